Context: an optimization exercise on an open-source flow, tuned for small area, a short achievable clock period and few clock cycles per item. The choices shown serve that exercise and are no tape-out recipe. In this exercise RTL edits were held to simulation tests only and were not proved equivalent to the original. The runs stand in the order in which they began. Some may have run side by side, so a run need not build on the results above it, and the first need not be the original design. Not every run is shown, and edits may drop behaviour that the tests do not exercise. Power figures rest on the tool's default switching activity, not on a simulated workload.

$ cat flow/design.v
module envelope_engine (
    input  wire         clk,
    input  wire         rst,
    input  wire         cmd_valid,
    output wire         cmd_ready,
    input  wire         cmd_check,      
    input  wire [63:0]  cmd_tag,        
    input  wire [31:0]  cmd_gen,        
    input  wire [1:0]   cmd_gen_mode,   
    input  wire [15:0]  cmd_gen_lag,    
    input  wire [3:0]   cmd_fmt,        
    input  wire         cmd_loaded,     
    input  wire         cmd_far,        
    input  wire [63:0]  cmd_pred_res,   
    input  wire         in_valid,
    output wire         in_ready,
    input  wire [63:0]  in_data,
    output wire         res_valid,
    input  wire         res_ready,
    output reg  [255:0] res_env,        
    output reg  [4:0]   res_bad         
);
    localparam [31:0] POLY = 32'h82F63B78;   
    localparam [1:0] S_IDLE = 2'd0, S_DATA = 2'd1, S_FIN = 2'd2, S_RESULT = 2'd3;
    function [31:0] crc_step64;
        input [31:0] c;
        input [63:0] d;
        integer i;
        reg [31:0] x;
        begin
            x = c;
            for (i = 0; i < 64; i = i + 1)
                x = (x >> 1) ^ ((x[0] ^ d[i]) ? POLY : 32'h0);
            crc_step64 = x;
        end
    endfunction
    function [31:0] crc_28bytes;
        input [223:0] d;
        integer i;
        reg [31:0] x;
        begin
            x = 32'hFFFFFFFF;
            for (i = 0; i < 224; i = i + 1)
                x = (x >> 1) ^ ((x[0] ^ d[i]) ? POLY : 32'h0);
            crc_28bytes = ~x;
        end
    endfunction
    function [10:0] byte_sum;
        input [63:0] d;
        integer b;
        reg [10:0] s;
        begin
            s = 11'd0;
            for (b = 0; b < 8; b = b + 1)
                s = s + {3'd0, d[8*b +: 8]};
            byte_sum = s;
        end
    endfunction
    reg [1:0]   state;
    reg [9:0]   beat;           
    reg         mode_check;
    reg [63:0]  tag;
    reg [31:0]  gen;
    reg [1:0]   gen_mode;
    reg [15:0]  gen_lag;
    reg [5:0]   flags;
    reg [63:0]  pred_res;
    reg [31:0]  crc;
    reg [7:0]   res [0:7];      
    reg [255:0] env_rx;         
    assign cmd_ready = (state == S_IDLE);
    assign in_ready  = (state == S_DATA);
    assign res_valid = (state == S_RESULT);
    wire       beat_fire   = in_valid && in_ready;
    wire       in_payload  = (beat < 10'd512);
    wire [9:0] last_beat   = mode_check ? 10'd515 : 10'd511;
    wire [11:0] res_sum  = {4'd0, res[beat[2:0]]} + {1'b0, byte_sum(in_data)};
    wire [11:0] res_mod  = res_sum % 12'd255;
    wire [7:0]  res_next = res_mod[7:0];
    wire [63:0] res_all = {res[7], res[6], res[5], res[4], res[3], res[2], res[1], res[0]};
    wire [223:0] built_body = {26'd0, flags, gen, tag, pred_res, ~crc};
    wire [223:0] own_body = mode_check ? env_rx[223:0] : built_body;
    wire [31:0]  own_calc = crc_28bytes(own_body);
    reg  [31:0] gen_expect;
    reg         gen_checked;
    always @(*) begin
        gen_checked = 1'b0;
        gen_expect  = 32'd0;
        case (gen_mode)
            2'd1: begin
                gen_checked = 1'b1;
                gen_expect  = 32'd0;
            end
            2'd2: begin
                gen_checked = 1'b1;
                if ({16'd0, gen_lag} >= gen)
                    gen_expect = 32'd0;
                else
                    gen_expect = gen - {16'd0, gen_lag};
            end
            default: ;
        endcase
    end
    integer k;
    always @(posedge clk) begin
        if (rst) begin
            state <= S_IDLE;
        end else begin
            case (state)
                S_IDLE: begin
                    if (cmd_valid) begin
                        mode_check <= cmd_check;
                        tag        <= cmd_tag;
                        gen        <= cmd_gen;
                        gen_mode   <= cmd_gen_mode;
                        gen_lag    <= cmd_gen_lag;
                        flags      <= {cmd_far, cmd_loaded, cmd_fmt};
                        pred_res   <= cmd_pred_res;
                        crc        <= 32'hFFFFFFFF;
                        for (k = 0; k < 8; k = k + 1)
                            res[k] <= 8'd0;
                        beat       <= 10'd0;
                        state      <= S_DATA;
                    end
                end
                S_DATA: begin
                    if (beat_fire) begin
                        if (in_payload) begin
                            crc <= crc_step64(crc, in_data);
                            res[beat[2:0]] <= res_next;
                        end else begin
                            env_rx[64*beat[1:0] +: 64] <= in_data;
                        end
                        beat <= beat + 10'd1;
                        if (beat == last_beat)
                            state <= S_FIN;
                    end
                end
                S_FIN: begin
                    if (mode_check) begin
                        res_env    <= env_rx;
                        res_bad[0] <= (own_calc != env_rx[255:224]);
                        res_bad[1] <= (~crc != env_rx[31:0]);
                        res_bad[2] <= (res_all != env_rx[95:32]);
                        res_bad[3] <= (tag != env_rx[159:96]);
                        res_bad[4] <= gen_checked && (gen_expect != env_rx[191:160]);
                    end else begin
                        res_env    <= {own_calc, built_body};
                        res_bad    <= {2'b00, (res_all != pred_res), 2'b00};
                    end
                    state <= S_RESULT;
                end
                S_RESULT: begin
                    if (res_ready)
                        state <= S_IDLE;
                end
            endcase
        end
    end
endmodule
$ cat flow/run.sh
#!/bin/bash
# synth_recipe.tcl (not shown) runs the flow's synth.tcl, then flattens the netlist and writes it again
# the make line also repeats each setting of config.mk as NAME=value (left out here)
make -C /OpenROAD-flow-scripts/flow DESIGN_CONFIG=/design/flow/config.mk WORK_HOME=/design/flow/orfs CLKGATE_MAP_FILE= SYNTH_SCRIPT=/design/flow/synth_recipe.tcl finish
$ cat flow/config.mk
export PLATFORM = sky130hd
export DESIGN_NAME = envelope_engine
export DESIGN_NICKNAME = envelope_engine
export VERILOG_FILES = /design/flow/design.v
export SDC_FILE = /design/flow/constraint.sdc
export NUM_CORES = 4
export LEC_CHECK = 0
export CAP_MARGIN = 20
export CORE_MARGIN = 2
export CORE_UTILIZATION = 40
export PLACE_DENSITY = 0.6
export SETUP_SLACK_MARGIN = 2
export SLEW_MARGIN = 20
$ cat flow/constraint.sdc
create_clock -name core_clock -period 30.0 [get_ports {clk}]
set_input_delay 6.0000 -clock core_clock [delete_from_list [all_inputs] [get_ports {clk}]]
set_output_delay 6.0000 -clock core_clock [all_outputs]
set_load 0.01 [all_outputs]
==> results of run 1 <==
==> per-stage QoR <==
stage                     util (%)  setup WS, ns
after CTS                    48.48         2.003
after global placement       45.64       -0.6580
after floorplan                  -         2.282
after global routing         49.22         1.212
after detailed placement     45.64       -0.6547
final                        49.22         1.795
==> worst min-delay path by stage <==
| stage | startpoint | to | slack [ns] | cells past startpoint |
|---|---|---|---|---|
| final | state[1]$_SDFFE_PP0P_ | state[1]$_SDFFE_PP0P_ | 0.57 | 2 |
| after CTS | state[1]$_SDFFE_PP0P_ | state[1]$_SDFFE_PP0P_ | 0.57 | 2 |
| after global routing | state[0]$_SDFFE_PP0P_ | state[0]$_SDFFE_PP0P_ | 0.60 | 2 |
| after floorplan | state[1]$_SDFFE_PP0P_ | state[1]$_SDFFE_PP0P_ | 0.51 | 2 |
| after global placement | state[1]$_SDFFE_PP0P_ | state[1]$_SDFFE_PP0P_ | 0.54 | 2 |
| after detailed placement | state[1]$_SDFFE_PP0P_ | state[1]$_SDFFE_PP0P_ | 0.56 | 2 |
==> worst register-to-register path: cells and delay by family, from the launching register on <==
kind,cells,cell delay [ns]
xor gates and xnor gates,58,23.00
buffers and inverters,16,3.12
and+or+nand+nor,1,0.57
DFF,1,0.44
AOI/OAI and AO/OA,2,0.42
muxes,1,0.34
==> per-layer routing <==
| metal | vias up | routed length [um] | share of wire [%] | GRT usage (%) |
|---|---|---|---|---|
| met2 | 2425 | 138900 | 44 | 44.18 |
| li1 | 23751 | - | - | - |
| met5 | - | 21 | 0.0067 | 0 |
| met3 | 536 | 24170 | 7.7 | 4.785 |
| met4 | 4 | 18980 | 6.1 | 14.72 |
| met1 | 27191 | 131300 | 42 | 39.73 |
==> cell usage in the layout, fill, tap and decap left out, types with 115 or more instances in the layout <==
cell	n
mux2_2	115
o21ai_0	301
buf_4	603
xnor3_1	622
xor3_1	118
inv_1	379
nor2_1	144
xnor3_2	234
edfxtp_1	808
clkdlybuf4s50_1	517
xnor2_1	1564
xnor2_2	162
nand2_1	340
xor2_1	607
==> state kept, by name (all words and copies together), names as in the netlist, 16 cells and up, named ones only <==
name	cells
pred_res	64
tag	64
crc	32
env_rx	256
gen	32
gen_lag	16
res_env	256
res	64
==> logic make-up after synthesis <==
logic type / count (synthesis)
buffers and inverters: 545
multiplexers: 250
XOR/XNOR: 3534
flip-flops: 813
AO/OA/AOI/OAI: 430
adder cells (fa/ha/maj): 96
AND/OR/NAND/NOR: 692
==> layout make-up <==
type	count	area, um^2	share of cell area [%]
Clock buffer	105	2415	2.364
Multi-Input combinational cell	5003	59590	58.35
Antenna cell	3	7.507	0.007350
Inverter	383	1471	1.441
Tap cell	2788	3488	3.415
Sequential cell	813	24360	23.85
Clock inverter	74	770.7	0.7546
Timing Repair Buffer	1138	10020	9.813
==> timing repair <==
item,CTS,global route
gates cloned,0,1
resized for setup,327,132
setup buffers,123,93
endpoints found under the setup margin,33,42
pin swaps,87,32
==> impl_metrics.env, run 1 <==
export IMPL_fin_crit_sh_pct=94.02
export IMPL_dieHeight_um=461.3
export IMPL_fin_worst_skew_ns=0.06453
export IMPL_synth_ff_type="edfxtp_1"
export IMPL_async_reset_ff_share_pct=0
export IMPL_synth_top_area_share_pct=29.01
export IMPL_synth_area_top_cells="edfxtp_1 29%, xnor3_1 21%, xnor2_1 18%, xor2_1 6.8%, xor3_1 4.2%"
export IMPL_cp_required_ns=30.45
export IMPL_synth_xor_area_share_pct=56.35
export IMPL_tightest_slew_ns=1.180
export IMPL_fin_area_um2=102100
export IMPL_detail_route_wirelength_um=313400
export IMPL_num_vias=53907
export IMPL_min_path_type="flop to flop"
export IMPL_critical_path_endpoint="res_bad[0]$_SDFFCE_PN0P_"
export IMPL_avgSynthCellArea_um2=13.15
export IMPL_dp_hpwl_um=249700
export IMPL_ys_seq_area_share_pct=29.13
export IMPL_grt_pass1_wl_um=428500
export IMPL_critPathLaunchType="flop"
export IMPL_worst_r2r_endpoint="res_bad[0]$_SDFFCE_PN0P_"
export IMPL_track_usage_pct=28.95
export IMPL_status="finished clean"
export IMPL_drv_cap=0
export IMPL_ys_types=73
export IMPL_critPathMaxStageDelay_ns=0.57
export IMPL_dieArea_um2=212800
export IMPL_drt_pass1_iter_count=6
export IMPL_placed_cells=9908
export IMPL_grt_max_degree=117
export IMPL_synth_enable_flop_cells=808
export IMPL_gp_congestion=0.9940
export IMPL_setup_violations=0
export IMPL_drive_gt1_share_pct=20.88
export IMPL_synth_commonest_cells="1,676 x xnor2_1, 808 x edfxtp_1, 785 x xnor3_1"
export IMPL_start_util_pct=40.31
export IMPL_cp_end_kind="flop"
export IMPL_synthAdderAreaFrac_pct=1.930
export IMPL_synth_top_cell_by_area="edfxtp_1"
export IMPL_r2r_start="mode_check$_DFFE_PP_"
export IMPL_placed_cell_area_um2=94690
export IMPL_grt_pass1_vias=54315
export IMPL_slowest_stage="xnor3_2"
export IMPL_io_pins=518
export IMPL_yosysWarnings=1
export IMPL_rows=167
export IMPL_antenna_found_initial=13
export IMPL_clk_latency_ns=0.79
export IMPL_slew_headroom_pct=20.58
export IMPL_arrival_ns=28.66
export IMPL_rr_worst_depth=78
export IMPL_worstSetupPathType="flop to flop"
export IMPL_synthMuxAreaShare_pct=3.472
export IMPL_grt_setup_unrepaired="true"
export IMPL_startpoint="mode_check$_DFFE_PP_"
export IMPL_layoutNonFillerInstCount=10307
export IMPL_fmax_mhz=35.45
export IMPL_nets=7784
export IMPL_clk_path_buf_depth=3
export IMPL_syn_cell_area_um2=83640
export IMPL_ant_nets=0
export IMPL_wl_per_cell_um=30.41
export IMPL_setup_tns_final_ns=0
export IMPL_drc=0
export IMPL_crit_path_max_fanout=16
export IMPL_io_buffers=517
export IMPL_synth_compound_area_share_pct=2.830
export IMPL_globalRouteOverflowTotal=0
export IMPL_clk_pin_slew_ns=0.06
export IMPL_worst_path_buf_inv=16
export IMPL_root_buffer="clkbuf_16"
export IMPL_finalHoldViolCount=0
export IMPL_synth_simple_area_share_pct=3.677
export IMPL_synth_comb_area_leader="XOR/XNOR gates"
export IMPL_cts_tree="done"
export IMPL_finalCriticalPeriod_ns=28.20
export IMPL_holdWs_ns=0.5675
export IMPL_syn_inst=6360
export IMPL_die_w_um=461.3
export IMPL_syn_to_final_growth_pct=22.12
export IMPL_synth_seq_cells=813
export IMPL_fillers=18316
export IMPL_holdBufCountCts=0
export IMPL_core_area_um2=207500
export IMPL_crit_cells=78
export IMPL_cts_buffers=95
export IMPL_drt_iter0_markers=5746
export IMPL_vias_per_cell=5.230
export IMPL_critPathTopFamily="XOR/XNOR gates"
export IMPL_synth_most_common_cell="xnor2_1"
export IMPL_r2r_slack_ns=1.80
export IMPL_cp_common_cell="xnor3_2"
export IMPL_clock_sinks=813
export IMPL_cts_max_level=3
export IMPL_drv_slew=0
Testbench counts, summed over its fixed seeds: cycles 49,596, blocks 96.
Power of run 1 is left out: the tool's default activity adds up to more than one toggle a clock period on the data nets, which glitch-free logic cannot reach.
==> inputs of run 2 (changes only) <==
==> flow/design.v (replaced) <==
module envelope_engine (
    input  wire         clk,
    input  wire         rst,
    input  wire         cmd_valid,
    output wire         cmd_ready,
    input  wire         cmd_check,      
    input  wire [63:0]  cmd_tag,        
    input  wire [31:0]  cmd_gen,        
    input  wire [1:0]   cmd_gen_mode,   
    input  wire [15:0]  cmd_gen_lag,    
    input  wire [3:0]   cmd_fmt,        
    input  wire         cmd_loaded,     
    input  wire         cmd_far,        
    input  wire [63:0]  cmd_pred_res,   
    input  wire         in_valid,
    output wire         in_ready,
    input  wire [63:0]  in_data,
    output wire         res_valid,
    input  wire         res_ready,
    output wire [255:0] res_env,        
    output reg  [4:0]   res_bad         
);
    localparam [31:0] POLY    = 32'h82F63B78;   
    localparam [31:0] RESIDUE = 32'hB798B438;   
    reg         cmd_rdy, in_rdy, res_vld;
    reg         mode_check;
    reg  [9:0]  cnt;            
    reg         v;              
    reg  [63:0] d;              
    assign cmd_ready = cmd_rdy;
    assign in_ready  = in_rdy;
    assign res_valid = res_vld;
    reg  [63:0] tag;
    reg  [31:0] gen;
    reg  [1:0]  gen_mode;
    reg  [15:0] gen_lag;
    reg  [5:0]  flags;
    reg  [63:0] pred_res;
    always @(posedge clk) begin
        if (cmd_rdy) begin
            mode_check <= cmd_check;
            tag        <= cmd_tag;
            gen        <= cmd_gen;
            gen_mode   <= cmd_gen_mode;
            gen_lag    <= cmd_gen_lag;
            flags      <= {cmd_far, cmd_loaded, cmd_fmt};
            pred_res   <= cmd_pred_res;
        end
    end
    wire       beat_fire = in_valid & in_rdy;
    wire [9:0] last_m1   = mode_check ? 10'd514 : 10'd510;
    wire       body_fire = ~cmd_rdy & ~in_rdy & ~mode_check &
                           (cnt == 10'd511 || cnt == 10'd512 || cnt == 10'd513 || cnt == 10'd514);
    always @(posedge clk) begin
        d <= in_data;
        if (rst) begin
            cmd_rdy <= 1'b1;
            in_rdy  <= 1'b0;
            res_vld <= 1'b0;
            v       <= 1'b0;
        end else begin
            v <= beat_fire | body_fire;
            if (cmd_rdy) begin
                if (cmd_valid) begin
                    cmd_rdy <= 1'b0;
                    in_rdy  <= 1'b1;
                end
            end
            if (beat_fire && cnt == last_m1)
                in_rdy <= 1'b0;
            if (v && cnt == 10'd515)
                res_vld <= 1'b1;
            if (res_vld && res_ready) begin
                res_vld <= 1'b0;
                cmd_rdy <= 1'b1;
            end
        end
    end
    always @(posedge clk) begin
        if (cmd_rdy)
            cnt <= 10'h3FF;
        else if (beat_fire | body_fire)
            cnt <= cnt + 10'd1;
    end
    wire       payload = ~cnt[9];
    wire [1:0] j       = cnt[1:0];
    wire       body    = cnt[9] & ~mode_check;
    reg  [31:0] crc_n;
    reg  [31:0] crc_field;      
    wire force_ones = (cnt == 10'd0) | (cnt[9] & (j == 2'd0) & mode_check);
    wire force_zero = body & (j == 2'd0);
    wire [31:0] crc_in = force_ones ? 32'hFFFFFFFF : force_zero ? 32'h0 : ~crc_n;
    reg  [63:0] body_word;
    always @(*) begin
        case (j)
            2'd0:    body_word = {~crc_n, 32'h0};
            2'd1:    body_word = pred_res;
            2'd2:    body_word = tag;
            default: body_word = {26'd0, flags, gen};
        endcase
    end
    wire [63:0] crc_data = body ? body_word : d;
    wire [31:0] crc_next;
    crc32c_step64 u_crc (.c(crc_in), .d(crc_data), .q(crc_next));
    reg  [63:0] rot;
    wire [7:0]  acc = (cnt[9:3] == 7'd0) ? 8'd0 : rot[7:0];
    wire [11:0] sum = acc + d[7:0] + d[15:8] + d[23:16] + d[31:24]
                          + d[39:32] + d[47:40] + d[55:48] + d[63:56];
    wire [8:0]  fold = sum[7:0] + sum[11:8];
    wire [7:0]  res_new = (fold >= 9'd255) ? (fold - 9'd255) : fold[7:0];
    wire        gen_checked = (gen_mode == 2'd1) | (gen_mode == 2'd2);
    wire        gen_pos     = (gen_mode == 2'd2) & (gen > {16'd0, gen_lag});
    wire [31:0] gen_expect  = gen_pos ? (gen - {16'd0, gen_lag}) : 32'd0;
    always @(posedge clk) begin
        if (v) begin
            crc_n <= ~crc_next;
            if (payload)
                rot <= {res_new, rot[63:8]};
            if (cnt[9] && j == 2'd0)
                crc_field <= crc_n;
            if (cnt[9]) begin
                case (j)
                    2'd0: begin
                        res_bad[1] <= mode_check & (d[31:0] != crc_n);
                        res_bad[2] <= mode_check ? (d[63:32] != rot[31:0]) : (pred_res != rot);
                    end
                    2'd1: begin
                        res_bad[2] <= res_bad[2] | (mode_check & (d[31:0] != rot[63:32]));
                        res_bad[3] <= mode_check & (d[63:32] != tag[31:0]);
                    end
                    2'd2: begin
                        res_bad[3] <= res_bad[3] | (mode_check & (d[31:0] != tag[63:32]));
                        res_bad[4] <= mode_check & gen_checked & (d[63:32] != gen_expect);
                    end
                    default: begin
                        res_bad[0] <= mode_check & (crc_next != RESIDUE);
                    end
                endcase
            end
        end
    end
    assign res_env = {crc_n, 26'd0, flags, gen, tag, pred_res, crc_field};
endmodule
module crc32c_step64 (input wire [31:0] c, input wire [63:0] d, output wire [31:0] q);
    wire [63:0] x = {d[63:32], c ^ d[31:0]};
    wire n64 = x[38] ^ x[47];
    wire n65 = x[14] ^ x[18];
    wire n66 = x[32] ^ x[55];
    wire n67 = x[1] ^ x[12];
    wire n68 = x[34] ^ x[57];
    wire n69 = x[33] ^ x[52];
    wire n70 = x[0] ^ x[11];
    wire n71 = x[15] ^ x[27];
    wire n72 = x[13] ^ x[58];
    wire n73 = x[25] ^ x[31];
    wire n74 = x[30] ^ x[35];
    wire n75 = x[23] ^ x[29];
    wire n76 = x[36] ^ x[45];
    wire n77 = x[53] ^ x[54];
    wire n78 = x[26] ^ n66;
    wire n79 = x[39] ^ x[48];
    wire n80 = x[24] ^ x[43];
    wire n81 = x[28] ^ n64;
    wire n82 = x[37] ^ x[46];
    wire n83 = x[40] ^ x[49];
    wire n84 = x[61] ^ n65;
    wire n85 = x[16] ^ x[63];
    wire n86 = x[2] ^ x[60];
    wire n87 = x[41] ^ x[62];
    wire n88 = x[22] ^ x[59];
    wire n89 = x[17] ^ x[42];
    wire n90 = x[10] ^ x[21];
    wire n91 = x[44] ^ n73;
    wire n92 = x[4] ^ n71;
    wire n93 = x[5] ^ x[51];
    wire n94 = x[56] ^ n77;
    wire n95 = x[3] ^ x[50];
    wire n96 = n69 ^ n74;
    wire n97 = x[7] ^ n83;
    wire n98 = x[20] ^ n76;
    wire n99 = x[8] ^ n80;
    wire n100 = n70 ^ n75;
    wire n101 = n72 ^ n86;
    wire n102 = x[19] ^ n68;
    wire n103 = x[6] ^ n79;
    wire n104 = n81 ^ n88;
    wire n105 = n82 ^ n90;
    wire n106 = n67 ^ n89;
    wire n107 = x[9] ^ n92;
    wire n108 = x[57] ^ x[59];
    wire n109 = n87 ^ n91;
    wire n110 = n78 ^ n85;
    wire n111 = x[3] ^ n84;
    wire n112 = x[12] ^ x[13];
    wire n113 = x[16] ^ n93;
    wire n114 = x[21] ^ n67;
    wire n115 = x[55] ^ x[63];
    wire n116 = x[61] ^ n101;
    wire n117 = x[31] ^ x[50];
    wire n118 = x[8] ^ n95;
    wire n119 = x[18] ^ n98;
    wire n120 = x[53] ^ n100;
    wire n121 = x[15] ^ n97;
    wire n122 = x[41] ^ n104;
    wire n123 = n77 ^ n113;
    wire n124 = x[51] ^ n80;
    wire n125 = n87 ^ n108;
    wire n126 = n73 ^ n75;
    wire n127 = n78 ^ n94;
    wire n128 = x[56] ^ n120;
    wire n129 = x[40] ^ n110;
    wire n130 = x[38] ^ n99;
    wire n131 = x[13] ^ n96;
    wire n132 = x[28] ^ n96;
    wire n133 = x[24] ^ x[39];
    wire n134 = x[10] ^ x[11];
    wire n135 = x[37] ^ x[58];
    wire n136 = x[29] ^ n105;
    wire n137 = x[42] ^ x[60];
    wire n138 = n102 ^ n109;
    wire n139 = x[34] ^ n65;
    wire n140 = x[17] ^ n68;
    wire n141 = x[44] ^ n103;
    wire n142 = x[48] ^ n115;
    wire n143 = x[0] ^ x[4];
    wire n144 = x[62] ^ n93;
    wire n145 = x[1] ^ n85;
    wire n146 = x[27] ^ n69;
    wire n147 = n126 ^ n134;
    wire n148 = x[22] ^ x[41];
    wire n149 = x[26] ^ n64;
    wire n150 = x[33] ^ n81;
    wire n151 = x[55] ^ n122;
    wire n152 = x[14] ^ n118;
    wire n153 = x[10] ^ n91;
    wire n154 = x[46] ^ n147;
    wire n155 = x[9] ^ x[60];
    wire n156 = x[49] ^ n89;
    wire n157 = x[25] ^ n141;
    wire n158 = n78 ^ n112;
    wire n159 = x[19] ^ n107;
    wire n160 = x[51] ^ n86;
    wire n161 = x[9] ^ n138;
    wire n162 = n84 ^ n102;
    wire n163 = x[43] ^ x[56];
    wire n164 = x[50] ^ n155;
    wire n165 = x[16] ^ n70;
    wire n166 = x[54] ^ n143;
    wire n167 = x[30] ^ n82;
    wire n168 = x[62] ^ n111;
    wire n169 = n94 ^ n124;
    wire n170 = n79 ^ n136;
    wire n171 = n109 ^ n145;
    wire n172 = n76 ^ n81;
    wire n173 = x[23] ^ n105;
    wire n174 = n107 ^ n150;
    wire n175 = x[35] ^ n84;
    wire n176 = x[20] ^ x[36];
    wire n177 = n106 ^ n128;
    wire n178 = n101 ^ n114;
    wire n179 = x[45] ^ n74;
    wire n180 = n135 ^ n149;
    wire n181 = n95 ^ n107;
    wire n182 = x[11] ^ n97;
    wire n183 = n99 ^ n112;
    wire n184 = x[6] ^ n164;
    wire n185 = n117 ^ n123;
    wire n186 = x[7] ^ x[15];
    wire n187 = x[61] ^ n130;
    wire n188 = n76 ^ n131;
    wire n189 = n82 ^ n98;
    wire n190 = x[51] ^ n106;
    wire n191 = x[38] ^ n79;
    wire n192 = x[59] ^ n90;
    wire n193 = x[44] ^ n132;
    wire n194 = x[32] ^ n148;
    wire n195 = n133 ^ n184;
    wire n196 = n70 ^ n159;
    wire n197 = x[12] ^ n72;
    wire n198 = n116 ^ n125;
    wire n199 = n103 ^ n154;
    wire n200 = n88 ^ n187;
    wire n201 = n72 ^ n144;
    wire n202 = n66 ^ n69;
    wire n203 = x[49] ^ n193;
    wire n204 = x[43] ^ n142;
    wire n205 = n114 ^ n119;
    wire n206 = x[17] ^ n165;
    wire n207 = n153 ^ n195;
    wire n208 = x[29] ^ x[58];
    wire n209 = x[63] ^ n160;
    wire n210 = x[18] ^ n163;
    wire n211 = n83 ^ n87;
    wire n212 = x[5] ^ n99;
    wire n213 = n100 ^ n180;
    wire n214 = x[20] ^ n177;
    wire n215 = x[36] ^ n170;
    wire n216 = x[35] ^ x[58];
    wire n217 = n117 ^ n191;
    wire n218 = n74 ^ n121;
    assign q[0] = x[5] ^ n101 ^ n102 ^ n146 ^ n151 ^ n206 ^ n210 ^ n215;
    assign q[1] = x[60] ^ n74 ^ n83 ^ n102 ^ n104 ^ n111 ^ n135 ^ n141 ^ n214;
    assign q[2] = x[19] ^ n75 ^ n80 ^ n166 ^ n198 ^ n205 ^ n217 ^ n218;
    assign q[3] = x[19] ^ x[21] ^ x[42] ^ n66 ^ n83 ^ n88 ^ n93 ^ n116 ^ n133 ^ n152 ^ n167 ^ n171 ^ n176;
    assign q[4] = x[28] ^ x[42] ^ n98 ^ n129 ^ n162 ^ n181 ^ n199 ^ n201;
    assign q[5] = x[22] ^ x[24] ^ x[38] ^ x[62] ^ n65 ^ n68 ^ n103 ^ n143 ^ n158 ^ n176 ^ n209 ^ n218;
    assign q[6] = x[1] ^ n86 ^ n104 ^ n118 ^ n121 ^ n140 ^ n154 ^ n175 ^ n204;
    assign q[7] = n140 ^ n144 ^ n158 ^ n173 ^ n181 ^ n200 ^ n203;
    assign q[8] = x[4] ^ x[22] ^ x[35] ^ n85 ^ n128 ^ n139 ^ n146 ^ n172 ^ n201 ^ n207;
    assign q[9] = x[6] ^ x[7] ^ x[23] ^ x[25] ^ x[33] ^ n64 ^ n71 ^ n84 ^ n129 ^ n148 ^ n169 ^ n178 ^ n179;
    assign q[10] = x[54] ^ n90 ^ n91 ^ n137 ^ n168 ^ n186 ^ n212 ^ n213;
    assign q[11] = x[30] ^ x[45] ^ x[62] ^ n67 ^ n110 ^ n157 ^ n196 ^ n200;
    assign q[12] = x[52] ^ n88 ^ n97 ^ n161 ^ n204 ^ n205 ^ n213;
    assign q[13] = x[47] ^ x[50] ^ n68 ^ n106 ^ n110 ^ n119 ^ n120 ^ n203 ^ n212;
    assign q[14] = x[52] ^ x[57] ^ n67 ^ n70 ^ n123 ^ n151 ^ n179 ^ n207;
    assign q[15] = x[7] ^ x[40] ^ x[52] ^ n76 ^ n116 ^ n127 ^ n190 ^ n199;
    assign q[16] = x[2] ^ x[47] ^ n111 ^ n125 ^ n127 ^ n146 ^ n167 ^ n182 ^ n183;
    assign q[17] = n94 ^ n137 ^ n138 ^ n142 ^ n152 ^ n174 ^ n197;
    assign q[18] = x[21] ^ x[54] ^ n69 ^ n149 ^ n156 ^ n175 ^ n189 ^ n194 ^ n196 ^ n209;
    assign q[19] = x[15] ^ n95 ^ n198 ^ n214;
    assign q[20] = x[30] ^ x[42] ^ n85 ^ n108 ^ n124 ^ n166 ^ n168 ^ n178;
    assign q[21] = x[56] ^ n68 ^ n70 ^ n92 ^ n111 ^ n150 ^ n171 ^ n215;
    assign q[22] = x[46] ^ x[63] ^ n67 ^ n78 ^ n92 ^ n137 ^ n188 ^ n192 ^ n210 ^ n211;
    assign q[23] = x[44] ^ x[52] ^ x[53] ^ n84 ^ n89 ^ n115 ^ n192 ^ n208 ^ n217;
    assign q[24] = x[0] ^ x[2] ^ x[30] ^ x[48] ^ n71 ^ n72 ^ n123 ^ n136 ^ n140 ^ n172 ^ n202 ^ n211;
    assign q[25] = x[11] ^ x[31] ^ n82 ^ n94 ^ n95 ^ n96 ^ n103 ^ n139 ^ n145 ^ n151 ^ n156 ^ n208;
    assign q[26] = x[42] ^ n92 ^ n132 ^ n173 ^ n182 ^ n185 ^ n194 ^ n197;
    assign q[27] = x[6] ^ x[14] ^ x[34] ^ x[36] ^ n89 ^ n100 ^ n122 ^ n183 ^ n185 ^ n202;
    assign q[28] = x[37] ^ n66 ^ n75 ^ n106 ^ n131 ^ n139 ^ n155 ^ n157 ^ n169 ^ n186;
    assign q[29] = x[2] ^ x[16] ^ x[26] ^ x[55] ^ n94 ^ n121 ^ n130 ^ n153 ^ n162 ^ n188;
    assign q[30] = x[39] ^ n71 ^ n127 ^ n152 ^ n161 ^ n189 ^ n206 ^ n216;
    assign q[31] = x[54] ^ x[56] ^ n105 ^ n108 ^ n119 ^ n129 ^ n174 ^ n190 ^ n216;
endmodule
==> run 2 against run 1 <==
Final cell count is 64% lower. Synthesized cell count shrank 63%. First-iteration DRC count decreased by 48%. Clock skew is 0.021 ns lower. Global-route usage grew 7.4 points. Die area is 68% lower. Critical path depth decreased by 49. Synthesized area decreased by 69%. Core utilization up 2.8 points. Still clean.
==> impl_metrics.env, run 2 <==
export IMPL_status="finished clean"
export IMPL_async_reset_ff_share_pct=0
export IMPL_finalCriticalPeriod_ns=7.935
export IMPL_syn_cell_area_um2=26110
export IMPL_hp_start="rot[47]$_DFFE_PP_"
export IMPL_synth_comb_area_leader="XOR/XNOR gates"
export IMPL_grt_max_degree=69
export IMPL_synthAdderAreaFrac_pct=6.258
export IMPL_rr_worst_depth=29
export IMPL_final_common_cell="xnor2_1"
export IMPL_final_cell_mix="493 x xnor2_1, 491 x clkdlybuf4s50_1, 318 x edfxtp_1"
export IMPL_num_vias=21478
export IMPL_drive_gt1_share_pct=7.576
export IMPL_start_util_pct=40.51
export IMPL_synth_xor_area_share_pct=26.17
export IMPL_worst_path_buf_inv=2
export IMPL_drv_cap=0
export IMPL_ys_types=95
export IMPL_root_buffer="clkbuf_16"
export IMPL_tightest_slew_ns=1.194
export IMPL_dieHeight_um=259.5
export IMPL_critPathTopFamily="adder cells"
export IMPL_nets=3152
export IMPL_synth_most_common_cell="xnor2_1"
export IMPL_grt_pass1_vias=20876
export IMPL_worst_r2r_endpoint="rot[57]$_DFFE_PP_"
export IMPL_p_leak_nw=12.19
export IMPL_n_antenna_cell=0
export IMPL_detail_route_wirelength_um=124500
export IMPL_fin_crit_sh_pct=26.45
export IMPL_grt_pass1_wl_um=168500
export IMPL_globalRouteOverflowTotal=0
export IMPL_cts_tree="done"
export IMPL_cp_required_ns=30.34
export IMPL_power_density_nw_per_um2=141.0
export IMPL_fin_worst_skew_ns=0.04362
export IMPL_cp_end_kind="flop"
export IMPL_synth_simple_area_share_pct=8.697
export IMPL_drc=0
export IMPL_cts_max_level=2
export IMPL_synth_top_area_share_pct=36.57
export IMPL_placed_cells=3608
export IMPL_finalHoldViolCount=0
export IMPL_holdBufCountCts=0
export IMPL_drv_slew=0
export IMPL_die_w_um=259.5
export IMPL_io_buffers=491
export IMPL_clock_sinks=396
export IMPL_syn_to_final_growth_pct=28.45
export IMPL_crit_path_max_fanout=9
export IMPL_gp_congestion=1.043
export IMPL_dieArea_um2=67340
export IMPL_cts_buffers=46
export IMPL_clk_pin_slew_ns=0.06
export IMPL_whs_endpoint="rot[39]$_DFFE_PP_"
export IMPL_r2r_slack_ns=22.06
export IMPL_setup_violations=0
export IMPL_ys_seq_area_share_pct=42.55
export IMPL_max_vdd_ir_drop_v=0.0001376
export IMPL_r2r_start="cnt[3]$_SDFFE_PP1P_"
export IMPL_cts_resized=0
export IMPL_setup_tns_final_ns=0
export IMPL_layoutNonFillerInstCount=3693
export IMPL_grt_setup_unrepaired="false"
export IMPL_ant_nets=0
export IMPL_avgSynthCellArea_um2=11.24
export IMPL_post_cts_buffers=0
export IMPL_holdPathStages=0
export IMPL_vias_per_cell=5.816
export IMPL_arrival_ns=8.28
export IMPL_cp_common_cell="fa_1"
export IMPL_antenna_found_initial=6
export IMPL_syn_inst=2324
export IMPL_dp_hpwl_um=101100
export IMPL_wl_per_cell_um=33.70
export IMPL_fmax_mhz=126.0
export IMPL_worstSetupPathType="flop to flop"
export IMPL_synth_top_cell_by_area="edfxtp_1"
export IMPL_synth_area_top_cells="edfxtp_1 37%, xnor2_1 17%, dfxtp_1 6.0%, xor2_1 5.9%, fa_1 4.3%"
export IMPL_track_usage_pct=36.33
export IMPL_rows=93
export IMPL_synth_ff_type="edfxtp_1"
export IMPL_critPathLaunchType="flop"
export IMPL_core_area_um2=64460
export IMPL_drt_pass1_iter_count=6
export IMPL_synthMuxAreaShare_pct=0.2108
export IMPL_critPathMaxStageDelay_ns=0.56
export IMPL_io_pins=518
export IMPL_slowest_stage="fa_1"
export IMPL_clk_path_buf_depth=3
export IMPL_slew_headroom_pct=20.37
export IMPL_yosysWarnings=1
export IMPL_min_path_type="flop to flop"
export IMPL_drt_iter0_markers=3003
export IMPL_startpoint="cnt[3]$_SDFFE_PP1P_"
export IMPL_synth_seq_cells=396
export IMPL_synth_compound_area_share_pct=11.04
export IMPL_clk_latency_ns=0.60
export IMPL_fillers=5750
export IMPL_synth_enable_flop_cells=318
export IMPL_synth_commonest_cells="493 x xnor2_1, 318 x edfxtp_1, 177 x xor2_1"
-- run 2: worst max-delay path by stage --
stage / to / slack [ns] / cells after the start
after floorplan: cmd_ready / 19.56 / 0
after global placement: cnt[5]$_SDFFE_PP1P_ / 21.92 / 5
after detailed placement: cnt[5]$_SDFFE_PP1P_ / 21.90 / 5
after CTS: res_env[50] / 22.08 / 1
after global routing: rot[60]$_DFFE_PP_ / 21.54 / 31
final: rot[57]$_DFFE_PP_ / 22.06 / 29
-- run 2: metal layers --
| layer | routed length, um | GRT usage, % |
|---|---|---|
| met2 | 55660 | 57.18 |
| met4 | 6233 | 15.09 |
| met1 | 50230 | 48.32 |
| met3 | 12280 | 8.133 |
| met5 | 46 | 0 |
-- run 2: final cells by class --
cell class,count,area (um^2),share of cell area [%]
timing repair buffer,549,5348,15.94
inverter,153,574.3,1.712
clock buffer,63,1381,4.118
tap,855,1070,3.189
sequential,396,11110,33.14
clock inverter,22,247.7,0.7386
multi-input combinational,1655,13810,41.16
-- run 2: power breakdown --
part | internal, mW | total (mW) | switching [mW]
clock | 0.353 | 0.592 | 0.239
combinational | 1.39 | 3.18 | 1.79
sequential | 0.823 | 0.955 | 0.132
-- run 2: kinds of logic after synthesis --
logic type,Yosys count
XOR/XNOR,719
multiplexers,5
buffers and inverters,298
flip-flops,396
other,1
AO/OA/AOI/OAI,403
AND/OR/NAND/NOR,405
adder cells (fa/ha/maj),97
-- run 2: per-stage QoR --
| stage | cell area [um^2] | hold slack, ns | power, mW | util, % | worst slack [ns] |
|---|---|---|---|---|---|
| 4_1_cts | 33540 | 0.5135 | 4.724 | 52.03 | 22.08 |
| 3_3_place_gp | 31910 | 0.5020 | 4.129 | 49.50 | 21.92 |
| 3_5_place_dp | 31910 | 0.5012 | 4.115 | 49.51 | 21.90 |
| 5_1_grt | 33540 | 0.5312 | 4.957 | 52.03 | 21.54 |
| 2_1_floorplan | 26210 | 0.4722 | 3.128 | - | 19.56 |
| 6_report | 33540 | 0.5158 | 4.729 | 52.03 | 22.06 |
-- run 2: worst register-to-register path, delay by kind of cell, from the launching register on --
kind	cells	cell delay, ns
AO/OA/AOI/OAI	8	1.42
XOR/XNOR	2	0.29
adder cells (fa/ha/maj)	7	2.95
buffers and inverters	2	0.09
flip-flops	1	0.40
multiplexers	1	0.36
AND/OR/NAND/NOR	9	2.16
Testbench counts for the RTL of run 2, summed over its fixed seeds: cycles 49,824, blocks 96.
==> inputs of run 3 (changes only) <==
--- a/flow/design.v
+++ b/flow/design.v
@@ -32,8 +32,6 @@
     assign res_valid = res_vld;
     reg  [63:0] tag;
     reg  [31:0] gen;
-    reg  [1:0]  gen_mode;
-    reg  [15:0] gen_lag;
     reg  [5:0]  flags;
     reg  [63:0] pred_res;
     always @(posedge clk) begin
@@ -41,10 +39,8 @@
             mode_check <= cmd_check;
             tag        <= cmd_tag;
             gen        <= cmd_gen;
-            gen_mode   <= cmd_gen_mode;
-            gen_lag    <= cmd_gen_lag;
             flags      <= {cmd_far, cmd_loaded, cmd_fmt};
-            pred_res   <= cmd_pred_res;
+            pred_res   <= cmd_check ? {46'd0, cmd_gen_mode, cmd_gen_lag} : cmd_pred_res;
         end
     end
     wire       beat_fire = in_valid & in_rdy;
@@ -103,14 +99,50 @@
     wire [31:0] crc_next;
     crc32c_step64 u_crc (.c(crc_in), .d(crc_data), .q(crc_next));
     reg  [63:0] rot;
+    function [15:0] csa;        
+        input [7:0] x, y, z;
+        reg [7:0] k;
+        begin
+            k   = (x & y) | (x & z) | (y & z);
+            csa = {k[6:0], k[7], x ^ y ^ z};
+        end
+    endfunction
     wire [7:0]  acc = (cnt[9:3] == 7'd0) ? 8'd0 : rot[7:0];
-    wire [11:0] sum = acc + d[7:0] + d[15:8] + d[23:16] + d[31:24]
-                          + d[39:32] + d[47:40] + d[55:48] + d[63:56];
-    wire [8:0]  fold = sum[7:0] + sum[11:8];
-    wire [7:0]  res_new = (fold >= 9'd255) ? (fold - 9'd255) : fold[7:0];
+    wire [15:0] l1a = csa(acc,     d[7:0],   d[15:8]);
+    wire [15:0] l1b = csa(d[23:16], d[31:24], d[39:32]);
+    wire [15:0] l1c = csa(d[47:40], d[55:48], d[63:56]);
+    wire [15:0] l2a = csa(l1a[7:0], l1a[15:8], l1b[7:0]);
+    wire [15:0] l2b = csa(l1b[15:8], l1c[7:0], l1c[15:8]);
+    wire [15:0] l3  = csa(l2a[7:0], l2a[15:8], l2b[7:0]);
+    wire [15:0] l4  = csa(l3[7:0], l3[15:8], l2b[15:8]);
+    wire [8:0]  s9  = l4[7:0] + l4[15:8];
+    wire        ge  = s9[8] | (&s9[7:0]);
+    wire [7:0]  s9p = s9[7:0] + {7'd0, ge};
+    wire [7:0]  res_new = (&l4) ? 8'd0 : s9p;
+    wire [15:0] gen_lag     = pred_res[15:0];
+    wire [1:0]  gen_mode    = pred_res[17:16];
     wire        gen_checked = (gen_mode == 2'd1) | (gen_mode == 2'd2);
     wire        gen_pos     = (gen_mode == 2'd2) & (gen > {16'd0, gen_lag});
     wire [31:0] gen_expect  = gen_pos ? (gen - {16'd0, gen_lag}) : 32'd0;
+    reg  [31:0] cmp_lo, cmp_hi;
+    always @(*) begin
+        case (j)
+            2'd0: begin
+                cmp_lo = crc_n;
+                cmp_hi = rot[31:0];
+            end
+            2'd1: begin
+                cmp_lo = mode_check ? rot[63:32] : rot[31:0];
+                cmp_hi = mode_check ? tag[31:0]  : rot[63:32];
+            end
+            default: begin
+                cmp_lo = tag[63:32];
+                cmp_hi = gen_expect;
+            end
+        endcase
+    end
+    wire ne_lo = (crc_data[31:0]  != cmp_lo);
+    wire ne_hi = (crc_data[63:32] != cmp_hi);
     always @(posedge clk) begin
         if (v) begin
             crc_n <= ~crc_next;
@@ -121,16 +153,16 @@
             if (cnt[9]) begin
                 case (j)
                     2'd0: begin
-                        res_bad[1] <= mode_check & (d[31:0] != crc_n);
-                        res_bad[2] <= mode_check ? (d[63:32] != rot[31:0]) : (pred_res != rot);
+                        res_bad[1] <= mode_check & ne_lo;
+                        res_bad[2] <= mode_check & ne_hi;
                     end
                     2'd1: begin
-                        res_bad[2] <= res_bad[2] | (mode_check & (d[31:0] != rot[63:32]));
-                        res_bad[3] <= mode_check & (d[63:32] != tag[31:0]);
+                        res_bad[2] <= mode_check ? (res_bad[2] | ne_lo) : (ne_lo | ne_hi);
+                        res_bad[3] <= mode_check & ne_hi;
                     end
                     2'd2: begin
-                        res_bad[3] <= res_bad[3] | (mode_check & (d[31:0] != tag[63:32]));
-                        res_bad[4] <= mode_check & gen_checked & (d[63:32] != gen_expect);
+                        res_bad[3] <= mode_check & (res_bad[3] | ne_lo);
+                        res_bad[4] <= mode_check & gen_checked & ne_hi;
                     end
                     default: begin
                         res_bad[0] <= mode_check & (crc_next != RESIDUE);
==> flow/flow/run.sh (new file) <==
#!/bin/bash
set -o pipefail
export BUFFER_PORTS_ARGS="-buffer_cell sky130_fd_sc_hd__buf_1"
bash standard.sh > standard.log 2>&1
==> flow/standard.sh (new file) <==
#!/bin/bash
# synth_recipe.tcl (not shown) runs the flow's synth.tcl, then flattens the netlist and writes it again
# the make line also repeats each setting of config.mk as NAME=value (left out here)
make -C /OpenROAD-flow-scripts/flow DESIGN_CONFIG=/design/flow/config.mk WORK_HOME=/design/flow/orfs CLKGATE_MAP_FILE= SYNTH_SCRIPT=/design/flow/synth_recipe.tcl "${@:-finish}"
--- a/flow/config.mk
+++ b/flow/config.mk
@@ -7,7 +7,7 @@
 export LEC_CHECK = 0
 export CAP_MARGIN = 20
 export CORE_MARGIN = 2
-export CORE_UTILIZATION = 40
-export PLACE_DENSITY = 0.6
+export CORE_UTILIZATION = 60
+export PLACE_DENSITY = 0.7
 export SETUP_SLACK_MARGIN = 2
 export SLEW_MARGIN = 20
removed: flow/run.sh
==> run 3 against run 2 <==
Sequential share of layout area up 4.0 points. Count of clock-buffer cells in the layout down 16. Critical path depth down 28. Clock skew down 0.015 ns. Highest routed layer unchanged. Core utilization up 18 points. Flip-flop and latch count down 18. Synthesized cell count down 4.7%. Register-to-register slack better by 0.59 ns. Critical path type is now flop to output port.
==> impl_metrics.env, run 3 <==
export IMPL_drt_pass1_iter_count=12
export IMPL_grt_pass1_vias=20706
export IMPL_startpoint="crc_n[12]$_DFFE_PP_"
export IMPL_clock_sinks=378
export IMPL_crit_chain="buf_1"
export IMPL_vias_per_cell=6.736
export IMPL_start_util_pct=60.68
export IMPL_track_usage_pct=49.70
export IMPL_wl_per_cell_um=33.14
export IMPL_fmax_mhz=132.7
export IMPL_status="finished clean"
export IMPL_rr_worst_depth=24
export IMPL_drc=0
export IMPL_critPathLaunchType="flop"
export IMPL_grt_setup_unrepaired="false"
export IMPL_ys_seq_area_share_pct=42.76
export IMPL_crit_cells=1
export IMPL_worst_path_buf_inv=1
export IMPL_dieHeight_um=207.0
export IMPL_synth_top_area_share_pct=36.44
export IMPL_globalRouteOverflowTotal=0
export IMPL_die_w_um=207.0
export IMPL_drive_gt1_share_pct=7.187
export IMPL_tightest_slew_ns=1.285
export IMPL_fin_worst_skew_ns=0.02825
export IMPL_yosysWarnings=1
export IMPL_io_buffers=491
export IMPL_dieArea_um2=42840
export IMPL_worstSetupPathType="flop to output port"
export IMPL_syn_cell_area_um2=24720
export IMPL_arrival_ns=1.53
export IMPL_multiInputGateArea_um2=13220
export IMPL_num_vias=21981
export IMPL_r2r_start="cnt[3]$_SDFFE_PP1P_"
export IMPL_synth_enable_flop_cells=300
export IMPL_dp_hpwl_um=84220
export IMPL_synth_commonest_cells="345 x xnor2_1, 300 x edfxtp_1, 162 x xor2_1"
export IMPL_async_reset_ff_share_pct=0
export IMPL_drv_cap=0
export IMPL_synth_seq_cells=378
export IMPL_setup_violations=0
export IMPL_cp_required_ns=24.00
export IMPL_syn_to_final_growth_pct=15.06
export IMPL_final_cell_mix="490 x buf_1, 345 x xnor2_1, 300 x edfxtp_1"
export IMPL_clk_path_buf_depth=3
export IMPL_critical_path_endpoint="res_env[236]"
export IMPL_clk_latency_ns=0.60
export IMPL_fillers=3064
export IMPL_ff_latch_area_um2=10570
export IMPL_synth_most_common_cell="xnor2_1"
export IMPL_io_pins=518
export IMPL_critPathMaxStageDelay_ns=0.74
export IMPL_root_buffer="clkbuf_16"
export IMPL_slowest_stage="edfxtp_1"
export IMPL_clk_pin_slew_ns=0.06
export IMPL_avgSynthCellArea_um2=11.16
export IMPL_cts_resized=0
export IMPL_drv_slew=0
export IMPL_synth_area_top_cells="edfxtp_1 36%, xnor2_1 12%, dfxtp_1 6.3%, xor2_1 5.7%, fa_1 4.7%"
export IMPL_rows=74
export IMPL_setup_tns_final_ns=0
export IMPL_holdBufCountCts=0
export IMPL_fin_crit_sh_pct=25.12
export IMPL_final_common_cell="buf_1"
export IMPL_post_cts_buffers=0
export IMPL_slew_headroom_pct=13.44
export IMPL_critPathTopFamily="flip-flops"
export IMPL_cts_tree="done"
export IMPL_nets=3043
export IMPL_core_area_um2=40740
export IMPL_crit_path_max_fanout=7
export IMPL_detail_route_wirelength_um=108100
export IMPL_gp_congestion=1.153
export IMPL_synth_top_cell_by_area="edfxtp_1"
export IMPL_drt_iter0_markers=4157
export IMPL_synth_ff_type="edfxtp_1"
export IMPL_cp_end_kind="output port"
export IMPL_ant_nets=0
export IMPL_r2r_slack_ns=22.65
export IMPL_cts_buffers=39
export IMPL_syn_inst=2215
export IMPL_finalHoldViolCount=0
export IMPL_finalCriticalPeriod_ns=7.535
export IMPL_ys_types=87
export IMPL_min_path_type="flop to flop"
export IMPL_grt_pass1_wl_um=147000
export IMPL_cts_max_level=2
export IMPL_antenna_found_initial=7
export IMPL_worst_r2r_endpoint="rot[60]$_SDFFCE_PP0P_"
export IMPL_grt_max_degree=77
-- run 3: changes by cell type after synthesis, sizes merged, moves of 18 or more --
cell	before	now
mux2	4	34
nand4	60	26
a221oi	14	56
xnor2	499	353
edfxtp	318	300
xor2	197	173
nor2b	30	69
inv	153	129
nor2	65	102
nand2	66	106
mux2i	1	58
-- run 3: worst min-delay path by stage --
stage	from	end	cells past startpoint
floorplan	rot[33]$_DFFE_PP_	rot[25]$_DFFE_PP_	0
global placement	rot[41]$_DFFE_PP_	rot[33]$_DFFE_PP_	0
detailed placement	rot[40]$_DFFE_PP_	rot[32]$_DFFE_PP_	0
CTS	rot[40]$_DFFE_PP_	rot[32]$_DFFE_PP_	0
global route	rot[40]$_DFFE_PP_	rot[32]$_DFFE_PP_	0
finish	rot[20]$_DFFE_PP_	rot[12]$_DFFE_PP_	0
-- run 3: cell families after synthesis --
kind of cell    Yosys count  synth area share (%)
xor+xnor                545                 21.04
simple gates            442                 9.131
compound gates          413                 12.45
flops                   378                 42.76
buf+inv                 253                 4.343
mux                      92                 3.897
fa+ha+maj                91                 6.367
other cells               1               0.01517
-- run 3: per-layer routing --
metal | share of wire [%] | routed length [um] | track usage, % | vias up
met5 | 0.043 | 46 | 0 | -
met4 | 9.4 | 10130 | 37.94 | 6
met3 | 15 | 16660 | 19.04 | 540
met2 | 42 | 45470 | 71.39 | 2141
met1 | 33 | 35840 | 60.32 | 10431
li1 | - | - | - | 8863
-- run 3: area by class of cell --
| type | instances | share of cell area (%) |
|---|---|---|
| clock buffers | 47 | 3.686 |
| multi-input cells | 1609 | 46.48 |
| flip-flops and latches | 378 | 37.18 |
| well taps | 532 | 2.340 |
| repair buffers | 540 | 7.764 |
| diodes | 4 | 0.03519 |
| clock inverters | 23 | 0.8050 |
| inverters | 130 | 1.716 |
-- run 3: metrics by stage --
step                cells  worst slack [ns]  hold slack, ns  utilization (%)  cell area (um^2)
global route         3259             22.45          0.4873            69.79             28430
floorplan            2240             19.94          0.4455                -             24810
CTS                  3253             22.50          0.4776            69.65             28380
finish               3263             22.47          0.4839            69.82             28440
detailed placement   3183             22.41          0.4648            66.52             27100
global placement     3182             22.42          0.4537            66.49             27090
Testbench counts for the RTL of run 3, summed over its fixed seeds: cycles 49,824, blocks 96.
Power of run 3 is not shown: the default activity estimate is doubtful for this run.
==> inputs of run 4 (changes only) <==
--- a/flow/design.v
+++ b/flow/design.v
@@ -82,17 +82,19 @@
     wire [1:0] j       = cnt[1:0];
     wire       body    = cnt[9] & ~mode_check;
     reg  [31:0] crc_n;
-    reg  [31:0] crc_field;      
-    wire force_ones = (cnt == 10'd0) | (cnt[9] & (j == 2'd0) & mode_check);
-    wire force_zero = body & (j == 2'd0);
+    reg  first1;
+    always @(posedge clk)
+        first1 <= cmd_rdy | (first1 & ~v);
+    wire force_ones = first1 | (cnt[9] & (j == 2'd0) & mode_check);
+    wire force_zero = body & (j == 2'd3);
     wire [31:0] crc_in = force_ones ? 32'hFFFFFFFF : force_zero ? 32'h0 : ~crc_n;
     reg  [63:0] body_word;
     always @(*) begin
         case (j)
-            2'd0:    body_word = {~crc_n, 32'h0};
-            2'd1:    body_word = pred_res;
-            2'd2:    body_word = tag;
-            default: body_word = {26'd0, flags, gen};
+            2'd0:    body_word = {pred_res[31:0], 32'h0};
+            2'd1:    body_word = {tag[31:0], pred_res[63:32]};
+            2'd2:    body_word = {gen, tag[63:32]};
+            default: body_word = {~crc_n ^ {26'd0, flags}, 32'h0};
         endcase
     end
     wire [63:0] crc_data = body ? body_word : d;
@@ -107,7 +109,10 @@
             csa = {k[6:0], k[7], x ^ y ^ z};
         end
     endfunction
-    wire [7:0]  acc = (cnt[9:3] == 7'd0) ? 8'd0 : rot[7:0];
+    reg         first8;
+    always @(posedge clk)
+        first8 <= cmd_rdy | (first8 & ~(v & (cnt[2:0] == 3'd7)));
+    wire [7:0]  acc = first8 ? 8'd0 : rot[7:0];
     wire [15:0] l1a = csa(acc,     d[7:0],   d[15:8]);
     wire [15:0] l1b = csa(d[23:16], d[31:24], d[39:32]);
     wire [15:0] l1c = csa(d[47:40], d[55:48], d[63:56]);
@@ -115,15 +120,15 @@
     wire [15:0] l2b = csa(l1b[15:8], l1c[7:0], l1c[15:8]);
     wire [15:0] l3  = csa(l2a[7:0], l2a[15:8], l2b[7:0]);
     wire [15:0] l4  = csa(l3[7:0], l3[15:8], l2b[15:8]);
-    wire [8:0]  s9  = l4[7:0] + l4[15:8];
-    wire        ge  = s9[8] | (&s9[7:0]);
-    wire [7:0]  s9p = s9[7:0] + {7'd0, ge};
-    wire [7:0]  res_new = (&l4) ? 8'd0 : s9p;
+    wire [8:0]  s0  = {1'b0, l4[7:0]} + {1'b0, l4[15:8]};
+    wire [8:0]  s1  = {1'b0, l4[7:0]} + {1'b0, l4[15:8]} + 9'd1;
+    wire [7:0]  res_new = (&l4) ? 8'd0 : s1[8] ? s1[7:0] : s0[7:0];
     wire [15:0] gen_lag     = pred_res[15:0];
     wire [1:0]  gen_mode    = pred_res[17:16];
     wire        gen_checked = (gen_mode == 2'd1) | (gen_mode == 2'd2);
-    wire        gen_pos     = (gen_mode == 2'd2) & (gen > {16'd0, gen_lag});
-    wire [31:0] gen_expect  = gen_pos ? (gen - {16'd0, gen_lag}) : 32'd0;
+    wire [32:0] gen_diff    = {1'b0, gen} - {17'd0, gen_lag};
+    wire        gen_pos     = (gen_mode == 2'd2) & ~gen_diff[32] & (|gen_diff[31:0]);
+    wire [31:0] gen_expect  = gen_diff[31:0] & {32{gen_pos}};
     reg  [31:0] cmp_lo, cmp_hi;
     always @(*) begin
         case (j)
@@ -132,8 +137,8 @@
                 cmp_hi = rot[31:0];
             end
             2'd1: begin
-                cmp_lo = mode_check ? rot[63:32] : rot[31:0];
-                cmp_hi = mode_check ? tag[31:0]  : rot[63:32];
+                cmp_lo = rot[63:32];
+                cmp_hi = tag[31:0];
             end
             default: begin
                 cmp_lo = tag[63:32];
@@ -148,16 +153,16 @@
             crc_n <= ~crc_next;
             if (payload)
                 rot <= {res_new, rot[63:8]};
-            if (cnt[9] && j == 2'd0)
-                crc_field <= crc_n;
+            else if (j == 2'd0)
+                rot[31:0] <= crc_n;
             if (cnt[9]) begin
                 case (j)
                     2'd0: begin
                         res_bad[1] <= mode_check & ne_lo;
-                        res_bad[2] <= mode_check & ne_hi;
+                        res_bad[2] <= ne_hi;
                     end
                     2'd1: begin
-                        res_bad[2] <= mode_check ? (res_bad[2] | ne_lo) : (ne_lo | ne_hi);
+                        res_bad[2] <= res_bad[2] | ne_lo;
                         res_bad[3] <= mode_check & ne_hi;
                     end
                     2'd2: begin
@@ -171,7 +176,7 @@
             end
         end
     end
-    assign res_env = {crc_n, 26'd0, flags, gen, tag, pred_res, crc_field};
+    assign res_env = {crc_n, 26'd0, flags, gen, tag, pred_res, rot[31:0]};
 endmodule
 module crc32c_step64 (input wire [31:0] c, input wire [63:0] d, output wire [31:0] q);
     wire [63:0] x = {d[63:32], c ^ d[31:0]};
==> flow/flow/run.sh (replaced) <==
#!/bin/bash
set -o pipefail
export BUFFER_PORTS_ARGS="-buffer_cell sky130_fd_sc_hd__buf_1"
bash standard.sh SETUP_SLACK_MARGIN=23 finish > standard.log 2>&1
--- a/flow/config.mk
+++ b/flow/config.mk
@@ -7,7 +7,7 @@
 export LEC_CHECK = 0
 export CAP_MARGIN = 20
 export CORE_MARGIN = 2
-export CORE_UTILIZATION = 60
-export PLACE_DENSITY = 0.7
+export CORE_UTILIZATION = 50
+export PLACE_DENSITY = 0.65
 export SETUP_SLACK_MARGIN = 2
 export SLEW_MARGIN = 20
==> run 4 against run 3 <==
Core utilization down 6.2 points. Routed wire length up 8.7%. Maximum frequency grew 2.4%. Sequential share of layout area down 6.1 points. Worst setup slack improved by 0.18 ns. Synthesized cell count is 1.2% higher.
==> impl_metrics.env, run 4 <==
export IMPL_crit_chain="buf_6"
export IMPL_core_area_um2=48850
export IMPL_worst_r2r_endpoint="res_bad[0]$_DFFE_PP_"
export IMPL_worst_path_buf_inv=1
export IMPL_holdWs_ns=0.4583
export IMPL_grt_pass1_wl_um=155100
export IMPL_synth_enable_flop_cells=268
export IMPL_rows=81
export IMPL_p_leak_nw=12.26
export IMPL_final_common_cell="xnor2_1"
export IMPL_clock_sinks=348
export IMPL_synth_xor_area_share_pct=21.45
export IMPL_track_usage_pct=43.89
export IMPL_fin_util_pct=63.57
export IMPL_drc=0
export IMPL_synth_ff_type="edfxtp_1"
export IMPL_finalCriticalPeriod_ns=7.358
export IMPL_synth_seq_cells=348
export IMPL_synthAdderAreaFrac_pct=6.430
export IMPL_synth_most_common_cell="xnor2_1"
export IMPL_async_reset_ff_share_pct=0
export IMPL_fin_crit_sh_pct=24.53
export IMPL_detail_route_wirelength_um=117500
export IMPL_synthMuxAreaShare_pct=4.432
export IMPL_ys_seq_area_share_pct=39.11
export IMPL_fmax_mhz=135.9
export IMPL_io_buffers=491
export IMPL_die_w_um=226.2
export IMPL_nets=3325
export IMPL_dieArea_um2=51140
export IMPL_fin_area_um2=31050
export IMPL_drt_pass1_iter_count=6
export IMPL_critPathLaunchType="flop"
export IMPL_slew_headroom_pct=14.86
export IMPL_r2r_start="cnt[0]$_SDFFE_PP1P_"
export IMPL_synth_top_area_share_pct=32.61
export IMPL_drv_slew=0
export IMPL_setup_tns_final_ns=0
export IMPL_slowest_stage="edfxtp_1"
export IMPL_worstSetupPathType="flop to output port"
export IMPL_fin_worst_skew_ns=0.04338
export IMPL_critPathTopFamily="flip-flops"
export IMPL_synth_simple_area_share_pct=9.817
export IMPL_cts_buffers=38
export IMPL_startpoint="crc_n[23]$_DFFE_PP_"
export IMPL_globalRouteOverflowTotal=0
export IMPL_clk_pin_slew_ns=0.07
export IMPL_ys_types=91
export IMPL_synth_area_top_cells="edfxtp_1 33%, xnor2_1 12%, dfxtp_1 6.5%, fa_1 4.7%, xor2_1 4.5%"
export IMPL_syn_to_final_growth_pct=25.86
export IMPL_syn_cell_area_um2=24670
export IMPL_power_density_nw_per_um2=112.1
export IMPL_clk_latency_ns=0.60
export IMPL_placed_cell_area_um2=26800
export IMPL_dp_hpwl_um=88950
export IMPL_synth_comb_area_leader="XOR/XNOR gates"
export IMPL_cts_tree="done"
export IMPL_crit_cells=1
export IMPL_r2r_slack_ns=23.09
export IMPL_pre_cts_ws_ns=22.65
export IMPL_grt_max_degree=77
export IMPL_crit_path_max_fanout=2
export IMPL_arrival_ns=1.36
export IMPL_cp_required_ns=24.00
export IMPL_grt_setup_unrepaired="true"
export IMPL_drv_cap=0
export IMPL_io_pins=518
export IMPL_num_vias=22414
export IMPL_start_util_pct=50.51
export IMPL_yosysWarnings=1
export IMPL_rr_worst_depth=15
export IMPL_finalHoldViolCount=0
export IMPL_gp_congestion=1.060
export IMPL_critPathMaxStageDelay_ns=0.55
export IMPL_root_buffer="clkbuf_16"
export IMPL_antenna_found_initial=4
export IMPL_cp_end_kind="output port"
export IMPL_tightest_slew_ns=1.269
export IMPL_max_vdd_ir_drop_v=0.00008765
export IMPL_critical_path_endpoint="res_env[247]"
export IMPL_cts_max_level=2
export IMPL_ant_nets=0
export IMPL_min_path_type="flop to flop"
export IMPL_grt_pass1_vias=21059
export IMPL_drt_iter0_markers=3353
export IMPL_final_cell_mix="338 x xnor2_1, 336 x buf_4, 283 x buf_1"
export IMPL_clk_path_buf_depth=3
export IMPL_avgSynthCellArea_um2=11.01
export IMPL_vias_per_cell=6.101
export IMPL_dieHeight_um=226.2
export IMPL_synth_top_cell_by_area="edfxtp_1"
export IMPL_drive_gt1_share_pct=25.86
export IMPL_setup_violations=0
export IMPL_setup_ws_ns=22.64
export IMPL_synth_commonest_cells="338 x xnor2_1, 268 x edfxtp_1, 135 x inv_1"
export IMPL_status="finished clean"
export IMPL_synth_compound_area_share_pct=12.71
export IMPL_syn_inst=2241
export IMPL_wl_per_cell_um=31.99
[run 4: power by group]
group | internal (mW) | switching [mW]
logic | 0.911 | 1.36
clock network | 0.295 | 0.217
registers | 0.663 | 0.0372
total | 1.87 | 1.61
[run 4: worst min-delay path by stage]
| stage | endpoint | startpoint | slack (ns) | depth (start not counted) |
|---|---|---|---|---|
| floorplan | rot[32]$_DFFE_PP_ | rot[40]$_DFFE_PP_ | 0.43 | 0 |
| global placement | rot[48]$_DFFE_PP_ | rot[56]$_SDFFCE_PP0P_ | 0.44 | 0 |
| detailed placement | rot[32]$_DFFE_PP_ | rot[40]$_DFFE_PP_ | 0.44 | 0 |
| CTS | rot[42]$_DFFE_PP_ | rot[50]$_DFFE_PP_ | 0.45 | 0 |
| global route | rot[33]$_DFFE_PP_ | rot[41]$_DFFE_PP_ | 0.47 | 0 |
| finish | rot[43]$_DFFE_PP_ | rot[51]$_DFFE_PP_ | 0.46 | 0 |
[run 4: through the flow]
| step | power, mW | std cells |
|---|---|---|
| 2_1_floorplan | 2.119 | 2266 |
| 3_3_place_gp | 2.833 | 3291 |
| 3_5_place_dp | 2.817 | 3291 |
| 4_1_cts | 3.391 | 3593 |
| 5_1_grt | 3.593 | 3673 |
| 6_report | 3.481 | 3674 |
[run 4: kinds of logic after synthesis]
family	Yosys count
mux	90
other cells	1
simple gates	453
flops	348
xor+xnor	527
compound gates	434
buf+inv	296
fa+ha+maj	92
[run 4: timing repair]
item                                    in CTS  in global routing
hold buffers                                 0                  0
gates resized for setup                    110                180
endpoints found under the setup margin     238                240
setup buffers                              233                 78
[run 4: metal layers]
layer,GRT usage (%),vias up,share of wire [%]
li1,-,9368,-
met3,11.81,427,12
met2,66.68,1707,44
met4,27.91,4,7.8
met1,55.46,10908,36
met5,0,-,0.020
[run 4: area by class of cell]
type | count | area [um^2]
Clock buffer | 52 | 1065
Sequential cell | 348 | 9657
Multi-Input combinational cell | 1622 | 13740
Clock inverter | 17 | 259.0
Inverter | 135 | 506.7
Timing Repair Buffer | 834 | 4991
Fill cell | 3840 | 17790
Antenna cell | 2 | 5.005
Tap cell | 664 | 830.8
Testbench counts for the RTL of run 4, summed over its fixed seeds: cycles 49,824, blocks 96.
==> inputs of run 5 (changes only) <==
==> flow/flow/run.sh (replaced) <==
#!/bin/bash
set -o pipefail
export BUFFER_PORTS_ARGS="-buffer_cell sky130_fd_sc_hd__buf_1"
bash standard.sh > standard.log 2>&1
==> run 5 against run 4 <==
Combinational power down 8.8%. Core utilization down 5.8 points. Worst hold slack better by 0.0067 ns. Critical path depth unchanged. Routed wire length down 7.7%. Flip-flop and latch count unchanged. Clock skew down 0.0070 ns. First-iteration DRC count down 13%. Worst setup slack worse by 0.25 ns. Synthesized cell count unchanged. Final cell count down 8.4%. Critical endpoint is now res_env[246]. Largest cell class unchanged. Largest power group unchanged.
==> impl_metrics.env, run 5 <==
export IMPL_status="finished clean"
export IMPL_cts_buffers=40
export IMPL_pwr_share_seq_pct=22.7
export IMPL_root_buffer="clkbuf_16"
export IMPL_synth_ff_type="edfxtp_1"
export IMPL_detail_route_wirelength_um=108500
export IMPL_p_leak_nw=10.08
export IMPL_p_sw_mw=1.565
export IMPL_ys_seq_area_share_pct=39.11
export IMPL_grt_pass1_vias=19826
export IMPL_worstSetupPathType="flop to output port"
export IMPL_synth_most_common_cell="xnor2_1"
export IMPL_die_w_um=226.2
export IMPL_vias_per_cell=6.196
export IMPL_drc=0
export IMPL_drv_cap=0
export IMPL_drt_iter0_markers=2932
export IMPL_grt_setup_unrepaired="false"
export IMPL_fmax_mhz=131.4
export IMPL_cp_required_ns=24.00
export IMPL_power_density_nw_per_um2=119.8
export IMPL_wl_per_cell_um=32.25
export IMPL_fin_area_um2=28220
export IMPL_synth_enable_flop_cells=268
export IMPL_io_pins=518
export IMPL_ys_types=91
export IMPL_fin_worst_skew_ns=0.03638
export IMPL_drv_slew=0
export IMPL_holdBufCountCts=0
export IMPL_crit_chain="buf_1"
export IMPL_crit_path_max_fanout=7
export IMPL_clkPwrFrac_pct=15.9
export IMPL_placed_cells=3288
export IMPL_dp_hpwl_um=86660
export IMPL_drive_gt1_share_pct=9.633
export IMPL_fin_crit_sh_pct=25.37
export IMPL_post_cts_buffers=0
export IMPL_final_common_cell="buf_1"
export IMPL_max_vdd_ir_drop_v=0.00007854
export IMPL_syn_cell_area_um2=24670
export IMPL_nets=3013
export IMPL_layoutNonFillerInstCount=3364
export IMPL_cts_resized=0
export IMPL_gp_congestion=1.076
export IMPL_clock_sinks=348
export IMPL_p_comb_share_pct=61.4
export IMPL_finalCriticalPeriod_ns=7.610
export IMPL_synth_top_cell_by_area="edfxtp_1"
export IMPL_slew_headroom_pct=18.81
export IMPL_cts_max_level=2
export IMPL_cts_tree="done"
export IMPL_clk_pin_slew_ns=0.07
export IMPL_finalHoldViolCount=0
export IMPL_core_area_um2=48850
export IMPL_slowest_stage="edfxtp_1"
export IMPL_synth_commonest_cells="338 x xnor2_1, 268 x edfxtp_1, 135 x inv_1"
export IMPL_grt_pass1_wl_um=147200
export IMPL_synth_area_top_cells="edfxtp_1 33%, xnor2_1 12%, dfxtp_1 6.5%, fa_1 4.7%, xor2_1 4.5%"
export IMPL_num_vias=20842
export IMPL_critPathLaunchType="flop"
export IMPL_final_cell_mix="490 x buf_1, 338 x xnor2_1, 268 x edfxtp_1"
export IMPL_syn_inst=2241
export IMPL_avgSynthCellArea_um2=11.01
export IMPL_worst_path_buf_inv=1
export IMPL_dieArea_um2=51140
export IMPL_critPathTopFamily="flip-flops"
export IMPL_ant_nets=0
export IMPL_drt_pass1_iter_count=7
export IMPL_p_int_mw=1.817
export IMPL_setup_tns_final_ns=0
export IMPL_start_util_pct=50.51
export IMPL_syn_to_final_growth_pct=14.37
export IMPL_rows=81
export IMPL_arrival_ns=1.61
export IMPL_p_sw_share_pct=46.28
export IMPL_globalRouteOverflowTotal=0
export IMPL_cp_end_kind="output port"
export IMPL_setup_violations=0
export IMPL_dieHeight_um=226.2
export IMPL_track_usage_pct=41.69
export IMPL_async_reset_ff_share_pct=0
export IMPL_fin_util_pct=57.77
export IMPL_min_path_type="flop to flop"
export IMPL_clk_path_buf_depth=3
export IMPL_grt_max_degree=85
export IMPL_synth_top_area_share_pct=32.61
export IMPL_tightest_slew_ns=1.218
export IMPL_yosysWarnings=1
export IMPL_critPathMaxStageDelay_ns=0.75
export IMPL_antenna_found_initial=5
export IMPL_clk_latency_ns=0.62
export IMPL_synth_seq_cells=348
export IMPL_placed_cell_area_um2=26750
export IMPL_io_buffers=491
-- run 5: cell types whose count changed in the layout (fill, tap and decap cells not counted), sizes merged --
cell / change
clkinv: +2
bufinv: +1
diode: -1
inv: +8
buf: -160
clkbuf: -160
-- run 5: cell families after synthesis --
logic type / count (synthesis) / synth area share, %
adders and majority gates: 92 / 6.430
xor gates and xnor gates: 527 / 21.45
muxes: 90 / 4.432
AOI/OAI and AO/OA: 434 / 12.71
other: 1 / 0.01520
and+or+nand+nor: 453 / 9.817
buffers and inverters: 296 / 6.034
DFF: 348 / 39.11
-- run 5: final timing paths --
path	cells after the start	slack (ns)	start	to
worst max-delay path	1	22.39	crc_n[22]$_DFFE_PP_	res_env[246]
worst min-delay path	0	0.46	rot[46]$_DFFE_PP_	rot[38]$_DFFE_PP_
worst max register to register	14	23.11	mode_check$_DFFE_PP_	res_bad[0]$_DFFE_PP_
worst min register to register	0	0.46	rot[46]$_DFFE_PP_	rot[38]$_DFFE_PP_
-- run 5: power by group through the flow --
| stage | clock network (mW) | logic, mW | registers, mW |
|---|---|---|---|
| 2_1_floorplan | 0 | 1.39 | 0.731 |
| 3_3_place_gp | 0 | 2.00 | 0.767 |
| 3_5_place_dp | 0 | 2.01 | 0.768 |
| 4_1_cts | 0.543 | 2.02 | 0.759 |
| 5_1_grt | 0.560 | 2.17 | 0.764 |
| 6_report | 0.539 | 2.07 | 0.768 |
-- run 5: area by class of cell --
cell class | instances | area [um^2]
fillers | 4256 | 20630
clock inverters | 28 | 376.6
flip-flops and latches | 348 | 9654
clock buffers | 46 | 1055
repair buffers | 520 | 2082
well taps | 664 | 830.8
diodes | 1 | 2.502
inverters | 135 | 506.7
multi-input cells | 1622 | 13710
-- run 5: metal layers --
layer | GRT usage, % | part of all wire (%)
met5 | 0 | 0.019
met4 | 26.34 | 7.5
met3 | 12.93 | 13
met2 | 61.29 | 43
met1 | 53.39 | 37
-- run 5: through the flow --
stage | hold slack [ns] | power (mW) | worst slack, ns
after global placement | 0.4332 | 2.771 | 22.67
final | 0.4650 | 3.381 | 22.39
after CTS | 0.4562 | 3.323 | 22.44
after detailed placement | 0.4391 | 2.774 | 22.64
after global routing | 0.4681 | 3.489 | 22.44
after floorplan | 0.4273 | 2.121 | 19.94
==> inputs of run 6 (changes only) <==
==> flow/design.v (replaced) <==
module envelope_engine (
    input  wire         clk,
    input  wire         rst,
    input  wire         cmd_valid,
    output wire         cmd_ready,
    input  wire         cmd_check,      
    input  wire [63:0]  cmd_tag,        
    input  wire [31:0]  cmd_gen,        
    input  wire [1:0]   cmd_gen_mode,   
    input  wire [15:0]  cmd_gen_lag,    
    input  wire [3:0]   cmd_fmt,        
    input  wire         cmd_loaded,     
    input  wire         cmd_far,        
    input  wire [63:0]  cmd_pred_res,   
    input  wire         in_valid,
    output wire         in_ready,
    input  wire [63:0]  in_data,
    output wire         res_valid,
    input  wire         res_ready,
    output wire [255:0] res_env,        
    output reg  [4:0]   res_bad         
);
    localparam [31:0] POLY    = 32'h82F63B78;   
    localparam [31:0] RESIDUE = 32'hB798B438;   
    reg         cmd_rdy, in_rdy, res_vld;
    reg         busy;           
    reg         mode_check;
    reg  [9:0]  cnt;            
    reg         v;              
    reg  [63:0] d;              
    assign cmd_ready = cmd_rdy;
    assign in_ready  = in_rdy;
    assign res_valid = res_vld;
    reg  [63:0] tag;
    reg  [31:0] gen;
    reg  [5:0]  flags;
    reg  [63:0] pred_res;
    always @(posedge clk) begin
        if (~busy) begin
            mode_check <= cmd_check;
            tag        <= cmd_tag;
            gen        <= cmd_gen;
            flags      <= {cmd_far, cmd_loaded, cmd_fmt};
            pred_res   <= cmd_check ? {46'd0, cmd_gen_mode, cmd_gen_lag} : cmd_pred_res;
        end
    end
    wire       beat_fire = in_valid & in_rdy;
    wire [9:0] last_m1   = mode_check ? 10'd514 : 10'd510;
    wire       body_fire = busy & ~in_rdy & ~mode_check &
                           (cnt == 10'd511 || cnt == 10'd512 || cnt == 10'd513 || cnt == 10'd514);
    always @(posedge clk) begin
        d <= in_data;
        if (rst) begin
            cmd_rdy <= 1'b1;
            busy    <= 1'b0;
            in_rdy  <= 1'b0;
            res_vld <= 1'b0;
            v       <= 1'b0;
        end else begin
            v <= beat_fire | body_fire;
            if (cmd_rdy) begin
                if (cmd_valid) begin
                    cmd_rdy <= 1'b0;
                    busy    <= 1'b1;
                    in_rdy  <= 1'b1;
                end
            end
            if (beat_fire && cnt == last_m1)
                in_rdy <= 1'b0;
            if (v && cnt == 10'd515)
                res_vld <= 1'b1;
            if (res_vld && res_ready) begin
                res_vld <= 1'b0;
                cmd_rdy <= 1'b1;
                busy    <= 1'b0;
            end
        end
    end
    always @(posedge clk) begin
        if (~busy)
            cnt <= 10'h3FF;
        else if (beat_fire | body_fire)
            cnt <= cnt + 10'd1;
    end
    wire       payload = ~cnt[9];
    wire [1:0] j       = cnt[1:0];
    wire       body    = cnt[9] & ~mode_check;
    reg  [31:0] crc_n;
    reg  first1;
    always @(posedge clk)
        first1 <= ~busy | (first1 & ~v);
    wire force_ones = first1 | (cnt[9] & (j == 2'd0) & mode_check);
    wire force_zero = body & (j == 2'd3);
    wire [31:0] crc_in = force_ones ? 32'hFFFFFFFF : force_zero ? 32'h0 : ~crc_n;
    reg  [63:0] body_word;
    always @(*) begin
        case (j)
            2'd0:    body_word = {pred_res[31:0], 32'h0};
            2'd1:    body_word = {tag[31:0], pred_res[63:32]};
            2'd2:    body_word = {gen, tag[63:32]};
            default: body_word = {~crc_n ^ {26'd0, flags}, 32'h0};
        endcase
    end
    wire [63:0] crc_data = body ? body_word : d;
    wire [31:0] crc_next;
    crc32c_step64 u_crc (.c(crc_in), .d(crc_data), .q(crc_next));
    reg  [63:0] rot;
    function [15:0] csa;        
        input [7:0] x, y, z;
        reg [7:0] k;
        begin
            k   = (x & y) | (x & z) | (y & z);
            csa = {k[6:0], k[7], x ^ y ^ z};
        end
    endfunction
    reg         first8;
    always @(posedge clk)
        first8 <= ~busy | (first8 & ~(v & (cnt[2:0] == 3'd7)));
    wire [7:0]  acc = first8 ? 8'd0 : rot[7:0];
    wire [15:0] l1a = csa(acc,     d[7:0],   d[15:8]);
    wire [15:0] l1b = csa(d[23:16], d[31:24], d[39:32]);
    wire [15:0] l1c = csa(d[47:40], d[55:48], d[63:56]);
    wire [15:0] l2a = csa(l1a[7:0], l1a[15:8], l1b[7:0]);
    wire [15:0] l2b = csa(l1b[15:8], l1c[7:0], l1c[15:8]);
    wire [15:0] l3  = csa(l2a[7:0], l2a[15:8], l2b[7:0]);
    wire [15:0] l4  = csa(l3[7:0], l3[15:8], l2b[15:8]);
    wire [8:0]  s0  = {1'b0, l4[7:0]} + {1'b0, l4[15:8]};
    wire [8:0]  s1  = {1'b0, l4[7:0]} + {1'b0, l4[15:8]} + 9'd1;
    wire [7:0]  res_new = (&l4) ? 8'd0 : s1[8] ? s1[7:0] : s0[7:0];
    wire [15:0] gen_lag     = pred_res[15:0];
    wire [1:0]  gen_mode    = pred_res[17:16];
    wire        gen_checked = (gen_mode == 2'd1) | (gen_mode == 2'd2);
    wire [32:0] gen_diff    = {1'b0, gen} - {17'd0, gen_lag};
    wire        gen_pos     = (gen_mode == 2'd2) & ~gen_diff[32] & (|gen_diff[31:0]);
    wire [31:0] gen_expect  = gen_diff[31:0] & {32{gen_pos}};
    reg  [31:0] cmp_lo, cmp_hi;
    always @(*) begin
        case (j)
            2'd0: begin
                cmp_lo = crc_n;
                cmp_hi = rot[31:0];
            end
            2'd1: begin
                cmp_lo = rot[63:32];
                cmp_hi = tag[31:0];
            end
            default: begin
                cmp_lo = tag[63:32];
                cmp_hi = gen_expect;
            end
        endcase
    end
    wire ne_lo = (crc_data[31:0]  != cmp_lo);
    wire ne_hi = (crc_data[63:32] != cmp_hi);
    always @(posedge clk) begin
        if (v) begin
            crc_n <= ~crc_next;
            if (payload)
                rot <= {res_new, rot[63:8]};
            else if (j == 2'd0)
                rot[31:0] <= crc_n;
            if (cnt[9]) begin
                case (j)
                    2'd0: begin
                        res_bad[1] <= mode_check & ne_lo;
                        res_bad[2] <= ne_hi;
                    end
                    2'd1: begin
                        res_bad[2] <= res_bad[2] | ne_lo;
                        res_bad[3] <= mode_check & ne_hi;
                    end
                    2'd2: begin
                        res_bad[3] <= mode_check & (res_bad[3] | ne_lo);
                        res_bad[4] <= mode_check & gen_checked & ne_hi;
                    end
                    default: begin
                        res_bad[0] <= mode_check & (crc_next != RESIDUE);
                    end
                endcase
            end
        end
    end
    assign res_env = {crc_n, 26'd0, flags, gen, tag, pred_res, rot[31:0]};
endmodule
module crc32c_step64 (input wire [31:0] c, input wire [63:0] d, output wire [31:0] q);
    wire [63:0] x;
    assign x[63:32] = d[63:32];
    genvar g;
    generate for (g = 0; g < 32; g = g + 1) begin : gx
        xor2_cell ux (.a(c[g]), .b(d[g]), .y(x[g]));
    end endgenerate
    wire n64;
    xor2_cell u0 (.a(x[38]), .b(x[47]), .y(n64));
    wire n65;
    xor2_cell u1 (.a(x[14]), .b(x[18]), .y(n65));
    wire n66;
    xor2_cell u2 (.a(x[32]), .b(x[55]), .y(n66));
    wire n67;
    xor2_cell u3 (.a(x[1]), .b(x[12]), .y(n67));
    wire n68;
    xor2_cell u4 (.a(x[34]), .b(x[57]), .y(n68));
    wire n69;
    xor2_cell u5 (.a(x[33]), .b(x[52]), .y(n69));
    wire n70;
    xor2_cell u6 (.a(x[0]), .b(x[11]), .y(n70));
    wire n71;
    xor2_cell u7 (.a(x[15]), .b(x[27]), .y(n71));
    wire n72;
    xor2_cell u8 (.a(x[13]), .b(x[58]), .y(n72));
    wire n73;
    xor2_cell u9 (.a(x[25]), .b(x[31]), .y(n73));
    wire n74;
    xor2_cell u10 (.a(x[30]), .b(x[35]), .y(n74));
    wire n75;
    xor2_cell u11 (.a(x[23]), .b(x[29]), .y(n75));
    wire n76;
    xor2_cell u12 (.a(x[36]), .b(x[45]), .y(n76));
    wire n77;
    xor2_cell u13 (.a(x[53]), .b(x[54]), .y(n77));
    wire n78;
    xor2_cell u14 (.a(x[26]), .b(n66), .y(n78));
    wire n79;
    xor2_cell u15 (.a(x[39]), .b(x[48]), .y(n79));
    wire n80;
    xor2_cell u16 (.a(x[24]), .b(x[43]), .y(n80));
    wire n81;
    xor2_cell u17 (.a(x[28]), .b(n64), .y(n81));
    wire n82;
    xor2_cell u18 (.a(x[37]), .b(x[46]), .y(n82));
    wire n83;
    xor2_cell u19 (.a(x[40]), .b(x[49]), .y(n83));
    wire n84;
    xor2_cell u20 (.a(x[61]), .b(n65), .y(n84));
    wire n85;
    xor2_cell u21 (.a(x[16]), .b(x[63]), .y(n85));
    wire n86;
    xor2_cell u22 (.a(x[2]), .b(x[60]), .y(n86));
    wire n87;
    xor2_cell u23 (.a(x[41]), .b(x[62]), .y(n87));
    wire n88;
    xor2_cell u24 (.a(x[22]), .b(x[59]), .y(n88));
    wire n89;
    xor2_cell u25 (.a(x[17]), .b(x[42]), .y(n89));
    wire n90;
    xor2_cell u26 (.a(x[10]), .b(x[21]), .y(n90));
    wire n91;
    xor2_cell u27 (.a(x[44]), .b(n73), .y(n91));
    wire n92;
    xor2_cell u28 (.a(x[4]), .b(n71), .y(n92));
    wire n93;
    xor2_cell u29 (.a(x[5]), .b(x[51]), .y(n93));
    wire n94;
    xor2_cell u30 (.a(x[56]), .b(n77), .y(n94));
    wire n95;
    xor2_cell u31 (.a(x[3]), .b(x[50]), .y(n95));
    wire n96;
    xor2_cell u32 (.a(n69), .b(n74), .y(n96));
    wire n97;
    xor2_cell u33 (.a(x[7]), .b(n83), .y(n97));
    wire n98;
    xor2_cell u34 (.a(x[20]), .b(n76), .y(n98));
    wire n99;
    xor2_cell u35 (.a(x[8]), .b(n80), .y(n99));
    wire n100;
    xor2_cell u36 (.a(n70), .b(n75), .y(n100));
    wire n101;
    xor2_cell u37 (.a(n72), .b(n86), .y(n101));
    wire n102;
    xor2_cell u38 (.a(x[19]), .b(n68), .y(n102));
    wire n103;
    xor2_cell u39 (.a(x[6]), .b(n79), .y(n103));
    wire n104;
    xor2_cell u40 (.a(n81), .b(n88), .y(n104));
    wire n105;
    xor2_cell u41 (.a(n82), .b(n90), .y(n105));
    wire n106;
    xor2_cell u42 (.a(n67), .b(n89), .y(n106));
    wire n107;
    xor2_cell u43 (.a(x[9]), .b(n92), .y(n107));
    wire n108;
    xor2_cell u44 (.a(x[57]), .b(x[59]), .y(n108));
    wire n109;
    xor2_cell u45 (.a(n87), .b(n91), .y(n109));
    wire n110;
    xor2_cell u46 (.a(n78), .b(n85), .y(n110));
    wire n111;
    xor2_cell u47 (.a(x[3]), .b(n84), .y(n111));
    wire n112;
    xor2_cell u48 (.a(x[12]), .b(x[13]), .y(n112));
    wire n113;
    xor2_cell u49 (.a(x[16]), .b(n93), .y(n113));
    wire n114;
    xor2_cell u50 (.a(x[21]), .b(n67), .y(n114));
    wire n115;
    xor2_cell u51 (.a(x[55]), .b(x[63]), .y(n115));
    wire n116;
    xor2_cell u52 (.a(x[61]), .b(n101), .y(n116));
    wire n117;
    xor2_cell u53 (.a(x[31]), .b(x[50]), .y(n117));
    wire n118;
    xor2_cell u54 (.a(x[8]), .b(n95), .y(n118));
    wire n119;
    xor2_cell u55 (.a(x[18]), .b(n98), .y(n119));
    wire n120;
    xor2_cell u56 (.a(x[53]), .b(n100), .y(n120));
    wire n121;
    xor2_cell u57 (.a(x[15]), .b(n97), .y(n121));
    wire n122;
    xor2_cell u58 (.a(x[41]), .b(n104), .y(n122));
    wire n123;
    xor2_cell u59 (.a(n77), .b(n113), .y(n123));
    wire n124;
    xor2_cell u60 (.a(x[51]), .b(n80), .y(n124));
    wire n125;
    xor2_cell u61 (.a(n87), .b(n108), .y(n125));
    wire n126;
    xor2_cell u62 (.a(n73), .b(n75), .y(n126));
    wire n127;
    xor2_cell u63 (.a(n78), .b(n94), .y(n127));
    wire n128;
    xor2_cell u64 (.a(x[56]), .b(n120), .y(n128));
    wire n129;
    xor2_cell u65 (.a(x[40]), .b(n110), .y(n129));
    wire n130;
    xor2_cell u66 (.a(x[38]), .b(n99), .y(n130));
    wire n131;
    xor2_cell u67 (.a(x[13]), .b(n96), .y(n131));
    wire n132;
    xor2_cell u68 (.a(x[28]), .b(n96), .y(n132));
    wire n133;
    xor2_cell u69 (.a(x[24]), .b(x[39]), .y(n133));
    wire n134;
    xor2_cell u70 (.a(x[10]), .b(x[11]), .y(n134));
    wire n135;
    xor2_cell u71 (.a(x[37]), .b(x[58]), .y(n135));
    wire n136;
    xor2_cell u72 (.a(x[29]), .b(n105), .y(n136));
    wire n137;
    xor2_cell u73 (.a(x[42]), .b(x[60]), .y(n137));
    wire n138;
    xor2_cell u74 (.a(n102), .b(n109), .y(n138));
    wire n139;
    xor2_cell u75 (.a(x[34]), .b(n65), .y(n139));
    wire n140;
    xor2_cell u76 (.a(x[17]), .b(n68), .y(n140));
    wire n141;
    xor2_cell u77 (.a(x[44]), .b(n103), .y(n141));
    wire n142;
    xor2_cell u78 (.a(x[48]), .b(n115), .y(n142));
    wire n143;
    xor2_cell u79 (.a(x[0]), .b(x[4]), .y(n143));
    wire n144;
    xor2_cell u80 (.a(x[62]), .b(n93), .y(n144));
    wire n145;
    xor2_cell u81 (.a(x[1]), .b(n85), .y(n145));
    wire n146;
    xor2_cell u82 (.a(x[27]), .b(n69), .y(n146));
    wire n147;
    xor2_cell u83 (.a(n126), .b(n134), .y(n147));
    wire n148;
    xor2_cell u84 (.a(x[22]), .b(x[41]), .y(n148));
    wire n149;
    xor2_cell u85 (.a(x[26]), .b(n64), .y(n149));
    wire n150;
    xor2_cell u86 (.a(x[33]), .b(n81), .y(n150));
    wire n151;
    xor2_cell u87 (.a(x[55]), .b(n122), .y(n151));
    wire n152;
    xor2_cell u88 (.a(x[14]), .b(n118), .y(n152));
    wire n153;
    xor2_cell u89 (.a(x[10]), .b(n91), .y(n153));
    wire n154;
    xor2_cell u90 (.a(x[46]), .b(n147), .y(n154));
    wire n155;
    xor2_cell u91 (.a(x[9]), .b(x[60]), .y(n155));
    wire n156;
    xor2_cell u92 (.a(x[49]), .b(n89), .y(n156));
    wire n157;
    xor2_cell u93 (.a(x[25]), .b(n141), .y(n157));
    wire n158;
    xor2_cell u94 (.a(n78), .b(n112), .y(n158));
    wire n159;
    xor2_cell u95 (.a(x[19]), .b(n107), .y(n159));
    wire n160;
    xor2_cell u96 (.a(x[51]), .b(n86), .y(n160));
    wire n161;
    xor2_cell u97 (.a(x[9]), .b(n138), .y(n161));
    wire n162;
    xor2_cell u98 (.a(n84), .b(n102), .y(n162));
    wire n163;
    xor2_cell u99 (.a(x[43]), .b(x[56]), .y(n163));
    wire n164;
    xor2_cell u100 (.a(x[50]), .b(n155), .y(n164));
    wire n165;
    xor2_cell u101 (.a(x[16]), .b(n70), .y(n165));
    wire n166;
    xor2_cell u102 (.a(x[54]), .b(n143), .y(n166));
    wire n167;
    xor2_cell u103 (.a(x[30]), .b(n82), .y(n167));
    wire n168;
    xor2_cell u104 (.a(x[62]), .b(n111), .y(n168));
    wire n169;
    xor2_cell u105 (.a(n94), .b(n124), .y(n169));
    wire n170;
    xor2_cell u106 (.a(n79), .b(n136), .y(n170));
    wire n171;
    xor2_cell u107 (.a(n109), .b(n145), .y(n171));
    wire n172;
    xor2_cell u108 (.a(n76), .b(n81), .y(n172));
    wire n173;
    xor2_cell u109 (.a(x[23]), .b(n105), .y(n173));
    wire n174;
    xor2_cell u110 (.a(n107), .b(n150), .y(n174));
    wire n175;
    xor2_cell u111 (.a(x[35]), .b(n84), .y(n175));
    wire n176;
    xor2_cell u112 (.a(x[20]), .b(x[36]), .y(n176));
    wire n177;
    xor2_cell u113 (.a(n106), .b(n128), .y(n177));
    wire n178;
    xor2_cell u114 (.a(n101), .b(n114), .y(n178));
    wire n179;
    xor2_cell u115 (.a(x[45]), .b(n74), .y(n179));
    wire n180;
    xor2_cell u116 (.a(n135), .b(n149), .y(n180));
    wire n181;
    xor2_cell u117 (.a(n95), .b(n107), .y(n181));
    wire n182;
    xor2_cell u118 (.a(x[11]), .b(n97), .y(n182));
    wire n183;
    xor2_cell u119 (.a(n99), .b(n112), .y(n183));
    wire n184;
    xor2_cell u120 (.a(x[6]), .b(n164), .y(n184));
    wire n185;
    xor2_cell u121 (.a(n117), .b(n123), .y(n185));
    wire n186;
    xor2_cell u122 (.a(x[7]), .b(x[15]), .y(n186));
    wire n187;
    xor2_cell u123 (.a(x[61]), .b(n130), .y(n187));
    wire n188;
    xor2_cell u124 (.a(n76), .b(n131), .y(n188));
    wire n189;
    xor2_cell u125 (.a(n82), .b(n98), .y(n189));
    wire n190;
    xor2_cell u126 (.a(x[51]), .b(n106), .y(n190));
    wire n191;
    xor2_cell u127 (.a(x[38]), .b(n79), .y(n191));
    wire n192;
    xor2_cell u128 (.a(x[59]), .b(n90), .y(n192));
    wire n193;
    xor2_cell u129 (.a(x[44]), .b(n132), .y(n193));
    wire n194;
    xor2_cell u130 (.a(x[32]), .b(n148), .y(n194));
    wire n195;
    xor2_cell u131 (.a(n133), .b(n184), .y(n195));
    wire n196;
    xor2_cell u132 (.a(n70), .b(n159), .y(n196));
    wire n197;
    xor2_cell u133 (.a(x[12]), .b(n72), .y(n197));
    wire n198;
    xor2_cell u134 (.a(n116), .b(n125), .y(n198));
    wire n199;
    xor2_cell u135 (.a(n103), .b(n154), .y(n199));
    wire n200;
    xor2_cell u136 (.a(n88), .b(n187), .y(n200));
    wire n201;
    xor2_cell u137 (.a(n72), .b(n144), .y(n201));
    wire n202;
    xor2_cell u138 (.a(n66), .b(n69), .y(n202));
    wire n203;
    xor2_cell u139 (.a(x[49]), .b(n193), .y(n203));
    wire n204;
    xor2_cell u140 (.a(x[43]), .b(n142), .y(n204));
    wire n205;
    xor2_cell u141 (.a(n114), .b(n119), .y(n205));
    wire n206;
    xor2_cell u142 (.a(x[17]), .b(n165), .y(n206));
    wire n207;
    xor2_cell u143 (.a(n153), .b(n195), .y(n207));
    wire n208;
    xor2_cell u144 (.a(x[29]), .b(x[58]), .y(n208));
    wire n209;
    xor2_cell u145 (.a(x[63]), .b(n160), .y(n209));
    wire n210;
    xor2_cell u146 (.a(x[18]), .b(n163), .y(n210));
    wire n211;
    xor2_cell u147 (.a(n83), .b(n87), .y(n211));
    wire n212;
    xor2_cell u148 (.a(x[5]), .b(n99), .y(n212));
    wire n213;
    xor2_cell u149 (.a(n100), .b(n180), .y(n213));
    wire n214;
    xor2_cell u150 (.a(x[20]), .b(n177), .y(n214));
    wire n215;
    xor2_cell u151 (.a(x[36]), .b(n170), .y(n215));
    wire n216;
    xor2_cell u152 (.a(x[35]), .b(x[58]), .y(n216));
    wire n217;
    xor2_cell u153 (.a(n117), .b(n191), .y(n217));
    wire n218;
    xor2_cell u154 (.a(n74), .b(n121), .y(n218));
    wire t155;
    xor2_cell u155 (.a(x[5]), .b(n101), .y(t155));
    wire t156;
    xor2_cell u156 (.a(t155), .b(n102), .y(t156));
    wire t157;
    xor2_cell u157 (.a(t156), .b(n146), .y(t157));
    wire t158;
    xor2_cell u158 (.a(t157), .b(n151), .y(t158));
    wire t159;
    xor2_cell u159 (.a(t158), .b(n206), .y(t159));
    wire t160;
    xor2_cell u160 (.a(t159), .b(n210), .y(t160));
    xor2_cell u161 (.a(t160), .b(n215), .y(q[0]));
    wire t162;
    xor2_cell u162 (.a(x[60]), .b(n74), .y(t162));
    wire t163;
    xor2_cell u163 (.a(t162), .b(n83), .y(t163));
    wire t164;
    xor2_cell u164 (.a(t163), .b(n102), .y(t164));
    wire t165;
    xor2_cell u165 (.a(t164), .b(n104), .y(t165));
    wire t166;
    xor2_cell u166 (.a(t165), .b(n111), .y(t166));
    wire t167;
    xor2_cell u167 (.a(t166), .b(n135), .y(t167));
    wire t168;
    xor2_cell u168 (.a(t167), .b(n141), .y(t168));
    xor2_cell u169 (.a(t168), .b(n214), .y(q[1]));
    wire t170;
    xor2_cell u170 (.a(x[19]), .b(n75), .y(t170));
    wire t171;
    xor2_cell u171 (.a(t170), .b(n80), .y(t171));
    wire t172;
    xor2_cell u172 (.a(t171), .b(n166), .y(t172));
    wire t173;
    xor2_cell u173 (.a(t172), .b(n198), .y(t173));
    wire t174;
    xor2_cell u174 (.a(t173), .b(n205), .y(t174));
    wire t175;
    xor2_cell u175 (.a(t174), .b(n217), .y(t175));
    xor2_cell u176 (.a(t175), .b(n218), .y(q[2]));
    wire t177;
    xor2_cell u177 (.a(x[19]), .b(x[21]), .y(t177));
    wire t178;
    xor2_cell u178 (.a(t177), .b(x[42]), .y(t178));
    wire t179;
    xor2_cell u179 (.a(t178), .b(n66), .y(t179));
    wire t180;
    xor2_cell u180 (.a(t179), .b(n83), .y(t180));
    wire t181;
    xor2_cell u181 (.a(t180), .b(n88), .y(t181));
    wire t182;
    xor2_cell u182 (.a(t181), .b(n93), .y(t182));
    wire t183;
    xor2_cell u183 (.a(t182), .b(n116), .y(t183));
    wire t184;
    xor2_cell u184 (.a(t183), .b(n133), .y(t184));
    wire t185;
    xor2_cell u185 (.a(t184), .b(n152), .y(t185));
    wire t186;
    xor2_cell u186 (.a(t185), .b(n167), .y(t186));
    wire t187;
    xor2_cell u187 (.a(t186), .b(n171), .y(t187));
    xor2_cell u188 (.a(t187), .b(n176), .y(q[3]));
    wire t189;
    xor2_cell u189 (.a(x[28]), .b(x[42]), .y(t189));
    wire t190;
    xor2_cell u190 (.a(t189), .b(n98), .y(t190));
    wire t191;
    xor2_cell u191 (.a(t190), .b(n129), .y(t191));
    wire t192;
    xor2_cell u192 (.a(t191), .b(n162), .y(t192));
    wire t193;
    xor2_cell u193 (.a(t192), .b(n181), .y(t193));
    wire t194;
    xor2_cell u194 (.a(t193), .b(n199), .y(t194));
    xor2_cell u195 (.a(t194), .b(n201), .y(q[4]));
    wire t196;
    xor2_cell u196 (.a(x[22]), .b(x[24]), .y(t196));
    wire t197;
    xor2_cell u197 (.a(t196), .b(x[38]), .y(t197));
    wire t198;
    xor2_cell u198 (.a(t197), .b(x[62]), .y(t198));
    wire t199;
    xor2_cell u199 (.a(t198), .b(n65), .y(t199));
    wire t200;
    xor2_cell u200 (.a(t199), .b(n68), .y(t200));
    wire t201;
    xor2_cell u201 (.a(t200), .b(n103), .y(t201));
    wire t202;
    xor2_cell u202 (.a(t201), .b(n143), .y(t202));
    wire t203;
    xor2_cell u203 (.a(t202), .b(n158), .y(t203));
    wire t204;
    xor2_cell u204 (.a(t203), .b(n176), .y(t204));
    wire t205;
    xor2_cell u205 (.a(t204), .b(n209), .y(t205));
    xor2_cell u206 (.a(t205), .b(n218), .y(q[5]));
    wire t207;
    xor2_cell u207 (.a(x[1]), .b(n86), .y(t207));
    wire t208;
    xor2_cell u208 (.a(t207), .b(n104), .y(t208));
    wire t209;
    xor2_cell u209 (.a(t208), .b(n118), .y(t209));
    wire t210;
    xor2_cell u210 (.a(t209), .b(n121), .y(t210));
    wire t211;
    xor2_cell u211 (.a(t210), .b(n140), .y(t211));
    wire t212;
    xor2_cell u212 (.a(t211), .b(n154), .y(t212));
    wire t213;
    xor2_cell u213 (.a(t212), .b(n175), .y(t213));
    xor2_cell u214 (.a(t213), .b(n204), .y(q[6]));
    wire t215;
    xor2_cell u215 (.a(n140), .b(n144), .y(t215));
    wire t216;
    xor2_cell u216 (.a(t215), .b(n158), .y(t216));
    wire t217;
    xor2_cell u217 (.a(t216), .b(n173), .y(t217));
    wire t218;
    xor2_cell u218 (.a(t217), .b(n181), .y(t218));
    wire t219;
    xor2_cell u219 (.a(t218), .b(n200), .y(t219));
    xor2_cell u220 (.a(t219), .b(n203), .y(q[7]));
    wire t221;
    xor2_cell u221 (.a(x[4]), .b(x[22]), .y(t221));
    wire t222;
    xor2_cell u222 (.a(t221), .b(x[35]), .y(t222));
    wire t223;
    xor2_cell u223 (.a(t222), .b(n85), .y(t223));
    wire t224;
    xor2_cell u224 (.a(t223), .b(n128), .y(t224));
    wire t225;
    xor2_cell u225 (.a(t224), .b(n139), .y(t225));
    wire t226;
    xor2_cell u226 (.a(t225), .b(n146), .y(t226));
    wire t227;
    xor2_cell u227 (.a(t226), .b(n172), .y(t227));
    wire t228;
    xor2_cell u228 (.a(t227), .b(n201), .y(t228));
    xor2_cell u229 (.a(t228), .b(n207), .y(q[8]));
    wire t230;
    xor2_cell u230 (.a(x[6]), .b(x[7]), .y(t230));
    wire t231;
    xor2_cell u231 (.a(t230), .b(x[23]), .y(t231));
    wire t232;
    xor2_cell u232 (.a(t231), .b(x[25]), .y(t232));
    wire t233;
    xor2_cell u233 (.a(t232), .b(x[33]), .y(t233));
    wire t234;
    xor2_cell u234 (.a(t233), .b(n64), .y(t234));
    wire t235;
    xor2_cell u235 (.a(t234), .b(n71), .y(t235));
    wire t236;
    xor2_cell u236 (.a(t235), .b(n84), .y(t236));
    wire t237;
    xor2_cell u237 (.a(t236), .b(n129), .y(t237));
    wire t238;
    xor2_cell u238 (.a(t237), .b(n148), .y(t238));
    wire t239;
    xor2_cell u239 (.a(t238), .b(n169), .y(t239));
    wire t240;
    xor2_cell u240 (.a(t239), .b(n178), .y(t240));
    xor2_cell u241 (.a(t240), .b(n179), .y(q[9]));
    wire t242;
    xor2_cell u242 (.a(x[54]), .b(n90), .y(t242));
    wire t243;
    xor2_cell u243 (.a(t242), .b(n91), .y(t243));
    wire t244;
    xor2_cell u244 (.a(t243), .b(n137), .y(t244));
    wire t245;
    xor2_cell u245 (.a(t244), .b(n168), .y(t245));
    wire t246;
    xor2_cell u246 (.a(t245), .b(n186), .y(t246));
    wire t247;
    xor2_cell u247 (.a(t246), .b(n212), .y(t247));
    xor2_cell u248 (.a(t247), .b(n213), .y(q[10]));
    wire t249;
    xor2_cell u249 (.a(x[30]), .b(x[45]), .y(t249));
    wire t250;
    xor2_cell u250 (.a(t249), .b(x[62]), .y(t250));
    wire t251;
    xor2_cell u251 (.a(t250), .b(n67), .y(t251));
    wire t252;
    xor2_cell u252 (.a(t251), .b(n110), .y(t252));
    wire t253;
    xor2_cell u253 (.a(t252), .b(n157), .y(t253));
    wire t254;
    xor2_cell u254 (.a(t253), .b(n196), .y(t254));
    xor2_cell u255 (.a(t254), .b(n200), .y(q[11]));
    wire t256;
    xor2_cell u256 (.a(x[52]), .b(n88), .y(t256));
    wire t257;
    xor2_cell u257 (.a(t256), .b(n97), .y(t257));
    wire t258;
    xor2_cell u258 (.a(t257), .b(n161), .y(t258));
    wire t259;
    xor2_cell u259 (.a(t258), .b(n204), .y(t259));
    wire t260;
    xor2_cell u260 (.a(t259), .b(n205), .y(t260));
    xor2_cell u261 (.a(t260), .b(n213), .y(q[12]));
    wire t262;
    xor2_cell u262 (.a(x[47]), .b(x[50]), .y(t262));
    wire t263;
    xor2_cell u263 (.a(t262), .b(n68), .y(t263));
    wire t264;
    xor2_cell u264 (.a(t263), .b(n106), .y(t264));
    wire t265;
    xor2_cell u265 (.a(t264), .b(n110), .y(t265));
    wire t266;
    xor2_cell u266 (.a(t265), .b(n119), .y(t266));
    wire t267;
    xor2_cell u267 (.a(t266), .b(n120), .y(t267));
    wire t268;
    xor2_cell u268 (.a(t267), .b(n203), .y(t268));
    xor2_cell u269 (.a(t268), .b(n212), .y(q[13]));
    wire t270;
    xor2_cell u270 (.a(x[52]), .b(x[57]), .y(t270));
    wire t271;
    xor2_cell u271 (.a(t270), .b(n67), .y(t271));
    wire t272;
    xor2_cell u272 (.a(t271), .b(n70), .y(t272));
    wire t273;
    xor2_cell u273 (.a(t272), .b(n123), .y(t273));
    wire t274;
    xor2_cell u274 (.a(t273), .b(n151), .y(t274));
    wire t275;
    xor2_cell u275 (.a(t274), .b(n179), .y(t275));
    xor2_cell u276 (.a(t275), .b(n207), .y(q[14]));
    wire t277;
    xor2_cell u277 (.a(x[7]), .b(x[40]), .y(t277));
    wire t278;
    xor2_cell u278 (.a(t277), .b(x[52]), .y(t278));
    wire t279;
    xor2_cell u279 (.a(t278), .b(n76), .y(t279));
    wire t280;
    xor2_cell u280 (.a(t279), .b(n116), .y(t280));
    wire t281;
    xor2_cell u281 (.a(t280), .b(n127), .y(t281));
    wire t282;
    xor2_cell u282 (.a(t281), .b(n190), .y(t282));
    xor2_cell u283 (.a(t282), .b(n199), .y(q[15]));
    wire t284;
    xor2_cell u284 (.a(x[2]), .b(x[47]), .y(t284));
    wire t285;
    xor2_cell u285 (.a(t284), .b(n111), .y(t285));
    wire t286;
    xor2_cell u286 (.a(t285), .b(n125), .y(t286));
    wire t287;
    xor2_cell u287 (.a(t286), .b(n127), .y(t287));
    wire t288;
    xor2_cell u288 (.a(t287), .b(n146), .y(t288));
    wire t289;
    xor2_cell u289 (.a(t288), .b(n167), .y(t289));
    wire t290;
    xor2_cell u290 (.a(t289), .b(n182), .y(t290));
    xor2_cell u291 (.a(t290), .b(n183), .y(q[16]));
    wire t292;
    xor2_cell u292 (.a(n94), .b(n137), .y(t292));
    wire t293;
    xor2_cell u293 (.a(t292), .b(n138), .y(t293));
    wire t294;
    xor2_cell u294 (.a(t293), .b(n142), .y(t294));
    wire t295;
    xor2_cell u295 (.a(t294), .b(n152), .y(t295));
    wire t296;
    xor2_cell u296 (.a(t295), .b(n174), .y(t296));
    xor2_cell u297 (.a(t296), .b(n197), .y(q[17]));
    wire t298;
    xor2_cell u298 (.a(x[21]), .b(x[54]), .y(t298));
    wire t299;
    xor2_cell u299 (.a(t298), .b(n69), .y(t299));
    wire t300;
    xor2_cell u300 (.a(t299), .b(n149), .y(t300));
    wire t301;
    xor2_cell u301 (.a(t300), .b(n156), .y(t301));
    wire t302;
    xor2_cell u302 (.a(t301), .b(n175), .y(t302));
    wire t303;
    xor2_cell u303 (.a(t302), .b(n189), .y(t303));
    wire t304;
    xor2_cell u304 (.a(t303), .b(n194), .y(t304));
    wire t305;
    xor2_cell u305 (.a(t304), .b(n196), .y(t305));
    xor2_cell u306 (.a(t305), .b(n209), .y(q[18]));
    wire t307;
    xor2_cell u307 (.a(x[15]), .b(n95), .y(t307));
    wire t308;
    xor2_cell u308 (.a(t307), .b(n198), .y(t308));
    xor2_cell u309 (.a(t308), .b(n214), .y(q[19]));
    wire t310;
    xor2_cell u310 (.a(x[30]), .b(x[42]), .y(t310));
    wire t311;
    xor2_cell u311 (.a(t310), .b(n85), .y(t311));
    wire t312;
    xor2_cell u312 (.a(t311), .b(n108), .y(t312));
    wire t313;
    xor2_cell u313 (.a(t312), .b(n124), .y(t313));
    wire t314;
    xor2_cell u314 (.a(t313), .b(n166), .y(t314));
    wire t315;
    xor2_cell u315 (.a(t314), .b(n168), .y(t315));
    xor2_cell u316 (.a(t315), .b(n178), .y(q[20]));
    wire t317;
    xor2_cell u317 (.a(x[56]), .b(n68), .y(t317));
    wire t318;
    xor2_cell u318 (.a(t317), .b(n70), .y(t318));
    wire t319;
    xor2_cell u319 (.a(t318), .b(n92), .y(t319));
    wire t320;
    xor2_cell u320 (.a(t319), .b(n111), .y(t320));
    wire t321;
    xor2_cell u321 (.a(t320), .b(n150), .y(t321));
    wire t322;
    xor2_cell u322 (.a(t321), .b(n171), .y(t322));
    xor2_cell u323 (.a(t322), .b(n215), .y(q[21]));
    wire t324;
    xor2_cell u324 (.a(x[46]), .b(x[63]), .y(t324));
    wire t325;
    xor2_cell u325 (.a(t324), .b(n67), .y(t325));
    wire t326;
    xor2_cell u326 (.a(t325), .b(n78), .y(t326));
    wire t327;
    xor2_cell u327 (.a(t326), .b(n92), .y(t327));
    wire t328;
    xor2_cell u328 (.a(t327), .b(n137), .y(t328));
    wire t329;
    xor2_cell u329 (.a(t328), .b(n188), .y(t329));
    wire t330;
    xor2_cell u330 (.a(t329), .b(n192), .y(t330));
    wire t331;
    xor2_cell u331 (.a(t330), .b(n210), .y(t331));
    xor2_cell u332 (.a(t331), .b(n211), .y(q[22]));
    wire t333;
    xor2_cell u333 (.a(x[44]), .b(x[52]), .y(t333));
    wire t334;
    xor2_cell u334 (.a(t333), .b(x[53]), .y(t334));
    wire t335;
    xor2_cell u335 (.a(t334), .b(n84), .y(t335));
    wire t336;
    xor2_cell u336 (.a(t335), .b(n89), .y(t336));
    wire t337;
    xor2_cell u337 (.a(t336), .b(n115), .y(t337));
    wire t338;
    xor2_cell u338 (.a(t337), .b(n192), .y(t338));
    wire t339;
    xor2_cell u339 (.a(t338), .b(n208), .y(t339));
    xor2_cell u340 (.a(t339), .b(n217), .y(q[23]));
    wire t341;
    xor2_cell u341 (.a(x[0]), .b(x[2]), .y(t341));
    wire t342;
    xor2_cell u342 (.a(t341), .b(x[30]), .y(t342));
    wire t343;
    xor2_cell u343 (.a(t342), .b(x[48]), .y(t343));
    wire t344;
    xor2_cell u344 (.a(t343), .b(n71), .y(t344));
    wire t345;
    xor2_cell u345 (.a(t344), .b(n72), .y(t345));
    wire t346;
    xor2_cell u346 (.a(t345), .b(n123), .y(t346));
    wire t347;
    xor2_cell u347 (.a(t346), .b(n136), .y(t347));
    wire t348;
    xor2_cell u348 (.a(t347), .b(n140), .y(t348));
    wire t349;
    xor2_cell u349 (.a(t348), .b(n172), .y(t349));
    wire t350;
    xor2_cell u350 (.a(t349), .b(n202), .y(t350));
    xor2_cell u351 (.a(t350), .b(n211), .y(q[24]));
    wire t352;
    xor2_cell u352 (.a(x[11]), .b(x[31]), .y(t352));
    wire t353;
    xor2_cell u353 (.a(t352), .b(n82), .y(t353));
    wire t354;
    xor2_cell u354 (.a(t353), .b(n94), .y(t354));
    wire t355;
    xor2_cell u355 (.a(t354), .b(n95), .y(t355));
    wire t356;
    xor2_cell u356 (.a(t355), .b(n96), .y(t356));
    wire t357;
    xor2_cell u357 (.a(t356), .b(n103), .y(t357));
    wire t358;
    xor2_cell u358 (.a(t357), .b(n139), .y(t358));
    wire t359;
    xor2_cell u359 (.a(t358), .b(n145), .y(t359));
    wire t360;
    xor2_cell u360 (.a(t359), .b(n151), .y(t360));
    wire t361;
    xor2_cell u361 (.a(t360), .b(n156), .y(t361));
    xor2_cell u362 (.a(t361), .b(n208), .y(q[25]));
    wire t363;
    xor2_cell u363 (.a(x[42]), .b(n92), .y(t363));
    wire t364;
    xor2_cell u364 (.a(t363), .b(n132), .y(t364));
    wire t365;
    xor2_cell u365 (.a(t364), .b(n173), .y(t365));
    wire t366;
    xor2_cell u366 (.a(t365), .b(n182), .y(t366));
    wire t367;
    xor2_cell u367 (.a(t366), .b(n185), .y(t367));
    wire t368;
    xor2_cell u368 (.a(t367), .b(n194), .y(t368));
    xor2_cell u369 (.a(t368), .b(n197), .y(q[26]));
    wire t370;
    xor2_cell u370 (.a(x[6]), .b(x[14]), .y(t370));
    wire t371;
    xor2_cell u371 (.a(t370), .b(x[34]), .y(t371));
    wire t372;
    xor2_cell u372 (.a(t371), .b(x[36]), .y(t372));
    wire t373;
    xor2_cell u373 (.a(t372), .b(n89), .y(t373));
    wire t374;
    xor2_cell u374 (.a(t373), .b(n100), .y(t374));
    wire t375;
    xor2_cell u375 (.a(t374), .b(n122), .y(t375));
    wire t376;
    xor2_cell u376 (.a(t375), .b(n183), .y(t376));
    wire t377;
    xor2_cell u377 (.a(t376), .b(n185), .y(t377));
    xor2_cell u378 (.a(t377), .b(n202), .y(q[27]));
    wire t379;
    xor2_cell u379 (.a(x[37]), .b(n66), .y(t379));
    wire t380;
    xor2_cell u380 (.a(t379), .b(n75), .y(t380));
    wire t381;
    xor2_cell u381 (.a(t380), .b(n106), .y(t381));
    wire t382;
    xor2_cell u382 (.a(t381), .b(n131), .y(t382));
    wire t383;
    xor2_cell u383 (.a(t382), .b(n139), .y(t383));
    wire t384;
    xor2_cell u384 (.a(t383), .b(n155), .y(t384));
    wire t385;
    xor2_cell u385 (.a(t384), .b(n157), .y(t385));
    wire t386;
    xor2_cell u386 (.a(t385), .b(n169), .y(t386));
    xor2_cell u387 (.a(t386), .b(n186), .y(q[28]));
    wire t388;
    xor2_cell u388 (.a(x[2]), .b(x[16]), .y(t388));
    wire t389;
    xor2_cell u389 (.a(t388), .b(x[26]), .y(t389));
    wire t390;
    xor2_cell u390 (.a(t389), .b(x[55]), .y(t390));
    wire t391;
    xor2_cell u391 (.a(t390), .b(n94), .y(t391));
    wire t392;
    xor2_cell u392 (.a(t391), .b(n121), .y(t392));
    wire t393;
    xor2_cell u393 (.a(t392), .b(n130), .y(t393));
    wire t394;
    xor2_cell u394 (.a(t393), .b(n153), .y(t394));
    wire t395;
    xor2_cell u395 (.a(t394), .b(n162), .y(t395));
    xor2_cell u396 (.a(t395), .b(n188), .y(q[29]));
    wire t397;
    xor2_cell u397 (.a(x[39]), .b(n71), .y(t397));
    wire t398;
    xor2_cell u398 (.a(t397), .b(n127), .y(t398));
    wire t399;
    xor2_cell u399 (.a(t398), .b(n152), .y(t399));
    wire t400;
    xor2_cell u400 (.a(t399), .b(n161), .y(t400));
    wire t401;
    xor2_cell u401 (.a(t400), .b(n189), .y(t401));
    wire t402;
    xor2_cell u402 (.a(t401), .b(n206), .y(t402));
    xor2_cell u403 (.a(t402), .b(n216), .y(q[30]));
    wire t404;
    xor2_cell u404 (.a(x[54]), .b(x[56]), .y(t404));
    wire t405;
    xor2_cell u405 (.a(t404), .b(n105), .y(t405));
    wire t406;
    xor2_cell u406 (.a(t405), .b(n108), .y(t406));
    wire t407;
    xor2_cell u407 (.a(t406), .b(n119), .y(t407));
    wire t408;
    xor2_cell u408 (.a(t407), .b(n129), .y(t408));
    wire t409;
    xor2_cell u409 (.a(t408), .b(n174), .y(t409));
    wire t410;
    xor2_cell u410 (.a(t409), .b(n190), .y(t410));
    xor2_cell u411 (.a(t410), .b(n216), .y(q[31]));
endmodule
module xor2_cell (input wire a, input wire b, output wire y);
    assign y = a ^ b;
endmodule
--- a/flow/config.mk
+++ b/flow/config.mk
@@ -11,3 +11,5 @@
 export PLACE_DENSITY = 0.65
 export SETUP_SLACK_MARGIN = 2
 export SLEW_MARGIN = 20
+export SYNTH_HIERARCHICAL = 1
+export SYNTH_MINIMUM_KEEP_SIZE = 0
==> run 6 against run 5 <==
Core utilization grew 0.76 points. Worst hold slack lost 0.014 ns. Combinational power shrank 3%. Die area shrank 3.8%. Via count grew 2.0%. First-iteration DRC count grew 31%. Maximum frequency grew 0.12%. Final cell count shrank 0.36%. Cell area shrank 3.2%. Critical path type unchanged.
==> impl_metrics.env, run 6 <==
export IMPL_p_leak_nw=10.47
export IMPL_setup_violations=0
export IMPL_track_usage_pct=42.01
export IMPL_grt_pass1_wl_um=147100
export IMPL_grt_setup_unrepaired="false"
export IMPL_drc=0
export IMPL_arrival_ns=1.60
export IMPL_synth_top_area_share_pct=33.94
export IMPL_avgSynthCellArea_um2=10.48
export IMPL_ant_nets=0
export IMPL_vias_per_cell=6.342
export IMPL_fillers=4117
export IMPL_io_buffers=491
export IMPL_cts_buffers=39
export IMPL_critPathMaxStageDelay_ns=0.81
export IMPL_die_w_um=221.8
export IMPL_finalCriticalPeriod_ns=7.601
export IMPL_cts_resized=0
export IMPL_drt_iter0_markers=3835
export IMPL_final_common_cell="buf_1"
export IMPL_fmax_mhz=131.6
export IMPL_crit_chain="buf_1"
export IMPL_synth_area_top_cells="edfxtp_1 34%, xor2_1 17%, dfxtp_1 6.8%, fa_1 4.9%, inv_1 3.0%"
export IMPL_synth_most_common_cell="xor2_1"
export IMPL_root_buffer="clkbuf_16"
export IMPL_drv_slew=0
export IMPL_synth_ff_type="edfxtp_1"
export IMPL_clk_latency_ns=0.58
export IMPL_core_area_um2=46650
export IMPL_crit_path_max_fanout=16
export IMPL_power_density_nw_per_um2=120.0
export IMPL_worst_path_buf_inv=1
export IMPL_globalRouteOverflowTotal=0
export IMPL_power_total_mw=3.278
export IMPL_grt_max_degree=120
export IMPL_ys_seq_area_share_pct=40.78
export IMPL_clk_path_buf_depth=3
export IMPL_num_vias=21259
export IMPL_fin_area_um2=27300
export IMPL_final_cell_mix="490 x buf_1, 468 x xor2_1, 268 x edfxtp_1"
export IMPL_critPathLaunchType="flop"
export IMPL_dp_hpwl_um=85750
export IMPL_dieHeight_um=221.8
export IMPL_start_util_pct=50.82
export IMPL_fin_crit_sh_pct=25.34
export IMPL_post_cts_buffers=0
export IMPL_rr_worst_depth=17
export IMPL_antenna_found_initial=4
export IMPL_cts_tree="done"
export IMPL_max_vdd_ir_drop_v=0.00009457
export IMPL_io_pins=518
export IMPL_placed_cell_area_um2=25980
export IMPL_worst_r2r_endpoint="res_bad[0]$_DFFE_PP_"
export IMPL_cp_end_kind="output port"
export IMPL_synth_top_cell_by_area="edfxtp_1"
export IMPL_gp_congestion=1.095
export IMPL_min_path_type="flop to flop"
export IMPL_yosysWarnings=7
export IMPL_worstSetupPathType="flop to output port"
export IMPL_drv_cap=0
export IMPL_holdPathStages=0
export IMPL_cp_required_ns=24.00
export IMPL_setup_tns_final_ns=0
export IMPL_critPathTopFamily="flip-flops"
export IMPL_nets=3060
export IMPL_syn_inst=2263
export IMPL_syn_cell_area_um2=23710
export IMPL_whs_endpoint="rot[38]$_DFFE_PP_"
export IMPL_r2r_start="cnt[9]$_SDFFE_PN1P_"
export IMPL_async_reset_ff_share_pct=0
export IMPL_dieArea_um2=49180
export IMPL_drive_gt1_share_pct=7.583
export IMPL_tightest_slew_ns=0.9851
export IMPL_hp_start="rot[46]$_DFFE_PP_"
export IMPL_cts_max_level=2
export IMPL_rows=79
export IMPL_synth_commonest_cells="468 x xor2_1, 268 x edfxtp_1, 187 x inv_1"
export IMPL_clk_pin_slew_ns=0.06
export IMPL_r2r_slack_ns=23.13
export IMPL_clock_sinks=349
export IMPL_ys_types=89
export IMPL_drt_pass1_iter_count=22
export IMPL_syn_to_final_growth_pct=15.16
export IMPL_detail_route_wirelength_um=106900
export IMPL_slowest_stage="edfxtp_1"
export IMPL_fin_worst_skew_ns=0.02586
export IMPL_holdWs_ns=0.4506
export IMPL_grt_pass1_vias=20142
export IMPL_synth_enable_flop_cells=268
export IMPL_wl_per_cell_um=31.88
export IMPL_slew_headroom_pct=34.33
export IMPL_finalHoldViolCount=0
export IMPL_synth_seq_cells=349
export IMPL_holdBufCountCts=0
export IMPL_fin_util_pct=58.53
export IMPL_status="finished clean"
## run 6: metrics by stage
step                      setup slack, ns  cells
after floorplan                     22.74   2288
after global placement              22.61   3279
after detailed placement            22.58   3279
after CTS                           22.44   3349
after global routing                22.39   3350
final                               22.40   3352
## run 6: power by group
group / internal [mW] / switching, mW / total (mW)
Sequential: 0.668 / 0.112 / 0.780
Combinational: 0.684 / 1.32 / 2.01
Clock: 0.281 / 0.209 / 0.490
## run 6: cells by family (layout without fill, tap and decap cells)
logic type / after synthesis / in the layout / share of synthesized area (%)
XOR/XNOR: 533 / 533 / 19.69
multiplexers: 81 / 81 / 3.752
buffers and inverters: 336 / 791 / 6.406
flip-flops: 349 / 349 / 40.78
other: 1 / 28 / 0.01582
AO/OA/AOI/OAI: 464 / 464 / 13.38
AND/OR/NAND/NOR: 407 / 407 / 9.288
adder cells (fa/ha/maj): 92 / 92 / 6.691
## run 6: area by class of cell
| class | instances | area [um^2] | area share (%) |
|---|---|---|---|
| clock inverter | 20 | 220.2 | 0.8065 |
| multi-input combinational | 1603 | 12670 | 46.42 |
| antenna | 2 | 5.005 | 0.01833 |
| clock buffer | 50 | 1069 | 3.913 |
| sequential | 349 | 9671 | 35.42 |
| timing repair buffer | 534 | 2200 | 8.056 |
| inverter | 187 | 706.9 | 2.589 |
| tap | 607 | 759.5 | 2.781 |
## run 6: worst max path at each step
stage | endpoint | cells past startpoint | from
6_report | res_env[176] | 1 | gen[16]$_DFFE_PN_
5_1_grt | res_env[176] | 1 | gen[16]$_DFFE_PN_
4_1_cts | res_env[176] | 1 | gen[16]$_DFFE_PN_
3_5_place_dp | pred_res[2]$_DFFE_PN_ | 3 | cmd_check
3_3_place_gp | pred_res[5]$_DFFE_PN_ | 3 | cmd_check
2_1_floorplan | pred_res[10]$_DFFE_PN_ | 3 | cmd_check
## run 6: metal layers
metal | GRT usage (%) | vias to the layer above | share of wire, %
met3 | 12.09 | 388 | 14
li1 | - | 8815 | -
met5 | 0 | - | 0.012
met2 | 60.66 | 1810 | 42
met1 | 57.48 | 10244 | 39
met4 | 21.32 | 2 | 6.1
## run 6: per-module statistics from Yosys (local to each module, per instance), a selection
| module | cell area, um^2 | cells | flip-flops and latches | copies in the design |
|---|---|---|---|---|
| envelope_engine | 19820 | 1819 | 349 | 1 |
| xor2_cell | 8.758 | 1 | 0 | 444 |
Testbench counts for the RTL of run 6, summed over its fixed seeds: cycles 49,824, blocks 96.
==> inputs of run 7 (changes only) <==
--- a/flow/design.v
+++ b/flow/design.v
@@ -35,6 +35,9 @@
     reg  [31:0] gen;
     reg  [5:0]  flags;
     reg  [63:0] pred_res;
+    reg         gen_borrow, gen_nz;
+    wire        gen_shift = v & mode_check & (cnt[9:5] == 5'd0);
+    wire        gen_dbit  = gen[0] ^ pred_res[0] ^ gen_borrow;
     always @(posedge clk) begin
         if (~busy) begin
             mode_check <= cmd_check;
@@ -42,6 +45,13 @@
             gen        <= cmd_gen;
             flags      <= {cmd_far, cmd_loaded, cmd_fmt};
             pred_res   <= cmd_check ? {46'd0, cmd_gen_mode, cmd_gen_lag} : cmd_pred_res;
+            gen_borrow <= 1'b0;
+            gen_nz     <= 1'b0;
+        end else if (gen_shift) begin
+            gen            <= {gen_dbit, gen[31:1]};
+            pred_res[15:0] <= {1'b0, pred_res[15:1]};
+            gen_borrow     <= (~gen[0] & pred_res[0]) | (~gen[0] & gen_borrow) | (pred_res[0] & gen_borrow);
+            gen_nz         <= gen_nz | gen_dbit;
         end
     end
     wire       beat_fire = in_valid & in_rdy;
@@ -127,12 +137,10 @@
     wire [8:0]  s0  = {1'b0, l4[7:0]} + {1'b0, l4[15:8]};
     wire [8:0]  s1  = {1'b0, l4[7:0]} + {1'b0, l4[15:8]} + 9'd1;
     wire [7:0]  res_new = (&l4) ? 8'd0 : s1[8] ? s1[7:0] : s0[7:0];
-    wire [15:0] gen_lag     = pred_res[15:0];
     wire [1:0]  gen_mode    = pred_res[17:16];
     wire        gen_checked = (gen_mode == 2'd1) | (gen_mode == 2'd2);
-    wire [32:0] gen_diff    = {1'b0, gen} - {17'd0, gen_lag};
-    wire        gen_pos     = (gen_mode == 2'd2) & ~gen_diff[32] & (|gen_diff[31:0]);
-    wire [31:0] gen_expect  = gen_diff[31:0] & {32{gen_pos}};
+    wire        gen_pos     = (gen_mode == 2'd2) & ~gen_borrow & gen_nz;
+    wire [31:0] gen_expect  = gen & {32{gen_pos}};
     reg  [31:0] cmp_lo, cmp_hi;
     always @(*) begin
         case (j)
--- a/flow/config.mk
+++ b/flow/config.mk
@@ -8,6 +8,9 @@
 export CAP_MARGIN = 20
 export CORE_MARGIN = 2
 export CORE_UTILIZATION = 50
+export CTS_BUF_LIST = sky130_fd_sc_hd__clkbuf_16
+export CTS_CLUSTER_DIAMETER = 80
+export CTS_CLUSTER_SIZE = 25
 export PLACE_DENSITY = 0.65
 export SETUP_SLACK_MARGIN = 2
 export SLEW_MARGIN = 20
==> run 7 against run 6 <==
Combinational power hardly changed. Worst hold slack improved by 0.016 ns. Maximum frequency hardly changed. Final cell count fell by 10%. First-iteration DRC count is 32% lower. Sequential share of layout area is 3.2 points higher. Flip-flop and latch count rose by 2. Synthesized cell count shrank 14%. Clock power fell by 31%. Non-clock buffer count grew 13. Core utilization down 0.41 points. Critical path type unchanged.
==> impl_metrics.env, run 7 <==
export IMPL_clk_path_buf_depth=3
export IMPL_track_usage_pct=40.61
export IMPL_async_reset_ff_share_pct=0
export IMPL_num_vias=18079
export IMPL_grt_pass1_wl_um=132300
export IMPL_ys_seq_area_share_pct=44.04
export IMPL_detail_route_wirelength_um=95600
export IMPL_clock_sinks=351
export IMPL_dieHeight_um=214.0
export IMPL_critPathLaunchType="flop"
export IMPL_vias_per_cell=6.020
export IMPL_slew_headroom_pct=30.09
export IMPL_rr_worst_depth=19
export IMPL_syn_inst=1946
export IMPL_grt_max_degree=78
export IMPL_antenna_found_initial=4
export IMPL_synth_most_common_cell="xor2_1"
export IMPL_clk_pin_slew_ns=0.10
export IMPL_critPathTopFamily="flip-flops"
export IMPL_finalCriticalPeriod_ns=7.596
export IMPL_drt_iter0_markers=2613
export IMPL_crit_chain="buf_1"
export IMPL_cp_end_kind="output port"
export IMPL_dp_hpwl_um=77610
export IMPL_synth_enable_flop_cells=268
export IMPL_ant_nets=0
export IMPL_synth_top_cell_by_area="edfxtp_1"
export IMPL_cts_tree="done"
export IMPL_holdBufCountCts=0
export IMPL_r2r_start="cnt[9]$_SDFFE_PN1P_"
export IMPL_die_w_um=214.0
export IMPL_fin_worst_skew_ns=0.04260
export IMPL_fmax_mhz=131.7
export IMPL_crit_path_max_fanout=5
export IMPL_avgSynthCellArea_um2=11.33
export IMPL_io_pins=518
export IMPL_p_leak_nw=9.613
export IMPL_drv_slew=0
export IMPL_synth_seq_cells=351
export IMPL_grt_pass1_vias=17666
export IMPL_syn_to_final_growth_pct=14.06
export IMPL_worst_path_buf_inv=1
export IMPL_synth_area_top_cells="edfxtp_1 37%, xor2_1 19%, dfxtp_1 7.5%, fa_1 5.3%, mux2_2 3.8%"
export IMPL_slowest_stage="edfxtp_1"
export IMPL_drive_gt1_share_pct=8.399
export IMPL_final_common_cell="buf_1"
export IMPL_r2r_slack_ns=22.59
export IMPL_status="finished clean"
export IMPL_fin_crit_sh_pct=25.32
export IMPL_hp_start="rot[55]$_DFFE_PP_"
export IMPL_globalRouteOverflowTotal=0
export IMPL_critPathMaxStageDelay_ns=0.81
export IMPL_start_util_pct=50.95
export IMPL_cts_max_level=1
export IMPL_drv_cap=0
export IMPL_dieArea_um2=45790
export IMPL_rows=76
export IMPL_nets=2730
export IMPL_synth_top_area_share_pct=36.50
export IMPL_fin_area_um2=25150
export IMPL_wl_per_cell_um=31.83
export IMPL_clk_latency_ns=0.60
export IMPL_fillers=3811
export IMPL_ys_types=63
export IMPL_worstSetupPathType="flop to output port"
export IMPL_synth_ff_type="edfxtp_1"
export IMPL_yosysWarnings=7
export IMPL_max_vdd_ir_drop_v=0.0001009
export IMPL_io_buffers=491
export IMPL_arrival_ns=1.60
export IMPL_finalHoldViolCount=0
export IMPL_drt_pass1_iter_count=11
export IMPL_power_density_nw_per_um2=124.2
export IMPL_holdPathStages=0
export IMPL_min_path_type="flop to flop"
export IMPL_syn_cell_area_um2=22050
export IMPL_final_cell_mix="490 x buf_1, 467 x xor2_1, 268 x edfxtp_1"
export IMPL_setup_tns_final_ns=0
export IMPL_whs_endpoint="rot[47]$_DFFE_PP_"
export IMPL_synth_commonest_cells="467 x xor2_1, 268 x edfxtp_1, 156 x inv_1"
export IMPL_worst_r2r_endpoint="res_bad[0]$_DFFE_PP_"
export IMPL_cts_resized=0
export IMPL_setup_violations=0
export IMPL_grt_setup_unrepaired="false"
export IMPL_placed_cell_area_um2=24390
export IMPL_post_cts_buffers=0
export IMPL_core_area_um2=43270
export IMPL_gp_congestion=1.129
export IMPL_tightest_slew_ns=1.040
export IMPL_cp_required_ns=24.00
export IMPL_root_buffer="clkbuf_16"
export IMPL_cts_buffers=22
export IMPL_drc=0
-- run 7: cell count changes in the layout (fill, tap and decap cells not counted), moves of 19 or more --
cell / before / now
nand2_1: 95 / 40
a21oi_1: 111 / 76
inv_1: 186 / 162
a222oi_1: 13 / 33
nor3_1: 24 / 5
-- run 7: where the power goes --
group	internal [mW]	switching [mW]	total (mW)	leakage (nW)
Clock	0.145	0.192	0.337	0.383
Sequential	0.671	0.104	0.775	3.34
Combinational	0.672	1.34	2.01	5.89
Total	1.49	1.64	3.12	9.61
-- run 7: per-module statistics from Yosys, one instance, submodules excluded, a selection --
module	flip-flops and latches	cells inside	area, um^2	times used
xor2_cell	0	1	8.758	444
envelope_engine	351	1502	18160	1
-- run 7: metal layers --
| layer | vias to the layer above | global-route usage, % | routed length (um) |
|---|---|---|---|
| li1 | 7659 | - | - |
| met5 | - | 0 | 0 |
| met1 | 8878 | 54.42 | 36960 |
| met2 | 1315 | 63.95 | 43560 |
| met4 | 0 | 21.10 | 6006 |
| met3 | 227 | 6.262 | 9066 |
-- run 7: final cells by class --
class                      count  area (um^2)  share of cell area, %
multi-input combinational   1323        11090                  44.11
sequential                   351         9712                  38.62
timing repair buffer         547         2267                  9.016
tap                          585        732.0                  2.911
inverter                     156        588.1                  2.339
clock buffer                  22        550.5                  2.189
clock inverter                18        202.7                 0.8060
antenna                        1        2.502               0.009951
-- run 7: worst max-delay path by stage --
stage	from	to	slack [ns]	cells past startpoint
after detailed placement	cmd_check	pred_res[4]$_DFFE_PP_	22.51	3
after CTS	crc_n[4]$_DFFE_PP_	res_env[228]	22.36	1
final	crc_n[12]$_DFFE_PP_	res_env[236]	22.40	1
after floorplan	cmd_check	pred_res[11]$_DFFE_PP_	22.67	4
after global placement	cmd_check	pred_res[0]$_DFFE_PP_	22.60	3
after global routing	crc_n[4]$_DFFE_PP_	res_env[228]	22.39	1
-- run 7: cell families (layout without fill, tap and decap cells) --
kind of cell	after synthesis	count (layout)	synth area share, %
xor+xnor	516	516	20.50
buf+inv	297	743	6.498
simple gates	242	242	5.993
other cells	1	27	0.01701
fa+ha+maj	75	75	6.232
mux	101	101	5.011
compound gates	363	363	11.71
flops	351	351	44.04
-- run 7: through the flow --
stage	hold WS (ns)	setup WS, ns	instances	power (mW)	util (%)
floorplan	0.4273	22.67	1971	2.047	-
finish	0.4668	22.40	3003	3.124	58.12
CTS	0.4657	22.36	3002	3.083	58.10
detailed placement	0.4415	22.51	2962	2.739	56.36
global placement	0.4329	22.60	2962	2.759	56.36
global route	0.4718	22.39	3002	3.266	58.11
Testbench counts for the RTL of run 7, summed over its fixed seeds: cycles 49,824, blocks 96.
==> inputs of run 8 (changes only) <==
--- a/flow/design.v
+++ b/flow/design.v
@@ -20,7 +20,6 @@
     output wire [255:0] res_env,        
     output reg  [4:0]   res_bad         
 );
-    localparam [31:0] POLY    = 32'h82F63B78;   
     localparam [31:0] RESIDUE = 32'hB798B438;   
     reg         cmd_rdy, in_rdy, res_vld;
     reg         busy;           
@@ -101,68 +100,58 @@
         first1 <= ~busy | (first1 & ~v);
     wire force_ones = first1 | (cnt[9] & (j == 2'd0) & mode_check);
     wire force_zero = body & (j == 2'd3);
-    wire [31:0] crc_in = force_ones ? 32'hFFFFFFFF : force_zero ? 32'h0 : ~crc_n;
-    reg  [63:0] body_word;
-    always @(*) begin
-        case (j)
-            2'd0:    body_word = {pred_res[31:0], 32'h0};
-            2'd1:    body_word = {tag[31:0], pred_res[63:32]};
-            2'd2:    body_word = {gen, tag[63:32]};
-            default: body_word = {~crc_n ^ {26'd0, flags}, 32'h0};
-        endcase
-    end
-    wire [63:0] crc_data = body ? body_word : d;
-    wire [31:0] crc_next;
-    crc32c_step64 u_crc (.c(crc_in), .d(crc_data), .q(crc_next));
+    wire [31:0] crc_in_n = force_ones ? 32'h0 : force_zero ? 32'hFFFFFFFF : crc_n;
+    wire sel_d  = ~body;
+    wire sel_b0 = body & (j == 2'd0);
+    wire sel_b1 = body & (j == 2'd1);
+    wire sel_b2 = body & (j == 2'd2);
+    wire sel_b3 = body & (j == 2'd3);
+    wire [31:0] own_word = ~crc_n ^ {26'd0, flags};
+    wire [63:0] crc_data;
+    genvar gi;
+    generate for (gi = 0; gi < 32; gi = gi + 1) begin : gdm
+        ao5_cell u_hi (.a(d[32+gi]), .sa(sel_d), .b(pred_res[gi]), .sb(sel_b0), .c(tag[gi]), .sc(sel_b1),
+                       .e(gen[gi]), .se(sel_b2), .f(own_word[gi]), .sf(sel_b3), .y(crc_data[32+gi]));
+        ao3_cell u_lo (.a(d[gi]), .sa(sel_d), .b(pred_res[32+gi]), .sb(sel_b1), .c(tag[32+gi]), .sc(sel_b2),
+                       .y(crc_data[gi]));
+    end endgenerate
+    wire [31:0] crc_next_n;
+    crc32c_step64 u_crc (.cn(crc_in_n), .d(crc_data), .qn(crc_next_n));
     reg  [63:0] rot;
-    function [15:0] csa;        
-        input [7:0] x, y, z;
-        reg [7:0] k;
-        begin
-            k   = (x & y) | (x & z) | (y & z);
-            csa = {k[6:0], k[7], x ^ y ^ z};
-        end
-    endfunction
     reg         first8;
     always @(posedge clk)
         first8 <= ~busy | (first8 & ~(v & (cnt[2:0] == 3'd7)));
     wire [7:0]  acc = first8 ? 8'd0 : rot[7:0];
-    wire [15:0] l1a = csa(acc,     d[7:0],   d[15:8]);
-    wire [15:0] l1b = csa(d[23:16], d[31:24], d[39:32]);
-    wire [15:0] l1c = csa(d[47:40], d[55:48], d[63:56]);
-    wire [15:0] l2a = csa(l1a[7:0], l1a[15:8], l1b[7:0]);
-    wire [15:0] l2b = csa(l1b[15:8], l1c[7:0], l1c[15:8]);
-    wire [15:0] l3  = csa(l2a[7:0], l2a[15:8], l2b[7:0]);
-    wire [15:0] l4  = csa(l3[7:0], l3[15:8], l2b[15:8]);
+    wire [15:0] l1a, l1b, l1c, l2a, l2b, l3, l4;
+    csa8 u_l1a (.x(acc),       .y(d[7:0]),    .z(d[15:8]),   .o(l1a));
+    csa8 u_l1b (.x(d[23:16]),  .y(d[31:24]),  .z(d[39:32]),  .o(l1b));
+    csa8 u_l1c (.x(d[47:40]),  .y(d[55:48]),  .z(d[63:56]),  .o(l1c));
+    csa8 u_l2a (.x(l1a[7:0]),  .y(l1a[15:8]), .z(l1b[7:0]),  .o(l2a));
+    csa8 u_l2b (.x(l1b[15:8]), .y(l1c[7:0]),  .z(l1c[15:8]), .o(l2b));
+    csa8 u_l3  (.x(l2a[7:0]),  .y(l2a[15:8]), .z(l2b[7:0]),  .o(l3));
+    csa8 u_l4  (.x(l3[7:0]),   .y(l3[15:8]),  .z(l2b[15:8]), .o(l4));
     wire [8:0]  s0  = {1'b0, l4[7:0]} + {1'b0, l4[15:8]};
     wire [8:0]  s1  = {1'b0, l4[7:0]} + {1'b0, l4[15:8]} + 9'd1;
     wire [7:0]  res_new = (&l4) ? 8'd0 : s1[8] ? s1[7:0] : s0[7:0];
     wire [1:0]  gen_mode    = pred_res[17:16];
     wire        gen_checked = (gen_mode == 2'd1) | (gen_mode == 2'd2);
     wire        gen_pos     = (gen_mode == 2'd2) & ~gen_borrow & gen_nz;
-    wire [31:0] gen_expect  = gen & {32{gen_pos}};
-    reg  [31:0] cmp_lo, cmp_hi;
-    always @(*) begin
-        case (j)
-            2'd0: begin
-                cmp_lo = crc_n;
-                cmp_hi = rot[31:0];
-            end
-            2'd1: begin
-                cmp_lo = rot[63:32];
-                cmp_hi = tag[31:0];
-            end
-            default: begin
-                cmp_lo = tag[63:32];
-                cmp_hi = gen_expect;
-            end
-        endcase
-    end
-    wire ne_lo = (crc_data[31:0]  != cmp_lo);
-    wire ne_hi = (crc_data[63:32] != cmp_hi);
+    wire sel_c0 = (j == 2'd0);
+    wire sel_c1 = (j == 2'd1);
+    wire sel_c2 = (j == 2'd2);
+    wire sel_cg = sel_c2 & gen_pos;
+    wire [31:0] dif_lo, dif_hi;
+    generate for (gi = 0; gi < 32; gi = gi + 1) begin : gcm
+        xao3_cell u_lo (.x(crc_data[gi]), .a(crc_n[gi]), .sa(sel_c0), .b(rot[32+gi]), .sb(sel_c1),
+                        .c(tag[32+gi]), .sc(sel_c2), .y(dif_lo[gi]));
+        xao3_cell u_hi (.x(crc_data[32+gi]), .a(rot[gi]), .sa(sel_c0), .b(tag[gi]), .sb(sel_c1),
+                        .c(gen[gi]), .sc(sel_cg), .y(dif_hi[gi]));
+    end endgenerate
+    wire ne_lo = |dif_lo;
+    wire ne_hi = |dif_hi;
     always @(posedge clk) begin
         if (v) begin
-            crc_n <= ~crc_next;
+            crc_n <= crc_next_n;
             if (payload)
                 rot <= {res_new, rot[63:8]};
             else if (j == 2'd0)
@@ -182,7 +171,7 @@
                         res_bad[4] <= mode_check & gen_checked & ne_hi;
                     end
                     default: begin
-                        res_bad[0] <= mode_check & (crc_next != RESIDUE);
+                        res_bad[0] <= mode_check & (crc_next_n != ~RESIDUE);
                     end
                 endcase
             end
@@ -190,12 +179,12 @@
     end
     assign res_env = {crc_n, 26'd0, flags, gen, tag, pred_res, rot[31:0]};
 endmodule
-module crc32c_step64 (input wire [31:0] c, input wire [63:0] d, output wire [31:0] q);
+module crc32c_step64 (input wire [31:0] cn, input wire [63:0] d, output wire [31:0] qn);
     wire [63:0] x;
     assign x[63:32] = d[63:32];
     genvar g;
     generate for (g = 0; g < 32; g = g + 1) begin : gx
-        xor2_cell ux (.a(c[g]), .b(d[g]), .y(x[g]));
+        xor2_cell ux (.a(cn[g]), .b(d[g]), .y(x[g]));
     end endgenerate
     wire n64;
     xor2_cell u0 (.a(x[38]), .b(x[47]), .y(n64));
@@ -519,7 +508,7 @@
     xor2_cell u159 (.a(t158), .b(n206), .y(t159));
     wire t160;
     xor2_cell u160 (.a(t159), .b(n210), .y(t160));
-    xor2_cell u161 (.a(t160), .b(n215), .y(q[0]));
+    xor2_cell u161 (.a(t160), .b(n215), .y(qn[0]));
     wire t162;
     xor2_cell u162 (.a(x[60]), .b(n74), .y(t162));
     wire t163;
@@ -534,7 +523,7 @@
     xor2_cell u167 (.a(t166), .b(n135), .y(t167));
     wire t168;
     xor2_cell u168 (.a(t167), .b(n141), .y(t168));
-    xor2_cell u169 (.a(t168), .b(n214), .y(q[1]));
+    xnor2_cell u169 (.a(t168), .b(n214), .y(qn[1]));
     wire t170;
     xor2_cell u170 (.a(x[19]), .b(n75), .y(t170));
     wire t171;
@@ -547,7 +536,7 @@
     xor2_cell u174 (.a(t173), .b(n205), .y(t174));
     wire t175;
     xor2_cell u175 (.a(t174), .b(n217), .y(t175));
-    xor2_cell u176 (.a(t175), .b(n218), .y(q[2]));
+    xor2_cell u176 (.a(t175), .b(n218), .y(qn[2]));
     wire t177;
     xor2_cell u177 (.a(x[19]), .b(x[21]), .y(t177));
     wire t178;
@@ -570,7 +559,7 @@
     xor2_cell u186 (.a(t185), .b(n167), .y(t186));
     wire t187;
     xor2_cell u187 (.a(t186), .b(n171), .y(t187));
-    xor2_cell u188 (.a(t187), .b(n176), .y(q[3]));
+    xnor2_cell u188 (.a(t187), .b(n176), .y(qn[3]));
     wire t189;
     xor2_cell u189 (.a(x[28]), .b(x[42]), .y(t189));
     wire t190;
@@ -583,7 +572,7 @@
     xor2_cell u193 (.a(t192), .b(n181), .y(t193));
     wire t194;
     xor2_cell u194 (.a(t193), .b(n199), .y(t194));
-    xor2_cell u195 (.a(t194), .b(n201), .y(q[4]));
+    xor2_cell u195 (.a(t194), .b(n201), .y(qn[4]));
     wire t196;
     xor2_cell u196 (.a(x[22]), .b(x[24]), .y(t196));
     wire t197;
@@ -604,7 +593,7 @@
     xor2_cell u204 (.a(t203), .b(n176), .y(t204));
     wire t205;
     xor2_cell u205 (.a(t204), .b(n209), .y(t205));
-    xor2_cell u206 (.a(t205), .b(n218), .y(q[5]));
+    xor2_cell u206 (.a(t205), .b(n218), .y(qn[5]));
     wire t207;
     xor2_cell u207 (.a(x[1]), .b(n86), .y(t207));
     wire t208;
@@ -619,7 +608,7 @@
     xor2_cell u212 (.a(t211), .b(n154), .y(t212));
     wire t213;
     xor2_cell u213 (.a(t212), .b(n175), .y(t213));
-    xor2_cell u214 (.a(t213), .b(n204), .y(q[6]));
+    xor2_cell u214 (.a(t213), .b(n204), .y(qn[6]));
     wire t215;
     xor2_cell u215 (.a(n140), .b(n144), .y(t215));
     wire t216;
@@ -630,7 +619,7 @@
     xor2_cell u218 (.a(t217), .b(n181), .y(t218));
     wire t219;
     xor2_cell u219 (.a(t218), .b(n200), .y(t219));
-    xor2_cell u220 (.a(t219), .b(n203), .y(q[7]));
+    xnor2_cell u220 (.a(t219), .b(n203), .y(qn[7]));
     wire t221;
     xor2_cell u221 (.a(x[4]), .b(x[22]), .y(t221));
     wire t222;
@@ -647,7 +636,7 @@
     xor2_cell u227 (.a(t226), .b(n172), .y(t227));
     wire t228;
     xor2_cell u228 (.a(t227), .b(n201), .y(t228));
-    xor2_cell u229 (.a(t228), .b(n207), .y(q[8]));
+    xor2_cell u229 (.a(t228), .b(n207), .y(qn[8]));
     wire t230;
     xor2_cell u230 (.a(x[6]), .b(x[7]), .y(t230));
     wire t231;
@@ -670,7 +659,7 @@
     xor2_cell u239 (.a(t238), .b(n169), .y(t239));
     wire t240;
     xor2_cell u240 (.a(t239), .b(n178), .y(t240));
-    xor2_cell u241 (.a(t240), .b(n179), .y(q[9]));
+    xnor2_cell u241 (.a(t240), .b(n179), .y(qn[9]));
     wire t242;
     xor2_cell u242 (.a(x[54]), .b(n90), .y(t242));
     wire t243;
@@ -683,7 +672,7 @@
     xor2_cell u246 (.a(t245), .b(n186), .y(t246));
     wire t247;
     xor2_cell u247 (.a(t246), .b(n212), .y(t247));
-    xor2_cell u248 (.a(t247), .b(n213), .y(q[10]));
+    xor2_cell u248 (.a(t247), .b(n213), .y(qn[10]));
     wire t249;
     xor2_cell u249 (.a(x[30]), .b(x[45]), .y(t249));
     wire t250;
@@ -696,7 +685,7 @@
     xor2_cell u253 (.a(t252), .b(n157), .y(t253));
     wire t254;
     xor2_cell u254 (.a(t253), .b(n196), .y(t254));
-    xor2_cell u255 (.a(t254), .b(n200), .y(q[11]));
+    xor2_cell u255 (.a(t254), .b(n200), .y(qn[11]));
     wire t256;
     xor2_cell u256 (.a(x[52]), .b(n88), .y(t256));
     wire t257;
@@ -707,7 +696,7 @@
     xor2_cell u259 (.a(t258), .b(n204), .y(t259));
     wire t260;
     xor2_cell u260 (.a(t259), .b(n205), .y(t260));
-    xor2_cell u261 (.a(t260), .b(n213), .y(q[12]));
+    xnor2_cell u261 (.a(t260), .b(n213), .y(qn[12]));
     wire t262;
     xor2_cell u262 (.a(x[47]), .b(x[50]), .y(t262));
     wire t263;
@@ -722,7 +711,7 @@
     xor2_cell u267 (.a(t266), .b(n120), .y(t267));
     wire t268;
     xor2_cell u268 (.a(t267), .b(n203), .y(t268));
-    xor2_cell u269 (.a(t268), .b(n212), .y(q[13]));
+    xnor2_cell u269 (.a(t268), .b(n212), .y(qn[13]));
     wire t270;
     xor2_cell u270 (.a(x[52]), .b(x[57]), .y(t270));
     wire t271;
@@ -735,7 +724,7 @@
     xor2_cell u274 (.a(t273), .b(n151), .y(t274));
     wire t275;
     xor2_cell u275 (.a(t274), .b(n179), .y(t275));
-    xor2_cell u276 (.a(t275), .b(n207), .y(q[14]));
+    xor2_cell u276 (.a(t275), .b(n207), .y(qn[14]));
     wire t277;
     xor2_cell u277 (.a(x[7]), .b(x[40]), .y(t277));
     wire t278;
@@ -748,7 +737,7 @@
     xor2_cell u281 (.a(t280), .b(n127), .y(t281));
     wire t282;
     xor2_cell u282 (.a(t281), .b(n190), .y(t282));
-    xor2_cell u283 (.a(t282), .b(n199), .y(q[15]));
+    xnor2_cell u283 (.a(t282), .b(n199), .y(qn[15]));
     wire t284;
     xor2_cell u284 (.a(x[2]), .b(x[47]), .y(t284));
     wire t285;
@@ -763,7 +752,7 @@
     xor2_cell u289 (.a(t288), .b(n167), .y(t289));
     wire t290;
     xor2_cell u290 (.a(t289), .b(n182), .y(t290));
-    xor2_cell u291 (.a(t290), .b(n183), .y(q[16]));
+    xor2_cell u291 (.a(t290), .b(n183), .y(qn[16]));
     wire t292;
     xor2_cell u292 (.a(n94), .b(n137), .y(t292));
     wire t293;
@@ -774,7 +763,7 @@
     xor2_cell u295 (.a(t294), .b(n152), .y(t295));
     wire t296;
     xor2_cell u296 (.a(t295), .b(n174), .y(t296));
-    xor2_cell u297 (.a(t296), .b(n197), .y(q[17]));
+    xor2_cell u297 (.a(t296), .b(n197), .y(qn[17]));
     wire t298;
     xor2_cell u298 (.a(x[21]), .b(x[54]), .y(t298));
     wire t299;
@@ -791,12 +780,12 @@
     xor2_cell u304 (.a(t303), .b(n194), .y(t304));
     wire t305;
     xor2_cell u305 (.a(t304), .b(n196), .y(t305));
-    xor2_cell u306 (.a(t305), .b(n209), .y(q[18]));
+    xor2_cell u306 (.a(t305), .b(n209), .y(qn[18]));
     wire t307;
     xor2_cell u307 (.a(x[15]), .b(n95), .y(t307));
     wire t308;
     xor2_cell u308 (.a(t307), .b(n198), .y(t308));
-    xor2_cell u309 (.a(t308), .b(n214), .y(q[19]));
+    xnor2_cell u309 (.a(t308), .b(n214), .y(qn[19]));
     wire t310;
     xor2_cell u310 (.a(x[30]), .b(x[42]), .y(t310));
     wire t311;
@@ -809,7 +798,7 @@
     xor2_cell u314 (.a(t313), .b(n166), .y(t314));
     wire t315;
     xor2_cell u315 (.a(t314), .b(n168), .y(t315));
-    xor2_cell u316 (.a(t315), .b(n178), .y(q[20]));
+    xor2_cell u316 (.a(t315), .b(n178), .y(qn[20]));
     wire t317;
     xor2_cell u317 (.a(x[56]), .b(n68), .y(t317));
     wire t318;
@@ -822,7 +811,7 @@
     xor2_cell u321 (.a(t320), .b(n150), .y(t321));
     wire t322;
     xor2_cell u322 (.a(t321), .b(n171), .y(t322));
-    xor2_cell u323 (.a(t322), .b(n215), .y(q[21]));
+    xnor2_cell u323 (.a(t322), .b(n215), .y(qn[21]));
     wire t324;
     xor2_cell u324 (.a(x[46]), .b(x[63]), .y(t324));
     wire t325;
@@ -839,7 +828,7 @@
     xor2_cell u330 (.a(t329), .b(n192), .y(t330));
     wire t331;
     xor2_cell u331 (.a(t330), .b(n210), .y(t331));
-    xor2_cell u332 (.a(t331), .b(n211), .y(q[22]));
+    xor2_cell u332 (.a(t331), .b(n211), .y(qn[22]));
     wire t333;
     xor2_cell u333 (.a(x[44]), .b(x[52]), .y(t333));
     wire t334;
@@ -854,7 +843,7 @@
     xor2_cell u338 (.a(t337), .b(n192), .y(t338));
     wire t339;
     xor2_cell u339 (.a(t338), .b(n208), .y(t339));
-    xor2_cell u340 (.a(t339), .b(n217), .y(q[23]));
+    xor2_cell u340 (.a(t339), .b(n217), .y(qn[23]));
     wire t341;
     xor2_cell u341 (.a(x[0]), .b(x[2]), .y(t341));
     wire t342;
@@ -875,7 +864,7 @@
     xor2_cell u349 (.a(t348), .b(n172), .y(t349));
     wire t350;
     xor2_cell u350 (.a(t349), .b(n202), .y(t350));
-    xor2_cell u351 (.a(t350), .b(n211), .y(q[24]));
+    xor2_cell u351 (.a(t350), .b(n211), .y(qn[24]));
     wire t352;
     xor2_cell u352 (.a(x[11]), .b(x[31]), .y(t352));
     wire t353;
@@ -896,7 +885,7 @@
     xor2_cell u360 (.a(t359), .b(n151), .y(t360));
     wire t361;
     xor2_cell u361 (.a(t360), .b(n156), .y(t361));
-    xor2_cell u362 (.a(t361), .b(n208), .y(q[25]));
+    xor2_cell u362 (.a(t361), .b(n208), .y(qn[25]));
     wire t363;
     xor2_cell u363 (.a(x[42]), .b(n92), .y(t363));
     wire t364;
@@ -909,7 +898,7 @@
     xor2_cell u367 (.a(t366), .b(n185), .y(t367));
     wire t368;
     xor2_cell u368 (.a(t367), .b(n194), .y(t368));
-    xor2_cell u369 (.a(t368), .b(n197), .y(q[26]));
+    xnor2_cell u369 (.a(t368), .b(n197), .y(qn[26]));
     wire t370;
     xor2_cell u370 (.a(x[6]), .b(x[14]), .y(t370));
     wire t371;
@@ -926,7 +915,7 @@
     xor2_cell u376 (.a(t375), .b(n183), .y(t376));
     wire t377;
     xor2_cell u377 (.a(t376), .b(n185), .y(t377));
-    xor2_cell u378 (.a(t377), .b(n202), .y(q[27]));
+    xnor2_cell u378 (.a(t377), .b(n202), .y(qn[27]));
     wire t379;
     xor2_cell u379 (.a(x[37]), .b(n66), .y(t379));
     wire t380;
@@ -943,7 +932,7 @@
     xor2_cell u385 (.a(t384), .b(n157), .y(t385));
     wire t386;
     xor2_cell u386 (.a(t385), .b(n169), .y(t386));
-    xor2_cell u387 (.a(t386), .b(n186), .y(q[28]));
+    xor2_cell u387 (.a(t386), .b(n186), .y(qn[28]));
     wire t388;
     xor2_cell u388 (.a(x[2]), .b(x[16]), .y(t388));
     wire t389;
@@ -960,7 +949,7 @@
     xor2_cell u394 (.a(t393), .b(n153), .y(t394));
     wire t395;
     xor2_cell u395 (.a(t394), .b(n162), .y(t395));
-    xor2_cell u396 (.a(t395), .b(n188), .y(q[29]));
+    xor2_cell u396 (.a(t395), .b(n188), .y(qn[29]));
     wire t397;
     xor2_cell u397 (.a(x[39]), .b(n71), .y(t397));
     wire t398;
@@ -973,7 +962,7 @@
     xor2_cell u401 (.a(t400), .b(n189), .y(t401));
     wire t402;
     xor2_cell u402 (.a(t401), .b(n206), .y(t402));
-    xor2_cell u403 (.a(t402), .b(n216), .y(q[30]));
+    xor2_cell u403 (.a(t402), .b(n216), .y(qn[30]));
     wire t404;
     xor2_cell u404 (.a(x[54]), .b(x[56]), .y(t404));
     wire t405;
@@ -988,8 +977,34 @@
     xor2_cell u409 (.a(t408), .b(n174), .y(t409));
     wire t410;
     xor2_cell u410 (.a(t409), .b(n190), .y(t410));
-    xor2_cell u411 (.a(t410), .b(n216), .y(q[31]));
+    xnor2_cell u411 (.a(t410), .b(n216), .y(qn[31]));
 endmodule
 module xor2_cell (input wire a, input wire b, output wire y);
     assign y = a ^ b;
 endmodule
+module xnor2_cell (input wire a, input wire b, output wire y);
+    assign y = ~(a ^ b);
+endmodule
+module ao5_cell (input wire a, input wire sa, input wire b, input wire sb, input wire c, input wire sc,
+                 input wire e, input wire se, input wire f, input wire sf, output wire y);
+    assign y = (a & sa) | (b & sb) | (c & sc) | (e & se) | (f & sf);
+endmodule
+module ao3_cell (input wire a, input wire sa, input wire b, input wire sb, input wire c, input wire sc,
+                 output wire y);
+    assign y = (a & sa) | (b & sb) | (c & sc);
+endmodule
+module xao3_cell (input wire x, input wire a, input wire sa, input wire b, input wire sb, input wire c,
+                  input wire sc, output wire y);
+    assign y = x ^ ((a & sa) | (b & sb) | (c & sc));
+endmodule
+module csa8 (input wire [7:0] x, input wire [7:0] y, input wire [7:0] z, output wire [15:0] o);
+    wire [7:0] k;
+    genvar i;
+    generate for (i = 0; i < 8; i = i + 1) begin : g
+        fa_cell u (.a(x[i]), .b(y[i]), .c(z[i]), .s(o[i]), .co(k[i]));
+    end endgenerate
+    assign o[15:8] = {k[6:0], k[7]};
+endmodule
+module fa_cell (input wire a, input wire b, input wire c, output wire s, output wire co);
+    assign {co, s} = {1'b0, a} + {1'b0, b} + {1'b0, c};
+endmodule
==> run 8 against run 7 <==
Clock skew down 0.012 ns. Sequential power down 2%. Synthesized area down 4.8%. Final cell count down 8.7%. Synthesized cell count down 13%. Clock power about the same. Routed wire length down 7.4%. Register-to-register slack worse by 0.41 ns.
==> impl_metrics.env, run 8 <==
export IMPL_holdBufCountCts=0
export IMPL_ant_nets=0
export IMPL_worstSetupPathType="flop to flop"
export IMPL_slowest_stage="xor2_1"
export IMPL_synth_area_top_cells="edfxtp_1 38%, xor2_1 18%, dfxtp_1 7.9%, a222oi_1 6.1%, fa_1 5.5%"
export IMPL_io_buffers=491
export IMPL_drv_slew=0
export IMPL_max_vdd_ir_drop_v=0.00007127
export IMPL_clk_path_buf_depth=3
export IMPL_clk_pin_slew_ns=0.10
export IMPL_nets=2515
export IMPL_ys_types=64
export IMPL_clk_latency_ns=0.59
export IMPL_synth_ff_type="edfxtp_1"
export IMPL_grt_pass1_vias=16660
export IMPL_fin_crit_sh_pct=26.08
export IMPL_multiInputGateArea_um2=10610
export IMPL_setup_violations=0
export IMPL_pre_cts_ws_ns=22.46
export IMPL_post_cts_buffers=0
export IMPL_tightest_slew_ns=1.056
export IMPL_min_path_type="flop to flop"
export IMPL_cp_end_kind="flop"
export IMPL_final_cell_mix="490 x buf_1, 434 x xor2_1, 268 x edfxtp_1"
export IMPL_synth_top_cell_by_area="edfxtp_1"
export IMPL_antenna_found_initial=9
export IMPL_finalHoldViolCount=0
export IMPL_rows=75
export IMPL_cp_required_ns=30.31
export IMPL_ff_latch_area_um2=9712
export IMPL_core_area_um2=41670
export IMPL_setup_tns_final_ns=0
export IMPL_clock_sinks=351
export IMPL_dieHeight_um=208.9
export IMPL_syn_to_final_growth_pct=15.04
export IMPL_yosysWarnings=7
export IMPL_dp_hpwl_um=70460
export IMPL_power_total_mw=3.085
export IMPL_io_pins=518
export IMPL_crit_chain="inv_1 -> ha_1 -> and2_2 -> buf_4 -> a222oi_1 -> inv_1 -> xor2_1 -> buf_4 -> xor2_1 -> xor2_1 -> xor2_1 -> xor2_1 -> xor2_1 -> xor2_1 -> xnor2_1 -> or4b_2 -> nor4_1 -> a41oi_1"
export IMPL_gp_congestion=1.061
export IMPL_drt_iter0_markers=3045
export IMPL_start_util_pct=50.38
export IMPL_cts_tree="done"
export IMPL_synth_commonest_cells="434 x xor2_1, 268 x edfxtp_1, 128 x a222oi_1"
export IMPL_syn_cell_area_um2=20990
export IMPL_dieArea_um2=43640
export IMPL_cts_buffers=22
export IMPL_detail_route_wirelength_um=88540
export IMPL_fin_worst_skew_ns=0.03080
export IMPL_synth_enable_flop_cells=268
export IMPL_critPathTopFamily="XOR/XNOR gates"
export IMPL_p_leak_nw=9.302
export IMPL_syn_inst=1699
export IMPL_fillers=3661
export IMPL_grt_setup_unrepaired="false"
export IMPL_globalRouteOverflowTotal=0
export IMPL_root_buffer="clkbuf_16"
export IMPL_cts_resized=0
export IMPL_drc=0
export IMPL_avgSynthCellArea_um2=12.36
export IMPL_wl_per_cell_um=32.29
export IMPL_async_reset_ff_share_pct=0
export IMPL_fin_area_um2=24150
export IMPL_finalCriticalPeriod_ns=7.824
export IMPL_ys_seq_area_share_pct=46.25
export IMPL_drive_gt1_share_pct=7.581
export IMPL_status="finished clean"
export IMPL_n_antenna_cell=0
export IMPL_slew_headroom_pct=29.59
export IMPL_die_w_um=208.9
export IMPL_critPathMaxStageDelay_ns=0.80
export IMPL_synth_seq_cells=351
export IMPL_final_common_cell="buf_1"
export IMPL_worst_path_buf_inv=4
export IMPL_grt_pass1_wl_um=122400
export IMPL_cp_common_cell="xor2_1"
export IMPL_fmax_mhz=127.8
export IMPL_synth_top_area_share_pct=38.34
export IMPL_arrival_ns=8.13
export IMPL_setup_ws_ns=22.18
export IMPL_vias_per_cell=6.254
export IMPL_synth_most_common_cell="xor2_1"
export IMPL_critPathLaunchType="flop"
export IMPL_drv_cap=0
export IMPL_grt_max_degree=76
export IMPL_cts_max_level=1
export IMPL_drt_pass1_iter_count=17
export IMPL_track_usage_pct=39.59
export IMPL_num_vias=17149
export IMPL_placed_cell_area_um2=23370
export IMPL_crit_path_max_fanout=33
export IMPL_power_density_nw_per_um2=127.8
[run 8: cell count changes after synthesis, moves of 33 or more]
| cell | before | now |
|---|---|---|
| xor2_1 | 467 | 434 |
| o21ai_0 | 61 | 27 |
| a222oi_1 | 33 | 128 |
| o21a_1 | 3 | 36 |
| xnor2_1 | 49 | 90 |
| o22ai_1 | 39 | 0 |
| buf_2 | 35 | 1 |
| a21oi_1 | 76 | 12 |
| inv_1 | 156 | 70 |
[run 8: routing by layer]
metal / part of all wire (%) / vias up / track usage [%]
met5: 0.076 / - / 0
met4: 5.1 / 10 / 17.64
met3: 12 / 263 / 10.11
met2: 47 / 1359 / 64.30
met1: 36 / 8365 / 50.06
li1: - / 7152 / -
[run 8: worst register-to-register path, delay by kind of cell, from the launching register on]
family,cells,cell delay [ns]
DFF,1,0.51
buffers and inverters,4,1.20
AOI/OAI and AO/OA,2,0.37
xor gates and xnor gates,8,3.06
adders and majority gates,1,0.25
and+or+nand+nor,3,2.17
[run 8: path summary, 6_finish.rpt]
kind,cells after the start,start,slack [ns],end
max reg2reg,18,mode_check$_DFFE_PN_,22.18,res_bad[0]$_DFFE_PP_
max,18,mode_check$_DFFE_PN_,22.18,res_bad[0]$_DFFE_PP_
min,0,rot[44]$_DFFE_PP_,0.47,rot[36]$_DFFE_PP_
min reg2reg,0,rot[44]$_DFFE_PP_,0.47,rot[36]$_DFFE_PP_
[run 8: kinds of logic (layout without fill, tap and decap cells)]
logic type	after synthesis	after routing	share of synthesized area, %
adder cells (fa/ha/maj)	74	74	6.485
multiplexers	88	88	4.601
AND/OR/NAND/NOR	241	241	6.175
AO/OA/AOI/OAI	262	262	10.70
flip-flops	351	351	46.25
XOR/XNOR	524	524	21.86
other	1	26	0.01786
buffers and inverters	158	637	3.904
[run 8: final cells by class]
type                    count  share of cell area (%)
clock buffers              22                   2.280
well taps                 539                   2.793
repair buffers            527                   8.880
inverters                  70                   1.098
clock inverters            18                  0.8031
multi-input cells        1215                   43.93
flip-flops and latches    351                   40.22
[run 8: per-stage QoR]
step           hold slack, ns  utilization, %  std cells
6_report               0.4705           57.96       2742
5_1_grt                0.4812           57.96       2742
4_1_cts                0.4629           57.88       2740
3_5_place_dp           0.4377           56.10       2700
3_3_place_gp           0.4323           56.05       2699
2_1_floorplan          0.4274               -       1724
[run 8: modules after synthesis, one instance, submodules excluded, a selection]
module / times used / cell area, um^2 / flops+latches / cells
xao3_cell: 64 / 18.77 / 0 / 2
xnor2_cell: 12 / 8.758 / 0 / 1
fa_cell: 56 / 20.02 / 0 / 1
envelope_engine: 1 / 13660 / 351 / 911
xor2_cell: 432 / 8.758 / 0 / 1
ao5_cell: 32 / 21.27 / 0 / 3
ao3_cell: 32 / 13.76 / 0 / 2
[run 8: power breakdown]
| group | leakage [nW] | switching [mW] | internal (mW) | total, mW |
|---|---|---|---|---|
| Clock | 0.378 | 0.189 | 0.145 | 0.334 |
| Combinational | 5.58 | 1.28 | 0.713 | 1.99 |
| Sequential | 3.34 | 0.0893 | 0.674 | 0.763 |
| Total | 9.30 | 1.55 | 1.53 | 3.09 |
Testbench counts for the RTL of run 8, summed over its fixed seeds: cycles 49,824, blocks 96.
==> inputs of run 9 (changes only) <==
--- a/flow/design.v
+++ b/flow/design.v
@@ -156,6 +156,8 @@
                 rot <= {res_new, rot[63:8]};
             else if (j == 2'd0)
                 rot[31:0] <= crc_n;
+            else if (j == 2'd3)
+                rot[63:32] <= crc_next_n;
             if (cnt[9]) begin
                 case (j)
                     2'd0: begin
@@ -177,7 +179,7 @@
             end
         end
     end
-    assign res_env = {crc_n, 26'd0, flags, gen, tag, pred_res, rot[31:0]};
+    assign res_env = {rot[63:32], 26'd0, flags, gen, tag, pred_res, rot[31:0]};
 endmodule
 module crc32c_step64 (input wire [31:0] cn, input wire [63:0] d, output wire [31:0] qn);
     wire [63:0] x;
@@ -497,487 +499,487 @@
     wire n218;
     xor2_cell u154 (.a(n74), .b(n121), .y(n218));
     wire t155;
-    xor2_cell u155 (.a(x[5]), .b(n101), .y(t155));
+    xor2_cell u155 (.a(x[5]), .b(n102), .y(t155));
     wire t156;
-    xor2_cell u156 (.a(t155), .b(n102), .y(t156));
+    xor2_cell u156 (.a(n146), .b(n210), .y(t156));
     wire t157;
-    xor2_cell u157 (.a(t156), .b(n146), .y(t157));
+    xor2_cell u157 (.a(n101), .b(t155), .y(t157));
     wire t158;
-    xor2_cell u158 (.a(t157), .b(n151), .y(t158));
+    xor2_cell u158 (.a(t156), .b(n206), .y(t158));
     wire t159;
-    xor2_cell u159 (.a(t158), .b(n206), .y(t159));
+    xor2_cell u159 (.a(t157), .b(n151), .y(t159));
     wire t160;
-    xor2_cell u160 (.a(t159), .b(n210), .y(t160));
-    xor2_cell u161 (.a(t160), .b(n215), .y(qn[0]));
+    xor2_cell u160 (.a(t158), .b(n215), .y(t160));
+    xor2_cell u161 (.a(t159), .b(t160), .y(qn[0]));
     wire t162;
-    xor2_cell u162 (.a(x[60]), .b(n74), .y(t162));
+    xor2_cell u162 (.a(x[60]), .b(n135), .y(t162));
     wire t163;
-    xor2_cell u163 (.a(t162), .b(n83), .y(t163));
+    xor2_cell u163 (.a(n83), .b(n102), .y(t163));
     wire t164;
-    xor2_cell u164 (.a(t163), .b(n102), .y(t164));
+    xor2_cell u164 (.a(n74), .b(t162), .y(t164));
     wire t165;
-    xor2_cell u165 (.a(t164), .b(n104), .y(t165));
+    xor2_cell u165 (.a(n104), .b(n141), .y(t165));
     wire t166;
-    xor2_cell u166 (.a(t165), .b(n111), .y(t166));
+    xor2_cell u166 (.a(t163), .b(t164), .y(t166));
     wire t167;
-    xor2_cell u167 (.a(t166), .b(n135), .y(t167));
+    xor2_cell u167 (.a(n111), .b(t165), .y(t167));
     wire t168;
-    xor2_cell u168 (.a(t167), .b(n141), .y(t168));
+    xor2_cell u168 (.a(t166), .b(t167), .y(t168));
     xnor2_cell u169 (.a(t168), .b(n214), .y(qn[1]));
     wire t170;
     xor2_cell u170 (.a(x[19]), .b(n75), .y(t170));
     wire t171;
-    xor2_cell u171 (.a(t170), .b(n80), .y(t171));
+    xor2_cell u171 (.a(n80), .b(n166), .y(t171));
     wire t172;
-    xor2_cell u172 (.a(t171), .b(n166), .y(t172));
+    xor2_cell u172 (.a(n217), .b(t170), .y(t172));
     wire t173;
-    xor2_cell u173 (.a(t172), .b(n198), .y(t173));
+    xor2_cell u173 (.a(n205), .b(n218), .y(t173));
     wire t174;
-    xor2_cell u174 (.a(t173), .b(n205), .y(t174));
+    xor2_cell u174 (.a(t171), .b(t172), .y(t174));
     wire t175;
-    xor2_cell u175 (.a(t174), .b(n217), .y(t175));
-    xor2_cell u176 (.a(t175), .b(n218), .y(qn[2]));
+    xor2_cell u175 (.a(n198), .b(t173), .y(t175));
+    xor2_cell u176 (.a(t174), .b(t175), .y(qn[2]));
     wire t177;
-    xor2_cell u177 (.a(x[19]), .b(x[21]), .y(t177));
+    xor2_cell u177 (.a(x[42]), .b(n66), .y(t177));
     wire t178;
-    xor2_cell u178 (.a(t177), .b(x[42]), .y(t178));
+    xor2_cell u178 (.a(n83), .b(x[19]), .y(t178));
     wire t179;
-    xor2_cell u179 (.a(t178), .b(n66), .y(t179));
+    xor2_cell u179 (.a(x[21]), .b(n133), .y(t179));
     wire t180;
-    xor2_cell u180 (.a(t179), .b(n83), .y(t180));
+    xor2_cell u180 (.a(n167), .b(n176), .y(t180));
     wire t181;
-    xor2_cell u181 (.a(t180), .b(n88), .y(t181));
+    xor2_cell u181 (.a(n88), .b(n93), .y(t181));
     wire t182;
-    xor2_cell u182 (.a(t181), .b(n93), .y(t182));
+    xor2_cell u182 (.a(t177), .b(t178), .y(t182));
     wire t183;
-    xor2_cell u183 (.a(t182), .b(n116), .y(t183));
+    xor2_cell u183 (.a(t179), .b(t180), .y(t183));
     wire t184;
-    xor2_cell u184 (.a(t183), .b(n133), .y(t184));
+    xor2_cell u184 (.a(t181), .b(t182), .y(t184));
     wire t185;
-    xor2_cell u185 (.a(t184), .b(n152), .y(t185));
+    xor2_cell u185 (.a(n116), .b(n152), .y(t185));
     wire t186;
-    xor2_cell u186 (.a(t185), .b(n167), .y(t186));
+    xor2_cell u186 (.a(t183), .b(t184), .y(t186));
     wire t187;
-    xor2_cell u187 (.a(t186), .b(n171), .y(t187));
-    xnor2_cell u188 (.a(t187), .b(n176), .y(qn[3]));
+    xor2_cell u187 (.a(n171), .b(t185), .y(t187));
+    xnor2_cell u188 (.a(t186), .b(t187), .y(qn[3]));
     wire t189;
-    xor2_cell u189 (.a(x[28]), .b(x[42]), .y(t189));
+    xor2_cell u189 (.a(x[42]), .b(x[28]), .y(t189));
     wire t190;
-    xor2_cell u190 (.a(t189), .b(n98), .y(t190));
+    xor2_cell u190 (.a(n98), .b(t189), .y(t190));
     wire t191;
     xor2_cell u191 (.a(t190), .b(n129), .y(t191));
     wire t192;
-    xor2_cell u192 (.a(t191), .b(n162), .y(t192));
+    xor2_cell u192 (.a(n162), .b(n201), .y(t192));
     wire t193;
-    xor2_cell u193 (.a(t192), .b(n181), .y(t193));
+    xor2_cell u193 (.a(n181), .b(t191), .y(t193));
     wire t194;
-    xor2_cell u194 (.a(t193), .b(n199), .y(t194));
-    xor2_cell u195 (.a(t194), .b(n201), .y(qn[4]));
+    xor2_cell u194 (.a(t192), .b(n199), .y(t194));
+    xor2_cell u195 (.a(t193), .b(t194), .y(qn[4]));
     wire t196;
-    xor2_cell u196 (.a(x[22]), .b(x[24]), .y(t196));
+    xor2_cell u196 (.a(x[38]), .b(x[62]), .y(t196));
     wire t197;
-    xor2_cell u197 (.a(t196), .b(x[38]), .y(t197));
+    xor2_cell u197 (.a(n68), .b(t196), .y(t197));
     wire t198;
-    xor2_cell u198 (.a(t197), .b(x[62]), .y(t198));
+    xor2_cell u198 (.a(x[22]), .b(x[24]), .y(t198));
     wire t199;
-    xor2_cell u199 (.a(t198), .b(n65), .y(t199));
+    xor2_cell u199 (.a(n103), .b(n143), .y(t199));
     wire t200;
-    xor2_cell u200 (.a(t199), .b(n68), .y(t200));
+    xor2_cell u200 (.a(n176), .b(n65), .y(t200));
     wire t201;
-    xor2_cell u201 (.a(t200), .b(n103), .y(t201));
+    xor2_cell u201 (.a(t197), .b(t198), .y(t201));
     wire t202;
-    xor2_cell u202 (.a(t201), .b(n143), .y(t202));
+    xor2_cell u202 (.a(n158), .b(t199), .y(t202));
     wire t203;
-    xor2_cell u203 (.a(t202), .b(n158), .y(t203));
+    xor2_cell u203 (.a(t200), .b(t201), .y(t203));
     wire t204;
-    xor2_cell u204 (.a(t203), .b(n176), .y(t204));
+    xor2_cell u204 (.a(n209), .b(n218), .y(t204));
     wire t205;
-    xor2_cell u205 (.a(t204), .b(n209), .y(t205));
-    xor2_cell u206 (.a(t205), .b(n218), .y(qn[5]));
+    xor2_cell u205 (.a(t202), .b(t203), .y(t205));
+    xor2_cell u206 (.a(t204), .b(t205), .y(qn[5]));
     wire t207;
-    xor2_cell u207 (.a(x[1]), .b(n86), .y(t207));
+    xor2_cell u207 (.a(x[1]), .b(n140), .y(t207));
     wire t208;
-    xor2_cell u208 (.a(t207), .b(n104), .y(t208));
+    xor2_cell u208 (.a(n86), .b(n104), .y(t208));
     wire t209;
-    xor2_cell u209 (.a(t208), .b(n118), .y(t209));
+    xor2_cell u209 (.a(n118), .b(n121), .y(t209));
     wire t210;
-    xor2_cell u210 (.a(t209), .b(n121), .y(t210));
+    xor2_cell u210 (.a(n204), .b(t207), .y(t210));
     wire t211;
-    xor2_cell u211 (.a(t210), .b(n140), .y(t211));
+    xor2_cell u211 (.a(n175), .b(t208), .y(t211));
     wire t212;
-    xor2_cell u212 (.a(t211), .b(n154), .y(t212));
+    xor2_cell u212 (.a(t209), .b(t210), .y(t212));
     wire t213;
-    xor2_cell u213 (.a(t212), .b(n175), .y(t213));
-    xor2_cell u214 (.a(t213), .b(n204), .y(qn[6]));
+    xor2_cell u213 (.a(n154), .b(t211), .y(t213));
+    xor2_cell u214 (.a(t212), .b(t213), .y(qn[6]));
     wire t215;
     xor2_cell u215 (.a(n140), .b(n144), .y(t215));
     wire t216;
-    xor2_cell u216 (.a(t215), .b(n158), .y(t216));
+    xor2_cell u216 (.a(n158), .b(n173), .y(t216));
     wire t217;
-    xor2_cell u217 (.a(t216), .b(n173), .y(t217));
+    xor2_cell u217 (.a(t215), .b(n181), .y(t217));
     wire t218;
-    xor2_cell u218 (.a(t217), .b(n181), .y(t218));
+    xor2_cell u218 (.a(t216), .b(n200), .y(t218));
     wire t219;
-    xor2_cell u219 (.a(t218), .b(n200), .y(t219));
-    xnor2_cell u220 (.a(t219), .b(n203), .y(qn[7]));
+    xor2_cell u219 (.a(n203), .b(t217), .y(t219));
+    xnor2_cell u220 (.a(t218), .b(t219), .y(qn[7]));
     wire t221;
-    xor2_cell u221 (.a(x[4]), .b(x[22]), .y(t221));
+    xor2_cell u221 (.a(x[35]), .b(x[22]), .y(t221));
     wire t222;
-    xor2_cell u222 (.a(t221), .b(x[35]), .y(t222));
+    xor2_cell u222 (.a(x[4]), .b(n146), .y(t222));
     wire t223;
-    xor2_cell u223 (.a(t222), .b(n85), .y(t223));
+    xor2_cell u223 (.a(n85), .b(t221), .y(t223));
     wire t224;
-    xor2_cell u224 (.a(t223), .b(n128), .y(t224));
+    xor2_cell u224 (.a(n139), .b(n172), .y(t224));
     wire t225;
-    xor2_cell u225 (.a(t224), .b(n139), .y(t225));
+    xor2_cell u225 (.a(t222), .b(t223), .y(t225));
     wire t226;
-    xor2_cell u226 (.a(t225), .b(n146), .y(t226));
+    xor2_cell u226 (.a(n201), .b(t224), .y(t226));
     wire t227;
-    xor2_cell u227 (.a(t226), .b(n172), .y(t227));
+    xor2_cell u227 (.a(t225), .b(n128), .y(t227));
     wire t228;
-    xor2_cell u228 (.a(t227), .b(n201), .y(t228));
-    xor2_cell u229 (.a(t228), .b(n207), .y(qn[8]));
+    xor2_cell u228 (.a(t226), .b(n207), .y(t228));
+    xor2_cell u229 (.a(t227), .b(t228), .y(qn[8]));
     wire t230;
-    xor2_cell u230 (.a(x[6]), .b(x[7]), .y(t230));
+    xor2_cell u230 (.a(x[33]), .b(n64), .y(t230));
     wire t231;
-    xor2_cell u231 (.a(t230), .b(x[23]), .y(t231));
+    xor2_cell u231 (.a(x[23]), .b(x[25]), .y(t231));
     wire t232;
-    xor2_cell u232 (.a(t231), .b(x[25]), .y(t232));
+    xor2_cell u232 (.a(x[6]), .b(x[7]), .y(t232));
     wire t233;
-    xor2_cell u233 (.a(t232), .b(x[33]), .y(t233));
+    xor2_cell u233 (.a(n148), .b(n71), .y(t233));
     wire t234;
-    xor2_cell u234 (.a(t233), .b(n64), .y(t234));
+    xor2_cell u234 (.a(t230), .b(t231), .y(t234));
     wire t235;
-    xor2_cell u235 (.a(t234), .b(n71), .y(t235));
+    xor2_cell u235 (.a(t232), .b(n179), .y(t235));
     wire t236;
-    xor2_cell u236 (.a(t235), .b(n84), .y(t236));
+    xor2_cell u236 (.a(n84), .b(t233), .y(t236));
     wire t237;
-    xor2_cell u237 (.a(t236), .b(n129), .y(t237));
+    xor2_cell u237 (.a(t234), .b(n129), .y(t237));
     wire t238;
-    xor2_cell u238 (.a(t237), .b(n148), .y(t238));
+    xor2_cell u238 (.a(n169), .b(n178), .y(t238));
     wire t239;
-    xor2_cell u239 (.a(t238), .b(n169), .y(t239));
+    xor2_cell u239 (.a(t235), .b(t236), .y(t239));
     wire t240;
-    xor2_cell u240 (.a(t239), .b(n178), .y(t240));
-    xnor2_cell u241 (.a(t240), .b(n179), .y(qn[9]));
+    xor2_cell u240 (.a(t237), .b(t238), .y(t240));
+    xnor2_cell u241 (.a(t239), .b(t240), .y(qn[9]));
     wire t242;
-    xor2_cell u242 (.a(x[54]), .b(n90), .y(t242));
+    xor2_cell u242 (.a(x[54]), .b(n137), .y(t242));
     wire t243;
-    xor2_cell u243 (.a(t242), .b(n91), .y(t243));
+    xor2_cell u243 (.a(n186), .b(n90), .y(t243));
     wire t244;
-    xor2_cell u244 (.a(t243), .b(n137), .y(t244));
+    xor2_cell u244 (.a(t242), .b(n91), .y(t244));
     wire t245;
-    xor2_cell u245 (.a(t244), .b(n168), .y(t245));
+    xor2_cell u245 (.a(t243), .b(n212), .y(t245));
     wire t246;
-    xor2_cell u246 (.a(t245), .b(n186), .y(t246));
+    xor2_cell u246 (.a(n213), .b(t244), .y(t246));
     wire t247;
-    xor2_cell u247 (.a(t246), .b(n212), .y(t247));
-    xor2_cell u248 (.a(t247), .b(n213), .y(qn[10]));
+    xor2_cell u247 (.a(n168), .b(t245), .y(t247));
+    xor2_cell u248 (.a(t246), .b(t247), .y(qn[10]));
     wire t249;
-    xor2_cell u249 (.a(x[30]), .b(x[45]), .y(t249));
+    xor2_cell u249 (.a(x[45]), .b(x[62]), .y(t249));
     wire t250;
-    xor2_cell u250 (.a(t249), .b(x[62]), .y(t250));
+    xor2_cell u250 (.a(t249), .b(x[30]), .y(t250));
     wire t251;
-    xor2_cell u251 (.a(t250), .b(n67), .y(t251));
+    xor2_cell u251 (.a(n67), .b(t250), .y(t251));
     wire t252;
-    xor2_cell u252 (.a(t251), .b(n110), .y(t252));
+    xor2_cell u252 (.a(n110), .b(t251), .y(t252));
     wire t253;
-    xor2_cell u253 (.a(t252), .b(n157), .y(t253));
+    xor2_cell u253 (.a(n157), .b(t252), .y(t253));
     wire t254;
     xor2_cell u254 (.a(t253), .b(n196), .y(t254));
-    xor2_cell u255 (.a(t254), .b(n200), .y(qn[11]));
+    xor2_cell u255 (.a(n200), .b(t254), .y(qn[11]));
     wire t256;
     xor2_cell u256 (.a(x[52]), .b(n88), .y(t256));
     wire t257;
-    xor2_cell u257 (.a(t256), .b(n97), .y(t257));
+    xor2_cell u257 (.a(n97), .b(n204), .y(t257));
     wire t258;
-    xor2_cell u258 (.a(t257), .b(n161), .y(t258));
+    xor2_cell u258 (.a(t256), .b(n205), .y(t258));
     wire t259;
-    xor2_cell u259 (.a(t258), .b(n204), .y(t259));
+    xor2_cell u259 (.a(n213), .b(t257), .y(t259));
     wire t260;
-    xor2_cell u260 (.a(t259), .b(n205), .y(t260));
-    xnor2_cell u261 (.a(t260), .b(n213), .y(qn[12]));
+    xor2_cell u260 (.a(t258), .b(t259), .y(t260));
+    xnor2_cell u261 (.a(n161), .b(t260), .y(qn[12]));
     wire t262;
     xor2_cell u262 (.a(x[47]), .b(x[50]), .y(t262));
     wire t263;
-    xor2_cell u263 (.a(t262), .b(n68), .y(t263));
+    xor2_cell u263 (.a(n68), .b(t262), .y(t263));
     wire t264;
     xor2_cell u264 (.a(t263), .b(n106), .y(t264));
     wire t265;
-    xor2_cell u265 (.a(t264), .b(n110), .y(t265));
+    xor2_cell u265 (.a(n110), .b(n119), .y(t265));
     wire t266;
-    xor2_cell u266 (.a(t265), .b(n119), .y(t266));
+    xor2_cell u266 (.a(n120), .b(n212), .y(t266));
     wire t267;
-    xor2_cell u267 (.a(t266), .b(n120), .y(t267));
+    xor2_cell u267 (.a(t264), .b(t265), .y(t267));
     wire t268;
-    xor2_cell u268 (.a(t267), .b(n203), .y(t268));
-    xnor2_cell u269 (.a(t268), .b(n212), .y(qn[13]));
+    xor2_cell u268 (.a(t266), .b(t267), .y(t268));
+    xnor2_cell u269 (.a(n203), .b(t268), .y(qn[13]));
     wire t270;
     xor2_cell u270 (.a(x[52]), .b(x[57]), .y(t270));
     wire t271;
     xor2_cell u271 (.a(t270), .b(n67), .y(t271));
     wire t272;
-    xor2_cell u272 (.a(t271), .b(n70), .y(t272));
+    xor2_cell u272 (.a(n70), .b(n179), .y(t272));
     wire t273;
-    xor2_cell u273 (.a(t272), .b(n123), .y(t273));
+    xor2_cell u273 (.a(t271), .b(n123), .y(t273));
     wire t274;
-    xor2_cell u274 (.a(t273), .b(n151), .y(t274));
+    xor2_cell u274 (.a(t272), .b(n151), .y(t274));
     wire t275;
-    xor2_cell u275 (.a(t274), .b(n179), .y(t275));
-    xor2_cell u276 (.a(t275), .b(n207), .y(qn[14]));
+    xor2_cell u275 (.a(t273), .b(n207), .y(t275));
+    xor2_cell u276 (.a(t274), .b(t275), .y(qn[14]));
     wire t277;
-    xor2_cell u277 (.a(x[7]), .b(x[40]), .y(t277));
+    xor2_cell u277 (.a(x[40]), .b(x[52]), .y(t277));
     wire t278;
-    xor2_cell u278 (.a(t277), .b(x[52]), .y(t278));
+    xor2_cell u278 (.a(n76), .b(t277), .y(t278));
     wire t279;
-    xor2_cell u279 (.a(t278), .b(n76), .y(t279));
+    xor2_cell u279 (.a(x[7]), .b(t278), .y(t279));
     wire t280;
-    xor2_cell u280 (.a(t279), .b(n116), .y(t280));
+    xor2_cell u280 (.a(n127), .b(t279), .y(t280));
     wire t281;
-    xor2_cell u281 (.a(t280), .b(n127), .y(t281));
+    xor2_cell u281 (.a(n116), .b(n190), .y(t281));
     wire t282;
-    xor2_cell u282 (.a(t281), .b(n190), .y(t282));
-    xnor2_cell u283 (.a(t282), .b(n199), .y(qn[15]));
+    xor2_cell u282 (.a(t280), .b(t281), .y(t282));
+    xnor2_cell u283 (.a(n199), .b(t282), .y(qn[15]));
     wire t284;
-    xor2_cell u284 (.a(x[2]), .b(x[47]), .y(t284));
+    xor2_cell u284 (.a(x[47]), .b(x[2]), .y(t284));
     wire t285;
-    xor2_cell u285 (.a(t284), .b(n111), .y(t285));
+    xor2_cell u285 (.a(n125), .b(n146), .y(t285));
     wire t286;
-    xor2_cell u286 (.a(t285), .b(n125), .y(t286));
+    xor2_cell u286 (.a(n167), .b(t284), .y(t286));
     wire t287;
-    xor2_cell u287 (.a(t286), .b(n127), .y(t287));
+    xor2_cell u287 (.a(n127), .b(n182), .y(t287));
     wire t288;
-    xor2_cell u288 (.a(t287), .b(n146), .y(t288));
+    xor2_cell u288 (.a(t285), .b(t286), .y(t288));
     wire t289;
-    xor2_cell u289 (.a(t288), .b(n167), .y(t289));
+    xor2_cell u289 (.a(n111), .b(n183), .y(t289));
     wire t290;
-    xor2_cell u290 (.a(t289), .b(n182), .y(t290));
-    xor2_cell u291 (.a(t290), .b(n183), .y(qn[16]));
+    xor2_cell u290 (.a(t287), .b(t288), .y(t290));
+    xor2_cell u291 (.a(t289), .b(t290), .y(qn[16]));
     wire t292;
-    xor2_cell u292 (.a(n94), .b(n137), .y(t292));
+    xor2_cell u292 (.a(n137), .b(n142), .y(t292));
     wire t293;
-    xor2_cell u293 (.a(t292), .b(n138), .y(t293));
+    xor2_cell u293 (.a(n94), .b(n197), .y(t293));
     wire t294;
-    xor2_cell u294 (.a(t293), .b(n142), .y(t294));
+    xor2_cell u294 (.a(t292), .b(n152), .y(t294));
     wire t295;
-    xor2_cell u295 (.a(t294), .b(n152), .y(t295));
+    xor2_cell u295 (.a(t293), .b(n138), .y(t295));
     wire t296;
-    xor2_cell u296 (.a(t295), .b(n174), .y(t296));
-    xor2_cell u297 (.a(t296), .b(n197), .y(qn[17]));
+    xor2_cell u296 (.a(n174), .b(t294), .y(t296));
+    xor2_cell u297 (.a(t295), .b(t296), .y(qn[17]));
     wire t298;
-    xor2_cell u298 (.a(x[21]), .b(x[54]), .y(t298));
+    xor2_cell u298 (.a(x[54]), .b(n69), .y(t298));
     wire t299;
-    xor2_cell u299 (.a(t298), .b(n69), .y(t299));
+    xor2_cell u299 (.a(x[21]), .b(n149), .y(t299));
     wire t300;
-    xor2_cell u300 (.a(t299), .b(n149), .y(t300));
+    xor2_cell u300 (.a(t298), .b(n156), .y(t300));
     wire t301;
-    xor2_cell u301 (.a(t300), .b(n156), .y(t301));
+    xor2_cell u301 (.a(n189), .b(n194), .y(t301));
     wire t302;
-    xor2_cell u302 (.a(t301), .b(n175), .y(t302));
+    xor2_cell u302 (.a(t299), .b(n175), .y(t302));
     wire t303;
-    xor2_cell u303 (.a(t302), .b(n189), .y(t303));
+    xor2_cell u303 (.a(n209), .b(t300), .y(t303));
     wire t304;
-    xor2_cell u304 (.a(t303), .b(n194), .y(t304));
+    xor2_cell u304 (.a(t301), .b(t302), .y(t304));
     wire t305;
-    xor2_cell u305 (.a(t304), .b(n196), .y(t305));
-    xor2_cell u306 (.a(t305), .b(n209), .y(qn[18]));
+    xor2_cell u305 (.a(t303), .b(n196), .y(t305));
+    xor2_cell u306 (.a(t304), .b(t305), .y(qn[18]));
     wire t307;
     xor2_cell u307 (.a(x[15]), .b(n95), .y(t307));
     wire t308;
     xor2_cell u308 (.a(t307), .b(n198), .y(t308));
     xnor2_cell u309 (.a(t308), .b(n214), .y(qn[19]));
     wire t310;
-    xor2_cell u310 (.a(x[30]), .b(x[42]), .y(t310));
+    xor2_cell u310 (.a(x[42]), .b(n108), .y(t310));
     wire t311;
-    xor2_cell u311 (.a(t310), .b(n85), .y(t311));
+    xor2_cell u311 (.a(x[30]), .b(n85), .y(t311));
     wire t312;
-    xor2_cell u312 (.a(t311), .b(n108), .y(t312));
+    xor2_cell u312 (.a(t310), .b(n124), .y(t312));
     wire t313;
-    xor2_cell u313 (.a(t312), .b(n124), .y(t313));
+    xor2_cell u313 (.a(n166), .b(t311), .y(t313));
     wire t314;
-    xor2_cell u314 (.a(t313), .b(n166), .y(t314));
+    xor2_cell u314 (.a(n178), .b(t312), .y(t314));
     wire t315;
-    xor2_cell u315 (.a(t314), .b(n168), .y(t315));
-    xor2_cell u316 (.a(t315), .b(n178), .y(qn[20]));
+    xor2_cell u315 (.a(t313), .b(n168), .y(t315));
+    xor2_cell u316 (.a(t314), .b(t315), .y(qn[20]));
     wire t317;
     xor2_cell u317 (.a(x[56]), .b(n68), .y(t317));
     wire t318;
-    xor2_cell u318 (.a(t317), .b(n70), .y(t318));
+    xor2_cell u318 (.a(n70), .b(t317), .y(t318));
     wire t319;
-    xor2_cell u319 (.a(t318), .b(n92), .y(t319));
+    xor2_cell u319 (.a(n150), .b(n92), .y(t319));
     wire t320;
-    xor2_cell u320 (.a(t319), .b(n111), .y(t320));
+    xor2_cell u320 (.a(t318), .b(n111), .y(t320));
     wire t321;
-    xor2_cell u321 (.a(t320), .b(n150), .y(t321));
+    xor2_cell u321 (.a(t319), .b(n171), .y(t321));
     wire t322;
-    xor2_cell u322 (.a(t321), .b(n171), .y(t322));
-    xnor2_cell u323 (.a(t322), .b(n215), .y(qn[21]));
+    xor2_cell u322 (.a(t320), .b(n215), .y(t322));
+    xnor2_cell u323 (.a(t321), .b(t322), .y(qn[21]));
     wire t324;
     xor2_cell u324 (.a(x[46]), .b(x[63]), .y(t324));
     wire t325;
-    xor2_cell u325 (.a(t324), .b(n67), .y(t325));
+    xor2_cell u325 (.a(n137), .b(t324), .y(t325));
     wire t326;
-    xor2_cell u326 (.a(t325), .b(n78), .y(t326));
+    xor2_cell u326 (.a(n210), .b(n211), .y(t326));
     wire t327;
-    xor2_cell u327 (.a(t326), .b(n92), .y(t327));
+    xor2_cell u327 (.a(n67), .b(n78), .y(t327));
     wire t328;
-    xor2_cell u328 (.a(t327), .b(n137), .y(t328));
+    xor2_cell u328 (.a(t325), .b(n192), .y(t328));
     wire t329;
-    xor2_cell u329 (.a(t328), .b(n188), .y(t329));
+    xor2_cell u329 (.a(n92), .b(t326), .y(t329));
     wire t330;
-    xor2_cell u330 (.a(t329), .b(n192), .y(t330));
+    xor2_cell u330 (.a(t327), .b(t328), .y(t330));
     wire t331;
-    xor2_cell u331 (.a(t330), .b(n210), .y(t331));
-    xor2_cell u332 (.a(t331), .b(n211), .y(qn[22]));
+    xor2_cell u331 (.a(t329), .b(n188), .y(t331));
+    xor2_cell u332 (.a(t330), .b(t331), .y(qn[22]));
     wire t333;
     xor2_cell u333 (.a(x[44]), .b(x[52]), .y(t333));
     wire t334;
-    xor2_cell u334 (.a(t333), .b(x[53]), .y(t334));
+    xor2_cell u334 (.a(x[53]), .b(n115), .y(t334));
     wire t335;
-    xor2_cell u335 (.a(t334), .b(n84), .y(t335));
+    xor2_cell u335 (.a(t333), .b(n208), .y(t335));
     wire t336;
-    xor2_cell u336 (.a(t335), .b(n89), .y(t336));
+    xor2_cell u336 (.a(n89), .b(t334), .y(t336));
     wire t337;
-    xor2_cell u337 (.a(t336), .b(n115), .y(t337));
+    xor2_cell u337 (.a(n192), .b(n217), .y(t337));
     wire t338;
-    xor2_cell u338 (.a(t337), .b(n192), .y(t338));
+    xor2_cell u338 (.a(n84), .b(t335), .y(t338));
     wire t339;
-    xor2_cell u339 (.a(t338), .b(n208), .y(t339));
-    xor2_cell u340 (.a(t339), .b(n217), .y(qn[23]));
+    xor2_cell u339 (.a(t336), .b(t337), .y(t339));
+    xor2_cell u340 (.a(t338), .b(t339), .y(qn[23]));
     wire t341;
-    xor2_cell u341 (.a(x[0]), .b(x[2]), .y(t341));
+    xor2_cell u341 (.a(x[48]), .b(x[0]), .y(t341));
     wire t342;
-    xor2_cell u342 (.a(t341), .b(x[30]), .y(t342));
+    xor2_cell u342 (.a(x[2]), .b(x[30]), .y(t342));
     wire t343;
-    xor2_cell u343 (.a(t342), .b(x[48]), .y(t343));
+    xor2_cell u343 (.a(n140), .b(n202), .y(t343));
     wire t344;
-    xor2_cell u344 (.a(t343), .b(n71), .y(t344));
+    xor2_cell u344 (.a(n211), .b(n71), .y(t344));
     wire t345;
-    xor2_cell u345 (.a(t344), .b(n72), .y(t345));
+    xor2_cell u345 (.a(n72), .b(t341), .y(t345));
     wire t346;
-    xor2_cell u346 (.a(t345), .b(n123), .y(t346));
+    xor2_cell u346 (.a(t342), .b(n172), .y(t346));
     wire t347;
-    xor2_cell u347 (.a(t346), .b(n136), .y(t347));
+    xor2_cell u347 (.a(t343), .b(t344), .y(t347));
     wire t348;
-    xor2_cell u348 (.a(t347), .b(n140), .y(t348));
+    xor2_cell u348 (.a(t345), .b(n123), .y(t348));
     wire t349;
-    xor2_cell u349 (.a(t348), .b(n172), .y(t349));
+    xor2_cell u349 (.a(n136), .b(t346), .y(t349));
     wire t350;
-    xor2_cell u350 (.a(t349), .b(n202), .y(t350));
-    xor2_cell u351 (.a(t350), .b(n211), .y(qn[24]));
+    xor2_cell u350 (.a(t347), .b(t348), .y(t350));
+    xor2_cell u351 (.a(t349), .b(t350), .y(qn[24]));
     wire t352;
-    xor2_cell u352 (.a(x[11]), .b(x[31]), .y(t352));
+    xor2_cell u352 (.a(n82), .b(x[11]), .y(t352));
     wire t353;
-    xor2_cell u353 (.a(t352), .b(n82), .y(t353));
+    xor2_cell u353 (.a(x[31]), .b(n103), .y(t353));
     wire t354;
-    xor2_cell u354 (.a(t353), .b(n94), .y(t354));
+    xor2_cell u354 (.a(n208), .b(n94), .y(t354));
     wire t355;
-    xor2_cell u355 (.a(t354), .b(n95), .y(t355));
+    xor2_cell u355 (.a(n95), .b(t352), .y(t355));
     wire t356;
-    xor2_cell u356 (.a(t355), .b(n96), .y(t356));
+    xor2_cell u356 (.a(n139), .b(n145), .y(t356));
     wire t357;
-    xor2_cell u357 (.a(t356), .b(n103), .y(t357));
+    xor2_cell u357 (.a(n156), .b(n96), .y(t357));
     wire t358;
-    xor2_cell u358 (.a(t357), .b(n139), .y(t358));
+    xor2_cell u358 (.a(t353), .b(t354), .y(t358));
     wire t359;
-    xor2_cell u359 (.a(t358), .b(n145), .y(t359));
+    xor2_cell u359 (.a(t355), .b(t356), .y(t359));
     wire t360;
-    xor2_cell u360 (.a(t359), .b(n151), .y(t360));
+    xor2_cell u360 (.a(t357), .b(t358), .y(t360));
     wire t361;
-    xor2_cell u361 (.a(t360), .b(n156), .y(t361));
-    xor2_cell u362 (.a(t361), .b(n208), .y(qn[25]));
+    xor2_cell u361 (.a(n151), .b(t359), .y(t361));
+    xor2_cell u362 (.a(t360), .b(t361), .y(qn[25]));
     wire t363;
-    xor2_cell u363 (.a(x[42]), .b(n92), .y(t363));
+    xor2_cell u363 (.a(x[42]), .b(n182), .y(t363));
     wire t364;
-    xor2_cell u364 (.a(t363), .b(n132), .y(t364));
+    xor2_cell u364 (.a(n194), .b(n197), .y(t364));
     wire t365;
-    xor2_cell u365 (.a(t364), .b(n173), .y(t365));
+    xor2_cell u365 (.a(n92), .b(n132), .y(t365));
     wire t366;
-    xor2_cell u366 (.a(t365), .b(n182), .y(t366));
+    xor2_cell u366 (.a(n173), .b(t363), .y(t366));
     wire t367;
-    xor2_cell u367 (.a(t366), .b(n185), .y(t367));
+    xor2_cell u367 (.a(t364), .b(n185), .y(t367));
     wire t368;
-    xor2_cell u368 (.a(t367), .b(n194), .y(t368));
-    xnor2_cell u369 (.a(t368), .b(n197), .y(qn[26]));
+    xor2_cell u368 (.a(t365), .b(t366), .y(t368));
+    xnor2_cell u369 (.a(t367), .b(t368), .y(qn[26]));
     wire t370;
-    xor2_cell u370 (.a(x[6]), .b(x[14]), .y(t370));
+    xor2_cell u370 (.a(x[34]), .b(x[36]), .y(t370));
     wire t371;
-    xor2_cell u371 (.a(t370), .b(x[34]), .y(t371));
+    xor2_cell u371 (.a(t370), .b(x[14]), .y(t371));
     wire t372;
-    xor2_cell u372 (.a(t371), .b(x[36]), .y(t372));
+    xor2_cell u372 (.a(x[6]), .b(n202), .y(t372));
     wire t373;
-    xor2_cell u373 (.a(t372), .b(n89), .y(t373));
+    xor2_cell u373 (.a(n89), .b(t371), .y(t373));
     wire t374;
-    xor2_cell u374 (.a(t373), .b(n100), .y(t374));
+    xor2_cell u374 (.a(n100), .b(t372), .y(t374));
     wire t375;
-    xor2_cell u375 (.a(t374), .b(n122), .y(t375));
+    xor2_cell u375 (.a(t373), .b(n122), .y(t375));
     wire t376;
-    xor2_cell u376 (.a(t375), .b(n183), .y(t376));
+    xor2_cell u376 (.a(n183), .b(t374), .y(t376));
     wire t377;
-    xor2_cell u377 (.a(t376), .b(n185), .y(t377));
-    xnor2_cell u378 (.a(t377), .b(n202), .y(qn[27]));
+    xor2_cell u377 (.a(n185), .b(t375), .y(t377));
+    xnor2_cell u378 (.a(t376), .b(t377), .y(qn[27]));
     wire t379;
     xor2_cell u379 (.a(x[37]), .b(n66), .y(t379));
     wire t380;
-    xor2_cell u380 (.a(t379), .b(n75), .y(t380));
+    xor2_cell u380 (.a(n155), .b(n186), .y(t380));
     wire t381;
-    xor2_cell u381 (.a(t380), .b(n106), .y(t381));
+    xor2_cell u381 (.a(n75), .b(t379), .y(t381));
     wire t382;
-    xor2_cell u382 (.a(t381), .b(n131), .y(t382));
+    xor2_cell u382 (.a(n106), .b(n139), .y(t382));
     wire t383;
-    xor2_cell u383 (.a(t382), .b(n139), .y(t383));
+    xor2_cell u383 (.a(t380), .b(t381), .y(t383));
     wire t384;
-    xor2_cell u384 (.a(t383), .b(n155), .y(t384));
+    xor2_cell u384 (.a(n131), .b(n157), .y(t384));
     wire t385;
-    xor2_cell u385 (.a(t384), .b(n157), .y(t385));
+    xor2_cell u385 (.a(n169), .b(t382), .y(t385));
     wire t386;
-    xor2_cell u386 (.a(t385), .b(n169), .y(t386));
-    xor2_cell u387 (.a(t386), .b(n186), .y(qn[28]));
+    xor2_cell u386 (.a(t383), .b(t384), .y(t386));
+    xor2_cell u387 (.a(t385), .b(t386), .y(qn[28]));
     wire t388;
-    xor2_cell u388 (.a(x[2]), .b(x[16]), .y(t388));
+    xor2_cell u388 (.a(x[55]), .b(x[16]), .y(t388));
     wire t389;
-    xor2_cell u389 (.a(t388), .b(x[26]), .y(t389));
+    xor2_cell u389 (.a(x[26]), .b(x[2]), .y(t389));
     wire t390;
-    xor2_cell u390 (.a(t389), .b(x[55]), .y(t390));
+    xor2_cell u390 (.a(n94), .b(t388), .y(t390));
     wire t391;
-    xor2_cell u391 (.a(t390), .b(n94), .y(t391));
+    xor2_cell u391 (.a(t389), .b(n121), .y(t391));
     wire t392;
-    xor2_cell u392 (.a(t391), .b(n121), .y(t392));
+    xor2_cell u392 (.a(t390), .b(n130), .y(t392));
     wire t393;
-    xor2_cell u393 (.a(t392), .b(n130), .y(t393));
+    xor2_cell u393 (.a(n153), .b(n162), .y(t393));
     wire t394;
-    xor2_cell u394 (.a(t393), .b(n153), .y(t394));
+    xor2_cell u394 (.a(t391), .b(n188), .y(t394));
     wire t395;
-    xor2_cell u395 (.a(t394), .b(n162), .y(t395));
-    xor2_cell u396 (.a(t395), .b(n188), .y(qn[29]));
+    xor2_cell u395 (.a(t392), .b(t393), .y(t395));
+    xor2_cell u396 (.a(t394), .b(t395), .y(qn[29]));
     wire t397;
-    xor2_cell u397 (.a(x[39]), .b(n71), .y(t397));
+    xor2_cell u397 (.a(x[39]), .b(n216), .y(t397));
     wire t398;
-    xor2_cell u398 (.a(t397), .b(n127), .y(t398));
+    xor2_cell u398 (.a(n71), .b(t397), .y(t398));
     wire t399;
-    xor2_cell u399 (.a(t398), .b(n152), .y(t399));
+    xor2_cell u399 (.a(n127), .b(n189), .y(t399));
     wire t400;
-    xor2_cell u400 (.a(t399), .b(n161), .y(t400));
+    xor2_cell u400 (.a(t398), .b(n152), .y(t400));
     wire t401;
-    xor2_cell u401 (.a(t400), .b(n189), .y(t401));
+    xor2_cell u401 (.a(n206), .b(t399), .y(t401));
     wire t402;
-    xor2_cell u402 (.a(t401), .b(n206), .y(t402));
-    xor2_cell u403 (.a(t402), .b(n216), .y(qn[30]));
+    xor2_cell u402 (.a(t400), .b(t401), .y(t402));
+    xor2_cell u403 (.a(n161), .b(t402), .y(qn[30]));
     wire t404;
     xor2_cell u404 (.a(x[54]), .b(x[56]), .y(t404));
     wire t405;
-    xor2_cell u405 (.a(t404), .b(n105), .y(t405));
+    xor2_cell u405 (.a(n108), .b(n216), .y(t405));
     wire t406;
-    xor2_cell u406 (.a(t405), .b(n108), .y(t406));
+    xor2_cell u406 (.a(t404), .b(t405), .y(t406));
     wire t407;
-    xor2_cell u407 (.a(t406), .b(n119), .y(t407));
+    xor2_cell u407 (.a(n105), .b(n119), .y(t407));
     wire t408;
-    xor2_cell u408 (.a(t407), .b(n129), .y(t408));
+    xor2_cell u408 (.a(t406), .b(n129), .y(t408));
     wire t409;
-    xor2_cell u409 (.a(t408), .b(n174), .y(t409));
+    xor2_cell u409 (.a(n190), .b(t407), .y(t409));
     wire t410;
-    xor2_cell u410 (.a(t409), .b(n190), .y(t410));
-    xnor2_cell u411 (.a(t410), .b(n216), .y(qn[31]));
+    xor2_cell u410 (.a(n174), .b(t408), .y(t410));
+    xnor2_cell u411 (.a(t409), .b(t410), .y(qn[31]));
 endmodule
 module xor2_cell (input wire a, input wire b, output wire y);
     assign y = a ^ b;
==> run 9 against run 8 <==
Clock skew is 0.0052 ns higher. Non-clock buffer count increased by 7. Worst hold slack improved by 0.028 ns. Count of clock-buffer cells in the layout increased by 4. Routed wire length grew 7.1%. Core utilization rose by 1.2 points. First-iteration DRC count grew 20%. Flip-flop and latch count unchanged. Cell area is 2.6% higher. Worst setup slack better by 0.35 ns.
==> impl_metrics.env, run 9 <==
export IMPL_status="finished clean"
export IMPL_fin_area_um2=24780
export IMPL_multiInputGateArea_um2=10970
export IMPL_avgSynthCellArea_um2=12.42
export IMPL_core_area_um2=41850
export IMPL_dieHeight_um=209.6
export IMPL_final_common_cell="buf_1"
export IMPL_globalRouteOverflowTotal=0
export IMPL_slowest_stage="edfxtp_1"
export IMPL_fin_crit_sh_pct=24.91
export IMPL_rows=75
export IMPL_grt_pass1_wl_um=129300
export IMPL_antenna_found_initial=2
export IMPL_fmax_mhz=133.8
export IMPL_synth_top_cell_by_area="edfxtp_1"
export IMPL_synth_enable_flop_cells=268
export IMPL_placed_cell_area_um2=23790
export IMPL_synth_commonest_cells="435 x xor2_1, 268 x edfxtp_1, 128 x a222oi_1"
export IMPL_fillers=3534
export IMPL_slew_headroom_pct=19.93
export IMPL_synth_ff_type="edfxtp_1"
export IMPL_yosysWarnings=7
export IMPL_post_cts_buffers=0
export IMPL_holdBufCountCts=0
export IMPL_setup_violations=0
export IMPL_synth_area_top_cells="edfxtp_1 38%, xor2_1 18%, dfxtp_1 7.9%, a222oi_1 6.1%, fa_1 5.5%"
export IMPL_r2r_slack_ns=22.70
export IMPL_finalCriticalPeriod_ns=7.473
export IMPL_num_vias=17887
export IMPL_track_usage_pct=42.04
export IMPL_tightest_slew_ns=1.190
export IMPL_worstSetupPathType="flop to output port"
export IMPL_cts_buffers=26
export IMPL_cts_max_level=1
export IMPL_nets=2556
export IMPL_grt_max_degree=77
export IMPL_detail_route_wirelength_um=94790
export IMPL_final_cell_mix="490 x buf_1, 434 x xor2_1, 268 x edfxtp_1"
export IMPL_clock_sinks=351
export IMPL_synth_seq_cells=351
export IMPL_grtUsageMet3_pct=10.06
export IMPL_critPathLaunchType="flop"
export IMPL_worst_path_buf_inv=1
export IMPL_gp_congestion=1.072
export IMPL_layoutNonFillerInstCount=2788
export IMPL_top_usage_layer="met2"
export IMPL_grt_setup_unrepaired="false"
export IMPL_clk_pin_slew_ns=0.09
export IMPL_drt_iter0_markers=3669
export IMPL_wl_per_cell_um=34.00
export IMPL_critPathTopFamily="flip-flops"
export IMPL_ys_types=63
export IMPL_ff_latch_area_um2=9712
export IMPL_dp_hpwl_um=75780
export IMPL_syn_cell_area_um2=21130
export IMPL_root_buffer="clkbuf_16"
export IMPL_drt_pass1_iter_count=17
export IMPL_vias_per_cell=6.416
export IMPL_finalHoldViolCount=0
export IMPL_syn_inst=1701
export IMPL_synth_most_common_cell="xor2_1"
export IMPL_use_met1_pct=55.56
export IMPL_ant_nets=0
export IMPL_fin_worst_skew_ns=0.03597
export IMPL_cp_end_kind="output port"
export IMPL_arrival_ns=1.47
export IMPL_synth_top_area_share_pct=38.09
export IMPL_placed_cells=2738
export IMPL_min_path_type="flop to flop"
export IMPL_async_reset_ff_share_pct=0
export IMPL_cts_resized=0
export IMPL_crit_chain="buf_1"
export IMPL_cp_required_ns=24.00
export IMPL_io_pins=518
export IMPL_syn_to_final_growth_pct=17.29
export IMPL_drive_gt1_share_pct=9.123
export IMPL_crit_path_max_fanout=3
export IMPL_cts_tree="done"
export IMPL_drv_cap=0
export IMPL_io_buffers=491
export IMPL_die_w_um=209.6
export IMPL_grt_use_met2_pct=65.25
export IMPL_start_util_pct=50.48
export IMPL_dieArea_um2=43920
export IMPL_clk_latency_ns=0.62
export IMPL_critPathMaxStageDelay_ns=0.65
export IMPL_clk_path_buf_depth=3
export IMPL_setup_tns_final_ns=0
export IMPL_grt_pass1_vias=17193
export IMPL_drv_slew=0
export IMPL_drc=0
export IMPL_ys_seq_area_share_pct=45.96
-- run 9: cell types whose count changed in the layout (fill, tap and decap cells not counted), moves of 4 or more --
cell / delta
a21o_1: +4
a22o_1: +4
buf_4: +10
clkbuf_16: +4
clkinv_16: +5
clkinv_8: -6
inv_12: +4
mux2_2: +23
nand2_1: +6
nand2b_1: -4
nor2_1: -4
nor2b_1: -5
-- run 9: worst min-delay path, stage by stage, from the launching register on --
cell	delay, ns
dfxtp_1	0.34
nor2_1	0.05
nor2_1	0.08
-- run 9: area by class of cell --
cell class	count	area share [%]
multi-input cells	1244	44.26
repair buffers	534	8.745
clock buffers	26	2.625
flip-flops and latches	351	39.19
diodes	2	0.02020
well taps	539	2.721
clock inverters	22	1.363
inverters	70	1.070
-- run 9: through the flow --
stage               utilization, %  setup WS, ns  hold slack [ns]
floorplan                        -         22.67           0.4329
detailed placement           56.84         22.49           0.4671
CTS                          59.20         22.56           0.4890
finish                       59.21         22.53           0.4983
global placement             56.82         22.55           0.4468
global route                 59.20         22.54           0.5248
-- run 9: path summary, 6_finish.rpt --
path	startpoint	end	depth (start not counted)
max	rot[32]$_DFFE_PP_	res_env[224]	1
min	gen_nz$_SDFFE_PN0P_	gen_nz$_SDFFE_PN0P_	2
max reg2reg	mode_check$_DFFE_PN_	res_bad[0]$_DFFE_PP_	16
min reg2reg	gen_nz$_SDFFE_PN0P_	gen_nz$_SDFFE_PN0P_	2
-- run 9: cells by family after synthesis --
family | count (synthesis) | share of synthesized area, %
multiplexers | 113 | 5.887
other | 1 | 0.01775
XOR/XNOR | 529 | 21.99
adder cells (fa/ha/maj) | 75 | 6.502
AO/OA/AOI/OAI | 265 | 10.67
flip-flops | 351 | 45.96
AND/OR/NAND/NOR | 236 | 6.141
buffers and inverters | 131 | 2.831
-- run 9: per-module statistics from Yosys (local to each module, per instance), excerpt --
module	cells inside	area, um^2	flip-flops and latches	times used
ao3_cell	2	13.76	0	32
ao5_cell	3	21.27	0	32
envelope_engine	913	13800	351	1
fa_cell	1	20.02	0	56
xao3_cell	2	18.77	0	64
xnor2_cell	1	8.758	0	12
xor2_cell	1	8.758	0	432
-- run 9: layer usage --
metal,wire (um),share of wire [%]
met1,34600,37
met4,5606,5.9
met5,53,0.056
met2,42680,45
met3,11840,12
Testbench counts for the RTL of run 9, summed over its fixed seeds: cycles 49,824, blocks 96.
Power of run 9 is not shown: the default activity estimate is doubtful for this run.
==> inputs of run 10 (changes only) <==
--- a/flow/design.v
+++ b/flow/design.v
@@ -26,6 +26,7 @@
     reg         mode_check;
     reg  [9:0]  cnt;            
     reg         v;              
+    reg         own_chk;        
     reg  [63:0] d;              
     assign cmd_ready = cmd_rdy;
     assign in_ready  = in_rdy;
@@ -65,7 +66,9 @@
             in_rdy  <= 1'b0;
             res_vld <= 1'b0;
             v       <= 1'b0;
+            own_chk <= 1'b0;
         end else begin
+            own_chk <= v & (cnt == 10'd515) & mode_check;
             v <= beat_fire | body_fire;
             if (cmd_rdy) begin
                 if (cmd_valid) begin
@@ -76,7 +79,7 @@
             end
             if (beat_fire && cnt == last_m1)
                 in_rdy <= 1'b0;
-            if (v && cnt == 10'd515)
+            if ((v && cnt == 10'd515 && !mode_check) || own_chk)
                 res_vld <= 1'b1;
             if (res_vld && res_ready) begin
                 res_vld <= 1'b0;
@@ -150,6 +153,8 @@
     wire ne_lo = |dif_lo;
     wire ne_hi = |dif_hi;
     always @(posedge clk) begin
+        if (own_chk)
+            res_bad[0] <= (crc_n != ~RESIDUE);
         if (v) begin
             crc_n <= crc_next_n;
             if (payload)
@@ -173,7 +178,7 @@
                         res_bad[4] <= mode_check & gen_checked & ne_hi;
                     end
                     default: begin
-                        res_bad[0] <= mode_check & (crc_next_n != ~RESIDUE);
+                        res_bad[0] <= 1'b0;
                     end
                 endcase
             end
==> flow/flow/run.sh (replaced) <==
#!/bin/bash
set -o pipefail
export BUFFER_PORTS_ARGS="-buffer_cell sky130_fd_sc_hd__buf_1"
bash standard.sh REMOVE_ABC_BUFFERS=1 finish > standard.log 2>&1
--- a/flow/config.mk
+++ b/flow/config.mk
@@ -7,11 +7,11 @@
 export LEC_CHECK = 0
 export CAP_MARGIN = 20
 export CORE_MARGIN = 2
-export CORE_UTILIZATION = 50
+export CORE_UTILIZATION = 58
 export CTS_BUF_LIST = sky130_fd_sc_hd__clkbuf_16
 export CTS_CLUSTER_DIAMETER = 80
 export CTS_CLUSTER_SIZE = 25
-export PLACE_DENSITY = 0.65
+export PLACE_DENSITY = 0.72
 export SETUP_SLACK_MARGIN = 2
 export SLEW_MARGIN = 20
 export SYNTH_HIERARCHICAL = 1
==> run 10 against run 9 <==
Synthesized cell count increased by 1.2%. Global-route usage is 3.2 points higher. Critical endpoint is now res_env[191]. Still clean. Synthesized area barely moved. Routed wire length shrank 7.0%. Non-clock buffer count decreased by 10.
==> impl_metrics.env, run 10 <==
export IMPL_status="finished clean"
export IMPL_fin_worst_skew_ns=0.04967
export IMPL_num_vias=17909
export IMPL_critPathTopFamily="flip-flops"
export IMPL_cts_buffers=20
export IMPL_holdBufCountCts=0
export IMPL_die_w_um=194.8
export IMPL_detail_route_wirelength_um=88120
export IMPL_clk_pin_slew_ns=0.10
export IMPL_ys_types=59
export IMPL_wl_per_cell_um=32.59
export IMPL_gp_congestion=1.050
export IMPL_synth_xor_area_share_pct=21.79
export IMPL_synth_comb_area_leader="XOR/XNOR gates"
export IMPL_fin_util_pct=67.84
export IMPL_synth_commonest_cells="434 x xor2_1, 267 x edfxtp_1, 128 x a222oi_1"
export IMPL_avgSynthCellArea_um2=12.27
export IMPL_synth_enable_flop_cells=267
export IMPL_cts_tree="done"
export IMPL_critPathLaunchType="flop"
export IMPL_drive_gt1_share_pct=7.980
export IMPL_fmax_mhz=134.5
export IMPL_cts_max_level=1
export IMPL_max_vdd_ir_drop_v=0.00006846
export IMPL_finalHoldViolCount=0
export IMPL_dieArea_um2=37960
export IMPL_arrival_ns=1.44
export IMPL_ant_nets=0
export IMPL_drv_slew=0
export IMPL_synth_simple_area_share_pct=6.752
export IMPL_grt_setup_unrepaired="false"
export IMPL_clk_latency_ns=0.60
export IMPL_ys_seq_area_share_pct=46.01
export IMPL_cts_resized=0
export IMPL_grt_pass1_vias=17712
export IMPL_drv_cap=0
export IMPL_clk_path_buf_depth=3
export IMPL_power_density_nw_per_um2=130.3
export IMPL_io_buffers=491
export IMPL_worst_path_buf_inv=1
export IMPL_final_cell_mix="490 x buf_1, 434 x xor2_1, 267 x edfxtp_1"
export IMPL_dp_hpwl_um=68900
export IMPL_synth_most_common_cell="xor2_1"
export IMPL_core_area_um2=35740
export IMPL_placed_cells=2667
export IMPL_synth_seq_cells=352
export IMPL_synth_top_cell_by_area="edfxtp_1"
export IMPL_vias_per_cell=6.623
export IMPL_tightest_slew_ns=1.055
export IMPL_ff_latch_area_um2=9722
export IMPL_synth_area_top_cells="edfxtp_1 38%, xor2_1 18%, dfxtp_1 8.1%, a222oi_1 6.1%, fa_1 5.5%"
export IMPL_min_path_type="flop to flop"
export IMPL_fin_crit_sh_pct=24.79
export IMPL_final_common_cell="buf_1"
export IMPL_nets=2557
export IMPL_antenna_found_initial=0
export IMPL_drt_pass1_iter_count=15
export IMPL_grt_max_degree=66
export IMPL_syn_to_final_growth_pct=14.78
export IMPL_slew_headroom_pct=29.43
export IMPL_synthAdderAreaFrac_pct=6.444
export IMPL_power_total_mw=3.160
export IMPL_layoutNonFillerInstCount=2704
export IMPL_hp_start="gen_nz$_SDFFE_PN0P_"
export IMPL_setup_violations=0
export IMPL_slowest_stage="edfxtp_1"
export IMPL_holdWs_ns=0.4886
export IMPL_r2r_start="mode_check$_DFFE_PN_"
export IMPL_synth_top_area_share_pct=37.95
export IMPL_fillers=2636
export IMPL_dieHeight_um=194.8
export IMPL_synthMuxAreaShare_pct=5.816
export IMPL_crit_path_max_fanout=4
export IMPL_cp_end_kind="output port"
export IMPL_track_usage_pct=45.21
export IMPL_yosysWarnings=7
export IMPL_finalCriticalPeriod_ns=7.436
export IMPL_startpoint="gen[31]$_DFFE_PP_"
export IMPL_syn_inst=1721
export IMPL_setup_tns_final_ns=0
export IMPL_cp_required_ns=24.00
export IMPL_worstSetupPathType="flop to output port"
export IMPL_grt_pass1_wl_um=123100
export IMPL_rows=69
export IMPL_syn_cell_area_um2=21130
export IMPL_drc=0
export IMPL_drt_iter0_markers=3790
export IMPL_crit_chain="buf_1"
export IMPL_async_reset_ff_share_pct=0
export IMPL_start_util_pct=59.11
export IMPL_n_antenna_cell=0
export IMPL_p_leak_nw=9.367
export IMPL_root_buffer="clkbuf_16"
export IMPL_post_cts_buffers=0
export IMPL_synth_compound_area_share_pct=10.29
export IMPL_multiInputGateArea_um2=10940
export IMPL_critPathMaxStageDelay_ns=0.63
export IMPL_clock_sinks=352
export IMPL_io_pins=518
export IMPL_globalRouteOverflowTotal=0
export IMPL_synth_ff_type="edfxtp_1"
-- run 10: changes by cell type in the layout (fill, tap and decap cells not counted), moves of 4 or more --
cell and delta:
nand4_1 +11, nand2_1 +8, inv_12 -4, buf_4 -12, clkbuf_16 -6, clkinv_16 -5
xnor2_1 -4, o21ai_0 +5
-- run 10: per-layer routing --
metal | GRT usage, % | share of wire (%) | up-vias
met5 | 0 | 0 | -
met4 | 24.06 | 7.1 | 0
met3 | 10.67 | 13 | 373
met2 | 71.88 | 45 | 1694
met1 | 57.69 | 35 | 8530
li1 | - | - | 7312
-- run 10: through the flow --
step	worst slack [ns]	area, um^2
finish	22.56	24250
global route	22.58	24250
CTS	22.58	24220
detailed placement	22.51	23590
global placement	22.43	23570
floorplan	22.79	20880
-- run 10: path summary, 6_finish.rpt --
kind	depth (start not counted)	slack, ns	endpoint
setup / recovery	1	22.56	res_env[191]
hold / removal	2	0.49	gen_nz$_SDFFE_PN0P_
setup reg to reg	14	23.39	rot[46]$_DFFE_PP_
hold reg to reg	2	0.49	gen_nz$_SDFFE_PN0P_
-- run 10: kinds of logic after synthesis --
group | count (synthesis)
xor gates and xnor gates | 524
DFF | 352
and+or+nand+nor | 265
AOI/OAI and AO/OA | 260
buffers and inverters | 134
muxes | 111
adders and majority gates | 74
other | 1
-- run 10: layout make-up --
type | instances | area share, %
multi-input combinational | 1260 | 45.12
sequential | 352 | 40.09
timing repair buffer | 524 | 8.700
tap | 461 | 2.379
clock buffer | 20 | 2.064
inverter | 71 | 1.109
clock inverter | 16 | 0.5315
-- run 10: report_power, final --
part,switching [mW],total (mW),internal [mW]
combinational,1.24,1.99,0.745
clock,0.180,0.308,0.129
sequential,0.106,0.862,0.755
total,1.53,3.16,1.63
-- run 10: modules after synthesis, one instance, submodules excluded, a selection --
module	area, um^2	cells inside	times used	flip-flops and latches
xnor2_cell	8.758	1	12	0
fa_cell	20.02	1	56	0
ao3_cell	13.76	2	32	0
ao5_cell	21.27	3	32	0
envelope_engine	13790	933	1	352
xor2_cell	8.758	1	432	0
xao3_cell	18.77	2	64	0
Testbench counts for the RTL of run 10, summed over its fixed seeds: cycles 49,863, blocks 96.
==> inputs of run 11 (changes only) <==
--- a/flow/config.mk
+++ b/flow/config.mk
@@ -7,11 +7,11 @@
 export LEC_CHECK = 0
 export CAP_MARGIN = 20
 export CORE_MARGIN = 2
-export CORE_UTILIZATION = 58
+export CORE_UTILIZATION = 54
 export CTS_BUF_LIST = sky130_fd_sc_hd__clkbuf_16
 export CTS_CLUSTER_DIAMETER = 80
 export CTS_CLUSTER_SIZE = 25
-export PLACE_DENSITY = 0.72
+export PLACE_DENSITY = 0.68
 export SETUP_SLACK_MARGIN = 2
 export SLEW_MARGIN = 20
 export SYNTH_HIERARCHICAL = 1
==> run 11 against run 10 <==
Clock skew is 0.025 ns lower. Total power is 1.9% higher. Maximum frequency is 0.18% lower. Synthesized cell count stayed put. Worst setup slack worse by 0.014 ns. Synthesized area stayed put. Sequential power hardly changed.
==> impl_metrics.env, run 11 <==
export IMPL_status="finished clean"
export IMPL_r2r_slack_ns=23.61
export IMPL_vias_per_cell=6.366
export IMPL_hp_start="gen_nz$_SDFFE_PN0P_"
export IMPL_ys_types=59
export IMPL_max_vdd_ir_drop_v=0.0001022
export IMPL_dieHeight_um=201.8
export IMPL_drive_gt1_share_pct=8.684
export IMPL_power_density_nw_per_um2=131.3
export IMPL_clk_pin_slew_ns=0.09
export IMPL_grt_pass1_wl_um=120900
export IMPL_crit_path_max_fanout=4
export IMPL_synth_xor_area_share_pct=21.79
export IMPL_cp_required_ns=24.00
export IMPL_startpoint="gen[31]$_DFFE_PP_"
export IMPL_arrival_ns=1.45
export IMPL_die_w_um=201.8
export IMPL_grt_max_degree=67
export IMPL_synth_top_area_share_pct=37.95
export IMPL_synthAdderAreaFrac_pct=6.444
export IMPL_synthMuxAreaShare_pct=5.816
export IMPL_tightest_slew_ns=1.056
export IMPL_post_cts_buffers=0
export IMPL_clk_latency_ns=0.60
export IMPL_synth_area_top_cells="edfxtp_1 38%, xor2_1 18%, dfxtp_1 8.1%, a222oi_1 6.1%, fa_1 5.5%"
export IMPL_finalCriticalPeriod_ns=7.450
export IMPL_yosysWarnings=7
export IMPL_drc=0
export IMPL_synth_ff_type="edfxtp_1"
export IMPL_fin_worst_skew_ns=0.02419
export IMPL_critPathMaxStageDelay_ns=0.61
export IMPL_holdWs_ns=0.4811
export IMPL_root_buffer="clkbuf_16"
export IMPL_min_path_type="flop to flop"
export IMPL_holdBufCountCts=0
export IMPL_whs_endpoint="gen_nz$_SDFFE_PN0P_"
export IMPL_final_common_cell="buf_1"
export IMPL_dp_hpwl_um=68320
export IMPL_cts_max_level=1
export IMPL_fin_crit_sh_pct=24.83
export IMPL_avgSynthCellArea_um2=12.27
export IMPL_cts_resized=0
export IMPL_dieArea_um2=40720
export IMPL_p_leak_nw=9.476
export IMPL_drv_slew=0
export IMPL_synth_compound_area_share_pct=10.29
export IMPL_cts_buffers=23
export IMPL_start_util_pct=54.66
export IMPL_p_sw_share_pct=48.56
export IMPL_setup_tns_final_ns=0
export IMPL_synth_enable_flop_cells=267
export IMPL_p_int_mw=1.657
export IMPL_gp_congestion=1.004
export IMPL_cp_end_kind="output port"
export IMPL_grt_pass1_vias=17259
export IMPL_critPathLaunchType="flop"
export IMPL_holdPathStages=2
export IMPL_pwr_share_seq_pct=26.7
export IMPL_ys_seq_area_share_pct=46.01
export IMPL_crit_chain="buf_1"
export IMPL_ant_nets=0
export IMPL_drv_cap=0
export IMPL_grt_setup_unrepaired="false"
export IMPL_io_pins=518
export IMPL_rr_worst_depth=16
export IMPL_clk_path_buf_depth=3
export IMPL_syn_to_final_growth_pct=16.10
export IMPL_syn_cell_area_um2=21130
export IMPL_async_reset_ff_share_pct=0
export IMPL_track_usage_pct=41.41
export IMPL_synth_simple_area_share_pct=6.752
export IMPL_final_cell_mix="490 x buf_1, 434 x xor2_1, 267 x edfxtp_1"
export IMPL_syn_inst=1721
export IMPL_antenna_found_initial=3
export IMPL_p_comb_share_pct=62.4
export IMPL_drt_iter0_markers=3397
export IMPL_synth_commonest_cells="434 x xor2_1, 267 x edfxtp_1, 128 x a222oi_1"
export IMPL_fillers=3163
export IMPL_p_sw_mw=1.564
export IMPL_fmax_mhz=134.2
export IMPL_cts_tree="done"
export IMPL_synth_seq_cells=352
export IMPL_nets=2568
export IMPL_synth_most_common_cell="xor2_1"
export IMPL_critPathTopFamily="flip-flops"
export IMPL_clkPwrFrac_pct=10.9
export IMPL_slew_headroom_pct=28.97
export IMPL_wl_per_cell_um=31.38
export IMPL_drt_pass1_iter_count=13
export IMPL_worst_r2r_endpoint="rot[62]$_DFFE_PP_"
export IMPL_worst_path_buf_inv=1
export IMPL_globalRouteOverflowTotal=0
export IMPL_multiInputGateArea_um2=10930
export IMPL_finalHoldViolCount=0
export IMPL_synth_comb_area_leader="XOR/XNOR gates"
export IMPL_synth_top_cell_by_area="edfxtp_1"
export IMPL_core_area_um2=38650
export IMPL_ff_latch_area_um2=9722
export IMPL_detail_route_wirelength_um=87100
export IMPL_clock_sinks=352
export IMPL_slowest_stage="edfxtp_1"
export IMPL_io_buffers=491
export IMPL_rows=72
export IMPL_worstSetupPathType="flop to output port"
export IMPL_r2r_start="cnt[0]$_SDFFE_PN1P_"
export IMPL_setup_violations=0
export IMPL_num_vias=17672
run 11: cell counts after synthesis:
Identical to the previous run, type by type.
run 11: through the flow:
stage	util (%)	setup slack, ns	instances	instance area (um^2)	power [mW]
after global placement	61.34	22.54	2731	23710	2.819
after global routing	63.46	22.55	2776	24530	3.345
after CTS	63.37	22.55	2773	24490	3.178
after floorplan	-	22.79	1683	20880	2.149
after detailed placement	61.34	22.48	2731	23710	2.830
final	63.46	22.55	2776	24530	3.220
run 11: worst max path at each step:
| stage | endpoint | slack, ns | cells past startpoint |
|---|---|---|---|
| final | res_env[191] | 22.55 | 1 |
| after CTS | res_env[191] | 22.55 | 1 |
| after global placement | cnt[3]$_SDFFE_PN1P_ | 22.54 | 5 |
| after detailed placement | cnt[3]$_SDFFE_PN1P_ | 22.48 | 5 |
| after floorplan | cnt[3]$_SDFFE_PN1P_ | 22.79 | 4 |
| after global routing | res_env[191] | 22.55 | 1 |
run 11: layer usage:
layer	vias up	GRT usage [%]	wire length [um]
met3	239	8.497	9951
met1	8605	54.94	32210
li1	7355	-	-
met5	-	0	0
met2	1473	65.32	39890
met4	0	19.67	5052
run 11: cell families (layout without fill, tap and decap cells):
| family | count (synthesis) | in the layout |
|---|---|---|
| compound gates | 260 | 260 |
| xor+xnor | 524 | 524 |
| flops | 352 | 352 |
| buf+inv | 134 | 645 |
| mux | 111 | 111 |
| other cells | 1 | 27 |
| fa+ha+maj | 74 | 74 |
| simple gates | 265 | 265 |
run 11: area by class of cell:
type                    instances  share of cell area, %
diodes                          1                0.01020
clock buffers                  23                  2.347
clock inverters                19                 0.8417
inverters                      71                  1.097
multi-input cells            1260                  44.56
flip-flops and latches        352                  39.64
well taps                     518                  2.642
repair buffers                532                  8.866
run 11: Yosys stat by module, one instance, submodules excluded, a selection:
module           flip-flops and latches  cells inside  times used  cell area (um^2)
ao5_cell                              0             3          32             21.27
xor2_cell                             0             1         432             8.758
xao3_cell                             0             2          64             18.77
ao3_cell                              0             2          32             13.76
fa_cell                               0             1          56             20.02
xnor2_cell                            0             1          12             8.758
envelope_engine                     352           933           1             13790
run 11: tightest hold or removal path: stages, from the launching register on:
cell and delay (ns):
dfxtp_1 0.33, nor2_1 0.05, nor2_1 0.07
run 11: power groups by stage:
stage                     clock network [mW]  logic (mW)  registers (mW)
final                                  0.352        2.01           0.859
after CTS                              0.351        1.98           0.850
after global routing                   0.365        2.12           0.860
after global placement                     0        1.96           0.860
after floorplan                            0        1.32           0.830
after detailed placement                   0        1.97           0.861

## re-timing with driven ports
In the flow no input, the clock included, has a driving cell. The finished layouts below were timed again as built, in two steps.
Step 1 assumes that a clkbuf_16 drives the clock port and a buf_2 every other input.
Step 2, shift: input delay + t, output delay - t, t = (earliest + latest rising clock arrival at the registers) / 2. This alone moves slack from input paths to output paths.
a / b / c = ideal ports / drivers / drivers and shift; a / b = the first two.
run | t, ns | setup slack, ns | worst setup path after step 2 | slew at the worst register clock pin (ns)
run 1 | 0.847 | 1.795 / 1.795 / 1.795 | register to register | 0.08 / 0.08
run 2 | 0.641 | 22.065 / 22.042 / 21.899 | input to register | 0.07 / 0.07
run 3 | 0.651 | 22.465 / 22.401 / 22.378 | input to register | 0.08 / 0.08
run 4 | 0.642 | 22.642 / 22.582 / 22.597 | input to register | 0.07 / 0.07
run 5 | 0.663 | 22.390 / 22.328 / 22.619 | input to register | 0.07 / 0.07
run 6 | 0.631 | 22.399 / 22.339 / 22.529 | input to register | 0.07 / 0.07
run 7 | 0.639 | 22.404 / 22.347 / 22.522 | input to register | 0.11 / 0.11
run 8 | 0.633 | 22.176 / 22.176 / 22.176 | register to register | 0.10 / 0.10
run 9 | 0.655 | 22.527 / 22.474 / 22.494 | input to register | 0.10 / 0.10
run 10 | 0.629 | 22.563 / 22.506 / 22.487 | input to register | 0.11 / 0.11
run 11 | 0.643 | 22.550 / 22.494 / 22.495 | input to register | 0.10 / 0.10
After both steps every run listed still meets setup and hold. For run 2, which loses most, drivers alone change the setup slack by -0.023 ns; drivers and shift together by -0.166 ns.
